This is an optimization exercise on Yosys and OpenROAD, whose aim is small area, a short achievable clock period and few clock cycles per item, not a production implementation.
The RTL was checked by simulation tests, not by an equivalence proof against the original design.
The runs stand in the order in which they began. Some may have run side by side, so a run need not build on the results above it, and the first need not be the original design.
Some runs may be left out. An edit can pass the tests and still lose a function that they never use.

**design/flow/config.mk**
```make
export PLATFORM = sky130hd
export DESIGN_NAME = ustep_ref
export DESIGN_NICKNAME = ustep_ref
export VERILOG_FILES = /design/flow/design.v
export SDC_FILE = /design/flow/constraint.sdc
export NUM_CORES = 4
export LEC_CHECK = 0
export CAP_MARGIN = 20
export CORE_MARGIN = 2
export CORE_UTILIZATION = 30
export SLEW_MARGIN = 20
export SYNTH_MEMORY_MAX_BITS = 65536
```
**design/flow/constraint.sdc**
```tcl
create_clock -name core_clock -period 22.0 [get_ports {clk}]
set_input_delay 4.4000 -clock core_clock [delete_from_list [all_inputs] [get_ports {clk}]]
set_output_delay 4.4000 -clock core_clock [all_outputs]
set_load 0.01 [all_outputs]
```
**design/flow/design.v**
```verilog
module ustep_sine_rom (
    input  wire [9:0]  addr,
    output reg  [15:0] data
);
    always @(*) begin
        case (addr)
            10'd0: data = 16'h0000;
            10'd1: data = 16'h00c9;
            10'd2: data = 16'h0192;
            10'd3: data = 16'h025b;
            10'd4: data = 16'h0324;
            10'd5: data = 16'h03ed;
            10'd6: data = 16'h04b6;
            10'd7: data = 16'h057f;
            10'd8: data = 16'h0648;
            10'd9: data = 16'h0711;
            10'd10: data = 16'h07d9;
            10'd11: data = 16'h08a2;
            10'd12: data = 16'h096a;
            10'd13: data = 16'h0a33;
            10'd14: data = 16'h0afb;
            10'd15: data = 16'h0bc4;
            10'd16: data = 16'h0c8c;
            10'd17: data = 16'h0d54;
            10'd18: data = 16'h0e1c;
            10'd19: data = 16'h0ee3;
            10'd20: data = 16'h0fab;
            10'd21: data = 16'h1072;
            10'd22: data = 16'h113a;
            10'd23: data = 16'h1201;
            10'd24: data = 16'h12c8;
            10'd25: data = 16'h138f;
            10'd26: data = 16'h1455;
            10'd27: data = 16'h151c;
            10'd28: data = 16'h15e2;
            10'd29: data = 16'h16a8;
            10'd30: data = 16'h176e;
            10'd31: data = 16'h1833;
            10'd32: data = 16'h18f9;
            10'd33: data = 16'h19be;
            10'd34: data = 16'h1a82;
            10'd35: data = 16'h1b47;
            10'd36: data = 16'h1c0b;
            10'd37: data = 16'h1ccf;
            10'd38: data = 16'h1d93;
            10'd39: data = 16'h1e57;
            10'd40: data = 16'h1f1a;
            10'd41: data = 16'h1fdd;
            10'd42: data = 16'h209f;
            10'd43: data = 16'h2161;
            10'd44: data = 16'h2223;
            10'd45: data = 16'h22e5;
            10'd46: data = 16'h23a6;
            10'd47: data = 16'h2467;
            10'd48: data = 16'h2528;
            10'd49: data = 16'h25e8;
            10'd50: data = 16'h26a8;
            10'd51: data = 16'h2767;
            10'd52: data = 16'h2826;
            10'd53: data = 16'h28e5;
            10'd54: data = 16'h29a3;
            10'd55: data = 16'h2a61;
            10'd56: data = 16'h2b1f;
            10'd57: data = 16'h2bdc;
            10'd58: data = 16'h2c99;
            10'd59: data = 16'h2d55;
            10'd60: data = 16'h2e11;
            10'd61: data = 16'h2ecc;
            10'd62: data = 16'h2f87;
            10'd63: data = 16'h3041;
            10'd64: data = 16'h30fb;
            10'd65: data = 16'h31b5;
            10'd66: data = 16'h326e;
            10'd67: data = 16'h3326;
            10'd68: data = 16'h33df;
            10'd69: data = 16'h3496;
            10'd70: data = 16'h354d;
            10'd71: data = 16'h3604;
            10'd72: data = 16'h36ba;
            10'd73: data = 16'h376f;
            10'd74: data = 16'h3824;
            10'd75: data = 16'h38d9;
            10'd76: data = 16'h398c;
            10'd77: data = 16'h3a40;
            10'd78: data = 16'h3af2;
            10'd79: data = 16'h3ba5;
            10'd80: data = 16'h3c56;
            10'd81: data = 16'h3d07;
            10'd82: data = 16'h3db8;
            10'd83: data = 16'h3e68;
            10'd84: data = 16'h3f17;
            10'd85: data = 16'h3fc5;
            10'd86: data = 16'h4073;
            10'd87: data = 16'h4121;
            10'd88: data = 16'h41ce;
            10'd89: data = 16'h427a;
            10'd90: data = 16'h4325;
            10'd91: data = 16'h43d0;
            10'd92: data = 16'h447a;
            10'd93: data = 16'h4524;
            10'd94: data = 16'h45cd;
            10'd95: data = 16'h4675;
            10'd96: data = 16'h471c;
            10'd97: data = 16'h47c3;
            10'd98: data = 16'h4869;
            10'd99: data = 16'h490f;
            10'd100: data = 16'h49b4;
            10'd101: data = 16'h4a58;
            10'd102: data = 16'h4afb;
            10'd103: data = 16'h4b9d;
            10'd104: data = 16'h4c3f;
            10'd105: data = 16'h4ce0;
            10'd106: data = 16'h4d81;
            10'd107: data = 16'h4e20;
            10'd108: data = 16'h4ebf;
            10'd109: data = 16'h4f5d;
            10'd110: data = 16'h4ffb;
            10'd111: data = 16'h5097;
            10'd112: data = 16'h5133;
            10'd113: data = 16'h51ce;
            10'd114: data = 16'h5268;
            10'd115: data = 16'h5302;
            10'd116: data = 16'h539b;
            10'd117: data = 16'h5432;
            10'd118: data = 16'h54c9;
            10'd119: data = 16'h5560;
            10'd120: data = 16'h55f5;
            10'd121: data = 16'h568a;
            10'd122: data = 16'h571d;
            10'd123: data = 16'h57b0;
            10'd124: data = 16'h5842;
            10'd125: data = 16'h58d3;
            10'd126: data = 16'h5964;
            10'd127: data = 16'h59f3;
            10'd128: data = 16'h5a82;
            10'd129: data = 16'h5b0f;
            10'd130: data = 16'h5b9c;
            10'd131: data = 16'h5c28;
            10'd132: data = 16'h5cb3;
            10'd133: data = 16'h5d3e;
            10'd134: data = 16'h5dc7;
            10'd135: data = 16'h5e4f;
            10'd136: data = 16'h5ed7;
            10'd137: data = 16'h5f5d;
            10'd138: data = 16'h5fe3;
            10'd139: data = 16'h6068;
            10'd140: data = 16'h60eb;
            10'd141: data = 16'h616e;
            10'd142: data = 16'h61f0;
            10'd143: data = 16'h6271;
            10'd144: data = 16'h62f1;
            10'd145: data = 16'h6370;
            10'd146: data = 16'h63ee;
            10'd147: data = 16'h646c;
            10'd148: data = 16'h64e8;
            10'd149: data = 16'h6563;
            10'd150: data = 16'h65dd;
            10'd151: data = 16'h6656;
            10'd152: data = 16'h66cf;
            10'd153: data = 16'h6746;
            10'd154: data = 16'h67bc;
            10'd155: data = 16'h6832;
            10'd156: data = 16'h68a6;
            10'd157: data = 16'h6919;
            10'd158: data = 16'h698b;
            10'd159: data = 16'h69fd;
            10'd160: data = 16'h6a6d;
            10'd161: data = 16'h6adc;
            10'd162: data = 16'h6b4a;
            10'd163: data = 16'h6bb7;
            10'd164: data = 16'h6c23;
            10'd165: data = 16'h6c8e;
            10'd166: data = 16'h6cf8;
            10'd167: data = 16'h6d61;
            10'd168: data = 16'h6dc9;
            10'd169: data = 16'h6e30;
            10'd170: data = 16'h6e96;
            10'd171: data = 16'h6efb;
            10'd172: data = 16'h6f5e;
            10'd173: data = 16'h6fc1;
            10'd174: data = 16'h7022;
            10'd175: data = 16'h7083;
            10'd176: data = 16'h70e2;
            10'd177: data = 16'h7140;
            10'd178: data = 16'h719d;
            10'd179: data = 16'h71f9;
            10'd180: data = 16'h7254;
            10'd181: data = 16'h72ae;
            10'd182: data = 16'h7307;
            10'd183: data = 16'h735e;
            10'd184: data = 16'h73b5;
            10'd185: data = 16'h740a;
            10'd186: data = 16'h745f;
            10'd187: data = 16'h74b2;
            10'd188: data = 16'h7504;
            10'd189: data = 16'h7555;
            10'd190: data = 16'h75a5;
            10'd191: data = 16'h75f3;
            10'd192: data = 16'h7641;
            10'd193: data = 16'h768d;
            10'd194: data = 16'h76d8;
            10'd195: data = 16'h7722;
            10'd196: data = 16'h776b;
            10'd197: data = 16'h77b3;
            10'd198: data = 16'h77fa;
            10'd199: data = 16'h783f;
            10'd200: data = 16'h7884;
            10'd201: data = 16'h78c7;
            10'd202: data = 16'h7909;
            10'd203: data = 16'h794a;
            10'd204: data = 16'h7989;
            10'd205: data = 16'h79c8;
            10'd206: data = 16'h7a05;
            10'd207: data = 16'h7a41;
            10'd208: data = 16'h7a7c;
            10'd209: data = 16'h7ab6;
            10'd210: data = 16'h7aee;
            10'd211: data = 16'h7b26;
            10'd212: data = 16'h7b5c;
            10'd213: data = 16'h7b91;
            10'd214: data = 16'h7bc5;
            10'd215: data = 16'h7bf8;
            10'd216: data = 16'h7c29;
            10'd217: data = 16'h7c59;
            10'd218: data = 16'h7c88;
            10'd219: data = 16'h7cb6;
            10'd220: data = 16'h7ce3;
            10'd221: data = 16'h7d0e;
            10'd222: data = 16'h7d39;
            10'd223: data = 16'h7d62;
            10'd224: data = 16'h7d89;
            10'd225: data = 16'h7db0;
            10'd226: data = 16'h7dd5;
            10'd227: data = 16'h7dfa;
            10'd228: data = 16'h7e1d;
            10'd229: data = 16'h7e3e;
            10'd230: data = 16'h7e5f;
            10'd231: data = 16'h7e7e;
            10'd232: data = 16'h7e9c;
            10'd233: data = 16'h7eb9;
            10'd234: data = 16'h7ed5;
            10'd235: data = 16'h7eef;
            10'd236: data = 16'h7f09;
            10'd237: data = 16'h7f21;
            10'd238: data = 16'h7f37;
            10'd239: data = 16'h7f4d;
            10'd240: data = 16'h7f61;
            10'd241: data = 16'h7f74;
            10'd242: data = 16'h7f86;
            10'd243: data = 16'h7f97;
            10'd244: data = 16'h7fa6;
            10'd245: data = 16'h7fb4;
            10'd246: data = 16'h7fc1;
            10'd247: data = 16'h7fcd;
            10'd248: data = 16'h7fd8;
            10'd249: data = 16'h7fe1;
            10'd250: data = 16'h7fe9;
            10'd251: data = 16'h7ff0;
            10'd252: data = 16'h7ff5;
            10'd253: data = 16'h7ff9;
            10'd254: data = 16'h7ffd;
            10'd255: data = 16'h7ffe;
            10'd256: data = 16'h7fff;
            10'd257: data = 16'h7ffe;
            10'd258: data = 16'h7ffd;
            10'd259: data = 16'h7ff9;
            10'd260: data = 16'h7ff5;
            10'd261: data = 16'h7ff0;
            10'd262: data = 16'h7fe9;
            10'd263: data = 16'h7fe1;
            10'd264: data = 16'h7fd8;
            10'd265: data = 16'h7fcd;
            10'd266: data = 16'h7fc1;
            10'd267: data = 16'h7fb4;
            10'd268: data = 16'h7fa6;
            10'd269: data = 16'h7f97;
            10'd270: data = 16'h7f86;
            10'd271: data = 16'h7f74;
            10'd272: data = 16'h7f61;
            10'd273: data = 16'h7f4d;
            10'd274: data = 16'h7f37;
            10'd275: data = 16'h7f21;
            10'd276: data = 16'h7f09;
            10'd277: data = 16'h7eef;
            10'd278: data = 16'h7ed5;
            10'd279: data = 16'h7eb9;
            10'd280: data = 16'h7e9c;
            10'd281: data = 16'h7e7e;
            10'd282: data = 16'h7e5f;
            10'd283: data = 16'h7e3e;
            10'd284: data = 16'h7e1d;
            10'd285: data = 16'h7dfa;
            10'd286: data = 16'h7dd5;
            10'd287: data = 16'h7db0;
            10'd288: data = 16'h7d89;
            10'd289: data = 16'h7d62;
            10'd290: data = 16'h7d39;
            10'd291: data = 16'h7d0e;
            10'd292: data = 16'h7ce3;
            10'd293: data = 16'h7cb6;
            10'd294: data = 16'h7c88;
            10'd295: data = 16'h7c59;
            10'd296: data = 16'h7c29;
            10'd297: data = 16'h7bf8;
            10'd298: data = 16'h7bc5;
            10'd299: data = 16'h7b91;
            10'd300: data = 16'h7b5c;
            10'd301: data = 16'h7b26;
            10'd302: data = 16'h7aee;
            10'd303: data = 16'h7ab6;
            10'd304: data = 16'h7a7c;
            10'd305: data = 16'h7a41;
            10'd306: data = 16'h7a05;
            10'd307: data = 16'h79c8;
            10'd308: data = 16'h7989;
            10'd309: data = 16'h794a;
            10'd310: data = 16'h7909;
            10'd311: data = 16'h78c7;
            10'd312: data = 16'h7884;
            10'd313: data = 16'h783f;
            10'd314: data = 16'h77fa;
            10'd315: data = 16'h77b3;
            10'd316: data = 16'h776b;
            10'd317: data = 16'h7722;
            10'd318: data = 16'h76d8;
            10'd319: data = 16'h768d;
            10'd320: data = 16'h7641;
            10'd321: data = 16'h75f3;
            10'd322: data = 16'h75a5;
            10'd323: data = 16'h7555;
            10'd324: data = 16'h7504;
            10'd325: data = 16'h74b2;
            10'd326: data = 16'h745f;
            10'd327: data = 16'h740a;
            10'd328: data = 16'h73b5;
            10'd329: data = 16'h735e;
            10'd330: data = 16'h7307;
            10'd331: data = 16'h72ae;
            10'd332: data = 16'h7254;
            10'd333: data = 16'h71f9;
            10'd334: data = 16'h719d;
            10'd335: data = 16'h7140;
            10'd336: data = 16'h70e2;
            10'd337: data = 16'h7083;
            10'd338: data = 16'h7022;
            10'd339: data = 16'h6fc1;
            10'd340: data = 16'h6f5e;
            10'd341: data = 16'h6efb;
            10'd342: data = 16'h6e96;
            10'd343: data = 16'h6e30;
            10'd344: data = 16'h6dc9;
            10'd345: data = 16'h6d61;
            10'd346: data = 16'h6cf8;
            10'd347: data = 16'h6c8e;
            10'd348: data = 16'h6c23;
            10'd349: data = 16'h6bb7;
            10'd350: data = 16'h6b4a;
            10'd351: data = 16'h6adc;
            10'd352: data = 16'h6a6d;
            10'd353: data = 16'h69fd;
            10'd354: data = 16'h698b;
            10'd355: data = 16'h6919;
            10'd356: data = 16'h68a6;
            10'd357: data = 16'h6832;
            10'd358: data = 16'h67bc;
            10'd359: data = 16'h6746;
            10'd360: data = 16'h66cf;
            10'd361: data = 16'h6656;
            10'd362: data = 16'h65dd;
            10'd363: data = 16'h6563;
            10'd364: data = 16'h64e8;
            10'd365: data = 16'h646c;
            10'd366: data = 16'h63ee;
            10'd367: data = 16'h6370;
            10'd368: data = 16'h62f1;
            10'd369: data = 16'h6271;
            10'd370: data = 16'h61f0;
            10'd371: data = 16'h616e;
            10'd372: data = 16'h60eb;
            10'd373: data = 16'h6068;
            10'd374: data = 16'h5fe3;
            10'd375: data = 16'h5f5d;
            10'd376: data = 16'h5ed7;
            10'd377: data = 16'h5e4f;
            10'd378: data = 16'h5dc7;
            10'd379: data = 16'h5d3e;
            10'd380: data = 16'h5cb3;
            10'd381: data = 16'h5c28;
            10'd382: data = 16'h5b9c;
            10'd383: data = 16'h5b0f;
            10'd384: data = 16'h5a82;
            10'd385: data = 16'h59f3;
            10'd386: data = 16'h5964;
            10'd387: data = 16'h58d3;
            10'd388: data = 16'h5842;
            10'd389: data = 16'h57b0;
            10'd390: data = 16'h571d;
            10'd391: data = 16'h568a;
            10'd392: data = 16'h55f5;
            10'd393: data = 16'h5560;
            10'd394: data = 16'h54c9;
            10'd395: data = 16'h5432;
            10'd396: data = 16'h539b;
            10'd397: data = 16'h5302;
            10'd398: data = 16'h5268;
            10'd399: data = 16'h51ce;
            10'd400: data = 16'h5133;
            10'd401: data = 16'h5097;
            10'd402: data = 16'h4ffb;
            10'd403: data = 16'h4f5d;
            10'd404: data = 16'h4ebf;
            10'd405: data = 16'h4e20;
            10'd406: data = 16'h4d81;
            10'd407: data = 16'h4ce0;
            10'd408: data = 16'h4c3f;
            10'd409: data = 16'h4b9d;
            10'd410: data = 16'h4afb;
            10'd411: data = 16'h4a58;
            10'd412: data = 16'h49b4;
            10'd413: data = 16'h490f;
            10'd414: data = 16'h4869;
            10'd415: data = 16'h47c3;
            10'd416: data = 16'h471c;
            10'd417: data = 16'h4675;
            10'd418: data = 16'h45cd;
            10'd419: data = 16'h4524;
            10'd420: data = 16'h447a;
            10'd421: data = 16'h43d0;
            10'd422: data = 16'h4325;
            10'd423: data = 16'h427a;
            10'd424: data = 16'h41ce;
            10'd425: data = 16'h4121;
            10'd426: data = 16'h4073;
            10'd427: data = 16'h3fc5;
            10'd428: data = 16'h3f17;
            10'd429: data = 16'h3e68;
            10'd430: data = 16'h3db8;
            10'd431: data = 16'h3d07;
            10'd432: data = 16'h3c56;
            10'd433: data = 16'h3ba5;
            10'd434: data = 16'h3af2;
            10'd435: data = 16'h3a40;
            10'd436: data = 16'h398c;
            10'd437: data = 16'h38d9;
            10'd438: data = 16'h3824;
            10'd439: data = 16'h376f;
            10'd440: data = 16'h36ba;
            10'd441: data = 16'h3604;
            10'd442: data = 16'h354d;
            10'd443: data = 16'h3496;
            10'd444: data = 16'h33df;
            10'd445: data = 16'h3326;
            10'd446: data = 16'h326e;
            10'd447: data = 16'h31b5;
            10'd448: data = 16'h30fb;
            10'd449: data = 16'h3041;
            10'd450: data = 16'h2f87;
            10'd451: data = 16'h2ecc;
            10'd452: data = 16'h2e11;
            10'd453: data = 16'h2d55;
            10'd454: data = 16'h2c99;
            10'd455: data = 16'h2bdc;
            10'd456: data = 16'h2b1f;
            10'd457: data = 16'h2a61;
            10'd458: data = 16'h29a3;
            10'd459: data = 16'h28e5;
            10'd460: data = 16'h2826;
            10'd461: data = 16'h2767;
            10'd462: data = 16'h26a8;
            10'd463: data = 16'h25e8;
            10'd464: data = 16'h2528;
            10'd465: data = 16'h2467;
            10'd466: data = 16'h23a6;
            10'd467: data = 16'h22e5;
            10'd468: data = 16'h2223;
            10'd469: data = 16'h2161;
            10'd470: data = 16'h209f;
            10'd471: data = 16'h1fdd;
            10'd472: data = 16'h1f1a;
            10'd473: data = 16'h1e57;
            10'd474: data = 16'h1d93;
            10'd475: data = 16'h1ccf;
            10'd476: data = 16'h1c0b;
            10'd477: data = 16'h1b47;
            10'd478: data = 16'h1a82;
            10'd479: data = 16'h19be;
            10'd480: data = 16'h18f9;
            10'd481: data = 16'h1833;
            10'd482: data = 16'h176e;
            10'd483: data = 16'h16a8;
            10'd484: data = 16'h15e2;
            10'd485: data = 16'h151c;
            10'd486: data = 16'h1455;
            10'd487: data = 16'h138f;
            10'd488: data = 16'h12c8;
            10'd489: data = 16'h1201;
            10'd490: data = 16'h113a;
            10'd491: data = 16'h1072;
            10'd492: data = 16'h0fab;
            10'd493: data = 16'h0ee3;
            10'd494: data = 16'h0e1c;
            10'd495: data = 16'h0d54;
            10'd496: data = 16'h0c8c;
            10'd497: data = 16'h0bc4;
            10'd498: data = 16'h0afb;
            10'd499: data = 16'h0a33;
            10'd500: data = 16'h096a;
            10'd501: data = 16'h08a2;
            10'd502: data = 16'h07d9;
            10'd503: data = 16'h0711;
            10'd504: data = 16'h0648;
            10'd505: data = 16'h057f;
            10'd506: data = 16'h04b6;
            10'd507: data = 16'h03ed;
            10'd508: data = 16'h0324;
            10'd509: data = 16'h025b;
            10'd510: data = 16'h0192;
            10'd511: data = 16'h00c9;
            10'd512: data = 16'h0000;
            10'd513: data = 16'hff37;
            10'd514: data = 16'hfe6e;
            10'd515: data = 16'hfda5;
            10'd516: data = 16'hfcdc;
            10'd517: data = 16'hfc13;
            10'd518: data = 16'hfb4a;
            10'd519: data = 16'hfa81;
            10'd520: data = 16'hf9b8;
            10'd521: data = 16'hf8ef;
            10'd522: data = 16'hf827;
            10'd523: data = 16'hf75e;
            10'd524: data = 16'hf696;
            10'd525: data = 16'hf5cd;
            10'd526: data = 16'hf505;
            10'd527: data = 16'hf43c;
            10'd528: data = 16'hf374;
            10'd529: data = 16'hf2ac;
            10'd530: data = 16'hf1e4;
            10'd531: data = 16'hf11d;
            10'd532: data = 16'hf055;
            10'd533: data = 16'hef8e;
            10'd534: data = 16'heec6;
            10'd535: data = 16'hedff;
            10'd536: data = 16'hed38;
            10'd537: data = 16'hec71;
            10'd538: data = 16'hebab;
            10'd539: data = 16'heae4;
            10'd540: data = 16'hea1e;
            10'd541: data = 16'he958;
            10'd542: data = 16'he892;
            10'd543: data = 16'he7cd;
            10'd544: data = 16'he707;
            10'd545: data = 16'he642;
            10'd546: data = 16'he57e;
            10'd547: data = 16'he4b9;
            10'd548: data = 16'he3f5;
            10'd549: data = 16'he331;
            10'd550: data = 16'he26d;
            10'd551: data = 16'he1a9;
            10'd552: data = 16'he0e6;
            10'd553: data = 16'he023;
            10'd554: data = 16'hdf61;
            10'd555: data = 16'hde9f;
            10'd556: data = 16'hdddd;
            10'd557: data = 16'hdd1b;
            10'd558: data = 16'hdc5a;
            10'd559: data = 16'hdb99;
            10'd560: data = 16'hdad8;
            10'd561: data = 16'hda18;
            10'd562: data = 16'hd958;
            10'd563: data = 16'hd899;
            10'd564: data = 16'hd7da;
            10'd565: data = 16'hd71b;
            10'd566: data = 16'hd65d;
            10'd567: data = 16'hd59f;
            10'd568: data = 16'hd4e1;
            10'd569: data = 16'hd424;
            10'd570: data = 16'hd367;
            10'd571: data = 16'hd2ab;
            10'd572: data = 16'hd1ef;
            10'd573: data = 16'hd134;
            10'd574: data = 16'hd079;
            10'd575: data = 16'hcfbf;
            10'd576: data = 16'hcf05;
            10'd577: data = 16'hce4b;
            10'd578: data = 16'hcd92;
            10'd579: data = 16'hccda;
            10'd580: data = 16'hcc21;
            10'd581: data = 16'hcb6a;
            10'd582: data = 16'hcab3;
            10'd583: data = 16'hc9fc;
            10'd584: data = 16'hc946;
            10'd585: data = 16'hc891;
            10'd586: data = 16'hc7dc;
            10'd587: data = 16'hc727;
            10'd588: data = 16'hc674;
            10'd589: data = 16'hc5c0;
            10'd590: data = 16'hc50e;
            10'd591: data = 16'hc45b;
            10'd592: data = 16'hc3aa;
            10'd593: data = 16'hc2f9;
            10'd594: data = 16'hc248;
            10'd595: data = 16'hc198;
            10'd596: data = 16'hc0e9;
            10'd597: data = 16'hc03b;
            10'd598: data = 16'hbf8d;
            10'd599: data = 16'hbedf;
            10'd600: data = 16'hbe32;
            10'd601: data = 16'hbd86;
            10'd602: data = 16'hbcdb;
            10'd603: data = 16'hbc30;
            10'd604: data = 16'hbb86;
            10'd605: data = 16'hbadc;
            10'd606: data = 16'hba33;
            10'd607: data = 16'hb98b;
            10'd608: data = 16'hb8e4;
            10'd609: data = 16'hb83d;
            10'd610: data = 16'hb797;
            10'd611: data = 16'hb6f1;
            10'd612: data = 16'hb64c;
            10'd613: data = 16'hb5a8;
            10'd614: data = 16'hb505;
            10'd615: data = 16'hb463;
            10'd616: data = 16'hb3c1;
            10'd617: data = 16'hb320;
            10'd618: data = 16'hb27f;
            10'd619: data = 16'hb1e0;
            10'd620: data = 16'hb141;
            10'd621: data = 16'hb0a3;
            10'd622: data = 16'hb005;
            10'd623: data = 16'haf69;
            10'd624: data = 16'haecd;
            10'd625: data = 16'hae32;
            10'd626: data = 16'had98;
            10'd627: data = 16'hacfe;
            10'd628: data = 16'hac65;
            10'd629: data = 16'habce;
            10'd630: data = 16'hab37;
            10'd631: data = 16'haaa0;
            10'd632: data = 16'haa0b;
            10'd633: data = 16'ha976;
            10'd634: data = 16'ha8e3;
            10'd635: data = 16'ha850;
            10'd636: data = 16'ha7be;
            10'd637: data = 16'ha72d;
            10'd638: data = 16'ha69c;
            10'd639: data = 16'ha60d;
            10'd640: data = 16'ha57e;
            10'd641: data = 16'ha4f1;
            10'd642: data = 16'ha464;
            10'd643: data = 16'ha3d8;
            10'd644: data = 16'ha34d;
            10'd645: data = 16'ha2c2;
            10'd646: data = 16'ha239;
            10'd647: data = 16'ha1b1;
            10'd648: data = 16'ha129;
            10'd649: data = 16'ha0a3;
            10'd650: data = 16'ha01d;
            10'd651: data = 16'h9f98;
            10'd652: data = 16'h9f15;
            10'd653: data = 16'h9e92;
            10'd654: data = 16'h9e10;
            10'd655: data = 16'h9d8f;
            10'd656: data = 16'h9d0f;
            10'd657: data = 16'h9c90;
            10'd658: data = 16'h9c12;
            10'd659: data = 16'h9b94;
            10'd660: data = 16'h9b18;
            10'd661: data = 16'h9a9d;
            10'd662: data = 16'h9a23;
            10'd663: data = 16'h99aa;
            10'd664: data = 16'h9931;
            10'd665: data = 16'h98ba;
            10'd666: data = 16'h9844;
            10'd667: data = 16'h97ce;
            10'd668: data = 16'h975a;
            10'd669: data = 16'h96e7;
            10'd670: data = 16'h9675;
            10'd671: data = 16'h9603;
            10'd672: data = 16'h9593;
            10'd673: data = 16'h9524;
            10'd674: data = 16'h94b6;
            10'd675: data = 16'h9449;
            10'd676: data = 16'h93dd;
            10'd677: data = 16'h9372;
            10'd678: data = 16'h9308;
            10'd679: data = 16'h929f;
            10'd680: data = 16'h9237;
            10'd681: data = 16'h91d0;
            10'd682: data = 16'h916a;
            10'd683: data = 16'h9105;
            10'd684: data = 16'h90a2;
            10'd685: data = 16'h903f;
            10'd686: data = 16'h8fde;
            10'd687: data = 16'h8f7d;
            10'd688: data = 16'h8f1e;
            10'd689: data = 16'h8ec0;
            10'd690: data = 16'h8e63;
            10'd691: data = 16'h8e07;
            10'd692: data = 16'h8dac;
            10'd693: data = 16'h8d52;
            10'd694: data = 16'h8cf9;
            10'd695: data = 16'h8ca2;
            10'd696: data = 16'h8c4b;
            10'd697: data = 16'h8bf6;
            10'd698: data = 16'h8ba1;
            10'd699: data = 16'h8b4e;
            10'd700: data = 16'h8afc;
            10'd701: data = 16'h8aab;
            10'd702: data = 16'h8a5b;
            10'd703: data = 16'h8a0d;
            10'd704: data = 16'h89bf;
            10'd705: data = 16'h8973;
            10'd706: data = 16'h8928;
            10'd707: data = 16'h88de;
            10'd708: data = 16'h8895;
            10'd709: data = 16'h884d;
            10'd710: data = 16'h8806;
            10'd711: data = 16'h87c1;
            10'd712: data = 16'h877c;
            10'd713: data = 16'h8739;
            10'd714: data = 16'h86f7;
            10'd715: data = 16'h86b6;
            10'd716: data = 16'h8677;
            10'd717: data = 16'h8638;
            10'd718: data = 16'h85fb;
            10'd719: data = 16'h85bf;
            10'd720: data = 16'h8584;
            10'd721: data = 16'h854a;
            10'd722: data = 16'h8512;
            10'd723: data = 16'h84da;
            10'd724: data = 16'h84a4;
            10'd725: data = 16'h846f;
            10'd726: data = 16'h843b;
            10'd727: data = 16'h8408;
            10'd728: data = 16'h83d7;
            10'd729: data = 16'h83a7;
            10'd730: data = 16'h8378;
            10'd731: data = 16'h834a;
            10'd732: data = 16'h831d;
            10'd733: data = 16'h82f2;
            10'd734: data = 16'h82c7;
            10'd735: data = 16'h829e;
            10'd736: data = 16'h8277;
            10'd737: data = 16'h8250;
            10'd738: data = 16'h822b;
            10'd739: data = 16'h8206;
            10'd740: data = 16'h81e3;
            10'd741: data = 16'h81c2;
            10'd742: data = 16'h81a1;
            10'd743: data = 16'h8182;
            10'd744: data = 16'h8164;
            10'd745: data = 16'h8147;
            10'd746: data = 16'h812b;
            10'd747: data = 16'h8111;
            10'd748: data = 16'h80f7;
            10'd749: data = 16'h80df;
            10'd750: data = 16'h80c9;
            10'd751: data = 16'h80b3;
            10'd752: data = 16'h809f;
            10'd753: data = 16'h808c;
            10'd754: data = 16'h807a;
            10'd755: data = 16'h8069;
            10'd756: data = 16'h805a;
            10'd757: data = 16'h804c;
            10'd758: data = 16'h803f;
            10'd759: data = 16'h8033;
            10'd760: data = 16'h8028;
            10'd761: data = 16'h801f;
            10'd762: data = 16'h8017;
            10'd763: data = 16'h8010;
            10'd764: data = 16'h800b;
            10'd765: data = 16'h8007;
            10'd766: data = 16'h8003;
            10'd767: data = 16'h8002;
            10'd768: data = 16'h8001;
            10'd769: data = 16'h8002;
            10'd770: data = 16'h8003;
            10'd771: data = 16'h8007;
            10'd772: data = 16'h800b;
            10'd773: data = 16'h8010;
            10'd774: data = 16'h8017;
            10'd775: data = 16'h801f;
            10'd776: data = 16'h8028;
            10'd777: data = 16'h8033;
            10'd778: data = 16'h803f;
            10'd779: data = 16'h804c;
            10'd780: data = 16'h805a;
            10'd781: data = 16'h8069;
            10'd782: data = 16'h807a;
            10'd783: data = 16'h808c;
            10'd784: data = 16'h809f;
            10'd785: data = 16'h80b3;
            10'd786: data = 16'h80c9;
            10'd787: data = 16'h80df;
            10'd788: data = 16'h80f7;
            10'd789: data = 16'h8111;
            10'd790: data = 16'h812b;
            10'd791: data = 16'h8147;
            10'd792: data = 16'h8164;
            10'd793: data = 16'h8182;
            10'd794: data = 16'h81a1;
            10'd795: data = 16'h81c2;
            10'd796: data = 16'h81e3;
            10'd797: data = 16'h8206;
            10'd798: data = 16'h822b;
            10'd799: data = 16'h8250;
            10'd800: data = 16'h8277;
            10'd801: data = 16'h829e;
            10'd802: data = 16'h82c7;
            10'd803: data = 16'h82f2;
            10'd804: data = 16'h831d;
            10'd805: data = 16'h834a;
            10'd806: data = 16'h8378;
            10'd807: data = 16'h83a7;
            10'd808: data = 16'h83d7;
            10'd809: data = 16'h8408;
            10'd810: data = 16'h843b;
            10'd811: data = 16'h846f;
            10'd812: data = 16'h84a4;
            10'd813: data = 16'h84da;
            10'd814: data = 16'h8512;
            10'd815: data = 16'h854a;
            10'd816: data = 16'h8584;
            10'd817: data = 16'h85bf;
            10'd818: data = 16'h85fb;
            10'd819: data = 16'h8638;
            10'd820: data = 16'h8677;
            10'd821: data = 16'h86b6;
            10'd822: data = 16'h86f7;
            10'd823: data = 16'h8739;
            10'd824: data = 16'h877c;
            10'd825: data = 16'h87c1;
            10'd826: data = 16'h8806;
            10'd827: data = 16'h884d;
            10'd828: data = 16'h8895;
            10'd829: data = 16'h88de;
            10'd830: data = 16'h8928;
            10'd831: data = 16'h8973;
            10'd832: data = 16'h89bf;
            10'd833: data = 16'h8a0d;
            10'd834: data = 16'h8a5b;
            10'd835: data = 16'h8aab;
            10'd836: data = 16'h8afc;
            10'd837: data = 16'h8b4e;
            10'd838: data = 16'h8ba1;
            10'd839: data = 16'h8bf6;
            10'd840: data = 16'h8c4b;
            10'd841: data = 16'h8ca2;
            10'd842: data = 16'h8cf9;
            10'd843: data = 16'h8d52;
            10'd844: data = 16'h8dac;
            10'd845: data = 16'h8e07;
            10'd846: data = 16'h8e63;
            10'd847: data = 16'h8ec0;
            10'd848: data = 16'h8f1e;
            10'd849: data = 16'h8f7d;
            10'd850: data = 16'h8fde;
            10'd851: data = 16'h903f;
            10'd852: data = 16'h90a2;
            10'd853: data = 16'h9105;
            10'd854: data = 16'h916a;
            10'd855: data = 16'h91d0;
            10'd856: data = 16'h9237;
            10'd857: data = 16'h929f;
            10'd858: data = 16'h9308;
            10'd859: data = 16'h9372;
            10'd860: data = 16'h93dd;
            10'd861: data = 16'h9449;
            10'd862: data = 16'h94b6;
            10'd863: data = 16'h9524;
            10'd864: data = 16'h9593;
            10'd865: data = 16'h9603;
            10'd866: data = 16'h9675;
            10'd867: data = 16'h96e7;
            10'd868: data = 16'h975a;
            10'd869: data = 16'h97ce;
            10'd870: data = 16'h9844;
            10'd871: data = 16'h98ba;
            10'd872: data = 16'h9931;
            10'd873: data = 16'h99aa;
            10'd874: data = 16'h9a23;
            10'd875: data = 16'h9a9d;
            10'd876: data = 16'h9b18;
            10'd877: data = 16'h9b94;
            10'd878: data = 16'h9c12;
            10'd879: data = 16'h9c90;
            10'd880: data = 16'h9d0f;
            10'd881: data = 16'h9d8f;
            10'd882: data = 16'h9e10;
            10'd883: data = 16'h9e92;
            10'd884: data = 16'h9f15;
            10'd885: data = 16'h9f98;
            10'd886: data = 16'ha01d;
            10'd887: data = 16'ha0a3;
            10'd888: data = 16'ha129;
            10'd889: data = 16'ha1b1;
            10'd890: data = 16'ha239;
            10'd891: data = 16'ha2c2;
            10'd892: data = 16'ha34d;
            10'd893: data = 16'ha3d8;
            10'd894: data = 16'ha464;
            10'd895: data = 16'ha4f1;
            10'd896: data = 16'ha57e;
            10'd897: data = 16'ha60d;
            10'd898: data = 16'ha69c;
            10'd899: data = 16'ha72d;
            10'd900: data = 16'ha7be;
            10'd901: data = 16'ha850;
            10'd902: data = 16'ha8e3;
            10'd903: data = 16'ha976;
            10'd904: data = 16'haa0b;
            10'd905: data = 16'haaa0;
            10'd906: data = 16'hab37;
            10'd907: data = 16'habce;
            10'd908: data = 16'hac65;
            10'd909: data = 16'hacfe;
            10'd910: data = 16'had98;
            10'd911: data = 16'hae32;
            10'd912: data = 16'haecd;
            10'd913: data = 16'haf69;
            10'd914: data = 16'hb005;
            10'd915: data = 16'hb0a3;
            10'd916: data = 16'hb141;
            10'd917: data = 16'hb1e0;
            10'd918: data = 16'hb27f;
            10'd919: data = 16'hb320;
            10'd920: data = 16'hb3c1;
            10'd921: data = 16'hb463;
            10'd922: data = 16'hb505;
            10'd923: data = 16'hb5a8;
            10'd924: data = 16'hb64c;
            10'd925: data = 16'hb6f1;
            10'd926: data = 16'hb797;
            10'd927: data = 16'hb83d;
            10'd928: data = 16'hb8e4;
            10'd929: data = 16'hb98b;
            10'd930: data = 16'hba33;
            10'd931: data = 16'hbadc;
            10'd932: data = 16'hbb86;
            10'd933: data = 16'hbc30;
            10'd934: data = 16'hbcdb;
            10'd935: data = 16'hbd86;
            10'd936: data = 16'hbe32;
            10'd937: data = 16'hbedf;
            10'd938: data = 16'hbf8d;
            10'd939: data = 16'hc03b;
            10'd940: data = 16'hc0e9;
            10'd941: data = 16'hc198;
            10'd942: data = 16'hc248;
            10'd943: data = 16'hc2f9;
            10'd944: data = 16'hc3aa;
            10'd945: data = 16'hc45b;
            10'd946: data = 16'hc50e;
            10'd947: data = 16'hc5c0;
            10'd948: data = 16'hc674;
            10'd949: data = 16'hc727;
            10'd950: data = 16'hc7dc;
            10'd951: data = 16'hc891;
            10'd952: data = 16'hc946;
            10'd953: data = 16'hc9fc;
            10'd954: data = 16'hcab3;
            10'd955: data = 16'hcb6a;
            10'd956: data = 16'hcc21;
            10'd957: data = 16'hccda;
            10'd958: data = 16'hcd92;
            10'd959: data = 16'hce4b;
            10'd960: data = 16'hcf05;
            10'd961: data = 16'hcfbf;
            10'd962: data = 16'hd079;
            10'd963: data = 16'hd134;
            10'd964: data = 16'hd1ef;
            10'd965: data = 16'hd2ab;
            10'd966: data = 16'hd367;
            10'd967: data = 16'hd424;
            10'd968: data = 16'hd4e1;
            10'd969: data = 16'hd59f;
            10'd970: data = 16'hd65d;
            10'd971: data = 16'hd71b;
            10'd972: data = 16'hd7da;
            10'd973: data = 16'hd899;
            10'd974: data = 16'hd958;
            10'd975: data = 16'hda18;
            10'd976: data = 16'hdad8;
            10'd977: data = 16'hdb99;
            10'd978: data = 16'hdc5a;
            10'd979: data = 16'hdd1b;
            10'd980: data = 16'hdddd;
            10'd981: data = 16'hde9f;
            10'd982: data = 16'hdf61;
            10'd983: data = 16'he023;
            10'd984: data = 16'he0e6;
            10'd985: data = 16'he1a9;
            10'd986: data = 16'he26d;
            10'd987: data = 16'he331;
            10'd988: data = 16'he3f5;
            10'd989: data = 16'he4b9;
            10'd990: data = 16'he57e;
            10'd991: data = 16'he642;
            10'd992: data = 16'he707;
            10'd993: data = 16'he7cd;
            10'd994: data = 16'he892;
            10'd995: data = 16'he958;
            10'd996: data = 16'hea1e;
            10'd997: data = 16'heae4;
            10'd998: data = 16'hebab;
            10'd999: data = 16'hec71;
            10'd1000: data = 16'hed38;
            10'd1001: data = 16'hedff;
            10'd1002: data = 16'heec6;
            10'd1003: data = 16'hef8e;
            10'd1004: data = 16'hf055;
            10'd1005: data = 16'hf11d;
            10'd1006: data = 16'hf1e4;
            10'd1007: data = 16'hf2ac;
            10'd1008: data = 16'hf374;
            10'd1009: data = 16'hf43c;
            10'd1010: data = 16'hf505;
            10'd1011: data = 16'hf5cd;
            10'd1012: data = 16'hf696;
            10'd1013: data = 16'hf75e;
            10'd1014: data = 16'hf827;
            10'd1015: data = 16'hf8ef;
            10'd1016: data = 16'hf9b8;
            10'd1017: data = 16'hfa81;
            10'd1018: data = 16'hfb4a;
            10'd1019: data = 16'hfc13;
            10'd1020: data = 16'hfcdc;
            10'd1021: data = 16'hfda5;
            10'd1022: data = 16'hfe6e;
            10'd1023: data = 16'hff37;
            default: data = 16'h0000;
        endcase
    end
endmodule
module ustep_ref (
    input  wire               clk,
    input  wire               rst,
    input  wire               in_valid,
    output wire               in_ready,
    input  wire        [25:0] in_pos,         
    input  wire        [1:0]  in_target,      
    input  wire        [11:0] in_run,
    input  wire        [11:0] in_hold,
    input  wire        [11:0] in_boost,
    input  wire        [7:0]  in_slew,
    input  wire               in_reverse,
    input  wire        [9:0]  in_phase_ofs,
    output reg                out_valid,
    output reg  signed [15:0] out_iref1,
    output reg  signed [15:0] out_iref2,
    output reg         [11:0] out_scale
);
    assign in_ready = 1'b1;
    reg        s0_valid;
    reg [25:0] s0_pos;
    reg [1:0]  s0_target;
    reg [11:0] s0_run, s0_hold, s0_boost;
    reg [7:0]  s0_slew;
    reg        s0_reverse;
    reg [9:0]  s0_phase_ofs;
    always @(posedge clk) begin
        if (rst) begin
            s0_valid <= 1'b0;
        end else begin
            s0_valid <= in_valid;
        end
        if (in_valid) begin
            s0_pos       <= in_pos;
            s0_target    <= in_target;
            s0_run       <= in_run;
            s0_hold      <= in_hold;
            s0_boost     <= in_boost;
            s0_slew      <= in_slew;
            s0_reverse   <= in_reverse;
            s0_phase_ofs <= in_phase_ofs;
        end
    end
    reg        energised;
    reg [11:0] eff_scale;
    reg [11:0] target_scale;
    always @(*) begin
        case (s0_target)
            2'd1:    target_scale = s0_hold;
            2'd2:    target_scale = s0_run;
            2'd3:    target_scale = (s0_boost == 12'd0) ? s0_run : s0_boost;
            default: target_scale = 12'd0;
        endcase
    end
    wire [12:0] eff_up   = {1'b0, eff_scale} + {5'd0, s0_slew};
    wire [12:0] eff_down = {1'b0, eff_scale} - {5'd0, s0_slew};
    reg [11:0] next_scale;
    always @(*) begin
        if (s0_target == 2'd0)
            next_scale = 12'd0;
        else if (!energised || s0_slew == 8'd0)
            next_scale = target_scale;
        else if (target_scale > eff_scale)
            next_scale = (eff_up >= {1'b0, target_scale}) ? target_scale : eff_up[11:0];
        else if (target_scale < eff_scale)
            next_scale = (eff_down[12] || eff_down[11:0] <= target_scale) ? target_scale
                                                                          : eff_down[11:0];
        else
            next_scale = eff_scale;
    end
    always @(posedge clk) begin
        if (rst) begin
            energised <= 1'b0;
            eff_scale <= 12'd0;
        end else if (s0_valid) begin
            energised <= (s0_target != 2'd0);
            eff_scale <= next_scale;
        end
    end
    wire [25:0] pos_dir = s0_reverse ? (26'd0 - s0_pos) : s0_pos;
    wire [25:0] pos_ofs = pos_dir + {s0_phase_ofs, 16'd0};
    wire [9:0]  k1      = pos_ofs[25:16];
    wire [3:0]  frac    = pos_ofs[15:12];
    wire [9:0]  k2      = k1 + 10'd256;
    wire [15:0] e1a, e1b, e2a, e2b;
    ustep_sine_rom rom_1a (.addr(k1),         .data(e1a));
    ustep_sine_rom rom_1b (.addr(k1 + 10'd1), .data(e1b));
    ustep_sine_rom rom_2a (.addr(k2),         .data(e2a));
    ustep_sine_rom rom_2b (.addr(k2 + 10'd1), .data(e2b));
    wire signed [15:0] v1, v2;
    ustep_interp interp_1 (.e0(e1a), .e1(e1b), .frac(frac), .v(v1));
    ustep_interp interp_2 (.e0(e2a), .e1(e2b), .frac(frac), .v(v2));
    reg               s1_valid;
    reg signed [15:0] s1_v1, s1_v2;
    always @(posedge clk) begin
        if (rst) begin
            s1_valid <= 1'b0;
        end else begin
            s1_valid <= s0_valid;
        end
        if (s0_valid) begin
            s1_v1 <= v1;
            s1_v2 <= v2;
        end
    end
    wire signed [15:0] i1, i2;
    ustep_scale scale_1 (.scale(eff_scale), .v(s1_v1), .iref(i1));
    ustep_scale scale_2 (.scale(eff_scale), .v(s1_v2), .iref(i2));
    always @(posedge clk) begin
        if (rst) begin
            out_valid <= 1'b0;
            out_iref1 <= 16'sd0;
            out_iref2 <= 16'sd0;
            out_scale <= 12'd0;
        end else begin
            out_valid <= s1_valid;
            if (s1_valid) begin
                out_iref1 <= i1;
                out_iref2 <= i2;
                out_scale <= eff_scale;
            end
        end
    end
endmodule
module ustep_interp (
    input  wire        [15:0] e0,
    input  wire        [15:0] e1,
    input  wire        [3:0]  frac,
    output wire signed [15:0] v
);
    wire signed [15:0] a = (e0 == 16'h8000) ? -16'sd32767 : $signed(e0);
    wire signed [15:0] b = (e1 == 16'h8000) ? -16'sd32767 : $signed(e1);
    wire signed [16:0] diff = b - a;
    wire signed [21:0] num  = ($signed({a, 4'd0})) + diff * $signed({1'b0, frac});
    wire        [21:0] mag  = num[21] ? -num : num;
    wire        [21:0] q    = (mag + 22'd8) >> 4;
    assign v = num[21] ? -q[15:0] : q[15:0];
endmodule
module ustep_scale (
    input  wire        [11:0] scale,
    input  wire signed [15:0] v,
    output wire signed [15:0] iref
);
    wire signed [28:0] p   = $signed({1'b0, scale}) * v;
    wire        [28:0] mag = p[28] ? -p : p;
    wire        [28:0] q   = (mag + 29'd2048) >> 12;
    assign iref = p[28] ? -q[15:0] : q[15:0];
endmodule
```
**design/flow/run.sh**
```bash
#!/bin/bash
# synth_recipe.tcl (not shown) runs the flow's synth.tcl, then flattens the netlist and writes it again
# the make line also repeats each setting of config.mk as NAME=value (left out here)
make -C /OpenROAD-flow-scripts/flow DESIGN_CONFIG=/design/flow/config.mk WORK_HOME=/design/flow/orfs CLKGATE_MAP_FILE= SYNTH_SCRIPT=/design/flow/synth_recipe.tcl finish
```
==> flow_metrics.env, run 1 <==
export IMPL_ioPinCount=132
export IMPL_r2r_start="s0_pos[8]"
export IMPL_cp_slowest_cell="a211oi_1"
export IMPL_cp_max_fo=51
export IMPL_syn_nets=9428
export IMPL_async_flop_share_pct=0
export IMPL_dieWidth_um=451.6
export IMPL_grt_pass1_wl_um=522600
export IMPL_grt_setup_unrepaired="false"
export IMPL_yosysUniqueCellTypes=102
export IMPL_die_h_um=451.6
export IMPL_place_area_um2=64900
export IMPL_critPathBufInv=7
export IMPL_outcome="timing/DRC/antenna clean"
export IMPL_grtUsageTotal_pct=35.22
export IMPL_ctsResizeCount=0
export IMPL_grt_met3_usage_pct=13.14
export IMPL_synth_flop_cell="edfxtp_1"
export IMPL_yosysSeqAreaShare_pct=7.744
export IMPL_numClockSinks=175
export IMPL_area_growth_pct=9.403
export IMPL_die_area_um2=204000
export IMPL_synth_edff_count=115
export IMPL_met2_usage_pct=51.16
export IMPL_drive_above_1_share_pct=6.438
export IMPL_r2r_end="s1_v1[15]"
export IMPL_htreeDepth=4
export IMPL_hold_path_class="flip-flop to flip-flop"
export IMPL_clk_transition_reported_paths_ns=0.08
export IMPL_path_common_cell="o21ai_0"
export IMPL_yosysWarnings=2
export IMPL_grt_overflow=0
export IMPL_use_met1_pct=42.59
export IMPL_cts_tree="done"
export IMPL_crit_path_end_kind="flip-flop"
export IMPL_via_per_inst=6.607
export IMPL_hold_buffers=0
export IMPL_fp_coreArea_um2=199500
export IMPL_place_congestion=1.104
export IMPL_design_area_um2=65760
export IMPL_period_needed_ns=19.38
export IMPL_nets=9173
export IMPL_rr_worst_depth=60
export IMPL_cp_required_ns=22.25
export IMPL_yosysTopAreaCell="fa_1"
export IMPL_synth_most_common_cell="nand2_1"
export IMPL_post_cts_buffers=0
export IMPL_clockRootBuffer="clkbuf_16"
export IMPL_r2r_slack_ns=2.62
export IMPL_critPathTopFamily="compound AO/OA/AOI/OAI gates"
export IMPL_max_freq_mhz=51.60
export IMPL_drv_slew=0
export IMPL_relSlewSlack_pct=14.10
export IMPL_clk_latency_ns=0.52
export IMPL_instances_no_fill=10960
export IMPL_netlist_area_um2=60110
export IMPL_top_usage_layer="met2"
export IMPL_synth_avg_cell_area_um2=7.066
export IMPL_critical_path_max_stage_delay_ns=0.99
export IMPL_cap_violations=0
export IMPL_placed_cells=10880
export IMPL_fp_row_count=164
export IMPL_post_dp_hpwl_um=273300
export IMPL_grt_pass1_vias=68730
export IMPL_hold_end="s1_valid"
export IMPL_hold_path_depth=2
export IMPL_wirelength_um=371100
export IMPL_hp_start="s0_valid"
export IMPL_wl_per_cell_um=33.86
export IMPL_arrival_ns=19.63
export IMPL_drc=0
export IMPL_synth_top_cell_area_share_pct=15.42
export IMPL_synth_seq_cells=175
export IMPL_post_route_period_util_pct=88.10
export IMPL_setup_tns_ns=0
export IMPL_io_buffers=130
export IMPL_synthTopCellsByCount="932 x nand2_1, 819 x nor2_1, 696 x inv_1"
export IMPL_crit_type="flip-flop to flip-flop"
export IMPL_netlist_top_cells_area="fa_1 15%, ha_1 7.8%, nand2_1 5.8%"
export IMPL_finalHoldViolations=0
export IMPL_first_pass_iters=10
export IMPL_worst_pin_slew_ns=1.280
export IMPL_startpoint_type="flip-flop"
export IMPL_cts_buffer_depth=2
export IMPL_finClkSkew_ns=0.02105
export IMPL_grt_max_degree=155
export IMPL_antenna_left=0
export IMPL_setup_violations=0
export IMPL_utilization_pct=32.97
export IMPL_initial_core_util_pct=30.14
export IMPL_cts_buffers=17
export IMPL_drt_iter0_drc=11770
export IMPL_antenna_found_initial=37
export IMPL_syn_inst=8506
export IMPL_route_vias_total=72410
-- layer usage --
| metal | vias up | wire length, um |
|---|---|---|
| met5 | - | 235 |
| li1 | 30080 | - |
| met4 | 30 | 34100 |
| met2 | 5353 | 150900 |
| met3 | 1626 | 46300 |
| met1 | 35330 | 139600 |
-- metrics by stage --
step | worst slack (ns) | hold WS (ns)
5_1_grt | 1.806 | 0.4919
3_5_place_dp | 3.498 | 0.4544
6_report | 2.619 | 0.4707
2_1_floorplan | 3.390 | 0.4827
4_1_cts | 3.440 | 0.4692
3_3_place_gp | 2.991 | 0.4455
-- cell families (layout without fill, tap and decap cells) --
logic type	count (synthesis)	after routing	share of synthesized area (%)
XOR/XNOR	331	331	5.131
flip-flops	175	175	7.744
buffers and inverters	1416	1174	8.913
adder cells (fa/ha/maj)	836	836	23.18
AO/OA/AOI/OAI	2718	2718	30.10
other	1	41	0.006239
AND/OR/NAND/NOR	2905	2905	22.34
multiplexers	124	124	2.585
-- worst max path at each step --
stage	startpoint	cells past startpoint	to
floorplan	s0_pos[8]	77	s1_v2[15]
global placement	s0_pos[8]	68	s1_v2[15]
detailed placement	s0_pos[8]	65	s1_v2[15]
CTS	s0_pos[8]	65	s1_v2[15]
global route	s0_pos[8]	63	s1_v2[15]
finish	s0_pos[8]	60	s1_v1[15]
-- flip-flops by register name, summed over array words and instances, names as in the netlist --
register	flops
out_iref1	16
out_iref2	16
s1_valid	1
energised	1
s0_hold	12
s1_v2	16
s0_valid	1
s0_phase_ofs	10
s0_pos	26
s0_target	2
s0_run	12
out_scale	12
s0_boost	12
s0_slew	8
out_valid	1
s0_reverse	1
s1_v1	16
eff_scale	12
-- worst reg2reg max path: cells and delay by family, from the launching register on --
kind	cells	cell delay [ns]
DFF	1	0.38
adders and majority gates	11	5.13
buffers and inverters	7	1.98
xor gates and xnor gates	4	0.74
and+or+nand+nor	14	4.40
AOI/OAI and AO/OA	24	6.49
-- final cells by class --
class	count	area, um^2
fill	21650	133700
timing repair buffer	438	3934
clock inverter	15	181.4
antenna	40	100.1
clock buffer	17	425.4
tap	2656	3323
inverter	704	2653
sequential	175	4657
multi-input combinational	6915	50490
-- placed cells by master, fill, tap and decap left out, types with 38 or more instances in the layout --
| cell | n |
|---|---|
| a21o_1 | 83 |
| o311ai_0 | 86 |
| xor2_1 | 65 |
| clkdlybuf4s50_1 | 128 |
| nand4_1 | 42 |
| xnor2_1 | 234 |
| fa_1 | 462 |
| a2111oi_0 | 38 |
| o211ai_1 | 218 |
| nor2_1 | 801 |
| o21a_1 | 43 |
| nand3_1 | 283 |
| nand2_1 | 929 |
| nand2b_1 | 54 |
| or3_1 | 47 |
| mux2i_1 | 72 |
| edfxtp_1 | 115 |
| and3_1 | 63 |
| and2_1 | 253 |
| a31oi_1 | 168 |
| a221oi_1 | 55 |
| o22ai_1 | 65 |
| nor3_1 | 203 |
| a21oi_1 | 610 |
| inv_1 | 694 |
| dfxtp_1 | 58 |
| a22oi_1 | 43 |
| buf_4 | 278 |
| ha_1 | 367 |
| o221ai_1 | 56 |
| a311oi_1 | 104 |
| o21ai_0 | 555 |
| diode_2 | 40 |
| a211oi_1 | 175 |
| o31ai_1 | 68 |
Testbench counts, summed over its fixed seeds: cycles 24,024, items 24,000.
Power of run 1 is left out: the tool's default activity adds up to more than one toggle a clock period on the data nets, which glitch-free logic cannot reach.
==> run 2: changes to the inputs <==
==> design/flow/design.v (replaced) <==
module ustep_sine_rom (
    input  wire [7:0]  addr,
    output reg  [14:0] q,
    output reg  [7:0]  d
);
    always @(*) begin
        case (addr)
            8'd0: begin q = 15'd0; d = 8'd201; end
            8'd1: begin q = 15'd201; d = 8'd201; end
            8'd2: begin q = 15'd402; d = 8'd201; end
            8'd3: begin q = 15'd603; d = 8'd201; end
            8'd4: begin q = 15'd804; d = 8'd201; end
            8'd5: begin q = 15'd1005; d = 8'd201; end
            8'd6: begin q = 15'd1206; d = 8'd201; end
            8'd7: begin q = 15'd1407; d = 8'd201; end
            8'd8: begin q = 15'd1608; d = 8'd201; end
            8'd9: begin q = 15'd1809; d = 8'd200; end
            8'd10: begin q = 15'd2009; d = 8'd201; end
            8'd11: begin q = 15'd2210; d = 8'd200; end
            8'd12: begin q = 15'd2410; d = 8'd201; end
            8'd13: begin q = 15'd2611; d = 8'd200; end
            8'd14: begin q = 15'd2811; d = 8'd201; end
            8'd15: begin q = 15'd3012; d = 8'd200; end
            8'd16: begin q = 15'd3212; d = 8'd200; end
            8'd17: begin q = 15'd3412; d = 8'd200; end
            8'd18: begin q = 15'd3612; d = 8'd199; end
            8'd19: begin q = 15'd3811; d = 8'd200; end
            8'd20: begin q = 15'd4011; d = 8'd199; end
            8'd21: begin q = 15'd4210; d = 8'd200; end
            8'd22: begin q = 15'd4410; d = 8'd199; end
            8'd23: begin q = 15'd4609; d = 8'd199; end
            8'd24: begin q = 15'd4808; d = 8'd199; end
            8'd25: begin q = 15'd5007; d = 8'd198; end
            8'd26: begin q = 15'd5205; d = 8'd199; end
            8'd27: begin q = 15'd5404; d = 8'd198; end
            8'd28: begin q = 15'd5602; d = 8'd198; end
            8'd29: begin q = 15'd5800; d = 8'd198; end
            8'd30: begin q = 15'd5998; d = 8'd197; end
            8'd31: begin q = 15'd6195; d = 8'd198; end
            8'd32: begin q = 15'd6393; d = 8'd197; end
            8'd33: begin q = 15'd6590; d = 8'd196; end
            8'd34: begin q = 15'd6786; d = 8'd197; end
            8'd35: begin q = 15'd6983; d = 8'd196; end
            8'd36: begin q = 15'd7179; d = 8'd196; end
            8'd37: begin q = 15'd7375; d = 8'd196; end
            8'd38: begin q = 15'd7571; d = 8'd196; end
            8'd39: begin q = 15'd7767; d = 8'd195; end
            8'd40: begin q = 15'd7962; d = 8'd195; end
            8'd41: begin q = 15'd8157; d = 8'd194; end
            8'd42: begin q = 15'd8351; d = 8'd194; end
            8'd43: begin q = 15'd8545; d = 8'd194; end
            8'd44: begin q = 15'd8739; d = 8'd194; end
            8'd45: begin q = 15'd8933; d = 8'd193; end
            8'd46: begin q = 15'd9126; d = 8'd193; end
            8'd47: begin q = 15'd9319; d = 8'd193; end
            8'd48: begin q = 15'd9512; d = 8'd192; end
            8'd49: begin q = 15'd9704; d = 8'd192; end
            8'd50: begin q = 15'd9896; d = 8'd191; end
            8'd51: begin q = 15'd10087; d = 8'd191; end
            8'd52: begin q = 15'd10278; d = 8'd191; end
            8'd53: begin q = 15'd10469; d = 8'd190; end
            8'd54: begin q = 15'd10659; d = 8'd190; end
            8'd55: begin q = 15'd10849; d = 8'd190; end
            8'd56: begin q = 15'd11039; d = 8'd189; end
            8'd57: begin q = 15'd11228; d = 8'd189; end
            8'd58: begin q = 15'd11417; d = 8'd188; end
            8'd59: begin q = 15'd11605; d = 8'd188; end
            8'd60: begin q = 15'd11793; d = 8'd187; end
            8'd61: begin q = 15'd11980; d = 8'd187; end
            8'd62: begin q = 15'd12167; d = 8'd186; end
            8'd63: begin q = 15'd12353; d = 8'd186; end
            8'd64: begin q = 15'd12539; d = 8'd186; end
            8'd65: begin q = 15'd12725; d = 8'd185; end
            8'd66: begin q = 15'd12910; d = 8'd184; end
            8'd67: begin q = 15'd13094; d = 8'd185; end
            8'd68: begin q = 15'd13279; d = 8'd183; end
            8'd69: begin q = 15'd13462; d = 8'd183; end
            8'd70: begin q = 15'd13645; d = 8'd183; end
            8'd71: begin q = 15'd13828; d = 8'd182; end
            8'd72: begin q = 15'd14010; d = 8'd181; end
            8'd73: begin q = 15'd14191; d = 8'd181; end
            8'd74: begin q = 15'd14372; d = 8'd181; end
            8'd75: begin q = 15'd14553; d = 8'd179; end
            8'd76: begin q = 15'd14732; d = 8'd180; end
            8'd77: begin q = 15'd14912; d = 8'd178; end
            8'd78: begin q = 15'd15090; d = 8'd179; end
            8'd79: begin q = 15'd15269; d = 8'd177; end
            8'd80: begin q = 15'd15446; d = 8'd177; end
            8'd81: begin q = 15'd15623; d = 8'd177; end
            8'd82: begin q = 15'd15800; d = 8'd176; end
            8'd83: begin q = 15'd15976; d = 8'd175; end
            8'd84: begin q = 15'd16151; d = 8'd174; end
            8'd85: begin q = 15'd16325; d = 8'd174; end
            8'd86: begin q = 15'd16499; d = 8'd174; end
            8'd87: begin q = 15'd16673; d = 8'd173; end
            8'd88: begin q = 15'd16846; d = 8'd172; end
            8'd89: begin q = 15'd17018; d = 8'd171; end
            8'd90: begin q = 15'd17189; d = 8'd171; end
            8'd91: begin q = 15'd17360; d = 8'd170; end
            8'd92: begin q = 15'd17530; d = 8'd170; end
            8'd93: begin q = 15'd17700; d = 8'd169; end
            8'd94: begin q = 15'd17869; d = 8'd168; end
            8'd95: begin q = 15'd18037; d = 8'd167; end
            8'd96: begin q = 15'd18204; d = 8'd167; end
            8'd97: begin q = 15'd18371; d = 8'd166; end
            8'd98: begin q = 15'd18537; d = 8'd166; end
            8'd99: begin q = 15'd18703; d = 8'd165; end
            8'd100: begin q = 15'd18868; d = 8'd164; end
            8'd101: begin q = 15'd19032; d = 8'd163; end
            8'd102: begin q = 15'd19195; d = 8'd162; end
            8'd103: begin q = 15'd19357; d = 8'd162; end
            8'd104: begin q = 15'd19519; d = 8'd161; end
            8'd105: begin q = 15'd19680; d = 8'd161; end
            8'd106: begin q = 15'd19841; d = 8'd159; end
            8'd107: begin q = 15'd20000; d = 8'd159; end
            8'd108: begin q = 15'd20159; d = 8'd158; end
            8'd109: begin q = 15'd20317; d = 8'd158; end
            8'd110: begin q = 15'd20475; d = 8'd156; end
            8'd111: begin q = 15'd20631; d = 8'd156; end
            8'd112: begin q = 15'd20787; d = 8'd155; end
            8'd113: begin q = 15'd20942; d = 8'd154; end
            8'd114: begin q = 15'd21096; d = 8'd154; end
            8'd115: begin q = 15'd21250; d = 8'd153; end
            8'd116: begin q = 15'd21403; d = 8'd151; end
            8'd117: begin q = 15'd21554; d = 8'd151; end
            8'd118: begin q = 15'd21705; d = 8'd151; end
            8'd119: begin q = 15'd21856; d = 8'd149; end
            8'd120: begin q = 15'd22005; d = 8'd149; end
            8'd121: begin q = 15'd22154; d = 8'd147; end
            8'd122: begin q = 15'd22301; d = 8'd147; end
            8'd123: begin q = 15'd22448; d = 8'd146; end
            8'd124: begin q = 15'd22594; d = 8'd145; end
            8'd125: begin q = 15'd22739; d = 8'd145; end
            8'd126: begin q = 15'd22884; d = 8'd143; end
            8'd127: begin q = 15'd23027; d = 8'd143; end
            8'd128: begin q = 15'd23170; d = 8'd141; end
            8'd129: begin q = 15'd23311; d = 8'd141; end
            8'd130: begin q = 15'd23452; d = 8'd140; end
            8'd131: begin q = 15'd23592; d = 8'd139; end
            8'd132: begin q = 15'd23731; d = 8'd139; end
            8'd133: begin q = 15'd23870; d = 8'd137; end
            8'd134: begin q = 15'd24007; d = 8'd136; end
            8'd135: begin q = 15'd24143; d = 8'd136; end
            8'd136: begin q = 15'd24279; d = 8'd134; end
            8'd137: begin q = 15'd24413; d = 8'd134; end
            8'd138: begin q = 15'd24547; d = 8'd133; end
            8'd139: begin q = 15'd24680; d = 8'd131; end
            8'd140: begin q = 15'd24811; d = 8'd131; end
            8'd141: begin q = 15'd24942; d = 8'd130; end
            8'd142: begin q = 15'd25072; d = 8'd129; end
            8'd143: begin q = 15'd25201; d = 8'd128; end
            8'd144: begin q = 15'd25329; d = 8'd127; end
            8'd145: begin q = 15'd25456; d = 8'd126; end
            8'd146: begin q = 15'd25582; d = 8'd126; end
            8'd147: begin q = 15'd25708; d = 8'd124; end
            8'd148: begin q = 15'd25832; d = 8'd123; end
            8'd149: begin q = 15'd25955; d = 8'd122; end
            8'd150: begin q = 15'd26077; d = 8'd121; end
            8'd151: begin q = 15'd26198; d = 8'd121; end
            8'd152: begin q = 15'd26319; d = 8'd119; end
            8'd153: begin q = 15'd26438; d = 8'd118; end
            8'd154: begin q = 15'd26556; d = 8'd118; end
            8'd155: begin q = 15'd26674; d = 8'd116; end
            8'd156: begin q = 15'd26790; d = 8'd115; end
            8'd157: begin q = 15'd26905; d = 8'd114; end
            8'd158: begin q = 15'd27019; d = 8'd114; end
            8'd159: begin q = 15'd27133; d = 8'd112; end
            8'd160: begin q = 15'd27245; d = 8'd111; end
            8'd161: begin q = 15'd27356; d = 8'd110; end
            8'd162: begin q = 15'd27466; d = 8'd109; end
            8'd163: begin q = 15'd27575; d = 8'd108; end
            8'd164: begin q = 15'd27683; d = 8'd107; end
            8'd165: begin q = 15'd27790; d = 8'd106; end
            8'd166: begin q = 15'd27896; d = 8'd105; end
            8'd167: begin q = 15'd28001; d = 8'd104; end
            8'd168: begin q = 15'd28105; d = 8'd103; end
            8'd169: begin q = 15'd28208; d = 8'd102; end
            8'd170: begin q = 15'd28310; d = 8'd101; end
            8'd171: begin q = 15'd28411; d = 8'd99; end
            8'd172: begin q = 15'd28510; d = 8'd99; end
            8'd173: begin q = 15'd28609; d = 8'd97; end
            8'd174: begin q = 15'd28706; d = 8'd97; end
            8'd175: begin q = 15'd28803; d = 8'd95; end
            8'd176: begin q = 15'd28898; d = 8'd94; end
            8'd177: begin q = 15'd28992; d = 8'd93; end
            8'd178: begin q = 15'd29085; d = 8'd92; end
            8'd179: begin q = 15'd29177; d = 8'd91; end
            8'd180: begin q = 15'd29268; d = 8'd90; end
            8'd181: begin q = 15'd29358; d = 8'd89; end
            8'd182: begin q = 15'd29447; d = 8'd87; end
            8'd183: begin q = 15'd29534; d = 8'd87; end
            8'd184: begin q = 15'd29621; d = 8'd85; end
            8'd185: begin q = 15'd29706; d = 8'd85; end
            8'd186: begin q = 15'd29791; d = 8'd83; end
            8'd187: begin q = 15'd29874; d = 8'd82; end
            8'd188: begin q = 15'd29956; d = 8'd81; end
            8'd189: begin q = 15'd30037; d = 8'd80; end
            8'd190: begin q = 15'd30117; d = 8'd78; end
            8'd191: begin q = 15'd30195; d = 8'd78; end
            8'd192: begin q = 15'd30273; d = 8'd76; end
            8'd193: begin q = 15'd30349; d = 8'd75; end
            8'd194: begin q = 15'd30424; d = 8'd74; end
            8'd195: begin q = 15'd30498; d = 8'd73; end
            8'd196: begin q = 15'd30571; d = 8'd72; end
            8'd197: begin q = 15'd30643; d = 8'd71; end
            8'd198: begin q = 15'd30714; d = 8'd69; end
            8'd199: begin q = 15'd30783; d = 8'd69; end
            8'd200: begin q = 15'd30852; d = 8'd67; end
            8'd201: begin q = 15'd30919; d = 8'd66; end
            8'd202: begin q = 15'd30985; d = 8'd65; end
            8'd203: begin q = 15'd31050; d = 8'd63; end
            8'd204: begin q = 15'd31113; d = 8'd63; end
            8'd205: begin q = 15'd31176; d = 8'd61; end
            8'd206: begin q = 15'd31237; d = 8'd60; end
            8'd207: begin q = 15'd31297; d = 8'd59; end
            8'd208: begin q = 15'd31356; d = 8'd58; end
            8'd209: begin q = 15'd31414; d = 8'd56; end
            8'd210: begin q = 15'd31470; d = 8'd56; end
            8'd211: begin q = 15'd31526; d = 8'd54; end
            8'd212: begin q = 15'd31580; d = 8'd53; end
            8'd213: begin q = 15'd31633; d = 8'd52; end
            8'd214: begin q = 15'd31685; d = 8'd51; end
            8'd215: begin q = 15'd31736; d = 8'd49; end
            8'd216: begin q = 15'd31785; d = 8'd48; end
            8'd217: begin q = 15'd31833; d = 8'd47; end
            8'd218: begin q = 15'd31880; d = 8'd46; end
            8'd219: begin q = 15'd31926; d = 8'd45; end
            8'd220: begin q = 15'd31971; d = 8'd43; end
            8'd221: begin q = 15'd32014; d = 8'd43; end
            8'd222: begin q = 15'd32057; d = 8'd41; end
            8'd223: begin q = 15'd32098; d = 8'd39; end
            8'd224: begin q = 15'd32137; d = 8'd39; end
            8'd225: begin q = 15'd32176; d = 8'd37; end
            8'd226: begin q = 15'd32213; d = 8'd37; end
            8'd227: begin q = 15'd32250; d = 8'd35; end
            8'd228: begin q = 15'd32285; d = 8'd33; end
            8'd229: begin q = 15'd32318; d = 8'd33; end
            8'd230: begin q = 15'd32351; d = 8'd31; end
            8'd231: begin q = 15'd32382; d = 8'd30; end
            8'd232: begin q = 15'd32412; d = 8'd29; end
            8'd233: begin q = 15'd32441; d = 8'd28; end
            8'd234: begin q = 15'd32469; d = 8'd26; end
            8'd235: begin q = 15'd32495; d = 8'd26; end
            8'd236: begin q = 15'd32521; d = 8'd24; end
            8'd237: begin q = 15'd32545; d = 8'd22; end
            8'd238: begin q = 15'd32567; d = 8'd22; end
            8'd239: begin q = 15'd32589; d = 8'd20; end
            8'd240: begin q = 15'd32609; d = 8'd19; end
            8'd241: begin q = 15'd32628; d = 8'd18; end
            8'd242: begin q = 15'd32646; d = 8'd17; end
            8'd243: begin q = 15'd32663; d = 8'd15; end
            8'd244: begin q = 15'd32678; d = 8'd14; end
            8'd245: begin q = 15'd32692; d = 8'd13; end
            8'd246: begin q = 15'd32705; d = 8'd12; end
            8'd247: begin q = 15'd32717; d = 8'd11; end
            8'd248: begin q = 15'd32728; d = 8'd9; end
            8'd249: begin q = 15'd32737; d = 8'd8; end
            8'd250: begin q = 15'd32745; d = 8'd7; end
            8'd251: begin q = 15'd32752; d = 8'd5; end
            8'd252: begin q = 15'd32757; d = 8'd4; end
            8'd253: begin q = 15'd32761; d = 8'd4; end
            8'd254: begin q = 15'd32765; d = 8'd1; end
            8'd255: begin q = 15'd32766; d = 8'd1; end
            default: begin q = 15'd0; d = 8'd0; end
        endcase
    end
endmodule
module ustep_ref (
    input  wire               clk,
    input  wire               rst,
    input  wire               in_valid,
    output wire               in_ready,
    input  wire        [25:0] in_pos,         
    input  wire        [1:0]  in_target,      
    input  wire        [11:0] in_run,
    input  wire        [11:0] in_hold,
    input  wire        [11:0] in_boost,
    input  wire        [7:0]  in_slew,
    input  wire               in_reverse,
    input  wire        [9:0]  in_phase_ofs,
    output reg                out_valid,
    output reg  signed [15:0] out_iref1,
    output reg  signed [15:0] out_iref2,
    output reg         [11:0] out_scale
);
    assign in_ready = 1'b1;
    reg [11:0] target_scale;
    always @(*) begin
        case (in_target)
            2'd1:    target_scale = in_hold;
            2'd2:    target_scale = in_run;
            2'd3:    target_scale = (in_boost == 12'd0) ? in_run : in_boost;
            default: target_scale = 12'd0;
        endcase
    end
    wire        low_zero = (in_pos[11:0] == 12'd0);
    wire [13:0] pos_hi   = in_reverse ? ~in_pos[25:12] : in_pos[25:12];
    wire [13:0] phase    = pos_hi + {in_phase_ofs, 4'd0} + {13'd0, in_reverse & low_zero};
    reg        s0_valid;
    reg [13:0] s0_phase;
    reg [11:0] s0_tscale;
    reg        s0_off;
    reg [7:0]  s0_slew;
    always @(posedge clk) begin
        if (rst)
            s0_valid <= 1'b0;
        else
            s0_valid <= in_valid;
        s0_phase  <= phase;
        s0_tscale <= target_scale;
        s0_off    <= (in_target == 2'd0);
        s0_slew   <= in_slew;
    end
    reg        energised;
    reg [11:0] eff_scale;
    wire [12:0] eff_up   = {1'b0, eff_scale} + {5'd0, s0_slew};
    wire [12:0] eff_down = {1'b0, eff_scale} - {5'd0, s0_slew};
    reg [11:0] next_scale;
    always @(*) begin
        if (s0_off)
            next_scale = 12'd0;
        else if (!energised || s0_slew == 8'd0)
            next_scale = s0_tscale;
        else if (s0_tscale > eff_scale)
            next_scale = (eff_up >= {1'b0, s0_tscale}) ? s0_tscale : eff_up[11:0];
        else if (s0_tscale < eff_scale)
            next_scale = (eff_down[12] || eff_down[11:0] <= s0_tscale) ? s0_tscale
                                                                        : eff_down[11:0];
        else
            next_scale = eff_scale;
    end
    always @(posedge clk) begin
        if (rst) begin
            energised <= 1'b0;
            eff_scale <= 12'd0;
        end else if (s0_valid) begin
            energised <= !s0_off;
            eff_scale <= next_scale;
        end
    end
    wire [1:0] quad = s0_phase[13:12];
    wire [7:0] m1   = s0_phase[11:4] ^ {8{quad[0]}};
    wire [4:0] g0   = {1'b0, s0_phase[3:0]};
    wire [4:0] g1   = quad[0] ? 5'd16 - g0 : g0;
    wire [4:0] g2   = quad[0] ? g0 : 5'd16 - g0;
    wire [14:0] qa, qb;
    wire [7:0]  da, db;
    ustep_sine_rom rom_1 (.addr(m1),  .q(qa), .d(da));
    ustep_sine_rom rom_2 (.addr(~m1), .q(qb), .d(db));
    wire [14:0] u1 = qa + ((da * g1 + 13'd8) >> 4);
    wire [14:0] u2 = qb + ((db * g2 + 13'd8) >> 4);
    reg               s1_valid;
    reg [14:0]        s1_u1, s1_u2;
    reg               s1_n1, s1_n2;
    always @(posedge clk) begin
        if (rst)
            s1_valid <= 1'b0;
        else
            s1_valid <= s0_valid;
        s1_u1 <= u1;
        s1_u2 <= u2;
        s1_n1 <= quad[1];
        s1_n2 <= quad[1] ^ quad[0];
    end
    wire [15:0] i1, i2;
    ustep_scale scale_1 (.scale(eff_scale), .u(s1_u1), .neg(s1_n1), .iref(i1));
    ustep_scale scale_2 (.scale(eff_scale), .u(s1_u2), .neg(s1_n2), .iref(i2));
    always @(posedge clk) begin
        if (rst)
            out_valid <= 1'b0;
        else
            out_valid <= s1_valid;
        out_iref1 <= i1;
        out_iref2 <= i2;
        out_scale <= eff_scale;
    end
endmodule
module ustep_scale (
    input  wire [11:0] scale,
    input  wire [14:0] u,
    input  wire        neg,
    output wire [15:0] iref
);
    wire [26:0] p = scale * u + 27'd2048;
    wire [14:0] q = p[26:12];
    assign iref = neg ? -{1'b0, q} : {1'b0, q};
endmodule
==> run 2 against run 1 <==
Net effect: critical path type unchanged; maximum frequency rose by 87%; cell count fell by 46%; global-route usage fell by 0.27 points; sequential share of layout area barely moved; sequential cell count fell by 48; via count fell by 49%; die area fell by 46%.
==> flow_metrics.env, run 2 <==
export IMPL_yosysUniqueCellTypes=102
export IMPL_timing_hold_ws_ns=0.4435
export IMPL_critPathTopFamily="compound AO/OA/AOI/OAI gates"
export IMPL_cts_buffer_depth=2
export IMPL_cp_required_ns=22.38
export IMPL_antenna_left=0
export IMPL_clk_latency_ns=0.53
export IMPL_drc=0
export IMPL_relSlewSlack_pct=11.41
export IMPL_path_common_cell="o21ai_0"
export IMPL_clockRootBuffer="clkbuf_16"
export IMPL_synth_avg_cell_area_um2=7.256
export IMPL_async_flop_share_pct=0
export IMPL_drv_slew=0
export IMPL_grt_max_degree=114
export IMPL_wl_per_cell_um=33.65
export IMPL_ioPinCount=132
export IMPL_place_area_um2=35470
export IMPL_reg_top3="out_iref1 (16), out_iref2 (16)"
export IMPL_setup_tns_ns=0
export IMPL_r2r_start="s0_phase[12]"
export IMPL_syn_inst=4470
export IMPL_nets=5145
export IMPL_area_growth_pct=11.47
export IMPL_die_area_um2=110800
export IMPL_crit_type="flip-flop to flip-flop"
export IMPL_fp_coreArea_um2=107200
export IMPL_final_common_cell="nand2_1"
export IMPL_multi_input_area_um2=26790
export IMPL_initial_core_util_pct=30.25
export IMPL_synth_seq_cells=127
export IMPL_regArea_um2=2557
export IMPL_cp_max_fo=33
export IMPL_netlist_top_cells_area="fa_1 19%, ha_1 12%, dfxtp_1 7.8%"
export IMPL_post_route_period_util_pct=47.10
export IMPL_cp_slowest_cell="o21ai_0"
export IMPL_finalHoldViolations=0
export IMPL_dieWidth_um=332.8
export IMPL_design_area_um2=36150
export IMPL_hp_start="s1_valid"
export IMPL_fp_row_count=120
export IMPL_syn_nets=5161
export IMPL_grtUsageTotal_pct=34.96
export IMPL_setup_violations=0
export IMPL_r2r_end="s1_u2[14]"
export IMPL_hold_path_class="flip-flop to flip-flop"
export IMPL_post_dp_hpwl_um=147300
export IMPL_via_per_inst=6.231
export IMPL_synth_edff_count=0
export IMPL_finClkSkew_ns=0.04737
export IMPL_drt_iter0_drc=4458
export IMPL_netlist_area_um2=32430
export IMPL_route_vias_total=36650
export IMPL_worst_pin_slew_ns=1.318
export IMPL_r2r_slack_ns=11.64
export IMPL_io_buffers=130
export IMPL_grt_overflow=0
export IMPL_utilization_pct=33.72
export IMPL_crit_path_end_kind="flip-flop"
export IMPL_startpoint_type="flip-flop"
export IMPL_cap_violations=0
export IMPL_path_depth=33
export IMPL_grt_setup_unrepaired="false"
export IMPL_crit_start="s0_phase[12]"
export IMPL_wirelength_um=197900
export IMPL_first_pass_iters=7
export IMPL_critPathCapture="s1_u2[14]"
export IMPL_post_cts_buffers=0
export IMPL_rr_worst_depth=33
export IMPL_drive_above_1_share_pct=6.649
export IMPL_yosysTopAreaCell="fa_1"
export IMPL_grt_pass1_wl_um=276200
export IMPL_fillers=11680
export IMPL_ctsResizeCount=0
export IMPL_cts_buffers=17
export IMPL_place_congestion=1.105
export IMPL_synth_flop_cell="dfxtp_1"
export IMPL_antenna_found_initial=23
export IMPL_arrival_ns=10.74
export IMPL_synthTopCellsByCount="519 x nand2_1, 489 x inv_1, 348 x nor2_1"
export IMPL_htreeDepth=4
export IMPL_outcome="timing/DRC/antenna clean"
export IMPL_grt_pass1_vias=35550
export IMPL_numClockSinks=127
export IMPL_critical_path_max_stage_delay_ns=0.80
export IMPL_clk_transition_reported_paths_ns=0.10
export IMPL_yosysSeqAreaShare_pct=7.839
export IMPL_max_freq_mhz=96.51
export IMPL_cts_tree="done"
export IMPL_synth_top_cell_area_share_pct=18.64
export IMPL_critPathBufInv=6
export IMPL_hold_buffers=0
export IMPL_period_needed_ns=10.36
export IMPL_synth_most_common_cell="nand2_1"
export IMPL_yosysWarnings=2
export IMPL_die_h_um=332.8
export IMPL_final_cell_mix="516 x nand2_1, 489 x inv_1, 343 x nor2_1, 322 x o21ai_0, 306 x a21oi_1"
-- run 2: cell count changes after synthesis, moves of 207 or more --
cell	previous run	this run
inv_1	696	489
o21ai_0	567	329
clkbuf_1	579	241
nand2_1	932	519
nor2_1	819	348
a21oi_1	614	310
nand3_1	283	67
-- run 2: final cells by class --
cell class / count / share of cell area, %
Tap cell: 1403 / 4.856
Clock buffer: 17 / 1.177
Antenna cell: 12 / 0.08306
Multi-Input combinational cell: 3517 / 74.10
Timing Repair Buffer: 296 / 7.136
Sequential cell: 127 / 7.074
Clock inverter: 15 / 0.4188
Inverter: 495 / 5.153
-- run 2: worst register-to-register path: cells and delay by family, from the launching register on --
kind	cells	cell delay, ns
buf+inv	6	2.10
simple gates	4	1.23
fa+ha+maj	6	2.41
xor+xnor	3	0.50
compound gates	14	3.32
flops	1	0.68
-- run 2: through the flow --
stage	cells	worst slack [ns]
2_1_floorplan	4470	13.69
3_3_place_gp	5835	12.22
3_5_place_dp	5835	12.07
4_1_cts	5867	12.02
5_1_grt	5874	11.28
6_report	5882	11.64
-- run 2: how the worst min path moves through the flow --
| stage | endpoint | cells past startpoint |
|---|---|---|
| 2_1_floorplan | out_scale[10] | 0 |
| 3_3_place_gp | out_valid | 1 |
| 3_5_place_dp | out_valid | 1 |
| 4_1_cts | out_valid | 1 |
| 5_1_grt | out_valid | 1 |
| 6_report | out_valid | 1 |
-- run 2: layer usage --
| metal | vias up | part of all wire (%) | GRT usage, % |
|---|---|---|---|
| met5 | - | 0.049 | 0 |
| met4 | 14 | 8.8 | 26.33 |
| met1 | 18050 | 39 | 41.84 |
| li1 | 15450 | - | - |
| met3 | 746 | 11 | 11.54 |
| met2 | 2387 | 42 | 51.88 |
-- run 2: cell families (layout without fill, tap and decap cells) --
logic type	after synthesis	after routing	share of synthesized area (%)
and+or+nand+nor	1397	1397	20.07
buffers and inverters	826	823	10.12
adders and majority gates	605	605	30.33
other	1	13	0.01156
DFF	127	127	7.839
AOI/OAI and AO/OA	1336	1336	26.47
xor gates and xnor gates	148	148	4.170
muxes	30	30	0.9876
Testbench counts for the RTL of run 2, summed over its fixed seeds: cycles 24,024, items 24,000.
Power of run 2 is not shown: the default activity estimate is doubtful for this run.
==> run 3: changes to the inputs <==
==> design/flow/design.v (replaced) <==
module ustep_sine_q (
    input  wire [7:0]  addr,
    output reg  [14:0] q
);
    always @(*) begin
        case (addr)
            8'd0: q = 15'd0;
            8'd1: q = 15'd201;
            8'd2: q = 15'd402;
            8'd3: q = 15'd603;
            8'd4: q = 15'd804;
            8'd5: q = 15'd1005;
            8'd6: q = 15'd1206;
            8'd7: q = 15'd1407;
            8'd8: q = 15'd1608;
            8'd9: q = 15'd1809;
            8'd10: q = 15'd2009;
            8'd11: q = 15'd2210;
            8'd12: q = 15'd2410;
            8'd13: q = 15'd2611;
            8'd14: q = 15'd2811;
            8'd15: q = 15'd3012;
            8'd16: q = 15'd3212;
            8'd17: q = 15'd3412;
            8'd18: q = 15'd3612;
            8'd19: q = 15'd3811;
            8'd20: q = 15'd4011;
            8'd21: q = 15'd4210;
            8'd22: q = 15'd4410;
            8'd23: q = 15'd4609;
            8'd24: q = 15'd4808;
            8'd25: q = 15'd5007;
            8'd26: q = 15'd5205;
            8'd27: q = 15'd5404;
            8'd28: q = 15'd5602;
            8'd29: q = 15'd5800;
            8'd30: q = 15'd5998;
            8'd31: q = 15'd6195;
            8'd32: q = 15'd6393;
            8'd33: q = 15'd6590;
            8'd34: q = 15'd6786;
            8'd35: q = 15'd6983;
            8'd36: q = 15'd7179;
            8'd37: q = 15'd7375;
            8'd38: q = 15'd7571;
            8'd39: q = 15'd7767;
            8'd40: q = 15'd7962;
            8'd41: q = 15'd8157;
            8'd42: q = 15'd8351;
            8'd43: q = 15'd8545;
            8'd44: q = 15'd8739;
            8'd45: q = 15'd8933;
            8'd46: q = 15'd9126;
            8'd47: q = 15'd9319;
            8'd48: q = 15'd9512;
            8'd49: q = 15'd9704;
            8'd50: q = 15'd9896;
            8'd51: q = 15'd10087;
            8'd52: q = 15'd10278;
            8'd53: q = 15'd10469;
            8'd54: q = 15'd10659;
            8'd55: q = 15'd10849;
            8'd56: q = 15'd11039;
            8'd57: q = 15'd11228;
            8'd58: q = 15'd11417;
            8'd59: q = 15'd11605;
            8'd60: q = 15'd11793;
            8'd61: q = 15'd11980;
            8'd62: q = 15'd12167;
            8'd63: q = 15'd12353;
            8'd64: q = 15'd12539;
            8'd65: q = 15'd12725;
            8'd66: q = 15'd12910;
            8'd67: q = 15'd13094;
            8'd68: q = 15'd13279;
            8'd69: q = 15'd13462;
            8'd70: q = 15'd13645;
            8'd71: q = 15'd13828;
            8'd72: q = 15'd14010;
            8'd73: q = 15'd14191;
            8'd74: q = 15'd14372;
            8'd75: q = 15'd14553;
            8'd76: q = 15'd14732;
            8'd77: q = 15'd14912;
            8'd78: q = 15'd15090;
            8'd79: q = 15'd15269;
            8'd80: q = 15'd15446;
            8'd81: q = 15'd15623;
            8'd82: q = 15'd15800;
            8'd83: q = 15'd15976;
            8'd84: q = 15'd16151;
            8'd85: q = 15'd16325;
            8'd86: q = 15'd16499;
            8'd87: q = 15'd16673;
            8'd88: q = 15'd16846;
            8'd89: q = 15'd17018;
            8'd90: q = 15'd17189;
            8'd91: q = 15'd17360;
            8'd92: q = 15'd17530;
            8'd93: q = 15'd17700;
            8'd94: q = 15'd17869;
            8'd95: q = 15'd18037;
            8'd96: q = 15'd18204;
            8'd97: q = 15'd18371;
            8'd98: q = 15'd18537;
            8'd99: q = 15'd18703;
            8'd100: q = 15'd18868;
            8'd101: q = 15'd19032;
            8'd102: q = 15'd19195;
            8'd103: q = 15'd19357;
            8'd104: q = 15'd19519;
            8'd105: q = 15'd19680;
            8'd106: q = 15'd19841;
            8'd107: q = 15'd20000;
            8'd108: q = 15'd20159;
            8'd109: q = 15'd20317;
            8'd110: q = 15'd20475;
            8'd111: q = 15'd20631;
            8'd112: q = 15'd20787;
            8'd113: q = 15'd20942;
            8'd114: q = 15'd21096;
            8'd115: q = 15'd21250;
            8'd116: q = 15'd21403;
            8'd117: q = 15'd21554;
            8'd118: q = 15'd21705;
            8'd119: q = 15'd21856;
            8'd120: q = 15'd22005;
            8'd121: q = 15'd22154;
            8'd122: q = 15'd22301;
            8'd123: q = 15'd22448;
            8'd124: q = 15'd22594;
            8'd125: q = 15'd22739;
            8'd126: q = 15'd22884;
            8'd127: q = 15'd23027;
            8'd128: q = 15'd23170;
            8'd129: q = 15'd23311;
            8'd130: q = 15'd23452;
            8'd131: q = 15'd23592;
            8'd132: q = 15'd23731;
            8'd133: q = 15'd23870;
            8'd134: q = 15'd24007;
            8'd135: q = 15'd24143;
            8'd136: q = 15'd24279;
            8'd137: q = 15'd24413;
            8'd138: q = 15'd24547;
            8'd139: q = 15'd24680;
            8'd140: q = 15'd24811;
            8'd141: q = 15'd24942;
            8'd142: q = 15'd25072;
            8'd143: q = 15'd25201;
            8'd144: q = 15'd25329;
            8'd145: q = 15'd25456;
            8'd146: q = 15'd25582;
            8'd147: q = 15'd25708;
            8'd148: q = 15'd25832;
            8'd149: q = 15'd25955;
            8'd150: q = 15'd26077;
            8'd151: q = 15'd26198;
            8'd152: q = 15'd26319;
            8'd153: q = 15'd26438;
            8'd154: q = 15'd26556;
            8'd155: q = 15'd26674;
            8'd156: q = 15'd26790;
            8'd157: q = 15'd26905;
            8'd158: q = 15'd27019;
            8'd159: q = 15'd27133;
            8'd160: q = 15'd27245;
            8'd161: q = 15'd27356;
            8'd162: q = 15'd27466;
            8'd163: q = 15'd27575;
            8'd164: q = 15'd27683;
            8'd165: q = 15'd27790;
            8'd166: q = 15'd27896;
            8'd167: q = 15'd28001;
            8'd168: q = 15'd28105;
            8'd169: q = 15'd28208;
            8'd170: q = 15'd28310;
            8'd171: q = 15'd28411;
            8'd172: q = 15'd28510;
            8'd173: q = 15'd28609;
            8'd174: q = 15'd28706;
            8'd175: q = 15'd28803;
            8'd176: q = 15'd28898;
            8'd177: q = 15'd28992;
            8'd178: q = 15'd29085;
            8'd179: q = 15'd29177;
            8'd180: q = 15'd29268;
            8'd181: q = 15'd29358;
            8'd182: q = 15'd29447;
            8'd183: q = 15'd29534;
            8'd184: q = 15'd29621;
            8'd185: q = 15'd29706;
            8'd186: q = 15'd29791;
            8'd187: q = 15'd29874;
            8'd188: q = 15'd29956;
            8'd189: q = 15'd30037;
            8'd190: q = 15'd30117;
            8'd191: q = 15'd30195;
            8'd192: q = 15'd30273;
            8'd193: q = 15'd30349;
            8'd194: q = 15'd30424;
            8'd195: q = 15'd30498;
            8'd196: q = 15'd30571;
            8'd197: q = 15'd30643;
            8'd198: q = 15'd30714;
            8'd199: q = 15'd30783;
            8'd200: q = 15'd30852;
            8'd201: q = 15'd30919;
            8'd202: q = 15'd30985;
            8'd203: q = 15'd31050;
            8'd204: q = 15'd31113;
            8'd205: q = 15'd31176;
            8'd206: q = 15'd31237;
            8'd207: q = 15'd31297;
            8'd208: q = 15'd31356;
            8'd209: q = 15'd31414;
            8'd210: q = 15'd31470;
            8'd211: q = 15'd31526;
            8'd212: q = 15'd31580;
            8'd213: q = 15'd31633;
            8'd214: q = 15'd31685;
            8'd215: q = 15'd31736;
            8'd216: q = 15'd31785;
            8'd217: q = 15'd31833;
            8'd218: q = 15'd31880;
            8'd219: q = 15'd31926;
            8'd220: q = 15'd31971;
            8'd221: q = 15'd32014;
            8'd222: q = 15'd32057;
            8'd223: q = 15'd32098;
            8'd224: q = 15'd32137;
            8'd225: q = 15'd32176;
            8'd226: q = 15'd32213;
            8'd227: q = 15'd32250;
            8'd228: q = 15'd32285;
            8'd229: q = 15'd32318;
            8'd230: q = 15'd32351;
            8'd231: q = 15'd32382;
            8'd232: q = 15'd32412;
            8'd233: q = 15'd32441;
            8'd234: q = 15'd32469;
            8'd235: q = 15'd32495;
            8'd236: q = 15'd32521;
            8'd237: q = 15'd32545;
            8'd238: q = 15'd32567;
            8'd239: q = 15'd32589;
            8'd240: q = 15'd32609;
            8'd241: q = 15'd32628;
            8'd242: q = 15'd32646;
            8'd243: q = 15'd32663;
            8'd244: q = 15'd32678;
            8'd245: q = 15'd32692;
            8'd246: q = 15'd32705;
            8'd247: q = 15'd32717;
            8'd248: q = 15'd32728;
            8'd249: q = 15'd32737;
            8'd250: q = 15'd32745;
            8'd251: q = 15'd32752;
            8'd252: q = 15'd32757;
            8'd253: q = 15'd32761;
            8'd254: q = 15'd32765;
            8'd255: q = 15'd32766;
            default: q = 15'd0;
        endcase
    end
endmodule
module ustep_sine_d (
    input  wire [7:0]  addr,
    output reg  [7:0] d
);
    always @(*) begin
        case (addr)
            8'd0: d = 8'd201;
            8'd1: d = 8'd201;
            8'd2: d = 8'd201;
            8'd3: d = 8'd201;
            8'd4: d = 8'd201;
            8'd5: d = 8'd201;
            8'd6: d = 8'd201;
            8'd7: d = 8'd201;
            8'd8: d = 8'd201;
            8'd9: d = 8'd200;
            8'd10: d = 8'd201;
            8'd11: d = 8'd200;
            8'd12: d = 8'd201;
            8'd13: d = 8'd200;
            8'd14: d = 8'd201;
            8'd15: d = 8'd200;
            8'd16: d = 8'd200;
            8'd17: d = 8'd200;
            8'd18: d = 8'd199;
            8'd19: d = 8'd200;
            8'd20: d = 8'd199;
            8'd21: d = 8'd200;
            8'd22: d = 8'd199;
            8'd23: d = 8'd199;
            8'd24: d = 8'd199;
            8'd25: d = 8'd198;
            8'd26: d = 8'd199;
            8'd27: d = 8'd198;
            8'd28: d = 8'd198;
            8'd29: d = 8'd198;
            8'd30: d = 8'd197;
            8'd31: d = 8'd198;
            8'd32: d = 8'd197;
            8'd33: d = 8'd196;
            8'd34: d = 8'd197;
            8'd35: d = 8'd196;
            8'd36: d = 8'd196;
            8'd37: d = 8'd196;
            8'd38: d = 8'd196;
            8'd39: d = 8'd195;
            8'd40: d = 8'd195;
            8'd41: d = 8'd194;
            8'd42: d = 8'd194;
            8'd43: d = 8'd194;
            8'd44: d = 8'd194;
            8'd45: d = 8'd193;
            8'd46: d = 8'd193;
            8'd47: d = 8'd193;
            8'd48: d = 8'd192;
            8'd49: d = 8'd192;
            8'd50: d = 8'd191;
            8'd51: d = 8'd191;
            8'd52: d = 8'd191;
            8'd53: d = 8'd190;
            8'd54: d = 8'd190;
            8'd55: d = 8'd190;
            8'd56: d = 8'd189;
            8'd57: d = 8'd189;
            8'd58: d = 8'd188;
            8'd59: d = 8'd188;
            8'd60: d = 8'd187;
            8'd61: d = 8'd187;
            8'd62: d = 8'd186;
            8'd63: d = 8'd186;
            8'd64: d = 8'd186;
            8'd65: d = 8'd185;
            8'd66: d = 8'd184;
            8'd67: d = 8'd185;
            8'd68: d = 8'd183;
            8'd69: d = 8'd183;
            8'd70: d = 8'd183;
            8'd71: d = 8'd182;
            8'd72: d = 8'd181;
            8'd73: d = 8'd181;
            8'd74: d = 8'd181;
            8'd75: d = 8'd179;
            8'd76: d = 8'd180;
            8'd77: d = 8'd178;
            8'd78: d = 8'd179;
            8'd79: d = 8'd177;
            8'd80: d = 8'd177;
            8'd81: d = 8'd177;
            8'd82: d = 8'd176;
            8'd83: d = 8'd175;
            8'd84: d = 8'd174;
            8'd85: d = 8'd174;
            8'd86: d = 8'd174;
            8'd87: d = 8'd173;
            8'd88: d = 8'd172;
            8'd89: d = 8'd171;
            8'd90: d = 8'd171;
            8'd91: d = 8'd170;
            8'd92: d = 8'd170;
            8'd93: d = 8'd169;
            8'd94: d = 8'd168;
            8'd95: d = 8'd167;
            8'd96: d = 8'd167;
            8'd97: d = 8'd166;
            8'd98: d = 8'd166;
            8'd99: d = 8'd165;
            8'd100: d = 8'd164;
            8'd101: d = 8'd163;
            8'd102: d = 8'd162;
            8'd103: d = 8'd162;
            8'd104: d = 8'd161;
            8'd105: d = 8'd161;
            8'd106: d = 8'd159;
            8'd107: d = 8'd159;
            8'd108: d = 8'd158;
            8'd109: d = 8'd158;
            8'd110: d = 8'd156;
            8'd111: d = 8'd156;
            8'd112: d = 8'd155;
            8'd113: d = 8'd154;
            8'd114: d = 8'd154;
            8'd115: d = 8'd153;
            8'd116: d = 8'd151;
            8'd117: d = 8'd151;
            8'd118: d = 8'd151;
            8'd119: d = 8'd149;
            8'd120: d = 8'd149;
            8'd121: d = 8'd147;
            8'd122: d = 8'd147;
            8'd123: d = 8'd146;
            8'd124: d = 8'd145;
            8'd125: d = 8'd145;
            8'd126: d = 8'd143;
            8'd127: d = 8'd143;
            8'd128: d = 8'd141;
            8'd129: d = 8'd141;
            8'd130: d = 8'd140;
            8'd131: d = 8'd139;
            8'd132: d = 8'd139;
            8'd133: d = 8'd137;
            8'd134: d = 8'd136;
            8'd135: d = 8'd136;
            8'd136: d = 8'd134;
            8'd137: d = 8'd134;
            8'd138: d = 8'd133;
            8'd139: d = 8'd131;
            8'd140: d = 8'd131;
            8'd141: d = 8'd130;
            8'd142: d = 8'd129;
            8'd143: d = 8'd128;
            8'd144: d = 8'd127;
            8'd145: d = 8'd126;
            8'd146: d = 8'd126;
            8'd147: d = 8'd124;
            8'd148: d = 8'd123;
            8'd149: d = 8'd122;
            8'd150: d = 8'd121;
            8'd151: d = 8'd121;
            8'd152: d = 8'd119;
            8'd153: d = 8'd118;
            8'd154: d = 8'd118;
            8'd155: d = 8'd116;
            8'd156: d = 8'd115;
            8'd157: d = 8'd114;
            8'd158: d = 8'd114;
            8'd159: d = 8'd112;
            8'd160: d = 8'd111;
            8'd161: d = 8'd110;
            8'd162: d = 8'd109;
            8'd163: d = 8'd108;
            8'd164: d = 8'd107;
            8'd165: d = 8'd106;
            8'd166: d = 8'd105;
            8'd167: d = 8'd104;
            8'd168: d = 8'd103;
            8'd169: d = 8'd102;
            8'd170: d = 8'd101;
            8'd171: d = 8'd99;
            8'd172: d = 8'd99;
            8'd173: d = 8'd97;
            8'd174: d = 8'd97;
            8'd175: d = 8'd95;
            8'd176: d = 8'd94;
            8'd177: d = 8'd93;
            8'd178: d = 8'd92;
            8'd179: d = 8'd91;
            8'd180: d = 8'd90;
            8'd181: d = 8'd89;
            8'd182: d = 8'd87;
            8'd183: d = 8'd87;
            8'd184: d = 8'd85;
            8'd185: d = 8'd85;
            8'd186: d = 8'd83;
            8'd187: d = 8'd82;
            8'd188: d = 8'd81;
            8'd189: d = 8'd80;
            8'd190: d = 8'd78;
            8'd191: d = 8'd78;
            8'd192: d = 8'd76;
            8'd193: d = 8'd75;
            8'd194: d = 8'd74;
            8'd195: d = 8'd73;
            8'd196: d = 8'd72;
            8'd197: d = 8'd71;
            8'd198: d = 8'd69;
            8'd199: d = 8'd69;
            8'd200: d = 8'd67;
            8'd201: d = 8'd66;
            8'd202: d = 8'd65;
            8'd203: d = 8'd63;
            8'd204: d = 8'd63;
            8'd205: d = 8'd61;
            8'd206: d = 8'd60;
            8'd207: d = 8'd59;
            8'd208: d = 8'd58;
            8'd209: d = 8'd56;
            8'd210: d = 8'd56;
            8'd211: d = 8'd54;
            8'd212: d = 8'd53;
            8'd213: d = 8'd52;
            8'd214: d = 8'd51;
            8'd215: d = 8'd49;
            8'd216: d = 8'd48;
            8'd217: d = 8'd47;
            8'd218: d = 8'd46;
            8'd219: d = 8'd45;
            8'd220: d = 8'd43;
            8'd221: d = 8'd43;
            8'd222: d = 8'd41;
            8'd223: d = 8'd39;
            8'd224: d = 8'd39;
            8'd225: d = 8'd37;
            8'd226: d = 8'd37;
            8'd227: d = 8'd35;
            8'd228: d = 8'd33;
            8'd229: d = 8'd33;
            8'd230: d = 8'd31;
            8'd231: d = 8'd30;
            8'd232: d = 8'd29;
            8'd233: d = 8'd28;
            8'd234: d = 8'd26;
            8'd235: d = 8'd26;
            8'd236: d = 8'd24;
            8'd237: d = 8'd22;
            8'd238: d = 8'd22;
            8'd239: d = 8'd20;
            8'd240: d = 8'd19;
            8'd241: d = 8'd18;
            8'd242: d = 8'd17;
            8'd243: d = 8'd15;
            8'd244: d = 8'd14;
            8'd245: d = 8'd13;
            8'd246: d = 8'd12;
            8'd247: d = 8'd11;
            8'd248: d = 8'd9;
            8'd249: d = 8'd8;
            8'd250: d = 8'd7;
            8'd251: d = 8'd5;
            8'd252: d = 8'd4;
            8'd253: d = 8'd4;
            8'd254: d = 8'd1;
            8'd255: d = 8'd1;
            default: d = 8'd0;
        endcase
    end
endmodule
module ustep_ref (
    input  wire               clk,
    input  wire               rst,
    input  wire               in_valid,
    output wire               in_ready,
    input  wire        [25:0] in_pos,         
    input  wire        [1:0]  in_target,      
    input  wire        [11:0] in_run,
    input  wire        [11:0] in_hold,
    input  wire        [11:0] in_boost,
    input  wire        [7:0]  in_slew,
    input  wire               in_reverse,
    input  wire        [9:0]  in_phase_ofs,
    output reg                out_valid,
    output reg  signed [15:0] out_iref1,
    output reg  signed [15:0] out_iref2,
    output reg         [11:0] out_scale
);
    assign in_ready = 1'b1;
    reg [11:0] target_scale;
    always @(*) begin
        case (in_target)
            2'd1:    target_scale = in_hold;
            2'd2:    target_scale = in_run;
            2'd3:    target_scale = (in_boost == 12'd0) ? in_run : in_boost;
            default: target_scale = 12'd0;
        endcase
    end
    reg        s0_valid;
    reg [13:0] s0_pos;        
    reg        s0_cin;        
    reg [9:0]  s0_ofs;
    reg [11:0] s0_tscale;
    reg        s0_off;
    reg [7:0]  s0_slew;
    always @(posedge clk) begin
        if (rst)
            s0_valid <= 1'b0;
        else
            s0_valid <= in_valid;
        s0_pos    <= in_reverse ? ~in_pos[25:12] : in_pos[25:12];
        s0_cin    <= in_reverse & (in_pos[11:0] == 12'd0);
        s0_ofs    <= in_phase_ofs;
        s0_tscale <= target_scale;
        s0_off    <= (in_target == 2'd0);
        s0_slew   <= in_slew;
    end
    reg        energised;
    reg [11:0] eff_scale;
    wire [12:0] eff_up   = {1'b0, eff_scale} + {5'd0, s0_slew};
    wire [12:0] eff_down = {1'b0, eff_scale} - {5'd0, s0_slew};
    reg [11:0] next_scale;
    always @(*) begin
        if (s0_off)
            next_scale = 12'd0;
        else if (!energised || s0_slew == 8'd0)
            next_scale = s0_tscale;
        else if (s0_tscale > eff_scale)
            next_scale = (eff_up >= {1'b0, s0_tscale}) ? s0_tscale : eff_up[11:0];
        else if (s0_tscale < eff_scale)
            next_scale = (eff_down[12] || eff_down[11:0] <= s0_tscale) ? s0_tscale
                                                                        : eff_down[11:0];
        else
            next_scale = eff_scale;
    end
    always @(posedge clk) begin
        if (rst) begin
            energised <= 1'b0;
            eff_scale <= 12'd0;
        end else if (s0_valid) begin
            energised <= !s0_off;
            eff_scale <= next_scale;
        end
    end
    wire [14:0] pos_c = {s0_pos, 1'b1} + {s0_ofs, 4'd0, s0_cin};
    wire [13:0] x     = pos_c[14:1];
    wire [4:0]  f     = {1'b0, x[3:0]};
    wire [7:0] d_sin, d_cos;
    ustep_sine_d rom_d_sin (.addr(x[11:4]),  .d(d_sin));
    ustep_sine_d rom_d_cos (.addr(~x[11:4]), .d(d_cos));
    wire [12:0] p_sin = d_sin * f + 13'd8;
    wire [12:0] p_cos = d_cos * (5'd16 - f) + 13'd8;
    reg        s1_valid;
    reg [13:4] s1_x;
    reg [7:0]  s1_step_sin, s1_step_cos;
    always @(posedge clk) begin
        if (rst)
            s1_valid <= 1'b0;
        else
            s1_valid <= s0_valid;
        s1_x        <= x[13:4];
        s1_step_sin <= p_sin[11:4];
        s1_step_cos <= p_cos[11:4];
    end
    wire [1:0] quad  = s1_x[13:12];
    wire [7:0] m1    = s1_x[11:4] ^ {8{quad[0]}};
    wire [7:0] step1 = quad[0] ? s1_step_cos : s1_step_sin;
    wire [7:0] step2 = quad[0] ? s1_step_sin : s1_step_cos;
    wire [14:0] q1, q2;
    ustep_sine_q rom_q1 (.addr(m1),  .q(q1));
    ustep_sine_q rom_q2 (.addr(~m1), .q(q2));
    wire [14:0] v1 = q1 + step1;
    wire [14:0] v2 = q2 + step2;
    wire        n1 = quad[1];
    wire        n2 = quad[1] ^ quad[0];
    reg               s2_valid;
    reg [14:0]        s2_w1, s2_w2;    
    reg               s2_n1, s2_n2;
    reg [11:0]        s2_scale;
    always @(posedge clk) begin
        if (rst)
            s2_valid <= 1'b0;
        else
            s2_valid <= s1_valid;
        s2_w1    <= v1 ^ {15{n1}};
        s2_w2    <= v2 ^ {15{n2}};
        s2_n1    <= n1;
        s2_n2    <= n2;
        s2_scale <= eff_scale;
    end
    wire [15:0] i1, i2;
    ustep_scale scale_1 (.e(s2_scale), .w(s2_w1), .neg(s2_n1), .iref(i1));
    ustep_scale scale_2 (.e(s2_scale), .w(s2_w2), .neg(s2_n2), .iref(i2));
    always @(posedge clk) begin
        if (rst)
            out_valid <= 1'b0;
        else
            out_valid <= s2_valid;
        out_iref1 <= i1;
        out_iref2 <= i2;
        out_scale <= s2_scale;
    end
endmodule
module ustep_scale (
    input  wire [11:0] e,
    input  wire [14:0] w,
    input  wire        neg,
    output wire [15:0] iref
);
    wire [15:0] x = {neg, w};
    wire one0 = x[0] ^ neg;
    wire two0 = (x[1] & ~x[0] & ~neg) | (~x[1] & x[0] & neg);
    wire neg0 = x[1];
    wire p0_0 = (((one0 & e[0])) ^ neg0);
    wire p0_1 = (((one0 & e[1]) | (two0 & e[0])) ^ neg0);
    wire p0_2 = (((one0 & e[2]) | (two0 & e[1])) ^ neg0);
    wire p0_3 = (((one0 & e[3]) | (two0 & e[2])) ^ neg0);
    wire p0_4 = (((one0 & e[4]) | (two0 & e[3])) ^ neg0);
    wire p0_5 = (((one0 & e[5]) | (two0 & e[4])) ^ neg0);
    wire p0_6 = (((one0 & e[6]) | (two0 & e[5])) ^ neg0);
    wire p0_7 = (((one0 & e[7]) | (two0 & e[6])) ^ neg0);
    wire p0_8 = (((one0 & e[8]) | (two0 & e[7])) ^ neg0);
    wire p0_9 = (((one0 & e[9]) | (two0 & e[8])) ^ neg0);
    wire p0_10 = (((one0 & e[10]) | (two0 & e[9])) ^ neg0);
    wire p0_11 = (((one0 & e[11]) | (two0 & e[10])) ^ neg0);
    wire p0_12 = (((two0 & e[11])) ^ neg0);
    wire p0_13 = ~neg0;
    wire one1 = x[2] ^ x[1];
    wire two1 = (x[3] & ~x[2] & ~x[1]) | (~x[3] & x[2] & x[1]);
    wire neg1 = x[3];
    wire p1_0 = (((one1 & e[0])) ^ neg1);
    wire p1_1 = (((one1 & e[1]) | (two1 & e[0])) ^ neg1);
    wire p1_2 = (((one1 & e[2]) | (two1 & e[1])) ^ neg1);
    wire p1_3 = (((one1 & e[3]) | (two1 & e[2])) ^ neg1);
    wire p1_4 = (((one1 & e[4]) | (two1 & e[3])) ^ neg1);
    wire p1_5 = (((one1 & e[5]) | (two1 & e[4])) ^ neg1);
    wire p1_6 = (((one1 & e[6]) | (two1 & e[5])) ^ neg1);
    wire p1_7 = (((one1 & e[7]) | (two1 & e[6])) ^ neg1);
    wire p1_8 = (((one1 & e[8]) | (two1 & e[7])) ^ neg1);
    wire p1_9 = (((one1 & e[9]) | (two1 & e[8])) ^ neg1);
    wire p1_10 = (((one1 & e[10]) | (two1 & e[9])) ^ neg1);
    wire p1_11 = (((one1 & e[11]) | (two1 & e[10])) ^ neg1);
    wire p1_12 = (((two1 & e[11])) ^ neg1);
    wire p1_13 = ~neg1;
    wire one2 = x[4] ^ x[3];
    wire two2 = (x[5] & ~x[4] & ~x[3]) | (~x[5] & x[4] & x[3]);
    wire neg2 = x[5];
    wire p2_0 = (((one2 & e[0])) ^ neg2);
    wire p2_1 = (((one2 & e[1]) | (two2 & e[0])) ^ neg2);
    wire p2_2 = (((one2 & e[2]) | (two2 & e[1])) ^ neg2);
    wire p2_3 = (((one2 & e[3]) | (two2 & e[2])) ^ neg2);
    wire p2_4 = (((one2 & e[4]) | (two2 & e[3])) ^ neg2);
    wire p2_5 = (((one2 & e[5]) | (two2 & e[4])) ^ neg2);
    wire p2_6 = (((one2 & e[6]) | (two2 & e[5])) ^ neg2);
    wire p2_7 = (((one2 & e[7]) | (two2 & e[6])) ^ neg2);
    wire p2_8 = (((one2 & e[8]) | (two2 & e[7])) ^ neg2);
    wire p2_9 = (((one2 & e[9]) | (two2 & e[8])) ^ neg2);
    wire p2_10 = (((one2 & e[10]) | (two2 & e[9])) ^ neg2);
    wire p2_11 = (((one2 & e[11]) | (two2 & e[10])) ^ neg2);
    wire p2_12 = (((two2 & e[11])) ^ neg2);
    wire p2_13 = ~neg2;
    wire one3 = x[6] ^ x[5];
    wire two3 = (x[7] & ~x[6] & ~x[5]) | (~x[7] & x[6] & x[5]);
    wire neg3 = x[7];
    wire p3_0 = (((one3 & e[0])) ^ neg3);
    wire p3_1 = (((one3 & e[1]) | (two3 & e[0])) ^ neg3);
    wire p3_2 = (((one3 & e[2]) | (two3 & e[1])) ^ neg3);
    wire p3_3 = (((one3 & e[3]) | (two3 & e[2])) ^ neg3);
    wire p3_4 = (((one3 & e[4]) | (two3 & e[3])) ^ neg3);
    wire p3_5 = (((one3 & e[5]) | (two3 & e[4])) ^ neg3);
    wire p3_6 = (((one3 & e[6]) | (two3 & e[5])) ^ neg3);
    wire p3_7 = (((one3 & e[7]) | (two3 & e[6])) ^ neg3);
    wire p3_8 = (((one3 & e[8]) | (two3 & e[7])) ^ neg3);
    wire p3_9 = (((one3 & e[9]) | (two3 & e[8])) ^ neg3);
    wire p3_10 = (((one3 & e[10]) | (two3 & e[9])) ^ neg3);
    wire p3_11 = (((one3 & e[11]) | (two3 & e[10])) ^ neg3);
    wire p3_12 = (((two3 & e[11])) ^ neg3);
    wire p3_13 = ~neg3;
    wire one4 = x[8] ^ x[7];
    wire two4 = (x[9] & ~x[8] & ~x[7]) | (~x[9] & x[8] & x[7]);
    wire neg4 = x[9];
    wire p4_0 = (((one4 & e[0])) ^ neg4);
    wire p4_1 = (((one4 & e[1]) | (two4 & e[0])) ^ neg4);
    wire p4_2 = (((one4 & e[2]) | (two4 & e[1])) ^ neg4);
    wire p4_3 = (((one4 & e[3]) | (two4 & e[2])) ^ neg4);
    wire p4_4 = (((one4 & e[4]) | (two4 & e[3])) ^ neg4);
    wire p4_5 = (((one4 & e[5]) | (two4 & e[4])) ^ neg4);
    wire p4_6 = (((one4 & e[6]) | (two4 & e[5])) ^ neg4);
    wire p4_7 = (((one4 & e[7]) | (two4 & e[6])) ^ neg4);
    wire p4_8 = (((one4 & e[8]) | (two4 & e[7])) ^ neg4);
    wire p4_9 = (((one4 & e[9]) | (two4 & e[8])) ^ neg4);
    wire p4_10 = (((one4 & e[10]) | (two4 & e[9])) ^ neg4);
    wire p4_11 = (((one4 & e[11]) | (two4 & e[10])) ^ neg4);
    wire p4_12 = (((two4 & e[11])) ^ neg4);
    wire p4_13 = ~neg4;
    wire one5 = x[10] ^ x[9];
    wire two5 = (x[11] & ~x[10] & ~x[9]) | (~x[11] & x[10] & x[9]);
    wire neg5 = x[11];
    wire p5_0 = (((one5 & e[0])) ^ neg5);
    wire p5_1 = (((one5 & e[1]) | (two5 & e[0])) ^ neg5);
    wire p5_2 = (((one5 & e[2]) | (two5 & e[1])) ^ neg5);
    wire p5_3 = (((one5 & e[3]) | (two5 & e[2])) ^ neg5);
    wire p5_4 = (((one5 & e[4]) | (two5 & e[3])) ^ neg5);
    wire p5_5 = (((one5 & e[5]) | (two5 & e[4])) ^ neg5);
    wire p5_6 = (((one5 & e[6]) | (two5 & e[5])) ^ neg5);
    wire p5_7 = (((one5 & e[7]) | (two5 & e[6])) ^ neg5);
    wire p5_8 = (((one5 & e[8]) | (two5 & e[7])) ^ neg5);
    wire p5_9 = (((one5 & e[9]) | (two5 & e[8])) ^ neg5);
    wire p5_10 = (((one5 & e[10]) | (two5 & e[9])) ^ neg5);
    wire p5_11 = (((one5 & e[11]) | (two5 & e[10])) ^ neg5);
    wire p5_12 = (((two5 & e[11])) ^ neg5);
    wire p5_13 = ~neg5;
    wire one6 = x[12] ^ x[11];
    wire two6 = (x[13] & ~x[12] & ~x[11]) | (~x[13] & x[12] & x[11]);
    wire neg6 = x[13];
    wire p6_0 = (((one6 & e[0])) ^ neg6);
    wire p6_1 = (((one6 & e[1]) | (two6 & e[0])) ^ neg6);
    wire p6_2 = (((one6 & e[2]) | (two6 & e[1])) ^ neg6);
    wire p6_3 = (((one6 & e[3]) | (two6 & e[2])) ^ neg6);
    wire p6_4 = (((one6 & e[4]) | (two6 & e[3])) ^ neg6);
    wire p6_5 = (((one6 & e[5]) | (two6 & e[4])) ^ neg6);
    wire p6_6 = (((one6 & e[6]) | (two6 & e[5])) ^ neg6);
    wire p6_7 = (((one6 & e[7]) | (two6 & e[6])) ^ neg6);
    wire p6_8 = (((one6 & e[8]) | (two6 & e[7])) ^ neg6);
    wire p6_9 = (((one6 & e[9]) | (two6 & e[8])) ^ neg6);
    wire p6_10 = (((one6 & e[10]) | (two6 & e[9])) ^ neg6);
    wire p6_11 = (((one6 & e[11]) | (two6 & e[10])) ^ neg6);
    wire p6_12 = (((two6 & e[11])) ^ neg6);
    wire p6_13 = ~neg6;
    wire one7 = x[14] ^ x[13];
    wire two7 = (x[15] & ~x[14] & ~x[13]) | (~x[15] & x[14] & x[13]);
    wire neg7 = x[15];
    wire p7_0 = (((one7 & e[0])) ^ neg7);
    wire p7_1 = (((one7 & e[1]) | (two7 & e[0])) ^ neg7);
    wire p7_2 = (((one7 & e[2]) | (two7 & e[1])) ^ neg7);
    wire p7_3 = (((one7 & e[3]) | (two7 & e[2])) ^ neg7);
    wire p7_4 = (((one7 & e[4]) | (two7 & e[3])) ^ neg7);
    wire p7_5 = (((one7 & e[5]) | (two7 & e[4])) ^ neg7);
    wire p7_6 = (((one7 & e[6]) | (two7 & e[5])) ^ neg7);
    wire p7_7 = (((one7 & e[7]) | (two7 & e[6])) ^ neg7);
    wire p7_8 = (((one7 & e[8]) | (two7 & e[7])) ^ neg7);
    wire p7_9 = (((one7 & e[9]) | (two7 & e[8])) ^ neg7);
    wire p7_10 = (((one7 & e[10]) | (two7 & e[9])) ^ neg7);
    wire p7_11 = (((one7 & e[11]) | (two7 & e[10])) ^ neg7);
    wire p7_12 = (((two7 & e[11])) ^ neg7);
    wire p7_13 = ~neg7;
    wire t1 = p0_8 ^ p1_6;
    wire t2 = p0_8 & p1_6;
    wire t3 = p0_9 ^ p1_7;
    wire t4 = p0_9 & p1_7;
    wire t5 = p0_10 ^ p1_8 ^ p2_6;
    wire t6 = (p0_10 & p1_8) | (p0_10 & p2_6) | (p1_8 & p2_6);
    wire t7 = p3_4 ^ p4_2;
    wire t8 = p3_4 & p4_2;
    wire t9 = p0_11 ^ p1_9 ^ p2_7;
    wire t10 = (p0_11 & p1_9) | (p0_11 & p2_7) | (p1_9 & p2_7);
    wire t11 = p3_5 ^ p4_3;
    wire t12 = p3_5 & p4_3;
    wire t13 = p0_12 ^ p1_10 ^ p2_8;
    wire t14 = (p0_12 & p1_10) | (p0_12 & p2_8) | (p1_10 & p2_8);
    wire t15 = p3_6 ^ p4_4 ^ p5_2;
    wire t16 = (p3_6 & p4_4) | (p3_6 & p5_2) | (p4_4 & p5_2);
    wire t17 = p0_13 ^ p1_11 ^ p2_9;
    wire t18 = (p0_13 & p1_11) | (p0_13 & p2_9) | (p1_11 & p2_9);
    wire t19 = p3_7 ^ p4_5 ^ p5_3;
    wire t20 = (p3_7 & p4_5) | (p3_7 & p5_3) | (p4_5 & p5_3);
    wire t21 = p1_12 ^ p2_10 ^ p3_8;
    wire t22 = (p1_12 & p2_10) | (p1_12 & p3_8) | (p2_10 & p3_8);
    wire t23 = p4_6 ^ p5_4 ^ p6_2;
    wire t24 = (p4_6 & p5_4) | (p4_6 & p6_2) | (p5_4 & p6_2);
    wire t25 = p7_0 ^ neg7;
    wire t26 = p7_0 & neg7;
    wire t27 = p1_13 ^ p2_11 ^ p3_9;
    wire t28 = (p1_13 & p2_11) | (p1_13 & p3_9) | (p2_11 & p3_9);
    wire t29 = p4_7 ^ p5_5 ^ p6_3;
    wire t30 = (p4_7 & p5_5) | (p4_7 & p6_3) | (p5_5 & p6_3);
    wire t31 = p2_12 ^ p3_10 ^ p4_8;
    wire t32 = (p2_12 & p3_10) | (p2_12 & p4_8) | (p3_10 & p4_8);
    wire t33 = p5_6 ^ p6_4;
    wire t34 = p5_6 & p6_4;
    wire t35 = p2_13 ^ p3_11 ^ p4_9;
    wire t36 = (p2_13 & p3_11) | (p2_13 & p4_9) | (p3_11 & p4_9);
    wire t37 = p3_12 ^ p4_10;
    wire t38 = p3_12 & p4_10;
    wire t39 = p0_4 ^ p1_2;
    wire t40 = p0_4 & p1_2;
    wire t41 = p0_5 ^ p1_3;
    wire t42 = p0_5 & p1_3;
    wire t43 = p0_6 ^ p1_4 ^ p2_2;
    wire t44 = (p0_6 & p1_4) | (p0_6 & p2_2) | (p1_4 & p2_2);
    wire t45 = p3_0 ^ neg3;
    wire t46 = p3_0 & neg3;
    wire t47 = p0_7 ^ p1_5 ^ p2_3;
    wire t48 = (p0_7 & p1_5) | (p0_7 & p2_3) | (p1_5 & p2_3);
    wire t49 = p3_1 ^ neg;
    wire t50 = p3_1 & neg;
    wire t51 = p2_4 ^ p3_2 ^ p4_0;
    wire t52 = (p2_4 & p3_2) | (p2_4 & p4_0) | (p3_2 & p4_0);
    wire t53 = neg4 ^ neg ^ t1;
    wire t54 = (neg4 & neg) | (neg4 & t1) | (neg & t1);
    wire t55 = p2_5 ^ p3_3 ^ p4_1;
    wire t56 = (p2_5 & p3_3) | (p2_5 & p4_1) | (p3_3 & p4_1);
    wire t57 = neg ^ t3 ^ t2;
    wire t58 = (neg & t3) | (neg & t2) | (t3 & t2);
    wire t59 = p5_0 ^ neg5 ^ neg;
    wire t60 = (p5_0 & neg5) | (p5_0 & neg) | (neg5 & neg);
    wire t61 = t5 ^ t7 ^ t4;
    wire t62 = (t5 & t7) | (t5 & t4) | (t7 & t4);
    wire t63 = p5_1 ^ ~neg ^ t9;
    wire t64 = (p5_1 & ~neg) | (p5_1 & t9) | (~neg & t9);
    wire t65 = t11 ^ t6 ^ t8;
    wire t66 = (t11 & t6) | (t11 & t8) | (t6 & t8);
    wire t67 = p6_0 ^ neg6 ^ t13;
    wire t68 = (p6_0 & neg6) | (p6_0 & t13) | (neg6 & t13);
    wire t69 = t15 ^ t10 ^ t12;
    wire t70 = (t15 & t10) | (t15 & t12) | (t10 & t12);
    wire t71 = p6_1 ^ 1'b1 ^ t17;
    wire t72 = (p6_1 & 1'b1) | (p6_1 & t17) | (1'b1 & t17);
    wire t73 = t19 ^ t14 ^ t16;
    wire t74 = (t19 & t14) | (t19 & t16) | (t14 & t16);
    wire t75 = 1'b1 ^ t21 ^ t23;
    wire t76 = (1'b1 & t21) | (1'b1 & t23) | (t21 & t23);
    wire t77 = t25 ^ t18 ^ t20;
    wire t78 = (t25 & t18) | (t25 & t20) | (t18 & t20);
    wire t79 = p7_1 ^ t27 ^ t29;
    wire t80 = (p7_1 & t27) | (p7_1 & t29) | (t27 & t29);
    wire t81 = t22 ^ t24 ^ t26;
    wire t82 = (t22 & t24) | (t22 & t26) | (t24 & t26);
    wire t83 = p7_2 ^ 1'b1 ^ t31;
    wire t84 = (p7_2 & 1'b1) | (p7_2 & t31) | (1'b1 & t31);
    wire t85 = t33 ^ t28 ^ t30;
    wire t86 = (t33 & t28) | (t33 & t30) | (t28 & t30);
    wire t87 = p5_7 ^ p6_5 ^ p7_3;
    wire t88 = (p5_7 & p6_5) | (p5_7 & p7_3) | (p6_5 & p7_3);
    wire t89 = t35 ^ t32 ^ t34;
    wire t90 = (t35 & t32) | (t35 & t34) | (t32 & t34);
    wire t91 = p5_8 ^ p6_6 ^ p7_4;
    wire t92 = (p5_8 & p6_6) | (p5_8 & p7_4) | (p6_6 & p7_4);
    wire t93 = 1'b1 ^ t37 ^ t36;
    wire t94 = (1'b1 & t37) | (1'b1 & t36) | (t37 & t36);
    wire t95 = p3_13 ^ p4_11 ^ p5_9;
    wire t96 = (p3_13 & p4_11) | (p3_13 & p5_9) | (p4_11 & p5_9);
    wire t97 = p6_7 ^ p7_5 ^ t38;
    wire t98 = (p6_7 & p7_5) | (p6_7 & t38) | (p7_5 & t38);
    wire t99 = p4_12 ^ p5_10 ^ p6_8;
    wire t100 = (p4_12 & p5_10) | (p4_12 & p6_8) | (p5_10 & p6_8);
    wire t101 = p7_6 ^ 1'b1;
    wire t102 = p7_6 & 1'b1;
    wire t103 = p4_13 ^ p5_11 ^ p6_9;
    wire t104 = (p4_13 & p5_11) | (p4_13 & p6_9) | (p5_11 & p6_9);
    wire t105 = p5_12 ^ p6_10;
    wire t106 = p5_12 & p6_10;
    wire t107 = p0_2 ^ p1_0;
    wire t108 = p0_2 & p1_0;
    wire t109 = p0_3 ^ p1_1;
    wire t110 = p0_3 & p1_1;
    wire t111 = p2_0 ^ neg2 ^ neg;
    wire t112 = (p2_0 & neg2) | (p2_0 & neg) | (neg2 & neg);
    wire t113 = p2_1 ^ neg ^ t41;
    wire t114 = (p2_1 & neg) | (p2_1 & t41) | (neg & t41);
    wire t115 = neg ^ t43 ^ t45;
    wire t116 = (neg & t43) | (neg & t45) | (t43 & t45);
    wire t117 = t47 ^ t49 ^ t44;
    wire t118 = (t47 & t49) | (t47 & t44) | (t49 & t44);
    wire t119 = t51 ^ t53 ^ t48;
    wire t120 = (t51 & t53) | (t51 & t48) | (t53 & t48);
    wire t121 = t55 ^ t57 ^ t52;
    wire t122 = (t55 & t57) | (t55 & t52) | (t57 & t52);
    wire t123 = t59 ^ t61 ^ t56;
    wire t124 = (t59 & t61) | (t59 & t56) | (t61 & t56);
    wire t125 = t63 ^ t65 ^ t60;
    wire t126 = (t63 & t65) | (t63 & t60) | (t65 & t60);
    wire t127 = t67 ^ t69 ^ t64;
    wire t128 = (t67 & t69) | (t67 & t64) | (t69 & t64);
    wire t129 = t71 ^ t73 ^ t68;
    wire t130 = (t71 & t73) | (t71 & t68) | (t73 & t68);
    wire t131 = t75 ^ t77 ^ t72;
    wire t132 = (t75 & t77) | (t75 & t72) | (t77 & t72);
    wire t133 = t79 ^ t81 ^ t76;
    wire t134 = (t79 & t81) | (t79 & t76) | (t81 & t76);
    wire t135 = t83 ^ t85 ^ t80;
    wire t136 = (t83 & t85) | (t83 & t80) | (t85 & t80);
    wire t137 = t87 ^ t89 ^ t84;
    wire t138 = (t87 & t89) | (t87 & t84) | (t89 & t84);
    wire t139 = t91 ^ t93 ^ t88;
    wire t140 = (t91 & t93) | (t91 & t88) | (t93 & t88);
    wire t141 = t95 ^ t97 ^ t92;
    wire t142 = (t95 & t97) | (t95 & t92) | (t97 & t92);
    wire t143 = t99 ^ t101 ^ t96;
    wire t144 = (t99 & t101) | (t99 & t96) | (t101 & t96);
    wire t145 = p7_7 ^ t103 ^ t100;
    wire t146 = (p7_7 & t103) | (p7_7 & t100) | (t103 & t100);
    wire t147 = p7_8 ^ 1'b1 ^ t105;
    wire t148 = (p7_8 & 1'b1) | (p7_8 & t105) | (1'b1 & t105);
    wire t149 = p5_13 ^ p6_11 ^ p7_9;
    wire t150 = (p5_13 & p6_11) | (p5_13 & p7_9) | (p6_11 & p7_9);
    wire t151 = p6_12 ^ p7_10;
    wire t152 = p6_12 & p7_10;
    wire t153 = p0_0 ^ neg0;
    wire t154 = p0_0 & neg0;
    wire t155 = p0_1 ^ neg;
    wire t156 = p0_1 & neg;
    wire t157 = neg1 ^ neg ^ t107;
    wire t158 = (neg1 & neg) | (neg1 & t107) | (neg & t107);
    wire t159 = neg ^ t109 ^ t108;
    wire t160 = (neg & t109) | (neg & t108) | (t109 & t108);
    wire t161 = t39 ^ t111 ^ t110;
    wire t162 = (t39 & t111) | (t39 & t110) | (t111 & t110);
    wire t163 = t40 ^ t113 ^ t112;
    wire t164 = (t40 & t113) | (t40 & t112) | (t113 & t112);
    wire t165 = t42 ^ t115 ^ t114;
    wire t166 = (t42 & t115) | (t42 & t114) | (t115 & t114);
    wire t167 = t46 ^ t117 ^ t116;
    wire t168 = (t46 & t117) | (t46 & t116) | (t117 & t116);
    wire t169 = t50 ^ t119 ^ t118;
    wire t170 = (t50 & t119) | (t50 & t118) | (t119 & t118);
    wire t171 = t54 ^ t121 ^ t120;
    wire t172 = (t54 & t121) | (t54 & t120) | (t121 & t120);
    wire t173 = t58 ^ t123 ^ t122;
    wire t174 = (t58 & t123) | (t58 & t122) | (t123 & t122);
    wire t175 = t62 ^ t125 ^ t124;
    wire t176 = (t62 & t125) | (t62 & t124) | (t125 & t124);
    wire t177 = t66 ^ t127 ^ t126;
    wire t178 = (t66 & t127) | (t66 & t126) | (t127 & t126);
    wire t179 = t70 ^ t129 ^ t128;
    wire t180 = (t70 & t129) | (t70 & t128) | (t129 & t128);
    wire t181 = t74 ^ t131 ^ t130;
    wire t182 = (t74 & t131) | (t74 & t130) | (t131 & t130);
    wire t183 = t78 ^ t133 ^ t132;
    wire t184 = (t78 & t133) | (t78 & t132) | (t133 & t132);
    wire t185 = t82 ^ t135 ^ t134;
    wire t186 = (t82 & t135) | (t82 & t134) | (t135 & t134);
    wire t187 = t86 ^ t137 ^ t136;
    wire t188 = (t86 & t137) | (t86 & t136) | (t137 & t136);
    wire t189 = t90 ^ t139 ^ t138;
    wire t190 = (t90 & t139) | (t90 & t138) | (t139 & t138);
    wire t191 = t94 ^ t141 ^ t140;
    wire t192 = (t94 & t141) | (t94 & t140) | (t141 & t140);
    wire t193 = t98 ^ t143 ^ t142;
    wire t194 = (t98 & t143) | (t98 & t142) | (t143 & t142);
    wire t195 = t102 ^ t145 ^ t144;
    wire t196 = (t102 & t145) | (t102 & t144) | (t145 & t144);
    wire t197 = t104 ^ t147 ^ t146;
    wire t198 = (t104 & t147) | (t104 & t146) | (t147 & t146);
    wire t199 = t106 ^ t149 ^ t148;
    wire t200 = (t106 & t149) | (t106 & t148) | (t149 & t148);
    wire t201 = 1'b1 ^ t151 ^ t150;
    wire t202 = (1'b1 & t151) | (1'b1 & t150) | (t151 & t150);
    wire t203 = p6_13 ^ p7_11 ^ t152;
    wire t204 = (p6_13 & p7_11) | (p6_13 & t152) | (p7_11 & t152);
    wire t205 = p7_12 ^ 1'b1;
    wire t206 = p7_12 & 1'b1;
    wire [27:0] ra = {p7_13, t205, t203, t201, t199, t197, t195, t193, t191, t189, t187, t185, t183, t181, t179, t177, t175, t173, t171, t169, t167, t165, t163, t161, t159, t157, t155, neg};
    wire [27:0] rb = {t206, t204, t202, t200, t198, t196, t194, t192, t190, t188, t186, t184, t182, t180, t178, t176, t174, t172, t170, t168, t166, t164, t162, t160, t158, t156, t154, t153};
    wire [27:0] r  = ra + rb;
    assign iref = r[27:12];
endmodule
--- a/design/flow/config.mk
+++ b/design/flow/config.mk
@@ -6,7 +6,8 @@
 export NUM_CORES = 4
 export LEC_CHECK = 0
+export ABC_AREA = 1
 export CAP_MARGIN = 20
 export CORE_MARGIN = 2
 export CORE_UTILIZATION = 30
-export SLEW_MARGIN = 20
+export SLEW_MARGIN = 60
 export SYNTH_MEMORY_MAX_BITS = 65536
==> run 3 against run 2 <==
Net effect: area after synthesis shrank 8.7%; non-clock buffer count is 94 lower; via count decreased by 13%; register-to-register slack improved by 3.4 ns; clock-buffer cell count did not move; global-route usage decreased by 9.7 points; design area fell by 8.3%; clock skew decreased by 0.013 ns; cell count is 2.8% lower; critical path type unchanged; first-iteration DRC count down 16%; sequential share of layout area increased by 3.7 points; maximum frequency is 48% higher; critical endpoint is now s1_step_cos[7].
==> flow_metrics.env, run 3 <==
export IMPL_via_per_inst=5.600
export IMPL_yosysWarnings=3
export IMPL_htreeDepth=4
export IMPL_utilization_pct=33.78
export IMPL_syn_inst=4410
export IMPL_clk_latency_ns=0.53
export IMPL_fp_coreArea_um2=98130
export IMPL_hold_end="out_scale[5]"
export IMPL_initial_core_util_pct=30.18
export IMPL_grt_pass1_vias=30810
export IMPL_drv_slew=0
export IMPL_hold_path_depth=0
export IMPL_critPathTopFamily="adder cells"
export IMPL_cts_tree="done"
export IMPL_arrival_ns=7.45
export IMPL_route_vias_total=32010
export IMPL_cp_slowest_cell="nor2_1"
export IMPL_drive_above_1_share_pct=6.664
export IMPL_dieWidth_um=318.2
export IMPL_startpoint_type="flip-flop"
export IMPL_ioPinCount=132
export IMPL_synth_avg_cell_area_um2=6.715
export IMPL_r2r_start="s0_ofs[2]"
export IMPL_finClkSkew_ns=0.03415
export IMPL_place_congestion=1.099
export IMPL_first_pass_iters=7
export IMPL_critical_path_max_stage_delay_ns=0.58
export IMPL_hold_path_class="flip-flop to flip-flop"
export IMPL_post_cts_buffers=0
export IMPL_synth_seq_cells=177
export IMPL_pre_cts_ws_ns=15.19
export IMPL_area_growth_pct=11.93
export IMPL_drc=0
export IMPL_die_area_um2=101200
export IMPL_yosysSeqAreaShare_pct=11.97
export IMPL_grtUsageTotal_pct=25.29
export IMPL_syn_nets=4943
export IMPL_reg_top3="out_iref1 (16), out_iref2 (16)"
export IMPL_synthTopCellsByCount="815 x nand2_1, 626 x inv_1, 383 x nor2_1"
export IMPL_synth_flop_cell="dfxtp_1"
export IMPL_path_common_cell="nor2_1"
export IMPL_wl_per_cell_um=23.06
export IMPL_hp_start="s2_scale[5]"
export IMPL_cp_required_ns=22.44
export IMPL_max_freq_mhz=142.7
export IMPL_clk_transition_reported_paths_ns=0.08
export IMPL_final_common_cell="nand2_1"
export IMPL_r2r_end="s1_step_cos[7]"
export IMPL_synth_top_cell_area_share_pct=12.51
export IMPL_grt_max_degree=73
export IMPL_yosysTopAreaCell="fa_1"
export IMPL_grt_setup_unrepaired="false"
export IMPL_antenna_found_initial=4
export IMPL_r2r_slack_ns=14.99
export IMPL_drt_iter0_drc=3736
export IMPL_netlist_area_um2=29610
export IMPL_finalHoldViolations=0
export IMPL_yosysUniqueCellTypes=73
export IMPL_io_buffers=130
export IMPL_final_cell_mix="810 x nand2_1, 622 x inv_1, 368 x nor2_1, 307 x xor2_1, 261 x ha_1"
export IMPL_wirelength_um=131800
export IMPL_worst_pin_slew_ns=0.6900
export IMPL_synth_most_common_cell="nand2_1"
export IMPL_synth_edff_count=0
export IMPL_rr_worst_depth=36
export IMPL_die_h_um=318.2
export IMPL_numClockSinks=177
export IMPL_antenna_left=0
export IMPL_async_flop_share_pct=0
export IMPL_cp_max_fo=30
export IMPL_post_dp_hpwl_um=100100
export IMPL_crit_type="flip-flop to flip-flop"
export IMPL_ctsResizeCount=0
export IMPL_cap_violations=0
export IMPL_critPathBufInv=8
export IMPL_cts_buffer_depth=2
export IMPL_period_needed_ns=7.006
export IMPL_setup_tns_ns=0
export IMPL_crit_path_end_kind="flip-flop"
export IMPL_relSlewSlack_pct=53.79
export IMPL_outcome="timing/DRC/antenna clean"
export IMPL_grt_overflow=0
export IMPL_cts_buffers=17
export IMPL_post_route_period_util_pct=31.85
export IMPL_grt_pass1_wl_um=196100
export IMPL_nets=4947
export IMPL_fp_row_count=115
export IMPL_clockRootBuffer="clkbuf_16"
export IMPL_setup_ws_ns=14.99
export IMPL_hold_buffers=0
export IMPL_netlist_top_cells_area="fa_1 13%, dfxtp_1 12%, ha_1 11%"
export IMPL_setup_violations=0
[run 3: worst max-delay path by stage]
stage	start	to	slack, ns	cells past startpoint
after floorplan	s0_pos[4]	s1_step_cos[7]	16.23	37
after global placement	s0_pos[6]	s1_step_cos[7]	14.92	35
after detailed placement	s0_pos[2]	s1_step_cos[7]	15.19	34
after CTS	s0_ofs[2]	s1_step_cos[7]	15.15	35
after global routing	s0_ofs[2]	s1_step_cos[7]	14.28	36
final	s0_ofs[2]	s1_step_cos[7]	14.99	36
[run 3: cell families after synthesis]
family                     synth area share, %
and+or+nand+nor                          22.35
xor gates and xnor gates                 10.33
AOI/OAI and AO/OA                        19.91
buffers and inverters                    11.86
DFF                                      11.97
other                                  0.01266
adders and majority gates                23.58
[run 3: area by class of cell]
class                           instances  area [um^2]
Tap cell                             1287         1610
Clock inverter                         15        232.7
Inverter                              673         2540
Antenna cell                            2        5.005
Fill cell                           10790        64980
Timing Repair Buffer                  202         1827
Multi-Input combinational cell       3343        22940
Clock buffer                           17        425.4
Sequential cell                       177         3563
[run 3: metal layers]
metal	GRT usage (%)	wire (um)	vias up
li1	-	-	14600
met2	38.13	55470	1876
met3	5.787	13430	447
met4	13.02	7784	2
met5	0	17	-
met1	33.62	55090	15090
[run 3: per-stage QoR]
stage               instances  instance area, um^2  hold slack [ns]
global route             5714                33140           0.3639
CTS                      5712                33040           0.3543
finish                   5716                33150           0.3531
global placement         5678                32100           0.3378
floorplan                4410                29610           0.3290
detailed placement       5680                32390           0.3376
[run 3: worst register-to-register path, delay by kind of cell, from the launching register on]
family,cells,cell delay (ns)
buf+inv,8,1.48
flops,1,0.31
simple gates,15,1.79
compound gates,5,0.69
xor+xnor,2,0.28
fa+ha+maj,6,2.42
Testbench counts for the RTL of run 3, summed over its fixed seeds: cycles 24,032, items 24,000.
Power of run 3 is not shown: default switching activity piles up to over one toggle a cycle in this logic, so the estimate is an artifact.
==> run 4: changes to the inputs <==
--- a/design/flow/design.v
+++ b/design/flow/design.v
@@ -607,13 +607,16 @@
     wire [14:0] pos_c = {s0_pos, 1'b1} + {s0_ofs, 4'd0, s0_cin};
     wire [13:0] x     = pos_c[14:1];
-    wire [4:0]  f     = {1'b0, x[3:0]};
-    wire [7:0] d_sin, d_cos;
-    ustep_sine_d rom_d_sin (.addr(x[11:4]),  .d(d_sin));
-    ustep_sine_d rom_d_cos (.addr(~x[11:4]), .d(d_cos));
-    wire [12:0] p_sin = d_sin * f + 13'd8;
-    wire [12:0] p_cos = d_cos * (5'd16 - f) + 13'd8;
+    wire [7:0]  m1 = x[11:4] ^ {8{x[12]}};
+    wire [14:0] q1, q2;
+    wire [7:0]  d1, d2;
+    ustep_sine_q rom_q1 (.addr(m1),  .q(q1));
+    ustep_sine_q rom_q2 (.addr(~m1), .q(q2));
+    ustep_sine_d rom_d1 (.addr(m1),  .d(d1));
+    ustep_sine_d rom_d2 (.addr(~m1), .d(d2));
     reg        s1_valid;
-    reg [13:4] s1_x;
-    reg [7:0]  s1_step_sin, s1_step_cos;
+    reg [1:0]  s1_quad;
+    reg [3:0]  s1_f;
+    reg [14:0] s1_q1, s1_q2;
+    reg [7:0]  s1_d1, s1_d2;
     always @(posedge clk) begin
         if (rst)
@@ -621,19 +624,19 @@
         else
             s1_valid <= s0_valid;
-        s1_x        <= x[13:4];
-        s1_step_sin <= p_sin[11:4];
-        s1_step_cos <= p_cos[11:4];
+        s1_quad <= x[13:12];
+        s1_f    <= x[3:0];
+        s1_q1   <= q1;
+        s1_q2   <= q2;
+        s1_d1   <= d1;
+        s1_d2   <= d2;
     end
-    wire [1:0] quad  = s1_x[13:12];
-    wire [7:0] m1    = s1_x[11:4] ^ {8{quad[0]}};
-    wire [7:0] step1 = quad[0] ? s1_step_cos : s1_step_sin;
-    wire [7:0] step2 = quad[0] ? s1_step_sin : s1_step_cos;
-    wire [14:0] q1, q2;
-    ustep_sine_q rom_q1 (.addr(m1),  .q(q1));
-    ustep_sine_q rom_q2 (.addr(~m1), .q(q2));
-    wire [14:0] v1 = q1 + step1;
-    wire [14:0] v2 = q2 + step2;
-    wire        n1 = quad[1];
-    wire        n2 = quad[1] ^ quad[0];
+    wire [1:0]  quad = s1_quad;
+    wire [4:0]  f    = {1'b0, s1_f};
+    wire [4:0]  g1   = quad[0] ? 5'd16 - f : f;
+    wire [4:0]  g2   = quad[0] ? f : 5'd16 - f;
+    wire [18:0] v1   = {s1_q1, 4'd0} + s1_d1 * g1 + 19'd8;
+    wire [18:0] v2   = {s1_q2, 4'd0} + s1_d2 * g2 + 19'd8;
+    wire        n1   = quad[1];
+    wire        n2   = quad[1] ^ quad[0];
     reg               s2_valid;
     reg [14:0]        s2_w1, s2_w2;    
@@ -645,6 +648,6 @@
         else
             s2_valid <= s1_valid;
-        s2_w1    <= v1 ^ {15{n1}};
-        s2_w2    <= v2 ^ {15{n2}};
+        s2_w1    <= v1[18:4] ^ {15{n1}};
+        s2_w2    <= v2[18:4] ^ {15{n2}};
         s2_n1    <= n1;
         s2_n2    <= n2;
--- a/design/flow/config.mk
+++ b/design/flow/config.mk
@@ -9,5 +9,5 @@
 export CAP_MARGIN = 20
 export CORE_MARGIN = 2
-export CORE_UTILIZATION = 30
+export CORE_UTILIZATION = 55
 export SLEW_MARGIN = 60
 export SYNTH_MEMORY_MAX_BITS = 65536
==> run 4 against run 3 <==
Net effect: cell count is 6.6% lower; wire length down 9.1%; clock skew decreased by 0.0047 ns; area after synthesis grew 1.6%; die area is 44% lower; non-clock buffer count down 28; register-to-register slack improved by 1.5 ns; core utilization grew 27 points; design area is 1.4% lower; critical endpoint is now s0_tscale[0].
==> flow_metrics.env, run 4 <==
export IMPL_final_cell_mix="1,324 x nand2_1, 592 x inv_1, 332 x nand3_1, 308 x nor2_1, 282 x xor2_1"
export IMPL_area_growth_pct=8.647
export IMPL_grtUsageTotal_pct=41.21
export IMPL_synth_avg_cell_area_um2=6.452
export IMPL_wirelength_um=119700
export IMPL_antenna_found_initial=7
export IMPL_die_h_um=237.9
export IMPL_clk_transition_reported_paths_ns=0.06
export IMPL_hp_start="s2_scale[2]"
export IMPL_synthTopCellsByCount="1,340 x nand2_1, 594 x inv_1, 334 x nand3_1"
export IMPL_post_cts_buffers=0
export IMPL_synth_seq_cells=203
export IMPL_route_vias_total=32580
export IMPL_htreeDepth=1
export IMPL_first_pass_iters=12
export IMPL_io_buffers=130
export IMPL_dieWidth_um=237.9
export IMPL_finalHoldViolations=0
export IMPL_syn_inst=4665
export IMPL_netlist_area_um2=30100
export IMPL_multi_input_area_um2=22960
export IMPL_yosysSeqAreaShare_pct=13.50
export IMPL_fillers=5373
export IMPL_synthAdderAreaFrac_pct=23.01
export IMPL_post_route_period_util_pct=26.90
export IMPL_fp_row_count=85
export IMPL_rr_worst_depth=22
export IMPL_clk_latency_ns=0.57
export IMPL_drc=0
export IMPL_grt_overflow=0
export IMPL_yosysUniqueCellTypes=52
export IMPL_post_dp_hpwl_um=88250
export IMPL_synth_top_cell_area_share_pct=16.71
export IMPL_async_flop_share_pct=0
export IMPL_hold_path_class="flip-flop to flip-flop"
export IMPL_cts_buffer_depth=3
export IMPL_numClockSinks=203
export IMPL_synth_simple_area_share_pct=28.94
export IMPL_via_per_inst=6.103
export IMPL_drt_iter0_drc=4771
export IMPL_synth_most_common_cell="nand2_1"
export IMPL_timing_hold_ws_ns=0.3441
export IMPL_synthMuxAreaShare_pct=0
export IMPL_arrival_ns=6.34
export IMPL_ioPinCount=132
export IMPL_yosysTopAreaCell="nand2_1"
export IMPL_cp_required_ns=22.42
export IMPL_grt_pass1_vias=30610
export IMPL_synth_edff_count=0
export IMPL_r2r_start="s2_w2[9]"
export IMPL_setup_violations=0
export IMPL_reg_top3="out_iref1 (16), out_iref2 (16)"
export IMPL_fp_coreArea_um2=53920
export IMPL_grt_pass1_wl_um=180000
export IMPL_ctsResizeCount=0
export IMPL_grt_max_degree=74
export IMPL_synth_comb_area_leader="simple AND/OR/NAND/NOR gates"
export IMPL_drv_slew=0
export IMPL_cts_buffers=25
export IMPL_clockRootBuffer="clkbuf_16"
export IMPL_worst_pin_slew_ns=0.6460
export IMPL_hold_path_depth=0
export IMPL_r2r_end="out_iref2[15]"
export IMPL_antenna_left=0
export IMPL_crit_type="input pin to flip-flop"
export IMPL_outcome="timing/DRC/antenna clean"
export IMPL_drive_above_1_share_pct=4.353
export IMPL_synth_xor_area_share_pct=9.449
export IMPL_grt_setup_unrepaired="false"
export IMPL_syn_nets=5181
export IMPL_wl_per_cell_um=22.43
export IMPL_hold_end="out_scale[2]"
export IMPL_hold_buffers=0
export IMPL_cts_tree="done"
export IMPL_finClkSkew_ns=0.02945
export IMPL_max_freq_mhz=169.0
export IMPL_crit_path_end_kind="flip-flop"
export IMPL_initial_core_util_pct=55.82
export IMPL_cp_max_fo=12
export IMPL_yosysWarnings=3
export IMPL_nets=5139
export IMPL_regArea_um2=4084
export IMPL_final_common_cell="nand2_1"
export IMPL_synth_compound_area_share_pct=13.95
export IMPL_die_area_um2=56610
export IMPL_synth_flop_cell="dfxtp_1"
export IMPL_setup_tns_ns=0
export IMPL_startpoint_type="input pin"
export IMPL_place_congestion=1.109
export IMPL_r2r_slack_ns=16.51
export IMPL_relSlewSlack_pct=56.77
export IMPL_period_needed_ns=5.918
export IMPL_netlist_top_cells_area="nand2_1 17%, fa_1 14%, dfxtp_1 14%"
export IMPL_cap_violations=0
## run 4: changes by cell type in the layout (fill, tap and decap cells not counted), moves of 18 or more
cell     previous run  this run
nand2_1           810      1324
fa_1              185       206
xor2_1            307       282
nand3_1           217       332
o21ai_0           230       172
o22ai_1           200       180
nor2_2             20         2
dfxtp_1           163       187
ha_1              261       224
nor2_1            368       308
inv_1             622       592
inv_2              43        11
buf_4              70        32
## run 4: through the flow
stage                     setup WS (ns)  instance area (um^2)  util [%]  cells
after floorplan                   16.12                 30100         -   4665
after global placement            15.41                 31550     58.51   5289
after detailed placement          15.36                 31810     59.00   5292
after CTS                         15.94                 32620     60.50   5336
after global routing              15.89                 32700     60.64   5336
final                             16.08                 32700     60.65   5338
## run 4: kinds of logic (layout without fill, tap and decap cells)
family	count (synthesis)	after routing
AO/OA/AOI/OAI	742	742
XOR/XNOR	323	323
other	1	3
flip-flops	203	203
AND/OR/NAND/NOR	2115	2115
buffers and inverters	851	826
adder cells (fa/ha/maj)	430	430
## run 4: cell type report
| type | instances | area share (%) |
|---|---|---|
| Clock inverter | 17 | 0.5395 |
| Tap cell | 696 | 2.663 |
| Sequential cell | 203 | 12.49 |
| Multi-Input combinational cell | 3611 | 70.20 |
| Timing Repair Buffer | 174 | 5.162 |
| Inverter | 608 | 6.991 |
| Clock buffer | 27 | 1.936 |
| Antenna cell | 2 | 0.01531 |
## run 4: worst max-delay path, stage by stage
cell and delay (ns):
clkdlybuf4s50_1 0.42, or4_1 0.55, nor4_2 0.28, nand2_1 0.34, o21ai_0 0.25, nand3_1 0.10
## run 4: layer usage
| metal | track usage, % | part of all wire, % |
|---|---|---|
| met4 | 23.69 | 7.3 |
| met5 | 1.558 | 0.17 |
| met3 | 13.12 | 13 |
| met2 | 61.94 | 41 |
| met1 | 51.89 | 38 |
## run 4: worst max path at each step
| stage | from | to | slack [ns] |
|---|---|---|---|
| floorplan | in_boost[6] | s0_tscale[0] | 16.12 |
| global placement | in_boost[6] | s0_tscale[3] | 15.41 |
| detailed placement | in_boost[6] | s0_tscale[0] | 15.36 |
| CTS | in_boost[6] | s0_tscale[0] | 15.94 |
| global route | in_boost[6] | s0_tscale[0] | 15.89 |
| finish | in_boost[6] | s0_tscale[0] | 16.08 |
Testbench counts for the RTL of run 4, summed over its fixed seeds: cycles 24,032, items 24,000.
Power of run 4 is left out for the same reason.
==> run 5: changes to the inputs <==
--- a/design/flow/design.v
+++ b/design/flow/design.v
@@ -550,18 +550,12 @@
 );
     assign in_ready = 1'b1;
-    reg [11:0] target_scale;
-    always @(*) begin
-        case (in_target)
-            2'd1:    target_scale = in_hold;
-            2'd2:    target_scale = in_run;
-            2'd3:    target_scale = (in_boost == 12'd0) ? in_run : in_boost;
-            default: target_scale = 12'd0;
-        endcase
-    end
+    wire [11:0] target_sel = in_target[1] ? (in_target[0] ? in_boost : in_run) : in_hold;
+    wire        boost_run  = (in_target == 2'd3) && (in_boost == 12'd0);
     reg        s0_valid;
     reg [13:0] s0_pos;        
     reg        s0_cin;        
     reg [9:0]  s0_ofs;
-    reg [11:0] s0_tscale;
+    reg [11:0] s0_tsel;       
+    reg [11:0] s0_trun;       
     reg        s0_off;
     reg [7:0]  s0_slew;
@@ -574,5 +568,6 @@
         s0_cin    <= in_reverse & (in_pos[11:0] == 12'd0);
         s0_ofs    <= in_phase_ofs;
-        s0_tscale <= target_scale;
+        s0_tsel   <= target_sel;
+        s0_trun   <= in_run & {12{boost_run}};
         s0_off    <= (in_target == 2'd0);
         s0_slew   <= in_slew;
@@ -580,4 +575,5 @@
     reg        energised;
     reg [11:0] eff_scale;
+    wire [11:0] s0_tscale = s0_tsel | s0_trun;
     wire [12:0] eff_up   = {1'b0, eff_scale} + {5'd0, s0_slew};
     wire [12:0] eff_down = {1'b0, eff_scale} - {5'd0, s0_slew};
==> design/flow/flow/run.sh (new file) <==
#!/bin/bash
set -e
export BUFFER_PORTS_ARGS="-buffer_cell sky130_fd_sc_hd__buf_4"
bash standard.sh > standard.log 2>&1
==> design/flow/standard.sh (new file) <==
#!/bin/bash
# synth_recipe.tcl (not shown) runs the flow's synth.tcl, then flattens the netlist and writes it again
# the make line also repeats each setting of config.mk as NAME=value (left out here)
make -C /OpenROAD-flow-scripts/flow DESIGN_CONFIG=/design/flow/config.mk WORK_HOME=/design/flow/orfs CLKGATE_MAP_FILE= SYNTH_SCRIPT=/design/flow/synth_recipe.tcl "${@:-finish}"
removed: design/flow/run.sh
==> run 5 against run 4 <==
Net effect: cell count up 2.5%; non-clock buffer count decreased by 1; design area grew 1.2%; highest routed layer unchanged; largest cell class unchanged; wire length rose by 5.2%; via count grew 4.1%; synthesized cell count is 1.6% higher; core utilization shrank 0.71 points; clock-buffer cell count is 4 higher; critical path type is now flip-flop to flip-flop.
==> flow_metrics.env, run 5 <==
export IMPL_wirelength_um=126000
export IMPL_drc=0
export IMPL_via_per_inst=6.197
export IMPL_cts_tree="done"
export IMPL_htreeDepth=1
export IMPL_clk_latency_ns=0.58
export IMPL_cap_violations=0
export IMPL_dieWidth_um=240.4
export IMPL_yosysSeqAreaShare_pct=14.00
export IMPL_crit_type="flip-flop to flip-flop"
export IMPL_fp_coreArea_um2=55200
export IMPL_numClockSinks=215
export IMPL_finClkSkew_ns=0.01383
export IMPL_yosysWarnings=3
export IMPL_antenna_found_initial=4
export IMPL_synth_seq_cells=215
export IMPL_r2r_start="s2_scale[11]"
export IMPL_rr_worst_depth=20
export IMPL_area_growth_pct=7.589
export IMPL_startpoint_type="flip-flop"
export IMPL_die_area_um2=57810
export IMPL_synth_top_cell_area_share_pct=16.07
export IMPL_clockRootBuffer="clkbuf_16"
export IMPL_final_common_cell="nand2_1"
export IMPL_hp_start="s2_scale[7]"
export IMPL_max_freq_mhz=181.3
export IMPL_first_pass_iters=9
export IMPL_die_h_um=240.4
export IMPL_reg_top3="out_iref1 (16), out_iref2 (16)"
export IMPL_grtUsageTotal_pct=42.75
export IMPL_synth_most_common_cell="nand2_1"
export IMPL_fp_row_count=86
export IMPL_cp_required_ns=22.45
export IMPL_initial_core_util_pct=55.70
export IMPL_hold_buffers=0
export IMPL_post_dp_hpwl_um=93500
export IMPL_r2r_end="out_iref1[8]"
export IMPL_grt_pass1_wl_um=187600
export IMPL_antenna_left=0
export IMPL_arrival_ns=5.97
export IMPL_post_route_period_util_pct=25.07
export IMPL_async_flop_share_pct=0
export IMPL_synth_flop_cell="dfxtp_1"
export IMPL_ctsResizeCount=0
export IMPL_cts_buffers=26
export IMPL_grt_pass1_vias=31410
export IMPL_ioPinCount=132
export IMPL_hold_path_class="flip-flop to flip-flop"
export IMPL_syn_nets=5255
export IMPL_netlist_top_cells_area="nand2_1 16%, dfxtp_1 14%, fa_1 13%"
export IMPL_outcome="timing/DRC/antenna clean"
export IMPL_drv_slew=0
export IMPL_finalHoldViolations=0
export IMPL_crit_path_end_kind="flip-flop"
export IMPL_r2r_slack_ns=16.48
export IMPL_drt_iter0_drc=4515
export IMPL_grt_overflow=0
export IMPL_nets=5214
export IMPL_netlist_area_um2=30750
export IMPL_route_vias_total=33900
export IMPL_final_cell_mix="1,303 x nand2_1, 585 x inv_1, 360 x nor2_1, 343 x nand3_1, 284 x xor2_1"
export IMPL_worst_pin_slew_ns=0.7565
export IMPL_hold_end="out_scale[7]"
export IMPL_setup_violations=0
export IMPL_synth_edff_count=0
export IMPL_syn_inst=4739
export IMPL_yosysUniqueCellTypes=52
export IMPL_drive_above_1_share_pct=7.484
export IMPL_relSlewSlack_pct=49.04
export IMPL_grt_setup_unrepaired="false"
export IMPL_period_needed_ns=5.516
export IMPL_clk_transition_reported_paths_ns=0.06
export IMPL_cts_buffer_depth=3
export IMPL_place_congestion=1.096
export IMPL_timing_hold_ws_ns=0.3523
export IMPL_post_cts_buffers=0
export IMPL_setup_tns_ns=0
export IMPL_cp_max_fo=19
export IMPL_hold_path_depth=0
export IMPL_grt_max_degree=69
export IMPL_yosysTopAreaCell="nand2_1"
export IMPL_synthTopCellsByCount="1,316 x nand2_1, 588 x inv_1, 365 x nor2_1"
export IMPL_synth_avg_cell_area_um2=6.488
export IMPL_crit_start="s2_scale[11]"
export IMPL_io_buffers=130
export IMPL_wl_per_cell_um=23.04
## run 5: worst max-delay path, stage by stage, from the launching register on
cell	delay (ns)
dfxtp_1	0.38
clkinv_1	0.46
buf_4	0.41
o22ai_1	0.23
xor2_1	0.12
fa_1	0.54
inv_1	0.05
fa_1	0.47
inv_1	0.05
fa_1	0.53
inv_1	0.05
fa_1	0.44
ha_1	0.35
nand2_1	0.14
nor2_1	0.16
nand4_1	0.09
o21ai_0	0.36
nand2_1	0.10
o211ai_1	0.17
a21oi_1	0.13
xnor2_1	0.15
## run 5: cell families after synthesis
family,Yosys count,share of synthesized area (%)
AND/OR/NAND/NOR,2183,29.64
buffers and inverters,847,11.04
AO/OA/AOI/OAI,746,13.68
other,1,0.01220
adder cells (fa/ha/maj),430,22.53
flip-flops,215,14.00
XOR/XNOR,317,9.115
## run 5: stage by stage
step           instance area (um^2)  utilization [%]  std cells  worst slack, ns
6_report                      33080            59.93       5470            16.48
5_1_grt                       33070            59.91       5465            16.09
4_1_cts                       33000            59.79       5464            16.53
3_5_place_dp                  32100            58.14       5417            16.06
3_3_place_gp                  31900            57.79       5417            16.18
2_1_floorplan                 30750                -       4739            16.63
## run 5: metal layers
metal	global-route usage (%)	wire length, um	vias to the layer above
met5	0	40	-
met4	27.05	9904	2
met3	12.87	16380	665
met2	63.71	52200	2484
met1	53.79	47490	15570
li1	-	-	15180
## run 5: worst max-delay path by stage
| stage | end | slack [ns] | cells after the start |
|---|---|---|---|
| after floorplan | s0_trun[10] | 16.63 | 6 |
| after global placement | s0_trun[2] | 16.18 | 6 |
| after detailed placement | s0_trun[9] | 16.06 | 6 |
| after CTS | out_iref1[11] | 16.53 | 1 |
| after global routing | out_iref1[13] | 16.09 | 21 |
| final | out_iref1[8] | 16.48 | 20 |
## run 5: cell type report
| type | instances | area, um^2 |
|---|---|---|
| clock buffer | 31 | 709.4 |
| timing repair buffer | 173 | 1343 |
| fill | 5395 | 22120 |
| antenna | 5 | 12.51 |
| tap | 748 | 935.9 |
| inverter | 605 | 2287 |
| clock inverter | 16 | 197.7 |
| sequential | 215 | 4323 |
| multi-input combinational | 3677 | 23270 |
Testbench counts for the RTL of run 5, summed over its fixed seeds: cycles 24,032, items 24,000.
Power of run 5 is left out for the same reason.
==> run 6: changes to the inputs <==
==> design/flow/flow/run.sh (replaced) <==
#!/bin/bash
# The standard layout (standard.sh), with one change: the input and
# output port buffers are buf_2 cells instead of buffer_ports' default pick
# (clkdlybuf4s50_1), which is larger and slower. The whole ORFS output goes
# to standard.log in the work folder.
set -euo pipefail
export BUFFER_PORTS_ARGS="-buffer_cell sky130_fd_sc_hd__buf_2"
bash standard.sh > standard.log 2>&1
--- a/design/flow/config.mk
+++ b/design/flow/config.mk
@@ -9,5 +9,5 @@
 export CAP_MARGIN = 20
 export CORE_MARGIN = 2
-export CORE_UTILIZATION = 55
+export CORE_UTILIZATION = 40
 export SLEW_MARGIN = 60
 export SYNTH_MEMORY_MAX_BITS = 65536
==> run 6 against run 5 <==
Net effect: still clean; hold slack better by 0.0026 ns; global-route usage shrank 11 points; synthesized cell count did not move.
==> flow_metrics.env, run 6 <==
export IMPL_cap_violations=0
export IMPL_async_flop_share_pct=0
export IMPL_first_pass_iters=6
export IMPL_crit_path_end_kind="flip-flop"
export IMPL_final_common_cell="nand2_1"
export IMPL_syn_inst=4739
export IMPL_final_cell_mix="1,303 x nand2_1, 585 x inv_1, 355 x nor2_1, 342 x nand3_1, 284 x xor2_1"
export IMPL_outcome="timing/DRC/antenna clean"
export IMPL_synthTopCellsByCount="1,316 x nand2_1, 588 x inv_1, 365 x nor2_1"
export IMPL_grt_pass1_wl_um=190300
export IMPL_netlist_area_um2=30750
export IMPL_place_congestion=1.080
export IMPL_initial_core_util_pct=40.42
export IMPL_synth_flop_cell="dfxtp_1"
export IMPL_grtUsageTotal_pct=31.49
export IMPL_synthAdderAreaFrac_pct=22.53
export IMPL_wl_per_cell_um=22.09
export IMPL_io_buffers=130
export IMPL_drv_slew=0
export IMPL_utilization_pct=43.74
export IMPL_fp_row_count=101
export IMPL_grt_max_degree=70
export IMPL_cp_required_ns=22.45
export IMPL_synth_edff_count=0
export IMPL_finalHoldViolations=0
export IMPL_synth_compound_area_share_pct=13.68
export IMPL_htreeDepth=1
export IMPL_synth_top_cell_area_share_pct=16.07
export IMPL_r2r_end="out_iref1[13]"
export IMPL_synthMuxAreaShare_pct=0
export IMPL_post_dp_hpwl_um=94560
export IMPL_grt_setup_unrepaired="false"
export IMPL_netlist_top_cells_area="nand2_1 16%, dfxtp_1 14%, fa_1 13%"
export IMPL_drt_iter0_drc=4012
export IMPL_max_freq_mhz=182.3
export IMPL_timing_hold_ws_ns=0.3550
export IMPL_crit_start="s2_w1[9]"
export IMPL_wirelength_um=127200
export IMPL_grt_overflow=0
export IMPL_dieWidth_um=281.3
export IMPL_met1_length_um=51510
export IMPL_setup_violations=0
export IMPL_die_area_um2=79100
export IMPL_reg_top3="out_iref1 (16), out_iref2 (16)"
export IMPL_via_per_inst=5.727
export IMPL_die_h_um=281.3
export IMPL_rr_worst_depth=21
export IMPL_relSlewSlack_pct=56.45
export IMPL_drc=0
export IMPL_clk_transition_reported_paths_ns=0.06
export IMPL_cts_tree="done"
export IMPL_ctsResizeCount=0
export IMPL_r2r_start="s2_w1[9]"
export IMPL_ioPinCount=132
export IMPL_routed_wl_met2_um=54030
export IMPL_hold_path_class="flip-flop to flip-flop"
export IMPL_numClockSinks=215
export IMPL_wl_met3_um=14020
export IMPL_yosysWarnings=3
export IMPL_post_route_period_util_pct=24.93
export IMPL_hold_buffers=0
export IMPL_route_vias_total=32970
export IMPL_setup_tns_ns=0
export IMPL_drive_above_1_share_pct=7.704
export IMPL_period_needed_ns=5.485
export IMPL_yosysUniqueCellTypes=52
export IMPL_grt_pass1_vias=30880
export IMPL_critPathCapture="out_iref1[13]"
export IMPL_synth_avg_cell_area_um2=6.488
export IMPL_clockRootBuffer="clkbuf_16"
export IMPL_cp_max_fo=17
export IMPL_area_growth_pct=8.216
export IMPL_synth_comb_area_leader="simple AND/OR/NAND/NOR gates"
export IMPL_nets=5219
export IMPL_routed_top_layer="met5"
export IMPL_fp_coreArea_um2=76080
export IMPL_cts_buffers=28
export IMPL_worst_pin_slew_ns=0.6531
export IMPL_yosysTopAreaCell="nand2_1"
export IMPL_cts_buffer_depth=3
export IMPL_yosysSeqAreaShare_pct=14.00
export IMPL_syn_nets=5255
export IMPL_antenna_found_initial=4
export IMPL_startpoint_type="flip-flop"
export IMPL_synth_seq_cells=215
export IMPL_synth_simple_area_share_pct=29.64
export IMPL_finClkSkew_ns=0.07107
export IMPL_synth_xor_area_share_pct=9.115
export IMPL_clk_latency_ns=0.62
export IMPL_post_cts_buffers=0
export IMPL_crit_type="flip-flop to flip-flop"
export IMPL_arrival_ns=5.93
export IMPL_antenna_left=0
export IMPL_synth_most_common_cell="nand2_1"
export IMPL_r2r_slack_ns=16.52
## run 6: cell types whose count changed in the layout (fill, tap and decap cells not counted), sizes merged
cell and delta:
buf +4, bufinv +2, clkbuf +3, clkinv -1, clkinvlp +2, diode -4
inv -2
## run 6: critical path, stage by stage, from the launching register on
cell and delay, ns:
dfxtp_2 0.61, nor2_1 0.14, inv_1 0.09, nand2_1 0.24, o22ai_1 0.27, xor2_1 0.23
fa_1 0.48, fa_1 0.55, inv_1 0.05, fa_1 0.41, fa_1 0.49, inv_1 0.04
ha_1 0.34, a21oi_1 0.22, inv_1 0.06, a21oi_1 0.20, o21ai_0 0.14, a221oi_1 0.26
nand2_1 0.19, nand3_1 0.11, nand2_1 0.06, xor2_1 0.14
## run 6: per-stage QoR
step / setup slack, ns / instances / instance area [um^2]
3_5_place_dp: 16.03 / 5702 / 32220
4_1_cts: 16.39 / 5754 / 33220
2_1_floorplan: 16.63 / 4739 / 30750
3_3_place_gp: 16.06 / 5699 / 31930
5_1_grt: 16.07 / 5755 / 33270
6_report: 16.52 / 5756 / 33270
## run 6: logic make-up (layout without fill, tap and decap cells)
logic type,Yosys count,count (layout)
simple gates,2183,2183
buf+inv,847,833
compound gates,746,746
fa+ha+maj,430,430
xor+xnor,317,317
flops,215,215
other cells,1,2
## run 6: final cells by class
cell class	count	area, um^2
Clock buffer	35	757.0
Sequential cell	215	4324
Multi-Input combinational cell	3677	23310
Antenna cell	1	2.502
Fill cell	8137	42800
Tap cell	1030	1289
Timing Repair Buffer	176	1071
Inverter	605	2280
Clock inverter	17	244.0
## run 6: per-layer routing
metal,global-route usage (%),up-vias
met5,0,-
met4,16.08,4
met3,7.798,481
met2,48.26,2055
met1,40.96,15240
li1,-,15180
## run 6: how the worst min path moves through the flow
stage | startpoint | cells past startpoint | end | slack [ns]
global placement | s2_scale[3] | 0 | out_scale[3] | 0.35
CTS | s2_scale[3] | 0 | out_scale[3] | 0.36
floorplan | s2_scale[0] | 0 | out_scale[0] | 0.33
finish | s2_scale[8] | 0 | out_scale[8] | 0.35
global route | s2_scale[8] | 0 | out_scale[8] | 0.36
detailed placement | s2_scale[3] | 0 | out_scale[3] | 0.35
Power of run 6 is left out for the same reason.
==> run 7: changes to the inputs <==
--- a/design/flow/config.mk
+++ b/design/flow/config.mk
@@ -10,4 +10,6 @@
 export CORE_MARGIN = 2
 export CORE_UTILIZATION = 40
+export CTS_CLUSTER_DIAMETER = 150
+export CTS_CLUSTER_SIZE = 20
 export SLEW_MARGIN = 60
 export SYNTH_MEMORY_MAX_BITS = 65536
==> run 7 against run 6 <==
Net effect: sequential share of layout area up 0.20 points; global-route usage down 0.19 points; wire length down 0.51%; setup slack worse by 0.0077 ns; die area unchanged; clock-buffer cell count down 20; highest routed layer unchanged; still clean on timing, DRC and antenna; via count down 0.45%; cell count down 0.56%; critical path depth down 15; critical endpoint is now s0_trun[7]; first-iteration DRC count down 1.4%; design area down 1.5%.
==> flow_metrics.env, run 7 <==
export IMPL_cp_max_fo=14
export IMPL_syn_inst=4739
export IMPL_final_common_cell="nand2_1"
export IMPL_worst_pin_slew_ns=0.6535
export IMPL_crit_start="in_target[0]"
export IMPL_grt_overflow=0
export IMPL_async_flop_share_pct=0
export IMPL_clockRootBuffer="clkbuf_16"
export IMPL_grt_max_degree=70
export IMPL_cap_violations=0
export IMPL_startpoint_type="input pin"
export IMPL_setup_violations=0
export IMPL_netlist_area_um2=30750
export IMPL_die_h_um=281.3
export IMPL_cts_buffers=15
export IMPL_netlist_top_cells_area="nand2_1 16%, dfxtp_1 14%, fa_1 13%"
export IMPL_arrival_ns=5.92
export IMPL_dieWidth_um=281.3
export IMPL_cp_required_ns=22.43
export IMPL_synth_top_cell_area_share_pct=16.07
export IMPL_synth_edff_count=0
export IMPL_outcome="timing/DRC/antenna clean"
export IMPL_clk_transition_reported_paths_ns=0.08
export IMPL_relSlewSlack_pct=56.31
export IMPL_wl_per_cell_um=22.10
export IMPL_post_dp_hpwl_um=94560
export IMPL_grt_pass1_wl_um=189300
export IMPL_final_cell_mix="1,303 x nand2_1, 585 x inv_1, 355 x nor2_1, 342 x nand3_1, 284 x xor2_1"
export IMPL_crit_path_end_kind="flip-flop"
export IMPL_route_vias_total=32820
export IMPL_place_congestion=1.080
export IMPL_htreeDepth=1
export IMPL_numClockSinks=215
export IMPL_nets=5206
export IMPL_yosysSeqAreaShare_pct=14.00
export IMPL_yosysTopAreaCell="nand2_1"
export IMPL_post_route_period_util_pct=24.97
export IMPL_finClkSkew_ns=0.05034
export IMPL_area_growth_pct=6.551
export IMPL_post_cts_buffers=0
export IMPL_fp_row_count=101
export IMPL_reg_top3="out_iref1 (16), out_iref2 (16)"
export IMPL_yosysUniqueCellTypes=52
export IMPL_drive_above_1_share_pct=7.140
export IMPL_wirelength_um=126500
export IMPL_syn_nets=5255
export IMPL_io_buffers=130
export IMPL_synthTopCellsByCount="1,316 x nand2_1, 588 x inv_1, 365 x nor2_1"
export IMPL_hp_start="s2_scale[8]"
export IMPL_initial_core_util_pct=40.42
export IMPL_max_freq_mhz=182.1
export IMPL_synth_avg_cell_area_um2=6.488
export IMPL_ioPinCount=132
export IMPL_grt_pass1_vias=30750
export IMPL_yosysWarnings=3
export IMPL_antenna_left=0
export IMPL_grt_setup_unrepaired="false"
export IMPL_synth_most_common_cell="nand2_1"
export IMPL_grtUsageTotal_pct=31.30
export IMPL_first_pass_iters=10
export IMPL_ctsResizeCount=0
export IMPL_period_needed_ns=5.492
export IMPL_via_per_inst=5.733
export IMPL_clk_latency_ns=0.54
export IMPL_drc=0
export IMPL_synth_flop_cell="dfxtp_1"
export IMPL_die_area_um2=79100
export IMPL_r2r_start="s2_n1"
export IMPL_cts_tree="done"
export IMPL_synth_seq_cells=215
export IMPL_drt_iter0_drc=3957
export IMPL_hold_path_class="flip-flop to flip-flop"
export IMPL_fp_coreArea_um2=76080
export IMPL_finalHoldViolations=0
export IMPL_setup_tns_ns=0
export IMPL_antenna_found_initial=6
export IMPL_cts_buffer_depth=3
export IMPL_hold_buffers=0
export IMPL_drv_slew=0
export IMPL_crit_type="input pin to flip-flop"
==> run 7: changes by cell type in the layout (fill, tap and decap cells not counted), moves of 2 or more <==
cell,previous run,this run
clkinv_2,5,3
clkbuf_16,28,15
clkinv_4,3,0
clkinvlp_4,5,0
clkbuf_1,4,0
clkbuf_8,3,0
==> run 7: worst max-delay path, stage by stage <==
cell     delay [ns]
buf_2          0.23
inv_1          0.21
or2_2          0.33
nor4_1         0.18
nand3_1        0.37
nor2_1         0.19
==> run 7: metal layers <==
layer / up-vias / share of wire, % / track usage [%]
met5: - / 0.042 / 0
met2: 1989 / 42 / 48.22
met4: 8 / 6.1 / 15.64
li1: 15120 / - / -
met3: 486 / 11 / 7.366
met1: 15210 / 41 / 40.87
==> run 7: final timing paths <==
check	to	slack, ns	cells past startpoint
hold / removal	out_scale[8]	0.34	0
setup reg to reg	out_iref1[12]	16.53	21
setup / recovery	s0_trun[7]	16.51	6
hold reg to reg	out_scale[8]	0.34	0
==> run 7: cell type report <==
cell class / count / area [um^2]
fillers: 8161 / 43310
flip-flops and latches: 215 / 4324
multi-input cells: 3677 / 23310
diodes: 2 / 5.005
inverters: 605 / 2280
repair buffers: 176 / 1071
well taps: 1030 / 1289
clock buffers: 15 / 375.4
clock inverters: 4 / 106.4
==> run 7: logic make-up after synthesis <==
family	count (synthesis)	share of synthesized area, %
fa+ha+maj	430	22.53
buf+inv	847	11.04
simple gates	2183	29.64
compound gates	746	13.68
xor+xnor	317	9.115
flops	215	14.00
other cells	1	0.01220
==> run 7: metrics by stage <==
step	hold slack (ns)	cell area (um^2)	cells	util [%]	worst slack, ns
floorplan	0.3290	30750	4739	-	16.63
finish	0.3388	32760	5724	43.07	16.51
global placement	0.3470	31930	5699	41.97	16.06
global route	0.3462	32760	5722	43.06	16.14
detailed placement	0.3514	32220	5702	42.35	16.03
CTS	0.3279	32700	5721	42.98	16.45
Power of run 7 is left out for the same reason.
==> run 8: changes to the inputs <==
--- a/design/flow/design.v
+++ b/design/flow/design.v
@@ -1,531 +1,140 @@
-module ustep_sine_q (
-    input  wire [7:0]  addr,
-    output reg  [14:0] q
+module ustep_sine_rom (
+    input  wire [6:0]  addr,
+    output reg  [14:0] q_lo,
+    output reg  [7:0]  d_lo,
+    output reg  [14:0] q_hi,
+    output reg  [7:0]  d_hi
 );
     always @(*) begin
         case (addr)
-            8'd0: q = 15'd0;
-            8'd1: q = 15'd201;
-            8'd2: q = 15'd402;
-            8'd3: q = 15'd603;
-            8'd4: q = 15'd804;
-            8'd5: q = 15'd1005;
-            8'd6: q = 15'd1206;
-            8'd7: q = 15'd1407;
-            8'd8: q = 15'd1608;
-            8'd9: q = 15'd1809;
-            8'd10: q = 15'd2009;
-            8'd11: q = 15'd2210;
-            8'd12: q = 15'd2410;
-            8'd13: q = 15'd2611;
-            8'd14: q = 15'd2811;
-            8'd15: q = 15'd3012;
-            8'd16: q = 15'd3212;
-            8'd17: q = 15'd3412;
-            8'd18: q = 15'd3612;
-            8'd19: q = 15'd3811;
-            8'd20: q = 15'd4011;
-            8'd21: q = 15'd4210;
-            8'd22: q = 15'd4410;
-            8'd23: q = 15'd4609;
-            8'd24: q = 15'd4808;
-            8'd25: q = 15'd5007;
-            8'd26: q = 15'd5205;
-            8'd27: q = 15'd5404;
-            8'd28: q = 15'd5602;
-            8'd29: q = 15'd5800;
-            8'd30: q = 15'd5998;
-            8'd31: q = 15'd6195;
-            8'd32: q = 15'd6393;
-            8'd33: q = 15'd6590;
-            8'd34: q = 15'd6786;
-            8'd35: q = 15'd6983;
-            8'd36: q = 15'd7179;
-            8'd37: q = 15'd7375;
-            8'd38: q = 15'd7571;
-            8'd39: q = 15'd7767;
-            8'd40: q = 15'd7962;
-            8'd41: q = 15'd8157;
-            8'd42: q = 15'd8351;
-            8'd43: q = 15'd8545;
-            8'd44: q = 15'd8739;
-            8'd45: q = 15'd8933;
-            8'd46: q = 15'd9126;
-            8'd47: q = 15'd9319;
-            8'd48: q = 15'd9512;
-            8'd49: q = 15'd9704;
-            8'd50: q = 15'd9896;
-            8'd51: q = 15'd10087;
-            8'd52: q = 15'd10278;
-            8'd53: q = 15'd10469;
-            8'd54: q = 15'd10659;
-            8'd55: q = 15'd10849;
-            8'd56: q = 15'd11039;
-            8'd57: q = 15'd11228;
-            8'd58: q = 15'd11417;
-            8'd59: q = 15'd11605;
-            8'd60: q = 15'd11793;
-            8'd61: q = 15'd11980;
-            8'd62: q = 15'd12167;
-            8'd63: q = 15'd12353;
-            8'd64: q = 15'd12539;
-            8'd65: q = 15'd12725;
-            8'd66: q = 15'd12910;
-            8'd67: q = 15'd13094;
-            8'd68: q = 15'd13279;
-            8'd69: q = 15'd13462;
-            8'd70: q = 15'd13645;
-            8'd71: q = 15'd13828;
-            8'd72: q = 15'd14010;
-            8'd73: q = 15'd14191;
-            8'd74: q = 15'd14372;
-            8'd75: q = 15'd14553;
-            8'd76: q = 15'd14732;
-            8'd77: q = 15'd14912;
-            8'd78: q = 15'd15090;
-            8'd79: q = 15'd15269;
-            8'd80: q = 15'd15446;
-            8'd81: q = 15'd15623;
-            8'd82: q = 15'd15800;
-            8'd83: q = 15'd15976;
-            8'd84: q = 15'd16151;
-            8'd85: q = 15'd16325;
-            8'd86: q = 15'd16499;
-            8'd87: q = 15'd16673;
-            8'd88: q = 15'd16846;
-            8'd89: q = 15'd17018;
-            8'd90: q = 15'd17189;
-            8'd91: q = 15'd17360;
-            8'd92: q = 15'd17530;
-            8'd93: q = 15'd17700;
-            8'd94: q = 15'd17869;
-            8'd95: q = 15'd18037;
-            8'd96: q = 15'd18204;
-            8'd97: q = 15'd18371;
-            8'd98: q = 15'd18537;
-            8'd99: q = 15'd18703;
-            8'd100: q = 15'd18868;
-            8'd101: q = 15'd19032;
-            8'd102: q = 15'd19195;
-            8'd103: q = 15'd19357;
-            8'd104: q = 15'd19519;
-            8'd105: q = 15'd19680;
-            8'd106: q = 15'd19841;
-            8'd107: q = 15'd20000;
-            8'd108: q = 15'd20159;
-            8'd109: q = 15'd20317;
-            8'd110: q = 15'd20475;
-            8'd111: q = 15'd20631;
-            8'd112: q = 15'd20787;
-            8'd113: q = 15'd20942;
-            8'd114: q = 15'd21096;
-            8'd115: q = 15'd21250;
-            8'd116: q = 15'd21403;
-            8'd117: q = 15'd21554;
-            8'd118: q = 15'd21705;
-            8'd119: q = 15'd21856;
-            8'd120: q = 15'd22005;
-            8'd121: q = 15'd22154;
-            8'd122: q = 15'd22301;
-            8'd123: q = 15'd22448;
-            8'd124: q = 15'd22594;
-            8'd125: q = 15'd22739;
-            8'd126: q = 15'd22884;
-            8'd127: q = 15'd23027;
-            8'd128: q = 15'd23170;
-            8'd129: q = 15'd23311;
-            8'd130: q = 15'd23452;
-            8'd131: q = 15'd23592;
-            8'd132: q = 15'd23731;
-            8'd133: q = 15'd23870;
-            8'd134: q = 15'd24007;
-            8'd135: q = 15'd24143;
-            8'd136: q = 15'd24279;
-            8'd137: q = 15'd24413;
-            8'd138: q = 15'd24547;
-            8'd139: q = 15'd24680;
-            8'd140: q = 15'd24811;
-            8'd141: q = 15'd24942;
-            8'd142: q = 15'd25072;
-            8'd143: q = 15'd25201;
-            8'd144: q = 15'd25329;
-            8'd145: q = 15'd25456;
-            8'd146: q = 15'd25582;
-            8'd147: q = 15'd25708;
-            8'd148: q = 15'd25832;
-            8'd149: q = 15'd25955;
-            8'd150: q = 15'd26077;
-            8'd151: q = 15'd26198;
-            8'd152: q = 15'd26319;
-            8'd153: q = 15'd26438;
-            8'd154: q = 15'd26556;
-            8'd155: q = 15'd26674;
-            8'd156: q = 15'd26790;
-            8'd157: q = 15'd26905;
-            8'd158: q = 15'd27019;
-            8'd159: q = 15'd27133;
-            8'd160: q = 15'd27245;
-            8'd161: q = 15'd27356;
-            8'd162: q = 15'd27466;
-            8'd163: q = 15'd27575;
-            8'd164: q = 15'd27683;
-            8'd165: q = 15'd27790;
-            8'd166: q = 15'd27896;
-            8'd167: q = 15'd28001;
-            8'd168: q = 15'd28105;
-            8'd169: q = 15'd28208;
-            8'd170: q = 15'd28310;
-            8'd171: q = 15'd28411;
-            8'd172: q = 15'd28510;
-            8'd173: q = 15'd28609;
-            8'd174: q = 15'd28706;
-            8'd175: q = 15'd28803;
-            8'd176: q = 15'd28898;
-            8'd177: q = 15'd28992;
-            8'd178: q = 15'd29085;
-            8'd179: q = 15'd29177;
-            8'd180: q = 15'd29268;
-            8'd181: q = 15'd29358;
-            8'd182: q = 15'd29447;
-            8'd183: q = 15'd29534;
-            8'd184: q = 15'd29621;
-            8'd185: q = 15'd29706;
-            8'd186: q = 15'd29791;
-            8'd187: q = 15'd29874;
-            8'd188: q = 15'd29956;
-            8'd189: q = 15'd30037;
-            8'd190: q = 15'd30117;
-            8'd191: q = 15'd30195;
-            8'd192: q = 15'd30273;
-            8'd193: q = 15'd30349;
-            8'd194: q = 15'd30424;
-            8'd195: q = 15'd30498;
-            8'd196: q = 15'd30571;
-            8'd197: q = 15'd30643;
-            8'd198: q = 15'd30714;
-            8'd199: q = 15'd30783;
-            8'd200: q = 15'd30852;
-            8'd201: q = 15'd30919;
-            8'd202: q = 15'd30985;
-            8'd203: q = 15'd31050;
-            8'd204: q = 15'd31113;
-            8'd205: q = 15'd31176;
-            8'd206: q = 15'd31237;
-            8'd207: q = 15'd31297;
-            8'd208: q = 15'd31356;
-            8'd209: q = 15'd31414;
-            8'd210: q = 15'd31470;
-            8'd211: q = 15'd31526;
-            8'd212: q = 15'd31580;
-            8'd213: q = 15'd31633;
-            8'd214: q = 15'd31685;
-            8'd215: q = 15'd31736;
-            8'd216: q = 15'd31785;
-            8'd217: q = 15'd31833;
-            8'd218: q = 15'd31880;
-            8'd219: q = 15'd31926;
-            8'd220: q = 15'd31971;
-            8'd221: q = 15'd32014;
-            8'd222: q = 15'd32057;
-            8'd223: q = 15'd32098;
-            8'd224: q = 15'd32137;
-            8'd225: q = 15'd32176;
-            8'd226: q = 15'd32213;
-            8'd227: q = 15'd32250;
-            8'd228: q = 15'd32285;
-            8'd229: q = 15'd32318;
-            8'd230: q = 15'd32351;
-            8'd231: q = 15'd32382;
-            8'd232: q = 15'd32412;
-            8'd233: q = 15'd32441;
-            8'd234: q = 15'd32469;
-            8'd235: q = 15'd32495;
-            8'd236: q = 15'd32521;
-            8'd237: q = 15'd32545;
-            8'd238: q = 15'd32567;
-            8'd239: q = 15'd32589;
-            8'd240: q = 15'd32609;
-            8'd241: q = 15'd32628;
-            8'd242: q = 15'd32646;
-            8'd243: q = 15'd32663;
-            8'd244: q = 15'd32678;
-            8'd245: q = 15'd32692;
-            8'd246: q = 15'd32705;
-            8'd247: q = 15'd32717;
-            8'd248: q = 15'd32728;
-            8'd249: q = 15'd32737;
-            8'd250: q = 15'd32745;
-            8'd251: q = 15'd32752;
-            8'd252: q = 15'd32757;
-            8'd253: q = 15'd32761;
-            8'd254: q = 15'd32765;
-            8'd255: q = 15'd32766;
-            default: q = 15'd0;
-        endcase
-    end
-endmodule
-module ustep_sine_d (
-    input  wire [7:0]  addr,
-    output reg  [7:0] d
-);
-    always @(*) begin
-        case (addr)
-            8'd0: d = 8'd201;
-            8'd1: d = 8'd201;
-            8'd2: d = 8'd201;
-            8'd3: d = 8'd201;
-            8'd4: d = 8'd201;
-            8'd5: d = 8'd201;
-            8'd6: d = 8'd201;
-            8'd7: d = 8'd201;
-            8'd8: d = 8'd201;
-            8'd9: d = 8'd200;
-            8'd10: d = 8'd201;
-            8'd11: d = 8'd200;
-            8'd12: d = 8'd201;
-            8'd13: d = 8'd200;
-            8'd14: d = 8'd201;
-            8'd15: d = 8'd200;
-            8'd16: d = 8'd200;
-            8'd17: d = 8'd200;
-            8'd18: d = 8'd199;
-            8'd19: d = 8'd200;
-            8'd20: d = 8'd199;
-            8'd21: d = 8'd200;
-            8'd22: d = 8'd199;
-            8'd23: d = 8'd199;
-            8'd24: d = 8'd199;
-            8'd25: d = 8'd198;
-            8'd26: d = 8'd199;
-            8'd27: d = 8'd198;
-            8'd28: d = 8'd198;
-            8'd29: d = 8'd198;
-            8'd30: d = 8'd197;
-            8'd31: d = 8'd198;
-            8'd32: d = 8'd197;
-            8'd33: d = 8'd196;
-            8'd34: d = 8'd197;
-            8'd35: d = 8'd196;
-            8'd36: d = 8'd196;
-            8'd37: d = 8'd196;
-            8'd38: d = 8'd196;
-            8'd39: d = 8'd195;
-            8'd40: d = 8'd195;
-            8'd41: d = 8'd194;
-            8'd42: d = 8'd194;
-            8'd43: d = 8'd194;
-            8'd44: d = 8'd194;
-            8'd45: d = 8'd193;
-            8'd46: d = 8'd193;
-            8'd47: d = 8'd193;
-            8'd48: d = 8'd192;
-            8'd49: d = 8'd192;
-            8'd50: d = 8'd191;
-            8'd51: d = 8'd191;
-            8'd52: d = 8'd191;
-            8'd53: d = 8'd190;
-            8'd54: d = 8'd190;
-            8'd55: d = 8'd190;
-            8'd56: d = 8'd189;
-            8'd57: d = 8'd189;
-            8'd58: d = 8'd188;
-            8'd59: d = 8'd188;
-            8'd60: d = 8'd187;
-            8'd61: d = 8'd187;
-            8'd62: d = 8'd186;
-            8'd63: d = 8'd186;
-            8'd64: d = 8'd186;
-            8'd65: d = 8'd185;
-            8'd66: d = 8'd184;
-            8'd67: d = 8'd185;
-            8'd68: d = 8'd183;
-            8'd69: d = 8'd183;
-            8'd70: d = 8'd183;
-            8'd71: d = 8'd182;
-            8'd72: d = 8'd181;
-            8'd73: d = 8'd181;
-            8'd74: d = 8'd181;
-            8'd75: d = 8'd179;
-            8'd76: d = 8'd180;
-            8'd77: d = 8'd178;
-            8'd78: d = 8'd179;
-            8'd79: d = 8'd177;
-            8'd80: d = 8'd177;
-            8'd81: d = 8'd177;
-            8'd82: d = 8'd176;
-            8'd83: d = 8'd175;
-            8'd84: d = 8'd174;
-            8'd85: d = 8'd174;
-            8'd86: d = 8'd174;
-            8'd87: d = 8'd173;
-            8'd88: d = 8'd172;
-            8'd89: d = 8'd171;
-            8'd90: d = 8'd171;
-            8'd91: d = 8'd170;
-            8'd92: d = 8'd170;
-            8'd93: d = 8'd169;
-            8'd94: d = 8'd168;
-            8'd95: d = 8'd167;
-            8'd96: d = 8'd167;
-            8'd97: d = 8'd166;
-            8'd98: d = 8'd166;
-            8'd99: d = 8'd165;
-            8'd100: d = 8'd164;
-            8'd101: d = 8'd163;
-            8'd102: d = 8'd162;
-            8'd103: d = 8'd162;
-            8'd104: d = 8'd161;
-            8'd105: d = 8'd161;
-            8'd106: d = 8'd159;
-            8'd107: d = 8'd159;
-            8'd108: d = 8'd158;
-            8'd109: d = 8'd158;
-            8'd110: d = 8'd156;
-            8'd111: d = 8'd156;
-            8'd112: d = 8'd155;
-            8'd113: d = 8'd154;
-            8'd114: d = 8'd154;
-            8'd115: d = 8'd153;
-            8'd116: d = 8'd151;
-            8'd117: d = 8'd151;
-            8'd118: d = 8'd151;
-            8'd119: d = 8'd149;
-            8'd120: d = 8'd149;
-            8'd121: d = 8'd147;
-            8'd122: d = 8'd147;
-            8'd123: d = 8'd146;
-            8'd124: d = 8'd145;
-            8'd125: d = 8'd145;
-            8'd126: d = 8'd143;
-            8'd127: d = 8'd143;
-            8'd128: d = 8'd141;
-            8'd129: d = 8'd141;
-            8'd130: d = 8'd140;
-            8'd131: d = 8'd139;
-            8'd132: d = 8'd139;
-            8'd133: d = 8'd137;
-            8'd134: d = 8'd136;
-            8'd135: d = 8'd136;
-            8'd136: d = 8'd134;
-            8'd137: d = 8'd134;
-            8'd138: d = 8'd133;
-            8'd139: d = 8'd131;
-            8'd140: d = 8'd131;
-            8'd141: d = 8'd130;
-            8'd142: d = 8'd129;
-            8'd143: d = 8'd128;
-            8'd144: d = 8'd127;
-            8'd145: d = 8'd126;
-            8'd146: d = 8'd126;
-            8'd147: d = 8'd124;
-            8'd148: d = 8'd123;
-            8'd149: d = 8'd122;
-            8'd150: d = 8'd121;
-            8'd151: d = 8'd121;
-            8'd152: d = 8'd119;
-            8'd153: d = 8'd118;
-            8'd154: d = 8'd118;
-            8'd155: d = 8'd116;
-            8'd156: d = 8'd115;
-            8'd157: d = 8'd114;
-            8'd158: d = 8'd114;
-            8'd159: d = 8'd112;
-            8'd160: d = 8'd111;
-            8'd161: d = 8'd110;
-            8'd162: d = 8'd109;
-            8'd163: d = 8'd108;
-            8'd164: d = 8'd107;
-            8'd165: d = 8'd106;
-            8'd166: d = 8'd105;
-            8'd167: d = 8'd104;
-            8'd168: d = 8'd103;
-            8'd169: d = 8'd102;
-            8'd170: d = 8'd101;
-            8'd171: d = 8'd99;
-            8'd172: d = 8'd99;
-            8'd173: d = 8'd97;
-            8'd174: d = 8'd97;
-            8'd175: d = 8'd95;
-            8'd176: d = 8'd94;
-            8'd177: d = 8'd93;
-            8'd178: d = 8'd92;
-            8'd179: d = 8'd91;
-            8'd180: d = 8'd90;
-            8'd181: d = 8'd89;
-            8'd182: d = 8'd87;
-            8'd183: d = 8'd87;
-            8'd184: d = 8'd85;
-            8'd185: d = 8'd85;
-            8'd186: d = 8'd83;
-            8'd187: d = 8'd82;
-            8'd188: d = 8'd81;
-            8'd189: d = 8'd80;
-            8'd190: d = 8'd78;
-            8'd191: d = 8'd78;
-            8'd192: d = 8'd76;
-            8'd193: d = 8'd75;
-            8'd194: d = 8'd74;
-            8'd195: d = 8'd73;
-            8'd196: d = 8'd72;
-            8'd197: d = 8'd71;
-            8'd198: d = 8'd69;
-            8'd199: d = 8'd69;
-            8'd200: d = 8'd67;
-            8'd201: d = 8'd66;
-            8'd202: d = 8'd65;
-            8'd203: d = 8'd63;
-            8'd204: d = 8'd63;
-            8'd205: d = 8'd61;
-            8'd206: d = 8'd60;
-            8'd207: d = 8'd59;
-            8'd208: d = 8'd58;
-            8'd209: d = 8'd56;
-            8'd210: d = 8'd56;
-            8'd211: d = 8'd54;
-            8'd212: d = 8'd53;
-            8'd213: d = 8'd52;
-            8'd214: d = 8'd51;
-            8'd215: d = 8'd49;
-            8'd216: d = 8'd48;
-            8'd217: d = 8'd47;
-            8'd218: d = 8'd46;
-            8'd219: d = 8'd45;
-            8'd220: d = 8'd43;
-            8'd221: d = 8'd43;
-            8'd222: d = 8'd41;
-            8'd223: d = 8'd39;
-            8'd224: d = 8'd39;
-            8'd225: d = 8'd37;
-            8'd226: d = 8'd37;
-            8'd227: d = 8'd35;
-            8'd228: d = 8'd33;
-            8'd229: d = 8'd33;
-            8'd230: d = 8'd31;
-            8'd231: d = 8'd30;
-            8'd232: d = 8'd29;
-            8'd233: d = 8'd28;
-            8'd234: d = 8'd26;
-            8'd235: d = 8'd26;
-            8'd236: d = 8'd24;
-            8'd237: d = 8'd22;
-            8'd238: d = 8'd22;
-            8'd239: d = 8'd20;
-            8'd240: d = 8'd19;
-            8'd241: d = 8'd18;
-            8'd242: d = 8'd17;
-            8'd243: d = 8'd15;
-            8'd244: d = 8'd14;
-            8'd245: d = 8'd13;
-            8'd246: d = 8'd12;
-            8'd247: d = 8'd11;
-            8'd248: d = 8'd9;
-            8'd249: d = 8'd8;
-            8'd250: d = 8'd7;
-            8'd251: d = 8'd5;
-            8'd252: d = 8'd4;
-            8'd253: d = 8'd4;
-            8'd254: d = 8'd1;
-            8'd255: d = 8'd1;
-            default: d = 8'd0;
+            7'd0: begin q_lo = 15'd0; d_lo = 8'd201; q_hi = 15'd32766; d_hi = 8'd1; end
+            7'd1: begin q_lo = 15'd201; d_lo = 8'd201; q_hi = 15'd32765; d_hi = 8'd1; end
+            7'd2: begin q_lo = 15'd402; d_lo = 8'd201; q_hi = 15'd32761; d_hi = 8'd4; end
+            7'd3: begin q_lo = 15'd603; d_lo = 8'd201; q_hi = 15'd32757; d_hi = 8'd4; end
+            7'd4: begin q_lo = 15'd804; d_lo = 8'd201; q_hi = 15'd32752; d_hi = 8'd5; end
+            7'd5: begin q_lo = 15'd1005; d_lo = 8'd201; q_hi = 15'd32745; d_hi = 8'd7; end
+            7'd6: begin q_lo = 15'd1206; d_lo = 8'd201; q_hi = 15'd32737; d_hi = 8'd8; end
+            7'd7: begin q_lo = 15'd1407; d_lo = 8'd201; q_hi = 15'd32728; d_hi = 8'd9; end
+            7'd8: begin q_lo = 15'd1608; d_lo = 8'd201; q_hi = 15'd32717; d_hi = 8'd11; end
+            7'd9: begin q_lo = 15'd1809; d_lo = 8'd200; q_hi = 15'd32705; d_hi = 8'd12; end
+            7'd10: begin q_lo = 15'd2009; d_lo = 8'd201; q_hi = 15'd32692; d_hi = 8'd13; end
+            7'd11: begin q_lo = 15'd2210; d_lo = 8'd200; q_hi = 15'd32678; d_hi = 8'd14; end
+            7'd12: begin q_lo = 15'd2410; d_lo = 8'd201; q_hi = 15'd32663; d_hi = 8'd15; end
+            7'd13: begin q_lo = 15'd2611; d_lo = 8'd200; q_hi = 15'd32646; d_hi = 8'd17; end
+            7'd14: begin q_lo = 15'd2811; d_lo = 8'd201; q_hi = 15'd32628; d_hi = 8'd18; end
+            7'd15: begin q_lo = 15'd3012; d_lo = 8'd200; q_hi = 15'd32609; d_hi = 8'd19; end
+            7'd16: begin q_lo = 15'd3212; d_lo = 8'd200; q_hi = 15'd32589; d_hi = 8'd20; end
+            7'd17: begin q_lo = 15'd3412; d_lo = 8'd200; q_hi = 15'd32567; d_hi = 8'd22; end
+            7'd18: begin q_lo = 15'd3612; d_lo = 8'd199; q_hi = 15'd32545; d_hi = 8'd22; end
+            7'd19: begin q_lo = 15'd3811; d_lo = 8'd200; q_hi = 15'd32521; d_hi = 8'd24; end
+            7'd20: begin q_lo = 15'd4011; d_lo = 8'd199; q_hi = 15'd32495; d_hi = 8'd26; end
+            7'd21: begin q_lo = 15'd4210; d_lo = 8'd200; q_hi = 15'd32469; d_hi = 8'd26; end
+            7'd22: begin q_lo = 15'd4410; d_lo = 8'd199; q_hi = 15'd32441; d_hi = 8'd28; end
+            7'd23: begin q_lo = 15'd4609; d_lo = 8'd199; q_hi = 15'd32412; d_hi = 8'd29; end
+            7'd24: begin q_lo = 15'd4808; d_lo = 8'd199; q_hi = 15'd32382; d_hi = 8'd30; end
+            7'd25: begin q_lo = 15'd5007; d_lo = 8'd198; q_hi = 15'd32351; d_hi = 8'd31; end
+            7'd26: begin q_lo = 15'd5205; d_lo = 8'd199; q_hi = 15'd32318; d_hi = 8'd33; end
+            7'd27: begin q_lo = 15'd5404; d_lo = 8'd198; q_hi = 15'd32285; d_hi = 8'd33; end
+            7'd28: begin q_lo = 15'd5602; d_lo = 8'd198; q_hi = 15'd32250; d_hi = 8'd35; end
+            7'd29: begin q_lo = 15'd5800; d_lo = 8'd198; q_hi = 15'd32213; d_hi = 8'd37; end
+            7'd30: begin q_lo = 15'd5998; d_lo = 8'd197; q_hi = 15'd32176; d_hi = 8'd37; end
+            7'd31: begin q_lo = 15'd6195; d_lo = 8'd198; q_hi = 15'd32137; d_hi = 8'd39; end
+            7'd32: begin q_lo = 15'd6393; d_lo = 8'd197; q_hi = 15'd32098; d_hi = 8'd39; end
+            7'd33: begin q_lo = 15'd6590; d_lo = 8'd196; q_hi = 15'd32057; d_hi = 8'd41; end
+            7'd34: begin q_lo = 15'd6786; d_lo = 8'd197; q_hi = 15'd32014; d_hi = 8'd43; end
+            7'd35: begin q_lo = 15'd6983; d_lo = 8'd196; q_hi = 15'd31971; d_hi = 8'd43; end
+            7'd36: begin q_lo = 15'd7179; d_lo = 8'd196; q_hi = 15'd31926; d_hi = 8'd45; end
+            7'd37: begin q_lo = 15'd7375; d_lo = 8'd196; q_hi = 15'd31880; d_hi = 8'd46; end
+            7'd38: begin q_lo = 15'd7571; d_lo = 8'd196; q_hi = 15'd31833; d_hi = 8'd47; end
+            7'd39: begin q_lo = 15'd7767; d_lo = 8'd195; q_hi = 15'd31785; d_hi = 8'd48; end
+            7'd40: begin q_lo = 15'd7962; d_lo = 8'd195; q_hi = 15'd31736; d_hi = 8'd49; end
+            7'd41: begin q_lo = 15'd8157; d_lo = 8'd194; q_hi = 15'd31685; d_hi = 8'd51; end
+            7'd42: begin q_lo = 15'd8351; d_lo = 8'd194; q_hi = 15'd31633; d_hi = 8'd52; end
+            7'd43: begin q_lo = 15'd8545; d_lo = 8'd194; q_hi = 15'd31580; d_hi = 8'd53; end
+            7'd44: begin q_lo = 15'd8739; d_lo = 8'd194; q_hi = 15'd31526; d_hi = 8'd54; end
+            7'd45: begin q_lo = 15'd8933; d_lo = 8'd193; q_hi = 15'd31470; d_hi = 8'd56; end
+            7'd46: begin q_lo = 15'd9126; d_lo = 8'd193; q_hi = 15'd31414; d_hi = 8'd56; end
+            7'd47: begin q_lo = 15'd9319; d_lo = 8'd193; q_hi = 15'd31356; d_hi = 8'd58; end
+            7'd48: begin q_lo = 15'd9512; d_lo = 8'd192; q_hi = 15'd31297; d_hi = 8'd59; end
+            7'd49: begin q_lo = 15'd9704; d_lo = 8'd192; q_hi = 15'd31237; d_hi = 8'd60; end
+            7'd50: begin q_lo = 15'd9896; d_lo = 8'd191; q_hi = 15'd31176; d_hi = 8'd61; end
+            7'd51: begin q_lo = 15'd10087; d_lo = 8'd191; q_hi = 15'd31113; d_hi = 8'd63; end
+            7'd52: begin q_lo = 15'd10278; d_lo = 8'd191; q_hi = 15'd31050; d_hi = 8'd63; end
+            7'd53: begin q_lo = 15'd10469; d_lo = 8'd190; q_hi = 15'd30985; d_hi = 8'd65; end
+            7'd54: begin q_lo = 15'd10659; d_lo = 8'd190; q_hi = 15'd30919; d_hi = 8'd66; end
+            7'd55: begin q_lo = 15'd10849; d_lo = 8'd190; q_hi = 15'd30852; d_hi = 8'd67; end
+            7'd56: begin q_lo = 15'd11039; d_lo = 8'd189; q_hi = 15'd30783; d_hi = 8'd69; end
+            7'd57: begin q_lo = 15'd11228; d_lo = 8'd189; q_hi = 15'd30714; d_hi = 8'd69; end
+            7'd58: begin q_lo = 15'd11417; d_lo = 8'd188; q_hi = 15'd30643; d_hi = 8'd71; end
+            7'd59: begin q_lo = 15'd11605; d_lo = 8'd188; q_hi = 15'd30571; d_hi = 8'd72; end
+            7'd60: begin q_lo = 15'd11793; d_lo = 8'd187; q_hi = 15'd30498; d_hi = 8'd73; end
+            7'd61: begin q_lo = 15'd11980; d_lo = 8'd187; q_hi = 15'd30424; d_hi = 8'd74; end
+            7'd62: begin q_lo = 15'd12167; d_lo = 8'd186; q_hi = 15'd30349; d_hi = 8'd75; end
+            7'd63: begin q_lo = 15'd12353; d_lo = 8'd186; q_hi = 15'd30273; d_hi = 8'd76; end
+            7'd64: begin q_lo = 15'd12539; d_lo = 8'd186; q_hi = 15'd30195; d_hi = 8'd78; end
+            7'd65: begin q_lo = 15'd12725; d_lo = 8'd185; q_hi = 15'd30117; d_hi = 8'd78; end
+            7'd66: begin q_lo = 15'd12910; d_lo = 8'd184; q_hi = 15'd30037; d_hi = 8'd80; end
+            7'd67: begin q_lo = 15'd13094; d_lo = 8'd185; q_hi = 15'd29956; d_hi = 8'd81; end
+            7'd68: begin q_lo = 15'd13279; d_lo = 8'd183; q_hi = 15'd29874; d_hi = 8'd82; end
+            7'd69: begin q_lo = 15'd13462; d_lo = 8'd183; q_hi = 15'd29791; d_hi = 8'd83; end
+            7'd70: begin q_lo = 15'd13645; d_lo = 8'd183; q_hi = 15'd29706; d_hi = 8'd85; end
+            7'd71: begin q_lo = 15'd13828; d_lo = 8'd182; q_hi = 15'd29621; d_hi = 8'd85; end
+            7'd72: begin q_lo = 15'd14010; d_lo = 8'd181; q_hi = 15'd29534; d_hi = 8'd87; end
+            7'd73: begin q_lo = 15'd14191; d_lo = 8'd181; q_hi = 15'd29447; d_hi = 8'd87; end
+            7'd74: begin q_lo = 15'd14372; d_lo = 8'd181; q_hi = 15'd29358; d_hi = 8'd89; end
+            7'd75: begin q_lo = 15'd14553; d_lo = 8'd179; q_hi = 15'd29268; d_hi = 8'd90; end
+            7'd76: begin q_lo = 15'd14732; d_lo = 8'd180; q_hi = 15'd29177; d_hi = 8'd91; end
+            7'd77: begin q_lo = 15'd14912; d_lo = 8'd178; q_hi = 15'd29085; d_hi = 8'd92; end
+            7'd78: begin q_lo = 15'd15090; d_lo = 8'd179; q_hi = 15'd28992; d_hi = 8'd93; end
+            7'd79: begin q_lo = 15'd15269; d_lo = 8'd177; q_hi = 15'd28898; d_hi = 8'd94; end
+            7'd80: begin q_lo = 15'd15446; d_lo = 8'd177; q_hi = 15'd28803; d_hi = 8'd95; end
+            7'd81: begin q_lo = 15'd15623; d_lo = 8'd177; q_hi = 15'd28706; d_hi = 8'd97; end
+            7'd82: begin q_lo = 15'd15800; d_lo = 8'd176; q_hi = 15'd28609; d_hi = 8'd97; end
+            7'd83: begin q_lo = 15'd15976; d_lo = 8'd175; q_hi = 15'd28510; d_hi = 8'd99; end
+            7'd84: begin q_lo = 15'd16151; d_lo = 8'd174; q_hi = 15'd28411; d_hi = 8'd99; end
+            7'd85: begin q_lo = 15'd16325; d_lo = 8'd174; q_hi = 15'd28310; d_hi = 8'd101; end
+            7'd86: begin q_lo = 15'd16499; d_lo = 8'd174; q_hi = 15'd28208; d_hi = 8'd102; end
+            7'd87: begin q_lo = 15'd16673; d_lo = 8'd173; q_hi = 15'd28105; d_hi = 8'd103; end
+            7'd88: begin q_lo = 15'd16846; d_lo = 8'd172; q_hi = 15'd28001; d_hi = 8'd104; end
+            7'd89: begin q_lo = 15'd17018; d_lo = 8'd171; q_hi = 15'd27896; d_hi = 8'd105; end
+            7'd90: begin q_lo = 15'd17189; d_lo = 8'd171; q_hi = 15'd27790; d_hi = 8'd106; end
+            7'd91: begin q_lo = 15'd17360; d_lo = 8'd170; q_hi = 15'd27683; d_hi = 8'd107; end
+            7'd92: begin q_lo = 15'd17530; d_lo = 8'd170; q_hi = 15'd27575; d_hi = 8'd108; end
+            7'd93: begin q_lo = 15'd17700; d_lo = 8'd169; q_hi = 15'd27466; d_hi = 8'd109; end
+            7'd94: begin q_lo = 15'd17869; d_lo = 8'd168; q_hi = 15'd27356; d_hi = 8'd110; end
+            7'd95: begin q_lo = 15'd18037; d_lo = 8'd167; q_hi = 15'd27245; d_hi = 8'd111; end
+            7'd96: begin q_lo = 15'd18204; d_lo = 8'd167; q_hi = 15'd27133; d_hi = 8'd112; end
+            7'd97: begin q_lo = 15'd18371; d_lo = 8'd166; q_hi = 15'd27019; d_hi = 8'd114; end
+            7'd98: begin q_lo = 15'd18537; d_lo = 8'd166; q_hi = 15'd26905; d_hi = 8'd114; end
+            7'd99: begin q_lo = 15'd18703; d_lo = 8'd165; q_hi = 15'd26790; d_hi = 8'd115; end
+            7'd100: begin q_lo = 15'd18868; d_lo = 8'd164; q_hi = 15'd26674; d_hi = 8'd116; end
+            7'd101: begin q_lo = 15'd19032; d_lo = 8'd163; q_hi = 15'd26556; d_hi = 8'd118; end
+            7'd102: begin q_lo = 15'd19195; d_lo = 8'd162; q_hi = 15'd26438; d_hi = 8'd118; end
+            7'd103: begin q_lo = 15'd19357; d_lo = 8'd162; q_hi = 15'd26319; d_hi = 8'd119; end
+            7'd104: begin q_lo = 15'd19519; d_lo = 8'd161; q_hi = 15'd26198; d_hi = 8'd121; end
+            7'd105: begin q_lo = 15'd19680; d_lo = 8'd161; q_hi = 15'd26077; d_hi = 8'd121; end
+            7'd106: begin q_lo = 15'd19841; d_lo = 8'd159; q_hi = 15'd25955; d_hi = 8'd122; end
+            7'd107: begin q_lo = 15'd20000; d_lo = 8'd159; q_hi = 15'd25832; d_hi = 8'd123; end
+            7'd108: begin q_lo = 15'd20159; d_lo = 8'd158; q_hi = 15'd25708; d_hi = 8'd124; end
+            7'd109: begin q_lo = 15'd20317; d_lo = 8'd158; q_hi = 15'd25582; d_hi = 8'd126; end
+            7'd110: begin q_lo = 15'd20475; d_lo = 8'd156; q_hi = 15'd25456; d_hi = 8'd126; end
+            7'd111: begin q_lo = 15'd20631; d_lo = 8'd156; q_hi = 15'd25329; d_hi = 8'd127; end
+            7'd112: begin q_lo = 15'd20787; d_lo = 8'd155; q_hi = 15'd25201; d_hi = 8'd128; end
+            7'd113: begin q_lo = 15'd20942; d_lo = 8'd154; q_hi = 15'd25072; d_hi = 8'd129; end
+            7'd114: begin q_lo = 15'd21096; d_lo = 8'd154; q_hi = 15'd24942; d_hi = 8'd130; end
+            7'd115: begin q_lo = 15'd21250; d_lo = 8'd153; q_hi = 15'd24811; d_hi = 8'd131; end
+            7'd116: begin q_lo = 15'd21403; d_lo = 8'd151; q_hi = 15'd24680; d_hi = 8'd131; end
+            7'd117: begin q_lo = 15'd21554; d_lo = 8'd151; q_hi = 15'd24547; d_hi = 8'd133; end
+            7'd118: begin q_lo = 15'd21705; d_lo = 8'd151; q_hi = 15'd24413; d_hi = 8'd134; end
+            7'd119: begin q_lo = 15'd21856; d_lo = 8'd149; q_hi = 15'd24279; d_hi = 8'd134; end
+            7'd120: begin q_lo = 15'd22005; d_lo = 8'd149; q_hi = 15'd24143; d_hi = 8'd136; end
+            7'd121: begin q_lo = 15'd22154; d_lo = 8'd147; q_hi = 15'd24007; d_hi = 8'd136; end
+            7'd122: begin q_lo = 15'd22301; d_lo = 8'd147; q_hi = 15'd23870; d_hi = 8'd137; end
+            7'd123: begin q_lo = 15'd22448; d_lo = 8'd146; q_hi = 15'd23731; d_hi = 8'd139; end
+            7'd124: begin q_lo = 15'd22594; d_lo = 8'd145; q_hi = 15'd23592; d_hi = 8'd139; end
+            7'd125: begin q_lo = 15'd22739; d_lo = 8'd145; q_hi = 15'd23452; d_hi = 8'd140; end
+            7'd126: begin q_lo = 15'd22884; d_lo = 8'd143; q_hi = 15'd23311; d_hi = 8'd141; end
+            7'd127: begin q_lo = 15'd23027; d_lo = 8'd143; q_hi = 15'd23170; d_hi = 8'd141; end
+            default: begin q_lo = 15'd0; d_lo = 8'd0; q_hi = 15'd0; d_hi = 8'd0; end
         endcase
     end
@@ -603,11 +212,14 @@
     wire [14:0] pos_c = {s0_pos, 1'b1} + {s0_ofs, 4'd0, s0_cin};
     wire [13:0] x     = pos_c[14:1];
-    wire [7:0]  m1 = x[11:4] ^ {8{x[12]}};
-    wire [14:0] q1, q2;
-    wire [7:0]  d1, d2;
-    ustep_sine_q rom_q1 (.addr(m1),  .q(q1));
-    ustep_sine_q rom_q2 (.addr(~m1), .q(q2));
-    ustep_sine_d rom_d1 (.addr(m1),  .d(d1));
-    ustep_sine_d rom_d2 (.addr(~m1), .d(d2));
+    wire [7:0]  a1 = x[11:4] ^ {8{x[12]}};
+    wire        hi = a1[7];
+    wire [6:0]  b  = a1[6:0] ^ {7{hi}};
+    wire [14:0] q_lo, q_hi;
+    wire [7:0]  d_lo, d_hi;
+    ustep_sine_rom rom (.addr(b), .q_lo(q_lo), .d_lo(d_lo), .q_hi(q_hi), .d_hi(d_hi));
+    wire [14:0] q1 = hi ? q_hi : q_lo;
+    wire [7:0]  d1 = hi ? d_hi : d_lo;
+    wire [14:0] q2 = hi ? q_lo : q_hi;
+    wire [7:0]  d2 = hi ? d_lo : d_hi;
     reg        s1_valid;
     reg [1:0]  s1_quad;
==> run 8 against run 7 <==
Net effect: design area decreased by 11%; hold slack improved by 0.014 ns; area after synthesis fell by 11%; die area shrank 10%; sequential share of layout area up 1.6 points; critical endpoint is now s0_trun[0]; largest cell class unchanged.
==> flow_metrics.env, run 8 <==
export IMPL_fp_row_count=96
export IMPL_syn_nets=4491
export IMPL_cp_required_ns=22.44
export IMPL_drv_slew=0
export IMPL_setup_violations=0
export IMPL_wirelength_um=90380
export IMPL_cap_violations=0
export IMPL_drc=0
export IMPL_clockRootBuffer="clkbuf_16"
export IMPL_grt_setup_unrepaired="false"
export IMPL_drive_above_1_share_pct=7.010
export IMPL_post_route_period_util_pct=24.88
export IMPL_yosysSeqAreaShare_pct=15.66
export IMPL_cts_buffer_depth=3
export IMPL_hold_buffers=0
export IMPL_arrival_ns=5.92
export IMPL_final_common_cell="nand2_1"
export IMPL_synth_most_common_cell="nand2_1"
export IMPL_die_area_um2=70820
export IMPL_antenna_found_initial=2
export IMPL_initial_core_util_pct=40.21
export IMPL_hold_path_class="flip-flop to flip-flop"
export IMPL_finClkSkew_ns=0.04612
export IMPL_area_growth_pct=6.168
export IMPL_io_buffers=130
export IMPL_diodes=0
export IMPL_clk_transition_reported_paths_ns=0.08
export IMPL_grt_pass1_wl_um=143200
export IMPL_post_cts_buffers=0
export IMPL_fp_coreArea_um2=68350
export IMPL_yosysWarnings=2
export IMPL_cts_buffers=14
export IMPL_place_congestion=1.067
export IMPL_synth_edff_count=0
export IMPL_cts_tree="done"
export IMPL_worst_pin_slew_ns=0.6026
export IMPL_first_pass_iters=6
export IMPL_ctsResizeCount=0
export IMPL_finalHoldViolations=0
export IMPL_startpoint_type="input pin"
export IMPL_fillers=7265
export IMPL_drt_iter0_drc=2729
export IMPL_synth_seq_cells=215
export IMPL_yosysTopAreaCell="dfxtp_1"
export IMPL_yosysUniqueCellTypes=52
export IMPL_synth_top_cell_area_share_pct=15.66
export IMPL_grt_overflow=0
export IMPL_numClockSinks=215
export IMPL_wl_per_cell_um=18.64
export IMPL_htreeDepth=1
export IMPL_nets=4478
export IMPL_period_needed_ns=5.474
export IMPL_grt_pass1_vias=25370
export IMPL_syn_inst=3977
export IMPL_antenna_left=0
export IMPL_ioPinCount=132
export IMPL_post_dp_hpwl_um=70350
export IMPL_grt_max_degree=78
export IMPL_max_freq_mhz=182.7
export IMPL_route_vias_total=26380
export IMPL_final_cell_mix="884 x nand2_1, 564 x inv_1, 307 x nor2_1, 290 x xor2_1, 272 x nand3_1"
export IMPL_netlist_area_um2=27480
export IMPL_grtUsageTotal_pct=25.38
export IMPL_reg_top3="out_iref1 (16), out_iref2 (16)"
export IMPL_relSlewSlack_pct=59.40
export IMPL_via_per_inst=5.442
export IMPL_netlist_top_cells_area="dfxtp_1 16%, fa_1 15%, nand2_1 12%"
export IMPL_synth_avg_cell_area_um2=6.911
export IMPL_outcome="timing/DRC/antenna clean"
export IMPL_die_h_um=266.1
export IMPL_cp_max_fo=14
export IMPL_synthTopCellsByCount="885 x nand2_1, 566 x inv_1, 309 x nor2_1"
export IMPL_setup_tns_ns=0
export IMPL_synth_flop_cell="dfxtp_1"
export IMPL_async_flop_share_pct=0
export IMPL_crit_type="input pin to flip-flop"
export IMPL_clk_latency_ns=0.53
export IMPL_dieWidth_um=266.1
export IMPL_crit_path_end_kind="flip-flop"
run 8: cell count changes in the layout (fill, tap and decap cells not counted), moves of 21 or more:
cell     before  now
a21oi_1     249  206
inv_1       585  564
nand2_1    1303  884
nand3_1     342  272
nor2_1      355  307
o21ai_0     159  117
run 8: kinds of logic (layout without fill, tap and decap cells):
| family | after synthesis | after routing | synth area share, % |
|---|---|---|---|
| adders and majority gates | 428 | 428 | 25.11 |
| other | 1 | 1 | 0.01364 |
| AOI/OAI and AO/OA | 627 | 627 | 13.04 |
| buffers and inverters | 777 | 766 | 11.18 |
| xor gates and xnor gates | 327 | 327 | 10.48 |
| DFF | 215 | 215 | 15.66 |
| and+or+nand+nor | 1602 | 1602 | 24.52 |
run 8: worst max-delay path: stages:
cell	delay, ns
buf_2	0.23
inv_1	0.22
or2_2	0.34
nor4_1	0.18
nand3_1	0.36
nor2_1	0.18
run 8: worst paths after layout:
kind / startpoint / to / slack (ns) / depth (start not counted)
max: in_target[0] / s0_trun[0] / 16.53 / 6
min: s2_scale[6] / out_scale[6] / 0.35 / 0
max reg2reg: s2_n2 / out_iref2[14] / 16.57 / 20
min reg2reg: s2_scale[6] / out_scale[6] / 0.35 / 0
run 8: metal layers:
| metal | share of wire [%] | routed length (um) | global-route usage (%) |
|---|---|---|---|
| met2 | 45 | 40480 | 41.01 |
| met4 | 4.2 | 3812 | 9.778 |
| met1 | 44 | 39510 | 34.75 |
| met5 | 0.025 | 23 | 0 |
| met3 | 7.2 | 6551 | 2.773 |
run 8: final cells by class:
class	count	area [um^2]	share of cell area [%]
clock buffer	16	357.8	1.226
multi-input combinational	2985	20250	69.39
sequential	215	4324	14.82
clock inverter	2	21.27	0.07290
timing repair buffer	162	913.4	3.130
inverter	586	2212	7.581
tap	882	1104	3.782
run 8: through the flow:
step	setup slack [ns]	area (um^2)	utilization [%]	hold WS, ns	cells
3_3_place_gp	16.06	28610	41.86	0.3342	4828
4_1_cts	16.42	29140	42.64	0.3531	4848
5_1_grt	16.05	29180	42.69	0.3674	4848
3_5_place_dp	16.01	28760	42.08	0.3349	4830
2_1_floorplan	16.63	27480	-	0.3290	3977
6_report	16.53	29180	42.69	0.3527	4848
Testbench counts for the RTL of run 8, summed over its fixed seeds: cycles 24,032, items 24,000.
Power of run 8 is left out for the same reason.
==> run 9: changes to the inputs <==
--- a/design/flow/design.v
+++ b/design/flow/design.v
@@ -185,19 +185,17 @@
     reg [11:0] eff_scale;
     wire [11:0] s0_tscale = s0_tsel | s0_trun;
-    wire [12:0] eff_up   = {1'b0, eff_scale} + {5'd0, s0_slew};
-    wire [12:0] eff_down = {1'b0, eff_scale} - {5'd0, s0_slew};
+    wire        step_up = s0_tscale > eff_scale;
+    wire [13:0] cand    = step_up ? {2'b00, eff_scale} + {6'd0, s0_slew}
+                                  : {2'b00, eff_scale} - {6'd0, s0_slew};
+    wire        reached = step_up ? ($signed(cand) >= $signed({2'b00, s0_tscale}))
+                                  : ($signed(cand) <= $signed({2'b00, s0_tscale}));
     reg [11:0] next_scale;
     always @(*) begin
         if (s0_off)
             next_scale = 12'd0;
-        else if (!energised || s0_slew == 8'd0)
+        else if (!energised || s0_slew == 8'd0 || reached)
             next_scale = s0_tscale;
-        else if (s0_tscale > eff_scale)
-            next_scale = (eff_up >= {1'b0, s0_tscale}) ? s0_tscale : eff_up[11:0];
-        else if (s0_tscale < eff_scale)
-            next_scale = (eff_down[12] || eff_down[11:0] <= s0_tscale) ? s0_tscale
-                                                                        : eff_down[11:0];
         else
-            next_scale = eff_scale;
+            next_scale = cand[11:0];
     end
     always @(posedge clk) begin
@@ -243,6 +241,7 @@
     wire [4:0]  g1   = quad[0] ? 5'd16 - f : f;
     wire [4:0]  g2   = quad[0] ? f : 5'd16 - f;
-    wire [18:0] v1   = {s1_q1, 4'd0} + s1_d1 * g1 + 19'd8;
-    wire [18:0] v2   = {s1_q2, 4'd0} + s1_d2 * g2 + 19'd8;
+    wire [14:0] v1, v2;
+    ustep_interp interp_1 (.q(s1_q1), .d(s1_d1), .g(g1), .v(v1));
+    ustep_interp interp_2 (.q(s1_q2), .d(s1_d2), .g(g2), .v(v2));
     wire        n1   = quad[1];
     wire        n2   = quad[1] ^ quad[0];
@@ -256,6 +255,6 @@
         else
             s2_valid <= s1_valid;
-        s2_w1    <= v1[18:4] ^ {15{n1}};
-        s2_w2    <= v2[18:4] ^ {15{n2}};
+        s2_w1    <= v1 ^ {15{n1}};
+        s2_w2    <= v2 ^ {15{n2}};
         s2_n1    <= n1;
         s2_n2    <= n2;
@@ -629,2 +628,73 @@
     assign iref = r[27:12];
 endmodule
+module ustep_interp (
+    input  wire [14:0] q,
+    input  wire [7:0]  d,
+    input  wire [4:0]  g,
+    output wire [14:0] v
+);
+    wire t1 = (d[3] & g[0]) ^ (d[2] & g[1]);
+    wire t2 = (d[3] & g[0]) & (d[2] & g[1]);
+    wire t3 = (d[4] & g[0]) ^ (d[3] & g[1]) ^ (d[2] & g[2]);
+    wire t4 = ((d[4] & g[0]) & (d[3] & g[1])) | ((d[4] & g[0]) & (d[2] & g[2])) | ((d[3] & g[1]) & (d[2] & g[2]));
+    wire t5 = (d[1] & g[3]) ^ (d[0] & g[4]);
+    wire t6 = (d[1] & g[3]) & (d[0] & g[4]);
+    wire t7 = (d[5] & g[0]) ^ (d[4] & g[1]) ^ (d[3] & g[2]);
+    wire t8 = ((d[5] & g[0]) & (d[4] & g[1])) | ((d[5] & g[0]) & (d[3] & g[2])) | ((d[4] & g[1]) & (d[3] & g[2]));
+    wire t9 = (d[2] & g[3]) ^ (d[1] & g[4]) ^ q[1];
+    wire t10 = ((d[2] & g[3]) & (d[1] & g[4])) | ((d[2] & g[3]) & q[1]) | ((d[1] & g[4]) & q[1]);
+    wire t11 = (d[6] & g[0]) ^ (d[5] & g[1]) ^ (d[4] & g[2]);
+    wire t12 = ((d[6] & g[0]) & (d[5] & g[1])) | ((d[6] & g[0]) & (d[4] & g[2])) | ((d[5] & g[1]) & (d[4] & g[2]));
+    wire t13 = (d[3] & g[3]) ^ (d[2] & g[4]) ^ q[2];
+    wire t14 = ((d[3] & g[3]) & (d[2] & g[4])) | ((d[3] & g[3]) & q[2]) | ((d[2] & g[4]) & q[2]);
+    wire t15 = (d[7] & g[0]) ^ (d[6] & g[1]) ^ (d[5] & g[2]);
+    wire t16 = ((d[7] & g[0]) & (d[6] & g[1])) | ((d[7] & g[0]) & (d[5] & g[2])) | ((d[6] & g[1]) & (d[5] & g[2]));
+    wire t17 = (d[4] & g[3]) ^ (d[3] & g[4]) ^ q[3];
+    wire t18 = ((d[4] & g[3]) & (d[3] & g[4])) | ((d[4] & g[3]) & q[3]) | ((d[3] & g[4]) & q[3]);
+    wire t19 = (d[7] & g[1]) ^ (d[6] & g[2]) ^ (d[5] & g[3]);
+    wire t20 = ((d[7] & g[1]) & (d[6] & g[2])) | ((d[7] & g[1]) & (d[5] & g[3])) | ((d[6] & g[2]) & (d[5] & g[3]));
+    wire t21 = (d[4] & g[4]) ^ q[4];
+    wire t22 = (d[4] & g[4]) & q[4];
+    wire t23 = (d[7] & g[2]) ^ (d[6] & g[3]) ^ (d[5] & g[4]);
+    wire t24 = ((d[7] & g[2]) & (d[6] & g[3])) | ((d[7] & g[2]) & (d[5] & g[4])) | ((d[6] & g[3]) & (d[5] & g[4]));
+    wire t25 = (d[1] & g[2]) ^ (d[0] & g[3]);
+    wire t26 = (d[1] & g[2]) & (d[0] & g[3]);
+    wire t27 = q[0] ^ t3 ^ t5;
+    wire t28 = (q[0] & t3) | (q[0] & t5) | (t3 & t5);
+    wire t29 = t7 ^ t9 ^ t4;
+    wire t30 = (t7 & t9) | (t7 & t4) | (t9 & t4);
+    wire t31 = t11 ^ t13 ^ t8;
+    wire t32 = (t11 & t13) | (t11 & t8) | (t13 & t8);
+    wire t33 = t15 ^ t17 ^ t12;
+    wire t34 = (t15 & t17) | (t15 & t12) | (t17 & t12);
+    wire t35 = t19 ^ t21 ^ t16;
+    wire t36 = (t19 & t21) | (t19 & t16) | (t21 & t16);
+    wire t37 = q[5] ^ t23 ^ t20;
+    wire t38 = (q[5] & t23) | (q[5] & t20) | (t23 & t20);
+    wire t39 = (d[7] & g[3]) ^ (d[6] & g[4]) ^ q[6];
+    wire t40 = ((d[7] & g[3]) & (d[6] & g[4])) | ((d[7] & g[3]) & q[6]) | ((d[6] & g[4]) & q[6]);
+    wire t41 = (d[2] & g[0]) ^ (d[1] & g[1]);
+    wire t42 = (d[2] & g[0]) & (d[1] & g[1]);
+    wire t43 = 1'b1 ^ t1 ^ t25;
+    wire t44 = (1'b1 & t1) | (1'b1 & t25) | (t1 & t25);
+    wire t45 = t2 ^ t27 ^ t26;
+    wire t46 = (t2 & t27) | (t2 & t26) | (t27 & t26);
+    wire t47 = t6 ^ t29 ^ t28;
+    wire t48 = (t6 & t29) | (t6 & t28) | (t29 & t28);
+    wire t49 = t10 ^ t31 ^ t30;
+    wire t50 = (t10 & t31) | (t10 & t30) | (t31 & t30);
+    wire t51 = t14 ^ t33 ^ t32;
+    wire t52 = (t14 & t33) | (t14 & t32) | (t33 & t32);
+    wire t53 = t18 ^ t35 ^ t34;
+    wire t54 = (t18 & t35) | (t18 & t34) | (t35 & t34);
+    wire t55 = t22 ^ t37 ^ t36;
+    wire t56 = (t22 & t37) | (t22 & t36) | (t37 & t36);
+    wire t57 = t24 ^ t39 ^ t38;
+    wire t58 = (t24 & t39) | (t24 & t38) | (t39 & t38);
+    wire t59 = (d[7] & g[4]) ^ q[7] ^ t40;
+    wire t60 = ((d[7] & g[4]) & q[7]) | ((d[7] & g[4]) & t40) | (q[7] & t40);
+    wire [18:0] ra = {q[14], q[13], q[12], q[11], q[10], q[9], q[8], t59, t57, t55, t53, t51, t49, t47, t45, t43, (d[0] & g[2]), (d[1] & g[0]), (d[0] & g[0])};
+    wire [18:0] rb = {1'b0, 1'b0, 1'b0, 1'b0, 1'b0, 1'b0, t60, t58, t56, t54, t52, t50, t48, t46, t44, t42, t41, (d[0] & g[1]), 1'b0};
+    wire [18:0] r  = ra + rb;
+    assign v = r[18:4];
+endmodule
==> run 9 against run 8 <==
Net effect: via count is 0.38% lower; sequential share of layout area is 0.051 points higher; setup slack better by 0.023 ns; first-iteration DRC count is 0.81% lower.
==> flow_metrics.env, run 9 <==
export IMPL_cts_buffers=15
export IMPL_netlist_area_um2=27350
export IMPL_die_h_um=265.5
export IMPL_dieWidth_um=265.5
export IMPL_fp_coreArea_um2=67400
export IMPL_netlist_top_cells_area="dfxtp_1 16%, fa_1 15%, nand2_1 14%"
export IMPL_area_growth_pct=6.359
export IMPL_rr_worst_depth=22
export IMPL_first_pass_iters=7
export IMPL_max_freq_mhz=183.5
export IMPL_yosysTopAreaCell="dfxtp_1"
export IMPL_crit_type="flip-flop to flip-flop"
export IMPL_cp_required_ns=22.45
export IMPL_hold_path_class="flip-flop to flip-flop"
export IMPL_grt_max_degree=76
export IMPL_wirelength_um=87450
export IMPL_place_congestion=1.018
export IMPL_fillers=7188
export IMPL_finClkSkew_ns=0.02444
export IMPL_drv_slew=0
export IMPL_drt_iter0_drc=2707
export IMPL_relSlewSlack_pct=59.82
export IMPL_clockRootBuffer="clkbuf_16"
export IMPL_synth_avg_cell_area_um2=6.759
export IMPL_setup_ws_ns=16.55
export IMPL_synth_most_common_cell="nand2_1"
export IMPL_syn_nets=4540
export IMPL_ctsResizeCount=0
export IMPL_drive_above_1_share_pct=6.865
export IMPL_numClockSinks=215
export IMPL_path_depth=22
export IMPL_synth_seq_cells=215
export IMPL_yosysUniqueCellTypes=54
export IMPL_grt_pass1_vias=25640
export IMPL_cts_buffer_depth=3
export IMPL_timing_hold_ws_ns=0.3605
export IMPL_cp_max_fo=17
export IMPL_worst_pin_slew_ns=0.6027
export IMPL_die_area_um2=70480
export IMPL_outcome="timing/DRC/antenna clean"
export IMPL_diodes=0
export IMPL_yosysSeqAreaShare_pct=15.74
export IMPL_antenna_left=0
export IMPL_cp_slowest_cell="dfxtp_2"
export IMPL_reg_top3="out_iref1 (16), out_iref2 (16)"
export IMPL_setup_tns_ns=0
export IMPL_yosysWarnings=2
export IMPL_critical_path_max_stage_delay_ns=0.62
export IMPL_route_vias_total=26280
export IMPL_initial_core_util_pct=40.58
export IMPL_synth_top_cell_area_share_pct=15.74
export IMPL_syn_inst=4046
export IMPL_fp_row_count=95
export IMPL_wl_per_cell_um=17.82
export IMPL_period_needed_ns=5.451
export IMPL_grt_pass1_wl_um=139800
export IMPL_ioPinCount=132
export IMPL_post_cts_buffers=0
export IMPL_async_flop_share_pct=0
export IMPL_critPathBufInv=4
export IMPL_arrival_ns=5.90
export IMPL_grt_setup_unrepaired="false"
export IMPL_grt_overflow=0
export IMPL_post_route_period_util_pct=24.78
export IMPL_htreeDepth=1
export IMPL_cap_violations=0
export IMPL_synth_edff_count=0
export IMPL_crit_path_end_kind="flip-flop"
export IMPL_finalHoldViolations=0
export IMPL_hold_buffers=0
export IMPL_nets=4525
export IMPL_antenna_found_initial=0
export IMPL_via_per_inst=5.355
export IMPL_synth_flop_cell="dfxtp_1"
export IMPL_critPathTopFamily="adder cells"
export IMPL_path_cells="nand2_1, inv_1, nor2_1, inv_1, o22ai_1, xor2_1, fa_1, inv_1, fa_1, fa_1, fa_1, inv_1, ha_1, nand2_1, nor2_1, nand2_1, o21ai_0, nand2_1, o21ai_0, nand3_1, nand2_1, xor2_1"
export IMPL_io_buffers=130
export IMPL_clk_transition_reported_paths_ns=0.10
export IMPL_drc=0
export IMPL_final_common_cell="nand2_1"
export IMPL_final_cell_mix="1,021 x nand2_1, 606 x inv_1, 307 x nand3_1, 292 x nor2_1, 275 x xor2_1"
export IMPL_post_dp_hpwl_um=67250
export IMPL_synthTopCellsByCount="1,023 x nand2_1, 609 x inv_1, 308 x nand3_1"
export IMPL_pre_cts_ws_ns=16.01
export IMPL_clk_latency_ns=0.52
export IMPL_setup_violations=0
export IMPL_cts_tree="done"
export IMPL_startpoint_type="flip-flop"
export IMPL_hold_path_depth=0
export IMPL_grtUsageTotal_pct=24.64
export IMPL_path_common_cell="nand2_1"
run 9: cell count changes after synthesis, sizes merged, moves of 7 or more:
cell and change:
inv +36, nand2 +137, o211ai -22, a21boi -7
clkbuf +8, nand4 -9, xor2 -16, ha -14
a21oi -45, nand3 +36, nor2 -19
run 9: area by class of cell:
cell class	instances	area, um^2	share of cell area (%)
Multi-Input combinational cell	3016	19950	68.59
Sequential cell	215	4325	14.87
Inverter	621	2337	8.035
Tap cell	873	1092	3.755
Timing Repair Buffer	162	940.9	3.235
Clock buffer	17	402.9	1.385
Clock inverter	4	36.28	0.1247
run 9: worst reg2reg max path, cell delays in order, from the launching register on:
cell	delay, ns
dfxtp_2	0.62
nand2_1	0.13
inv_1	0.08
nor2_1	0.04
inv_1	0.30
o22ai_1	0.15
xor2_1	0.19
fa_1	0.56
inv_1	0.05
fa_1	0.46
fa_1	0.50
fa_1	0.51
inv_1	0.04
ha_1	0.35
nand2_1	0.11
nor2_1	0.18
nand2_1	0.07
o21ai_0	0.29
nand2_1	0.14
o21ai_0	0.30
nand3_1	0.11
nand2_1	0.09
xor2_1	0.13
run 9: worst paths after layout:
kind,from,endpoint,slack [ns]
worst max-delay path,s2_w2[9],out_iref2[11],16.55
worst min-delay path,s2_scale[3],out_scale[3],0.36
worst max register to register,s2_w2[9],out_iref2[11],16.55
worst min register to register,s2_scale[3],out_scale[3],0.36
run 9: routing by layer:
layer	part of all wire, %	track usage, %	vias up
met5	0	0	-
met4	4.4	9.864	0
met3	7.8	3.240	266
met2	45	39.99	1164
met1	43	33.09	12050
li1	-	-	12800
run 9: metrics by stage:
stage,instance area (um^2),instances,util (%)
2_1_floorplan,27350,4046,-
3_3_place_gp,28440,4883,42.19
3_5_place_dp,28610,4887,42.45
4_1_cts,29050,4908,43.11
5_1_grt,29090,4908,43.16
6_report,29090,4908,43.16
run 9: kinds of logic (layout without fill, tap and decap cells):
family	count (synthesis)	in the layout	share of synthesized area (%)
adder cells (fa/ha/maj)	408	408	24.16
AO/OA/AOI/OAI	556	556	11.58
XOR/XNOR	312	312	9.992
other	1	1	0.01371
AND/OR/NAND/NOR	1739	1739	26.71
buffers and inverters	815	804	11.81
flip-flops	215	215	15.74
Testbench counts for the RTL of run 9, summed over its fixed seeds: cycles 24,032, items 24,000.
Power of run 9 is left out for the same reason.
==> run 10: changes to the inputs <==
--- a/design/flow/design.v
+++ b/design/flow/design.v
@@ -160,5 +160,4 @@
     assign in_ready = 1'b1;
     wire [11:0] target_sel = in_target[1] ? (in_target[0] ? in_boost : in_run) : in_hold;
-    wire        boost_run  = (in_target == 2'd3) && (in_boost == 12'd0);
     reg        s0_valid;
     reg [13:0] s0_pos;        
@@ -166,5 +165,6 @@
     reg [9:0]  s0_ofs;
     reg [11:0] s0_tsel;       
-    reg [11:0] s0_trun;       
+    reg [11:0] s0_run;
+    reg        s0_boost_run;  
     reg        s0_off;
     reg [7:0]  s0_slew;
@@ -178,5 +178,6 @@
         s0_ofs    <= in_phase_ofs;
         s0_tsel   <= target_sel;
-        s0_trun   <= in_run & {12{boost_run}};
+        s0_run    <= in_run;
+        s0_boost_run <= (in_target == 2'd3) && (in_boost == 12'd0);
         s0_off    <= (in_target == 2'd0);
         s0_slew   <= in_slew;
@@ -184,5 +185,5 @@
     reg        energised;
     reg [11:0] eff_scale;
-    wire [11:0] s0_tscale = s0_tsel | s0_trun;
+    wire [11:0] s0_tscale = s0_boost_run ? s0_run : s0_tsel;
     wire        step_up = s0_tscale > eff_scale;
     wire [13:0] cand    = step_up ? {2'b00, eff_scale} + {6'd0, s0_slew}
@@ -246,6 +247,10 @@
     wire        n1   = quad[1];
     wire        n2   = quad[1] ^ quad[0];
+    wire [7:0]  one1, two1, neg1, one2, two2, neg2;
+    ustep_booth booth_1 (.u(v1), .sgn(n1), .one(one1), .two(two1), .neg(neg1));
+    ustep_booth booth_2 (.u(v2), .sgn(n2), .one(one2), .two(two2), .neg(neg2));
     reg               s2_valid;
-    reg [14:0]        s2_w1, s2_w2;    
+    reg [7:0]         s2_one1, s2_two1, s2_neg1;
+    reg [7:0]         s2_one2, s2_two2, s2_neg2;
     reg               s2_n1, s2_n2;
     reg [11:0]        s2_scale;
@@ -255,6 +260,10 @@
         else
             s2_valid <= s1_valid;
-        s2_w1    <= v1 ^ {15{n1}};
-        s2_w2    <= v2 ^ {15{n2}};
+        s2_one1  <= one1;
+        s2_two1  <= two1;
+        s2_neg1  <= neg1;
+        s2_one2  <= one2;
+        s2_two2  <= two2;
+        s2_neg2  <= neg2;
         s2_n1    <= n1;
         s2_n2    <= n2;
@@ -262,6 +271,8 @@
     end
     wire [15:0] i1, i2;
-    ustep_scale scale_1 (.e(s2_scale), .w(s2_w1), .neg(s2_n1), .iref(i1));
-    ustep_scale scale_2 (.e(s2_scale), .w(s2_w2), .neg(s2_n2), .iref(i2));
+    ustep_scale scale_1 (.e(s2_scale), .one(s2_one1), .two(s2_two1), .neg(s2_neg1),
+                         .sgn(s2_n1), .iref(i1));
+    ustep_scale scale_2 (.e(s2_scale), .one(s2_one2), .two(s2_two2), .neg(s2_neg2),
+                         .sgn(s2_n2), .iref(i2));
     always @(posedge clk) begin
         if (rst)
@@ -274,14 +285,32 @@
     end
 endmodule
+module ustep_booth (
+    input  wire [14:0] u,
+    input  wire        sgn,
+    output wire [7:0]  one,
+    output wire [7:0]  two,
+    output wire [7:0]  neg
+);
+    wire [16:0] b = {1'b0, u, 1'b0};    
+    genvar i;
+    generate
+        for (i = 0; i < 8; i = i + 1) begin : digit
+            assign one[i] = b[2*i+1] ^ b[2*i];
+            assign two[i] = (b[2*i+2] & ~b[2*i+1] & ~b[2*i]) | (~b[2*i+2] & b[2*i+1] & b[2*i]);
+            assign neg[i] = b[2*i+2] ^ sgn;
+        end
+    endgenerate
+endmodule
 module ustep_scale (
     input  wire [11:0] e,
-    input  wire [14:0] w,
-    input  wire        neg,
+    input  wire [7:0]  one,
+    input  wire [7:0]  two,
+    input  wire [7:0]  neg,
+    input  wire        sgn,
     output wire [15:0] iref
 );
-    wire [15:0] x = {neg, w};
-    wire one0 = x[0] ^ neg;
-    wire two0 = (x[1] & ~x[0] & ~neg) | (~x[1] & x[0] & neg);
-    wire neg0 = x[1];
+    wire one0 = one[0];
+    wire two0 = two[0];
+    wire neg0 = neg[0];
     wire p0_0 = (((one0 & e[0])) ^ neg0);
     wire p0_1 = (((one0 & e[1]) | (two0 & e[0])) ^ neg0);
@@ -298,7 +327,7 @@
     wire p0_12 = (((two0 & e[11])) ^ neg0);
     wire p0_13 = ~neg0;
-    wire one1 = x[2] ^ x[1];
-    wire two1 = (x[3] & ~x[2] & ~x[1]) | (~x[3] & x[2] & x[1]);
-    wire neg1 = x[3];
+    wire one1 = one[1];
+    wire two1 = two[1];
+    wire neg1 = neg[1];
     wire p1_0 = (((one1 & e[0])) ^ neg1);
     wire p1_1 = (((one1 & e[1]) | (two1 & e[0])) ^ neg1);
@@ -315,7 +344,7 @@
     wire p1_12 = (((two1 & e[11])) ^ neg1);
     wire p1_13 = ~neg1;
-    wire one2 = x[4] ^ x[3];
-    wire two2 = (x[5] & ~x[4] & ~x[3]) | (~x[5] & x[4] & x[3]);
-    wire neg2 = x[5];
+    wire one2 = one[2];
+    wire two2 = two[2];
+    wire neg2 = neg[2];
     wire p2_0 = (((one2 & e[0])) ^ neg2);
     wire p2_1 = (((one2 & e[1]) | (two2 & e[0])) ^ neg2);
@@ -332,7 +361,7 @@
     wire p2_12 = (((two2 & e[11])) ^ neg2);
     wire p2_13 = ~neg2;
-    wire one3 = x[6] ^ x[5];
-    wire two3 = (x[7] & ~x[6] & ~x[5]) | (~x[7] & x[6] & x[5]);
-    wire neg3 = x[7];
+    wire one3 = one[3];
+    wire two3 = two[3];
+    wire neg3 = neg[3];
     wire p3_0 = (((one3 & e[0])) ^ neg3);
     wire p3_1 = (((one3 & e[1]) | (two3 & e[0])) ^ neg3);
@@ -349,7 +378,7 @@
     wire p3_12 = (((two3 & e[11])) ^ neg3);
     wire p3_13 = ~neg3;
-    wire one4 = x[8] ^ x[7];
-    wire two4 = (x[9] & ~x[8] & ~x[7]) | (~x[9] & x[8] & x[7]);
-    wire neg4 = x[9];
+    wire one4 = one[4];
+    wire two4 = two[4];
+    wire neg4 = neg[4];
     wire p4_0 = (((one4 & e[0])) ^ neg4);
     wire p4_1 = (((one4 & e[1]) | (two4 & e[0])) ^ neg4);
@@ -366,7 +395,7 @@
     wire p4_12 = (((two4 & e[11])) ^ neg4);
     wire p4_13 = ~neg4;
-    wire one5 = x[10] ^ x[9];
-    wire two5 = (x[11] & ~x[10] & ~x[9]) | (~x[11] & x[10] & x[9]);
-    wire neg5 = x[11];
+    wire one5 = one[5];
+    wire two5 = two[5];
+    wire neg5 = neg[5];
     wire p5_0 = (((one5 & e[0])) ^ neg5);
     wire p5_1 = (((one5 & e[1]) | (two5 & e[0])) ^ neg5);
@@ -383,7 +412,7 @@
     wire p5_12 = (((two5 & e[11])) ^ neg5);
     wire p5_13 = ~neg5;
-    wire one6 = x[12] ^ x[11];
-    wire two6 = (x[13] & ~x[12] & ~x[11]) | (~x[13] & x[12] & x[11]);
-    wire neg6 = x[13];
+    wire one6 = one[6];
+    wire two6 = two[6];
+    wire neg6 = neg[6];
     wire p6_0 = (((one6 & e[0])) ^ neg6);
     wire p6_1 = (((one6 & e[1]) | (two6 & e[0])) ^ neg6);
@@ -400,7 +429,7 @@
     wire p6_12 = (((two6 & e[11])) ^ neg6);
     wire p6_13 = ~neg6;
-    wire one7 = x[14] ^ x[13];
-    wire two7 = (x[15] & ~x[14] & ~x[13]) | (~x[15] & x[14] & x[13]);
-    wire neg7 = x[15];
+    wire one7 = one[7];
+    wire two7 = two[7];
+    wire neg7 = neg[7];
     wire p7_0 = (((one7 & e[0])) ^ neg7);
     wire p7_1 = (((one7 & e[1]) | (two7 & e[0])) ^ neg7);
@@ -465,20 +494,20 @@
     wire t47 = p0_7 ^ p1_5 ^ p2_3;
     wire t48 = (p0_7 & p1_5) | (p0_7 & p2_3) | (p1_5 & p2_3);
-    wire t49 = p3_1 ^ neg;
-    wire t50 = p3_1 & neg;
+    wire t49 = p3_1 ^ sgn;
+    wire t50 = p3_1 & sgn;
     wire t51 = p2_4 ^ p3_2 ^ p4_0;
     wire t52 = (p2_4 & p3_2) | (p2_4 & p4_0) | (p3_2 & p4_0);
-    wire t53 = neg4 ^ neg ^ t1;
-    wire t54 = (neg4 & neg) | (neg4 & t1) | (neg & t1);
+    wire t53 = neg4 ^ sgn ^ t1;
+    wire t54 = (neg4 & sgn) | (neg4 & t1) | (sgn & t1);
     wire t55 = p2_5 ^ p3_3 ^ p4_1;
     wire t56 = (p2_5 & p3_3) | (p2_5 & p4_1) | (p3_3 & p4_1);
-    wire t57 = neg ^ t3 ^ t2;
-    wire t58 = (neg & t3) | (neg & t2) | (t3 & t2);
-    wire t59 = p5_0 ^ neg5 ^ neg;
-    wire t60 = (p5_0 & neg5) | (p5_0 & neg) | (neg5 & neg);
+    wire t57 = sgn ^ t3 ^ t2;
+    wire t58 = (sgn & t3) | (sgn & t2) | (t3 & t2);
+    wire t59 = p5_0 ^ neg5 ^ sgn;
+    wire t60 = (p5_0 & neg5) | (p5_0 & sgn) | (neg5 & sgn);
     wire t61 = t5 ^ t7 ^ t4;
     wire t62 = (t5 & t7) | (t5 & t4) | (t7 & t4);
-    wire t63 = p5_1 ^ ~neg ^ t9;
-    wire t64 = (p5_1 & ~neg) | (p5_1 & t9) | (~neg & t9);
+    wire t63 = p5_1 ^ ~sgn ^ t9;
+    wire t64 = (p5_1 & ~sgn) | (p5_1 & t9) | (~sgn & t9);
     wire t65 = t11 ^ t6 ^ t8;
     wire t66 = (t11 & t6) | (t11 & t8) | (t6 & t8);
@@ -527,10 +556,10 @@
     wire t109 = p0_3 ^ p1_1;
     wire t110 = p0_3 & p1_1;
-    wire t111 = p2_0 ^ neg2 ^ neg;
-    wire t112 = (p2_0 & neg2) | (p2_0 & neg) | (neg2 & neg);
-    wire t113 = p2_1 ^ neg ^ t41;
-    wire t114 = (p2_1 & neg) | (p2_1 & t41) | (neg & t41);
-    wire t115 = neg ^ t43 ^ t45;
-    wire t116 = (neg & t43) | (neg & t45) | (t43 & t45);
+    wire t111 = p2_0 ^ neg2 ^ sgn;
+    wire t112 = (p2_0 & neg2) | (p2_0 & sgn) | (neg2 & sgn);
+    wire t113 = p2_1 ^ sgn ^ t41;
+    wire t114 = (p2_1 & sgn) | (p2_1 & t41) | (sgn & t41);
+    wire t115 = sgn ^ t43 ^ t45;
+    wire t116 = (sgn & t43) | (sgn & t45) | (t43 & t45);
     wire t117 = t47 ^ t49 ^ t44;
     wire t118 = (t47 & t49) | (t47 & t44) | (t49 & t44);
@@ -571,10 +600,10 @@
     wire t153 = p0_0 ^ neg0;
     wire t154 = p0_0 & neg0;
-    wire t155 = p0_1 ^ neg;
-    wire t156 = p0_1 & neg;
-    wire t157 = neg1 ^ neg ^ t107;
-    wire t158 = (neg1 & neg) | (neg1 & t107) | (neg & t107);
-    wire t159 = neg ^ t109 ^ t108;
-    wire t160 = (neg & t109) | (neg & t108) | (t109 & t108);
+    wire t155 = p0_1 ^ sgn;
+    wire t156 = p0_1 & sgn;
+    wire t157 = neg1 ^ sgn ^ t107;
+    wire t158 = (neg1 & sgn) | (neg1 & t107) | (sgn & t107);
+    wire t159 = sgn ^ t109 ^ t108;
+    wire t160 = (sgn & t109) | (sgn & t108) | (t109 & t108);
     wire t161 = t39 ^ t111 ^ t110;
     wire t162 = (t39 & t111) | (t39 & t110) | (t111 & t110);
@@ -623,5 +652,5 @@
     wire t205 = p7_12 ^ 1'b1;
     wire t206 = p7_12 & 1'b1;
-    wire [27:0] ra = {p7_13, t205, t203, t201, t199, t197, t195, t193, t191, t189, t187, t185, t183, t181, t179, t177, t175, t173, t171, t169, t167, t165, t163, t161, t159, t157, t155, neg};
+    wire [27:0] ra = {p7_13, t205, t203, t201, t199, t197, t195, t193, t191, t189, t187, t185, t183, t181, t179, t177, t175, t173, t171, t169, t167, t165, t163, t161, t159, t157, t155, sgn};
     wire [27:0] rb = {t206, t204, t202, t200, t198, t196, t194, t192, t190, t188, t186, t184, t182, t180, t178, t176, t174, t172, t170, t168, t166, t164, t162, t160, t158, t156, t154, t153};
     wire [27:0] r  = ra + rb;
==> run 10 against run 9 <==
Net effect: clock-buffer cell count fell by 1; critical endpoint is now out_iref1[15]; wire length rose by 2.1%; setup slack got worse by 0.11 ns; sequential cell count rose by 17; design area fell by 1.0%.
==> flow_metrics.env, run 10 <==
export IMPL_cts_tree="done"
export IMPL_fp_coreArea_um2=67280
export IMPL_outcome="timing/DRC/antenna clean"
export IMPL_crit_type="flip-flop to flip-flop"
export IMPL_post_route_period_util_pct=25.26
export IMPL_critical_path_max_stage_delay_ns=0.68
export IMPL_finClkSkew_ns=0.01867
export IMPL_grt_pass1_vias=24430
export IMPL_setup_tns_ns=0
export IMPL_final_common_cell="nand2_1"
export IMPL_place_congestion=0.9997
export IMPL_synth_seq_cells=232
export IMPL_rr_worst_depth=20
export IMPL_hold_path_class="flip-flop to flip-flop"
export IMPL_netlist_area_um2=27180
export IMPL_r2r_start="s2_neg1[1]"
export IMPL_clk_transition_reported_paths_ns=0.09
export IMPL_relSlewSlack_pct=59.69
export IMPL_cap_violations=0
export IMPL_grtUsageTotal_pct=24.91
export IMPL_clk_latency_ns=0.52
export IMPL_hp_start="s2_scale[9]"
export IMPL_cp_required_ns=22.44
export IMPL_netlist_top_cells_area="dfxtp_1 17%, fa_1 15%, nand2_1 12%"
export IMPL_cp_slowest_cell="dfxtp_1"
export IMPL_htreeDepth=1
export IMPL_finalHoldViolations=0
export IMPL_antenna_found_initial=0
export IMPL_synthTopCellsByCount="885 x nand2_1, 552 x inv_1, 293 x xor2_1"
export IMPL_syn_nets=4357
export IMPL_wl_per_cell_um=18.86
export IMPL_path_cells="clkinv_1, xor2_1, inv_1, fa_1, inv_1, fa_1, fa_1, inv_1, fa_1, inv_1, ha_1, nand2_1, nor4_1, nand4_1, nand3_1, nand2_1, o211ai_1, a21boi_0, o21ai_0, xor2_1"
export IMPL_die_h_um=264.7
export IMPL_initial_core_util_pct=40.40
export IMPL_reg_top3="out_iref1 (16), out_iref2 (16)"
export IMPL_hold_buffers=0
export IMPL_wirelength_um=89250
export IMPL_max_freq_mhz=179.9
export IMPL_syn_inst=3866
export IMPL_synth_avg_cell_area_um2=7.031
export IMPL_worst_pin_slew_ns=0.5983
export IMPL_synth_top_cell_area_share_pct=17.09
export IMPL_first_pass_iters=5
export IMPL_startpoint_type="flip-flop"
export IMPL_hold_path_depth=0
export IMPL_r2r_slack_ns=16.44
export IMPL_post_dp_hpwl_um=68760
export IMPL_post_cts_buffers=0
export IMPL_synth_most_common_cell="nand2_1"
export IMPL_via_per_inst=5.433
export IMPL_yosysTopAreaCell="dfxtp_1"
export IMPL_io_buffers=130
export IMPL_cp_max_fo=10
export IMPL_numClockSinks=232
export IMPL_fp_row_count=95
export IMPL_dieWidth_um=264.7
export IMPL_route_vias_total=25710
export IMPL_antenna_left=0
export IMPL_die_area_um2=70050
export IMPL_cts_buffers=15
export IMPL_grt_max_degree=68
export IMPL_period_needed_ns=5.558
export IMPL_nets=4348
export IMPL_drt_iter0_drc=2458
export IMPL_async_flop_share_pct=0
export IMPL_ioPinCount=132
export IMPL_r2r_end="out_iref1[15]"
export IMPL_area_growth_pct=5.943
export IMPL_clockRootBuffer="clkbuf_16"
export IMPL_hold_end="out_scale[9]"
export IMPL_grt_setup_unrepaired="false"
export IMPL_yosysUniqueCellTypes=57
export IMPL_drive_above_1_share_pct=7.489
export IMPL_final_cell_mix="882 x nand2_1, 551 x inv_1, 292 x xor2_1, 287 x nand3_1, 222 x dfxtp_1"
export IMPL_arrival_ns=6.00
export IMPL_cts_buffer_depth=3
export IMPL_synth_edff_count=0
export IMPL_yosysWarnings=2
export IMPL_drc=0
export IMPL_ctsResizeCount=0
export IMPL_grt_pass1_wl_um=139200
export IMPL_drv_slew=0
export IMPL_crit_path_end_kind="flip-flop"
export IMPL_yosysSeqAreaShare_pct=17.09
export IMPL_diodes=0
export IMPL_synth_flop_cell="dfxtp_1"
export IMPL_setup_violations=0
export IMPL_grt_overflow=0
run 10: cell count changes in the layout (fill, tap and decap cells not counted), moves of 12 or more:
cell      before  now
nor2_1       292  206
inv_2          7   24
inv_1        606  551
o211ai_1       7   19
o21ai_1       21   73
dfxtp_1      198  222
nand3_1      307  287
xor2_1       275  292
xnor2_1       36   20
a21oi_1      162  180
nand2_1     1021  882
run 10: worst max path at each step:
stage | from | end | slack (ns) | cells after the start
after floorplan | in_reverse | s0_pos[10] | 16.66 | 3
after global placement | s2_scale[11] | out_iref1[13] | 16.48 | 20
after detailed placement | s2_neg1[1] | out_iref1[15] | 16.51 | 20
after CTS | s2_neg1[1] | out_iref1[15] | 16.47 | 20
after global routing | s2_neg1[1] | out_iref1[15] | 16.01 | 20
final | s2_neg1[1] | out_iref1[15] | 16.44 | 20
run 10: worst max-delay path: cells and delay by family (launching register included):
family | cells | cell delay (ns)
buffers and inverters | 5 | 0.73
DFF | 1 | 0.68
adders and majority gates | 5 | 2.17
xor gates and xnor gates | 2 | 0.42
AOI/OAI and AO/OA | 3 | 0.65
and+or+nand+nor | 5 | 0.83
run 10: per-layer routing:
layer / track usage [%] / wire length (um) / up-vias
met5: 0 / 0 / -
li1: - / - / 12370
met4: 10.22 / 3997 / 0
met3: 3.131 / 6487 / 221
met2: 39.59 / 39570 / 1126
met1: 34.25 / 39190 / 11990
run 10: logic make-up (layout without fill, tap and decap cells):
logic type | count (synthesis) | count (layout) | share of synthesized area [%]
and+or+nand+nor | 1509 | 1509 | 23.65
buffers and inverters | 772 | 765 | 11.55
AOI/OAI and AO/OA | 628 | 628 | 13.16
adders and majority gates | 405 | 405 | 24.17
xor gates and xnor gates | 317 | 317 | 10.30
DFF | 232 | 232 | 17.09
muxes | 2 | 2 | 0.08285
other | 1 | 1 | 0.01380
run 10: area by class of cell:
type / instances / area [um^2]
timing repair buffer: 157 / 917.1
clock buffer: 16 / 379.1
tap: 873 / 1092
multi-input combinational: 2862 / 19480
fill: 7126 / 38480
clock inverter: 3 / 43.79
sequential: 232 / 4657
inverter: 589 / 2231
run 10: per-stage QoR:
| stage | area (um^2) | setup WS (ns) | util (%) | cells | hold WS (ns) |
|---|---|---|---|---|---|
| finish | 28800 | 16.44 | 42.80 | 4732 | 0.3486 |
| global placement | 28210 | 16.48 | 41.94 | 4710 | 0.3326 |
| detailed placement | 28350 | 16.51 | 42.15 | 4713 | 0.3364 |
| floorplan | 27180 | 16.66 | - | 3866 | 0.3258 |
| CTS | 28780 | 16.47 | 42.77 | 4732 | 0.3496 |
| global route | 28800 | 16.01 | 42.80 | 4732 | 0.3580 |
Testbench counts for the RTL of run 10, summed over its fixed seeds: cycles 24,032, items 24,000.
Power of run 10 is left out for the same reason.
==> run 11: changes to the inputs <==
--- a/design/flow/config.mk
+++ b/design/flow/config.mk
@@ -12,4 +12,4 @@
 export CTS_CLUSTER_DIAMETER = 150
 export CTS_CLUSTER_SIZE = 20
-export SLEW_MARGIN = 60
+export SLEW_MARGIN = 70
 export SYNTH_MEMORY_MAX_BITS = 65536
==> run 11 against run 10 <==
Net effect: first-iteration DRC count grew 3.1%; clock-buffer cell count grew 1; clock skew grew 0.0067 ns; via count shrank 0.35%; maximum frequency grew 1.9%; non-clock buffer count grew 3; critical path type is now flip-flop to primary output; critical endpoint is now out_scale[9].
==> flow_metrics.env, run 11 <==
export IMPL_outcome="timing/DRC/antenna clean"
export IMPL_yosysTopAreaCell="dfxtp_1"
export IMPL_hold_buffers=0
export IMPL_final_cell_mix="877 x nand2_1, 545 x inv_1, 289 x xor2_1, 284 x nand3_1, 215 x dfxtp_1"
export IMPL_hp_start="s2_scale[9]"
export IMPL_yosysWarnings=2
export IMPL_dieWidth_um=264.7
export IMPL_synth_top_cell_area_share_pct=17.09
export IMPL_numClockSinks=232
export IMPL_syn_inst=3866
export IMPL_antenna_left=0
export IMPL_die_area_um2=70050
export IMPL_critPathTopFamily="flip-flops"
export IMPL_synth_flop_cell="dfxtp_1"
export IMPL_grt_pass1_wl_um=138500
export IMPL_drc=0
export IMPL_grt_setup_unrepaired="false"
export IMPL_htreeDepth=1
export IMPL_max_freq_mhz=183.3
export IMPL_finClkSkew_ns=0.02537
export IMPL_grtUsageTotal_pct=24.83
export IMPL_synth_avg_cell_area_um2=7.031
export IMPL_setup_tns_ns=0
export IMPL_clk_latency_ns=0.53
export IMPL_clk_transition_reported_paths_ns=0.10
export IMPL_path_cells="buf_2"
export IMPL_synth_seq_cells=232
export IMPL_ctsResizeCount=0
export IMPL_hold_path_class="flip-flop to flip-flop"
export IMPL_initial_core_util_pct=40.40
export IMPL_cp_slowest_cell="dfxtp_1"
export IMPL_netlist_top_cells_area="dfxtp_1 17%, fa_1 15%, nand2_1 12%"
export IMPL_wl_per_cell_um=18.74
export IMPL_r2r_end="out_iref1[15]"
export IMPL_cp_max_fo=1
export IMPL_area_growth_pct=6.679
export IMPL_cap_violations=0
export IMPL_hold_end="out_scale[9]"
export IMPL_cp_required_ns=17.60
export IMPL_nets=4351
export IMPL_cts_tree="done"
export IMPL_place_congestion=0.9997
export IMPL_r2r_start="s2_scale[3]"
export IMPL_met2_usage_pct=39.19
export IMPL_use_met1_pct=33.83
export IMPL_synthTopCellsByCount="885 x nand2_1, 552 x inv_1, 293 x xor2_1"
export IMPL_startpoint_type="flip-flop"
export IMPL_drive_above_1_share_pct=8.284
export IMPL_first_pass_iters=8
export IMPL_antenna_found_initial=1
export IMPL_design_area_um2=29000
export IMPL_netlist_area_um2=27180
export IMPL_clockRootBuffer="clkbuf_16"
export IMPL_critical_path_max_stage_delay_ns=0.38
export IMPL_diodes=0
export IMPL_drt_iter0_drc=2534
export IMPL_syn_nets=4357
export IMPL_place_area_um2=28440
export IMPL_critPathBufInv=1
export IMPL_cts_buffers=15
export IMPL_arrival_ns=1.06
export IMPL_period_needed_ns=5.455
export IMPL_yosysSeqAreaShare_pct=17.09
export IMPL_io_buffers=130
export IMPL_die_h_um=264.7
export IMPL_hold_path_depth=0
export IMPL_grt_met3_usage_pct=3.298
export IMPL_final_common_cell="nand2_1"
export IMPL_ioPinCount=132
export IMPL_grt_max_degree=68
export IMPL_setup_violations=0
export IMPL_post_dp_hpwl_um=68260
export IMPL_fp_coreArea_um2=67280
export IMPL_route_vias_total=25620
export IMPL_yosysUniqueCellTypes=57
export IMPL_fp_row_count=95
export IMPL_post_cts_buffers=0
export IMPL_wirelength_um=88750
export IMPL_post_route_period_util_pct=24.80
export IMPL_synth_edff_count=0
export IMPL_async_flop_share_pct=0
export IMPL_reg_top3="out_iref1 (16), out_iref2 (16)"
export IMPL_finalHoldViolations=0
export IMPL_r2r_slack_ns=16.72
export IMPL_drv_slew=0
export IMPL_grt_pass1_vias=24530
export IMPL_grt_overflow=0
export IMPL_crit_type="flip-flop to primary output"
export IMPL_crit_path_end_kind="primary output"
export IMPL_fillers=7043
export IMPL_via_per_inst=5.409
export IMPL_cts_buffer_depth=3
export IMPL_rr_worst_depth=21
export IMPL_synth_most_common_cell="nand2_1"
export IMPL_top_usage_layer="met2"
-- run 11: final cells by class --
class                           count  area [um^2]  area share [%]
Clock buffer                       17        382.9           1.320
Clock inverter                      3        43.79          0.1510
Inverter                          589         2246           7.745
Multi-Input combinational cell   2862        19590           67.57
Sequential cell                   232         4671           16.11
Tap cell                          873         1092           3.767
Timing Repair Buffer              160        968.4           3.340
-- run 11: logic make-up (layout without fill, tap and decap cells) --
| group | count (synthesis) | count (layout) | synth area share, % |
|---|---|---|---|
| buffers and inverters | 772 | 769 | 11.55 |
| adder cells (fa/ha/maj) | 405 | 405 | 24.17 |
| AO/OA/AOI/OAI | 628 | 628 | 13.16 |
| multiplexers | 2 | 2 | 0.08285 |
| XOR/XNOR | 317 | 317 | 10.30 |
| flip-flops | 232 | 232 | 17.09 |
| other | 1 | 1 | 0.01380 |
| AND/OR/NAND/NOR | 1509 | 1509 | 23.65 |
-- run 11: worst max-delay path by stage --
| stage | start | end | slack, ns | cells after the start |
|---|---|---|---|---|
| floorplan | in_reverse | s0_pos[10] | 16.66 | 3 |
| CTS | out_scale[11] | out_scale[11] | 16.49 | 1 |
| global route | s1_f[0] | s2_one1[7] | 16.19 | 23 |
| global placement | s2_scale[11] | out_iref1[13] | 16.48 | 20 |
| finish | out_scale[9] | out_scale[9] | 16.54 | 1 |
| detailed placement | s2_scale[11] | out_iref1[15] | 16.66 | 20 |
-- run 11: layer usage --
metal,part of all wire (%),wire [um]
met5,0,0
met4,4.8,4228
met3,7.4,6532
met2,44,39210
met1,44,38780
-- run 11: stage by stage --
stage / cells / utilization, % / setup slack [ns] / hold slack, ns
3_5_place_dp: 4712 / 42.28 / 16.66 / 0.3363
6_report: 4736 / 43.10 / 16.54 / 0.3455
2_1_floorplan: 3866 / - / 16.66 / 0.3258
4_1_cts: 4732 / 42.91 / 16.49 / 0.3485
5_1_grt: 4736 / 43.10 / 16.19 / 0.3558
3_3_place_gp: 4710 / 41.94 / 16.48 / 0.3326
Power of run 11 is left out for the same reason.
==> run 12: changes to the inputs <==
==> design/flow/run.sh (new file) <==
#!/bin/bash
# synth_recipe.tcl (not shown) runs the flow's synth.tcl, then flattens the netlist and writes it again
# the make line also repeats each setting of config.mk as NAME=value (left out here)
make -C /OpenROAD-flow-scripts/flow DESIGN_CONFIG=/design/flow/config.mk WORK_HOME=/design/flow/orfs CLKGATE_MAP_FILE= SYNTH_SCRIPT=/design/flow/synth_recipe.tcl finish
removed: design/flow/flow/run.sh
removed: design/flow/standard.sh
==> run 12 against run 11 <==
Net effect: largest cell class unchanged; global-route usage down 0.095 points; cell count about the same; maximum frequency down 5.6%; die area unchanged; core utilization up 0.97 points; area after synthesis unchanged; critical path type unchanged.
==> flow_metrics.env, run 12 <==
export IMPL_outcome="timing/DRC/antenna clean"
export IMPL_grt_pass1_wl_um=138600
export IMPL_crit_type="flip-flop to primary output"
export IMPL_synth_flop_cell="dfxtp_1"
export IMPL_dieWidth_um=264.7
export IMPL_final_cell_mix="876 x nand2_1, 548 x inv_1, 290 x xor2_1, 284 x nand3_1, 215 x dfxtp_1"
export IMPL_post_cts_buffers=0
export IMPL_initial_core_util_pct=40.40
export IMPL_grt_overflow=0
export IMPL_yosysUniqueCellTypes=57
export IMPL_regArea_um2=4671
export IMPL_cts_buffer_depth=3
export IMPL_drv_slew=0
export IMPL_htreeDepth=1
export IMPL_finClkSkew_ns=0.02444
export IMPL_period_needed_ns=5.780
export IMPL_synth_seq_cells=232
export IMPL_setup_violations=0
export IMPL_via_per_inst=5.377
export IMPL_async_flop_share_pct=0
export IMPL_design_area_um2=29650
export IMPL_yosysWarnings=2
export IMPL_final_common_cell="nand2_1"
export IMPL_route_vias_total=25460
export IMPL_setup_tns_ns=0
export IMPL_syn_inst=3866
export IMPL_grt_setup_unrepaired="false"
export IMPL_place_area_um2=29070
export IMPL_cp_slowest_cell="clkdlybuf4s50_1"
export IMPL_fp_coreArea_um2=67280
export IMPL_fp_row_count=95
export IMPL_yosysSeqAreaShare_pct=17.09
export IMPL_reg_top3="out_iref1 (16), out_iref2 (16)"
export IMPL_critPathBufInv=1
export IMPL_die_area_um2=70050
export IMPL_clk_transition_reported_paths_ns=0.08
export IMPL_multi_input_area_um2=19610
export IMPL_post_route_period_util_pct=26.27
export IMPL_drc=0
export IMPL_path_cells="clkdlybuf4s50_1"
export IMPL_cp_required_ns=17.60
export IMPL_max_freq_mhz=173.0
export IMPL_synth_most_common_cell="nand2_1"
export IMPL_drt_iter0_drc=2512
export IMPL_crit_path_end_kind="primary output"
export IMPL_yosysTopAreaCell="dfxtp_1"
export IMPL_wl_per_cell_um=18.50
export IMPL_finalHoldViolations=0
export IMPL_synth_edff_count=0
export IMPL_critical_path_max_stage_delay_ns=0.54
export IMPL_netlist_area_um2=27180
export IMPL_cts_buffers=15
export IMPL_place_congestion=1.045
export IMPL_diodes=0
export IMPL_cp_max_fo=1
export IMPL_ctsResizeCount=0
export IMPL_critPathTopFamily="buffers and inverters"
export IMPL_die_h_um=264.7
export IMPL_io_buffers=130
export IMPL_hold_path_class="flip-flop to flip-flop"
export IMPL_grt_max_degree=66
export IMPL_wirelength_um=87590
export IMPL_synthTopCellsByCount="885 x nand2_1, 552 x inv_1, 293 x xor2_1"
export IMPL_cap_violations=0
export IMPL_first_pass_iters=7
export IMPL_startpoint_type="flip-flop"
export IMPL_arrival_ns=1.38
export IMPL_antenna_found_initial=1
export IMPL_syn_nets=4357
export IMPL_post_dp_hpwl_um=67600
export IMPL_netlist_top_cells_area="dfxtp_1 17%, fa_1 15%, nand2_1 12%"
export IMPL_cts_tree="done"
export IMPL_nets=4352
export IMPL_hold_buffers=0
export IMPL_drive_above_1_share_pct=5.075
export IMPL_fillers=7061
export IMPL_area_growth_pct=9.091
export IMPL_grt_pass1_vias=24940
export IMPL_ioPinCount=132
export IMPL_numClockSinks=232
export IMPL_clk_latency_ns=0.53
export IMPL_synth_avg_cell_area_um2=7.031
export IMPL_clockRootBuffer="clkbuf_16"
export IMPL_antenna_left=0
export IMPL_grtUsageTotal_pct=24.74
export IMPL_synth_top_cell_area_share_pct=17.09
==> run 12: cell types whose count changed in the layout (fill, tap and decap cells not counted), sizes merged <==
cell / before / now
clkdlybuf4s50: 0 / 126
clkinv: 13 / 7
inv: 578 / 584
clkbuf: 20 / 17
buf: 157 / 34
bufinv: 1 / 0
==> run 12: layer usage <==
metal | up-vias | share of wire (%) | GRT usage, %
met3 | 222 | 6.9 | 2.861
met1 | 11780 | 44 | 32.94
met4 | 2 | 4.4 | 9.986
li1 | 12410 | - | -
met5 | - | 0.016 | 0
met2 | 1053 | 45 | 40.88
==> run 12: layout make-up <==
type	count	area share, %
multi-input combinational	2862	66.13
clock inverter	2	0.05907
sequential	232	15.75
tap	873	3.684
inverter	589	7.557
clock buffer	16	1.279
timing repair buffer	161	5.545
==> run 12: per-stage QoR <==
step	utilization [%]	cells	hold slack [ns]	setup WS (ns)
after global routing	44.07	4735	0.3622	16.16
after floorplan	-	3866	0.3258	16.66
after CTS	43.81	4730	0.3551	16.18
after detailed placement	43.22	4712	0.3364	16.50
final	44.07	4735	0.3532	16.22
after global placement	42.91	4711	0.3376	16.00
==> run 12: cell families after synthesis <==
group           after synthesis  share of synthesized area, %
compound gates              628                         13.16
flops                       232                         17.09
mux                           2                       0.08285
simple gates               1509                         23.65
xor+xnor                    317                         10.30
buf+inv                     772                         11.55
other cells                   1                       0.01380
fa+ha+maj                   405                         24.17
==> run 12: worst paths after layout <==
| check | startpoint | to | slack [ns] | cells after the start |
|---|---|---|---|---|
| setup / recovery | out_valid | out_valid | 16.22 | 1 |
| hold / removal | s2_scale[3] | out_scale[3] | 0.35 | 0 |
| setup reg to reg | s1_f[0] | s2_one1[7] | 16.69 | 23 |
| hold reg to reg | s2_scale[3] | out_scale[3] | 0.35 | 0 |
Power of run 12 is left out for the same reason.

[static timing again, ports no longer ideal]
How much do the figures lean on ideal ports? The routed layouts below were timed once more, with nothing changed but the port constraints. Step 1 sets driving cells, clkbuf_16 on the clock port and buf_2 on the other inputs (assumed; they add their load-dependent delay and slew). Step 2 moves the port delays by t, midway between the first and last clock arrival at a register: inputs arrive t later, outputs are due t later. That takes back most of the time a late clock gives input paths. a / b / c = ideal ports / drivers / drivers and shift; a / b = the first two.
| run | t, ns | slack for setup (ns) | worst setup path at the end | clock arrival spread, ns | pins driven straight from the clock port |
|---|---|---|---|---|---|
| run 1 | 0.580 | 2.619 / 2.619 / 2.619 | register to register | 0.024 / 0.024 | 1 |
| run 2 | 0.584 | 11.638 / 11.638 / 11.638 | register to register | 0.047 / 0.047 | 1 |
| run 3 | 0.577 | 14.994 / 14.994 / 14.994 | register to register | 0.037 / 0.037 | 1 |
| run 4 | 0.621 | 16.082 / 16.101 / 15.503 | input to register | 0.033 / 0.033 | 1 |
| run 5 | 0.635 | 16.484 / 16.444 / 16.061 | input to register | 0.016 / 0.016 | 1 |
| run 6 | 0.662 | 16.515 / 16.445 / 16.021 | input to register | 0.072 / 0.072 | 1 |
| run 7 | 0.590 | 16.508 / 16.446 / 15.966 | input to register | 0.050 / 0.050 | 1 |
| run 8 | 0.567 | 16.526 / 16.480 / 15.996 | input to register | 0.046 / 0.046 | 1 |
| run 9 | 0.567 | 16.549 / 16.549 / 16.018 | input to register | 0.024 / 0.025 | 1 |
| run 10 | 0.577 | 16.442 / 16.442 / 16.442 | register to register | 0.021 / 0.021 | 1 |
| run 11 | 0.577 | 16.545 / 16.482 / 16.694 | input to register | 0.028 / 0.027 | 1 |
| run 12 | 0.580 | 16.220 / 16.155 / 16.480 | input to register | 0.030 / 0.030 | 1 |
After both steps setup and hold are still met in every run listed. For run 4, which loses most, drivers alone change the setup slack by +0.019 ns; drivers and shift together by -0.579 ns.
